Context: an optimization exercise on an open-source flow, tuned for small area, a short achievable clock period and few clock cycles per item. The choices shown serve that exercise and are no tape-out recipe. Function was checked by simulation only, so behaviour that the tests miss may differ from the original. Runs are listed by start time; runs that overlapped did not see each other's results, and the first one shown may already differ from the original design. The series may have gaps, and a smaller design here may also do less where the tests do not look. Power and IR drop assume default switching activity.

==> design/flow/design.v <==
module hiker_xu (
    input  wire        clk,
    input  wire        rst,           
    input  wire        in_valid,
    output wire        in_ready,
    input  wire [31:0] in_instr,
    input  wire [31:0] in_a,          
    input  wire [31:0] in_b,          
    input  wire [3:0]  in_flags,      
    output reg         out_valid,
    output reg  [31:0] out_result,
    output reg         out_wen,
    output reg  [3:0]  out_rd,
    output reg  [3:0]  out_flags,
    output reg         out_illegal,
    output reg         out_divide
);
    wire [5:0]  op    = in_instr[31:26];
    wire [3:0]  gd    = in_instr[25:22];
    wire [3:0]  ga    = in_instr[21:18];
    wire [3:0]  gbf   = in_instr[17:14];
    wire        f_r   = in_instr[13];
    wire [2:0]  zr    = in_instr[12:10];
    wire [3:0]  cond  = in_instr[9:6];
    wire [5:0]  fn    = in_instr[5:0];
    wire        f_i   = in_instr[17];
    wire        zi    = in_instr[16];
    wire [15:0] imm   = in_instr[15:0];
    localparam OP_ALU  = 6'h01, OP_MD   = 6'h02, OP_ADDI = 6'h04,
               OP_ANDI = 6'h05, OP_ORI  = 6'h06, OP_XORI = 6'h07,
               OP_LUI  = 6'h08, OP_SHI  = 6'h09, OP_CMPI = 6'h0A;
    wire fl_n = in_flags[3];
    wire fl_z = in_flags[2];
    wire fl_c = in_flags[1];
    wire fl_v = in_flags[0];
    reg cond_true;
    always @(*) begin
        case (cond)
            4'h0: cond_true = 1'b1;
            4'h1: cond_true = fl_z;
            4'h2: cond_true = ~fl_z;
            4'h3: cond_true = fl_c;
            4'h4: cond_true = ~fl_c;
            4'h5: cond_true = fl_c & ~fl_z;
            4'h6: cond_true = ~fl_c | fl_z;
            4'h7: cond_true = fl_n;
            4'h8: cond_true = ~fl_n;
            4'h9: cond_true = fl_v;
            4'hA: cond_true = ~fl_v;
            4'hB: cond_true = (fl_n == fl_v);
            4'hC: cond_true = (fl_n != fl_v);
            4'hD: cond_true = ~fl_z & (fl_n == fl_v);
            4'hE: cond_true = fl_z | (fl_n != fl_v);
            default: cond_true = 1'b0;
        endcase
    end
    reg illegal;
    always @(*) begin
        case (op)
            OP_ALU: begin
                if (zr != 3'b0 || fn > 6'h15)
                    illegal = 1'b1;
                else if (fn == 6'h13)
                    illegal = (cond == 4'hF);
                else if (cond != 4'h0)
                    illegal = 1'b1;
                else if (fn == 6'h10 || fn == 6'h11 || fn == 6'h12)
                    illegal = (gbf != 4'h0);
                else
                    illegal = 1'b0;
            end
            OP_MD:   illegal = (zr != 3'b0) || (cond != 4'h0) ||
                               (fn == 6'h03) || (fn > 6'h07);
            OP_ADDI, OP_ANDI, OP_ORI, OP_XORI:
                     illegal = zi;
            OP_LUI:  illegal = zi || f_i || (ga != 4'h0);
            OP_SHI:  illegal = zi || (imm[15:8] != 8'h0) || imm[5];
            OP_CMPI: illegal = zi || f_i || (gd != 4'h0);
            default: illegal = 1'b1;
        endcase
    end
    wire [31:0] simm = {{16{imm[15]}}, imm};
    wire [31:0] zimm = {16'h0, imm};
    reg  [31:0] add_b;
    reg         add_cin;
    always @(*) begin
        add_b   = in_b;
        add_cin = 1'b0;
        if (op == OP_ADDI) begin
            add_b = simm;
        end else if (op == OP_CMPI) begin
            add_b = ~simm; add_cin = 1'b1;
        end else begin
            case (fn)
                6'h01: begin add_b = in_b;  add_cin = fl_c; end
                6'h02: begin add_b = ~in_b; add_cin = 1'b1; end
                6'h03: begin add_b = ~in_b; add_cin = fl_c; end
                default: begin add_b = in_b; add_cin = 1'b0; end
            endcase
        end
    end
    wire [32:0] add_sum = {1'b0, in_a} + {1'b0, add_b} + {32'b0, add_cin};
    wire        add_c   = add_sum[32];
    wire        add_v   = (in_a[31] == add_b[31]) && (add_sum[31] != in_a[31]);
    reg  [1:0] sh_kind;
    reg  [7:0] sh_amt;
    always @(*) begin
        if (op == OP_SHI) begin
            sh_kind = imm[7:6];
            sh_amt  = {3'b0, imm[4:0]};
        end else begin
            sh_kind = fn[1:0];            
            sh_amt  = in_b[7:0];
        end
    end
    wire        sh_big  = |sh_amt[7:6];   
    wire [32:0] shl_w   = {1'b0, in_a} << sh_amt[5:0];    
    wire [32:0] shr_w   = {in_a, 1'b0} >> sh_amt[5:0];    
    wire [4:0]  sar_amt = (sh_amt >= 8'd31) ? 5'd31 : sh_amt[4:0];
    wire [31:0] sar_r   = $signed(in_a) >>> sar_amt;
    wire [4:0]  ror_amt = sh_amt[4:0];
    wire [31:0] ror_r   = (in_a >> ror_amt) | (in_a << (6'd32 - {1'b0, ror_amt}));
    reg [31:0] sh_r;
    reg        sh_c;
    always @(*) begin
        case (sh_kind)
            2'd0: begin
                sh_r = sh_big ? 32'h0 : shl_w[31:0];
                sh_c = (sh_amt == 8'd0) ? fl_c : (sh_big ? 1'b0 : shl_w[32]);
            end
            2'd1: begin
                sh_r = sh_big ? 32'h0 : shr_w[32:1];
                sh_c = (sh_amt == 8'd0) ? fl_c : (sh_big ? 1'b0 : shr_w[0]);
            end
            2'd2: begin
                sh_r = sar_r;
                sh_c = (sh_amt == 8'd0) ? fl_c :
                       (sh_amt >= 8'd32) ? in_a[31] : in_a[sh_amt[4:0] - 5'd1];
            end
            default: begin
                sh_r = ror_r;
                sh_c = (ror_amt == 5'd0) ? fl_c : ror_r[31];
            end
        endcase
    end
    reg [5:0] clz;
    integer i;
    always @(*) begin
        clz = 6'd32;
        for (i = 0; i < 32; i = i + 1)
            if (in_a[i]) clz = 6'd31 - i[5:0];
    end
    wire lt_s = $signed(in_a) < $signed(in_b);
    wire lt_u = in_a < in_b;
    reg [31:0] s_res;
    reg        s_c, s_v;      
    reg        s_f;           
    reg        s_wr;          
    always @(*) begin
        s_res = 32'h0;
        s_c   = fl_c;
        s_v   = fl_v;
        s_f   = 1'b0;
        s_wr  = 1'b1;
        case (op)
            OP_ALU: begin
                s_f = f_r;
                case (fn)
                    6'h00, 6'h01, 6'h02, 6'h03: begin
                        s_res = add_sum[31:0]; s_c = add_c; s_v = add_v;
                    end
                    6'h04: s_res = in_a & in_b;
                    6'h05: s_res = in_a | in_b;
                    6'h06: s_res = in_a ^ in_b;
                    6'h07: s_res = in_a & ~in_b;
                    6'h08, 6'h09, 6'h0A, 6'h0B: begin
                        s_res = sh_r; s_c = sh_c;
                    end
                    6'h0C: s_res = lt_s ? in_a : in_b;
                    6'h0D: s_res = lt_s ? in_b : in_a;
                    6'h0E: s_res = lt_u ? in_a : in_b;
                    6'h0F: s_res = lt_u ? in_b : in_a;
                    6'h10: s_res = {26'h0, clz};
                    6'h11: s_res = {{24{in_a[7]}}, in_a[7:0]};
                    6'h12: s_res = {{16{in_a[15]}}, in_a[15:0]};
                    6'h13: s_res = cond_true ? in_a : in_b;
                    6'h14: s_res = {31'h0, lt_s};
                    6'h15: s_res = {31'h0, lt_u};
                    default: s_res = 32'h0;
                endcase
            end
            OP_ADDI: begin
                s_f = f_i; s_res = add_sum[31:0]; s_c = add_c; s_v = add_v;
            end
            OP_ANDI: begin s_f = f_i; s_res = in_a & zimm; end
            OP_ORI:  begin s_f = f_i; s_res = in_a | zimm; end
            OP_XORI: begin s_f = f_i; s_res = in_a ^ zimm; end
            OP_LUI:  begin s_res = {imm, 16'h0}; end
            OP_SHI:  begin
                s_f = f_i; s_res = sh_r; s_c = sh_c;
            end
            OP_CMPI: begin
                s_f = 1'b1; s_wr = 1'b0;
                s_res = add_sum[31:0]; s_c = add_c; s_v = add_v;
            end
            default: ;
        endcase
    end
    wire [3:0] s_flags = s_f ? {s_res[31], (s_res == 32'h0), s_c, s_v} : in_flags;
    wire is_md   = (op == OP_MD) && !illegal;
    wire is_div  = is_md && fn[2];
    wire div_by0 = is_div && (in_b == 32'h0);
    reg        busy;
    reg [4:0]  cnt;
    reg [2:0]  m_fn;
    reg [3:0]  m_rd;
    reg        m_f;
    reg [3:0]  m_flags;
    reg [31:0] m_a, m_b;
    wire        m_sgn  = (m_fn[1:0] == 2'd1);      
    wire [63:0] m_prod = $signed({m_sgn & m_a[31], m_a}) * $signed({m_sgn & m_b[31], m_b});
    reg  [31:0] d_rem;
    reg  [31:0] d_q;
    reg  [31:0] d_den;
    reg         d_negq, d_negr;
    wire [33:0] d_r4  = {d_rem[31:0], d_q[31:30]};
    wire [33:0] d_b1  = {2'b0, d_den};
    wire [33:0] d_b2  = {1'b0, d_den, 1'b0};
    wire [33:0] d_b3  = d_b1 + d_b2;
    reg  [33:0] d_next_rem;
    reg  [1:0]  d_digit;
    always @(*) begin
        if (d_r4 >= d_b3) begin
            d_next_rem = d_r4 - d_b3; d_digit = 2'd3;
        end else if (d_r4 >= d_b2) begin
            d_next_rem = d_r4 - d_b2; d_digit = 2'd2;
        end else if (d_r4 >= d_b1) begin
            d_next_rem = d_r4 - d_b1; d_digit = 2'd1;
        end else begin
            d_next_rem = d_r4;        d_digit = 2'd0;
        end
    end
    wire        in_sgn  = (fn[0] == 1'b0);         
    wire        a_neg   = in_sgn & in_a[31];
    wire        b_neg   = in_sgn & in_b[31];
    wire [31:0] a_mag   = a_neg ? (~in_a + 32'd1) : in_a;
    wire [31:0] b_mag   = b_neg ? (~in_b + 32'd1) : in_b;
    wire [31:0] d_quot  = d_negq ? (~d_q + 32'd1) : d_q;
    wire [31:0] d_remv  = d_negr ? (~d_rem[31:0] + 32'd1) : d_rem[31:0];
    reg [31:0] m_res;
    always @(*) begin
        case (m_fn)
            3'd0:    m_res = m_prod[31:0];
            3'd1,
            3'd2:    m_res = m_prod[63:32];
            3'd4,
            3'd5:    m_res = d_quot;
            default: m_res = d_remv;
        endcase
    end
    wire [3:0] m_out_flags = m_f ? {m_res[31], (m_res == 32'h0), m_flags[1:0]} : m_flags;
    assign in_ready = !busy;
    wire   accept   = in_valid && in_ready;
    always @(posedge clk) begin
        if (rst) begin
            busy      <= 1'b0;
            out_valid <= 1'b0;
        end else begin
            out_valid <= 1'b0;
            if (accept) begin
                if (is_md && !div_by0) begin
                    busy    <= 1'b1;
                    m_fn    <= fn[2:0];
                    m_rd    <= gd;
                    m_f     <= f_r;
                    m_flags <= in_flags;
                    m_a     <= in_a;
                    m_b     <= in_b;
                    if (is_div) begin
                        cnt    <= 5'd17;
                        d_rem  <= 32'h0;
                        d_q    <= a_mag;
                        d_den  <= b_mag;
                        d_negq <= a_neg ^ b_neg;
                        d_negr <= a_neg;
                    end else begin
                        cnt    <= (fn[1:0] == 2'd0) ? 5'd1 : 5'd2;
                    end
                end else begin
                    out_valid   <= 1'b1;
                    out_rd      <= gd;
                    out_illegal <= illegal;
                    out_divide  <= div_by0;
                    out_result  <= s_res;
                    if (illegal || div_by0) begin
                        out_wen   <= 1'b0;
                        out_flags <= in_flags;
                    end else begin
                        out_wen   <= s_wr && (gd != 4'h0);
                        out_flags <= s_flags;
                    end
                end
            end else if (busy) begin
                if (cnt == 5'd1) begin
                    busy        <= 1'b0;
                    out_valid   <= 1'b1;
                    out_rd      <= m_rd;
                    out_illegal <= 1'b0;
                    out_divide  <= 1'b0;
                    out_result  <= m_res;
                    out_wen     <= (m_rd != 4'h0);
                    out_flags   <= m_out_flags;
                end else begin
                    cnt <= cnt - 5'd1;
                    if (m_fn[2]) begin
                        d_rem <= d_next_rem[31:0];
                        d_q   <= {d_q[29:0], d_digit};
                    end
                end
            end
        end
    end
endmodule
==> design/flow/run.sh <==
#!/bin/bash
# synth_recipe.tcl (not shown) runs the flow's synth.tcl, then flattens the netlist and writes it again
# the make line also repeats each setting of config.mk as NAME=value (left out here)
make -C /OpenROAD-flow-scripts/flow DESIGN_CONFIG=/design/flow/config.mk WORK_HOME=/design/flow/orfs CLKGATE_MAP_FILE= SYNTH_SCRIPT=/design/flow/synth_recipe.tcl finish
==> design/flow/config.mk <==
export PLATFORM = sky130hd
export DESIGN_NAME = hiker_xu
export DESIGN_NICKNAME = hiker_xu
export VERILOG_FILES = /design/flow/design.v
export SDC_FILE = /design/flow/constraint.sdc
export NUM_CORES = 4
export LEC_CHECK = 0
export CAP_MARGIN = 20
export CORE_MARGIN = 2
export CORE_UTILIZATION = 40
export SLEW_MARGIN = 20
==> design/flow/constraint.sdc <==
create_clock -name core_clock -period 11.0 [get_ports {clk}]
set_input_delay 2.2000 -clock core_clock [delete_from_list [all_inputs] [get_ports {clk}]]
set_output_delay 2.2000 -clock core_clock [all_outputs]
set_load 0.01 [all_outputs]
==> flow_metrics.env, run 1 <==
export IMPL_synth_area_um2=72800
export IMPL_postCtsHoldBufs=0
export IMPL_start_util=0.403
export IMPL_multi_input_area_um2=58800
export IMPL_syn_to_final_growth_pct=8.81
export IMPL_synth_compound_area_frac=0.172
export IMPL_clock_latency_ns=0.63
export IMPL_cpMostUsedCell="fa_1"
export IMPL_finalSetupViolations=0
export IMPL_slowest_stage="fa_1"
export IMPL_synth_area_mux_share=0.0289
export IMPL_grt_pass1_vias=70300
export IMPL_yosys_area_share_simple=0.170
export IMPL_antenna_found_initial=43
export IMPL_yosysWarnings=1
export IMPL_fin_skew_ns=0.0361
export IMPL_critPathMaxFanout=10
export IMPL_row_count=156
export IMPL_overflow=0
export IMPL_drive_gt1_frac=0.0670
export IMPL_vdd_ir_drop_max_uv=85.9
export IMPL_drt_total_wl_um=359000
export IMPL_path_class="flip-flop to flip-flop"
export IMPL_die_area_um2=185000
export IMPL_track_usage=0.387
export IMPL_dieWidth_um=430
export IMPL_cpLargestDelayFamily="adder cells"
export IMPL_cp_depth=36
export IMPL_tns_ns=0
export IMPL_grt_first_pass_wirelength_um=517000
export IMPL_yosys_top_cells_count="inv_1, nand2_1, fa_1"
export IMPL_layout_nets=10600
export IMPL_numPortBuffers=147
export IMPL_cts_num_sinks=224
export IMPL_synthXorXnorAreaFrac=0.0411
export IMPL_cap_viol_max_count=0
export IMPL_slew_headroom=0.163
export IMPL_grt_max_degree=66
export IMPL_rsz0062_at_grt="no"
export IMPL_clk_pin_slew_ns=0.07
export IMPL_cp_required_ns=11.47
export IMPL_async_reset_ff_frac=0
export IMPL_htreeDepth=2
export IMPL_final_max_slew_violation_count=0
export IMPL_die_h_um=430
export IMPL_antenna_left=0
export IMPL_critPathLaunchType="flip-flop"
export IMPL_max_freq_mhz=95.8
export IMPL_synth_main_ff_cell="edfxtp_1"
export IMPL_fin_crit_sh=0.949
export IMPL_cts_buffers=34
export IMPL_outcome="no timing/DRC/antenna violations"
export IMPL_drt_initial_drc_count=9021
export IMPL_cts_buffer_depth=3
export IMPL_cts_tree="built"
export IMPL_fin_util=0.438
export IMPL_io_pins=148
export IMPL_yosysMostFrequentCell="inv_1"
export IMPL_yosysSeqAreaShare=0.0922
export IMPL_register_area_um2=6710
export IMPL_syn_inst=8900
export IMPL_hpwl_um=290000
export IMPL_synth_cell_types=108
export IMPL_synth_top_area_cell="fa_1"
export IMPL_synth_edf_count=222
export IMPL_syn_avg_cell_area_um2=8.18
export IMPL_power_leakage_nw=35.6
export IMPL_core_um2=181000
export IMPL_netlist_area_leader_share=0.311
export IMPL_cp_arrival_ns=10.91
export IMPL_postCtsResizedCells=0
export IMPL_drc=0
export IMPL_post_cts_buffers=0
export IMPL_rrSetupSlack_ns=0.56
export IMPL_gp_congestion=1.10
export IMPL_slowest_delay_ns=0.67
export IMPL_period_needed_ns=10.44
export IMPL_wire_per_inst_um=31.7
export IMPL_path_buf_inv=9
export IMPL_power_density_nw_per_um2=48.0
export IMPL_whs_path_depth=2
export IMPL_synthAdderAreaFrac=0.394
export IMPL_reg2regPathDepth=36
export IMPL_ctsRootBufferMaster="clkbuf_16"
export IMPL_hp_class="flip-flop to flip-flop"
export IMPL_synth_comb_area_leader="adder cells"
export IMPL_worst_slew_pin_slew_ns=1.26
export IMPL_vias=70400
export IMPL_detailedRoute_firstPassIterationCount=8
export IMPL_hold_viol_final=0
export IMPL_netlist_top_cells_area="fa_1, edfxtp_1, ha_1, inv_1, nand2_1"
export IMPL_endpoint_kind="flip-flop"
export IMPL_fill_cells=18000
export IMPL_viasPerCell=6.22
export IMPL_syn_nets=10600
export IMPL_ys_ff_latch=224
## layer usage
metal  global-route usage  part of all wire
met4                0.307             0.099
met3                0.110              0.11
met1                0.471              0.37
met2                0.573              0.43
met5                    0           0.00031
## layout by cell type, fill, tap and decap left out, types with 222 or more instances in the layout
| cell | netlist | final |
|---|---|---|
| a21oi_1 | 584 | 582 |
| and2_1 | 276 | 275 |
| buf_4 | 11 | 361 |
| edfxtp_1 | 222 | 222 |
| fa_1 | 1131 | 1130 |
| ha_1 | 480 | 480 |
| inv_1 | 1381 | 1381 |
| nand2_1 | 1257 | 1254 |
| nor2_1 | 431 | 427 |
| o21ai_0 | 368 | 367 |
| xnor2_1 | 236 | 231 |
## power by group
group,switching (mW),internal [mW],total [mW]
clock network,0.515,0.645,1.16
logic,1.18,0.497,1.68
registers,0.00984,0.958,0.968
## final cells by class
type                            instances  area share
Clock buffer                           39      0.0110
Timing Repair Buffer                  514      0.0538
Tap cell                             2370      0.0375
Clock inverter                         22     0.00278
Antenna cell                           24    0.000759
Inverter                             1397      0.0662
Sequential cell                       224      0.0847
Multi-Input combinational cell       6733       0.743
## worst paths after layout
path                      from                     end
max          m_fn[0]$_DFFE_PP_  out_flags[2]$_DFFE_PP_
max reg2reg  m_fn[0]$_DFFE_PP_  out_flags[2]$_DFFE_PP_
min          m_rd[2]$_DFFE_PP_     out_rd[2]$_DFFE_PP_
min reg2reg  m_rd[2]$_DFFE_PP_     out_rd[2]$_DFFE_PP_
## worst reg2reg max path: cells and delay by family, from the launching register on
family / cells / cell delay [ns]
AOI/OAI and AO/OA: 6 / 1.61
buffers and inverters: 9 / 0.89
adders and majority gates: 9 / 4.70
and+or+nand+nor: 12 / 2.61
DFF: 1 / 0.48
## logic make-up after synthesis
kind of cell,count (synthesis)
and+or+nand+nor,2680
buffers and inverters,1943
AOI/OAI and AO/OA,1926
adders and majority gates,1611
xor gates and xnor gates,340
DFF,224
muxes,176
## stage by stage
step | hold slack [ns] | power [mW] | cell area (µm²) | instances | worst slack (ns)
final | 0.569 | 3.80 | 79200 | 11300 | 0.560
after global routing | 0.586 | 3.87 | 79100 | 11300 | 0.106
after CTS | 0.561 | 3.71 | 79000 | 11300 | 0.690
after detailed placement | 0.544 | 2.55 | 77900 | 11200 | 0.752
after global placement | 0.544 | 2.55 | 77900 | 11200 | 0.716
after floorplan | 0.496 | 1.82 | 72800 | 8900 | 1.03
## state kept, by name, summed over array words and instances, names as in the netlist, 5 cells and up
signal      cells
d_den          32
d_q            32
d_rem          32
m_a            32
m_b            32
out_result     32
cnt             5
Testbench counts, summed over its fixed seeds: cycles 107,387, items 32,000.
==> run 2: changes to the inputs <==
==> design/flow/design.v (replaced) <==
module hiker_xu (
    input  wire        clk,
    input  wire        rst,           
    input  wire        in_valid,
    output wire        in_ready,
    input  wire [31:0] in_instr,
    input  wire [31:0] in_a,          
    input  wire [31:0] in_b,          
    input  wire [3:0]  in_flags,      
    output reg         out_valid,
    output reg  [31:0] out_result,
    output reg         out_wen,
    output reg  [3:0]  out_rd,
    output wire [3:0]  out_flags,
    output reg         out_illegal,
    output reg         out_divide
);
    localparam OP_ALU  = 6'h01, OP_MD   = 6'h02, OP_ADDI = 6'h04,
               OP_ANDI = 6'h05, OP_ORI  = 6'h06, OP_XORI = 6'h07,
               OP_LUI  = 6'h08, OP_SHI  = 6'h09, OP_CMPI = 6'h0A;
    wire [5:0]  i_op   = in_instr[31:26];
    wire [3:0]  i_gd   = in_instr[25:22];
    wire [3:0]  i_ga   = in_instr[21:18];
    wire [3:0]  i_gbf  = in_instr[17:14];
    wire        i_fr   = in_instr[13];
    wire [2:0]  i_zr   = in_instr[12:10];
    wire [3:0]  i_cond = in_instr[9:6];
    wire [5:0]  i_fn   = in_instr[5:0];
    wire        i_fi   = in_instr[17];
    wire        i_zi   = in_instr[16];
    wire [15:0] i_imm  = in_instr[15:0];
    reg i_illegal;
    always @(*) begin
        case (i_op)
            OP_ALU: begin
                if (i_zr != 3'b0 || i_fn > 6'h15)
                    i_illegal = 1'b1;
                else if (i_fn == 6'h13)
                    i_illegal = (i_cond == 4'hF);
                else if (i_cond != 4'h0)
                    i_illegal = 1'b1;
                else if (i_fn == 6'h10 || i_fn == 6'h11 || i_fn == 6'h12)
                    i_illegal = (i_gbf != 4'h0);
                else
                    i_illegal = 1'b0;
            end
            OP_MD:   i_illegal = (i_zr != 3'b0) || (i_cond != 4'h0) ||
                                 (i_fn == 6'h03) || (i_fn > 6'h07);
            OP_ADDI, OP_ANDI, OP_ORI, OP_XORI:
                     i_illegal = i_zi;
            OP_LUI:  i_illegal = i_zi || i_fi || (i_ga != 4'h0);
            OP_SHI:  i_illegal = i_zi || (i_imm[15:8] != 8'h0) || i_imm[5];
            OP_CMPI: i_illegal = i_zi || i_fi || (i_gd != 4'h0);
            default: i_illegal = 1'b1;
        endcase
    end
    wire i_alu  = (i_op == OP_ALU);
    wire i_md   = (i_op == OP_MD);
    wire i_addi = (i_op == OP_ADDI);
    wire i_andi = (i_op == OP_ANDI);
    wire i_ori  = (i_op == OP_ORI);
    wire i_xori = (i_op == OP_XORI);
    wire i_lui  = (i_op == OP_LUI);
    wire i_shi  = (i_op == OP_SHI);
    wire i_cmpi = (i_op == OP_CMPI);
    wire [4:0] i_f5 = i_fn[4:0];    
    wire i_bz   = (in_b == 32'h0);
    wire i_mul  = i_md && !i_illegal && !i_fn[2];
    wire i_div  = i_md && !i_illegal && i_fn[2] && !i_bz;
    wire i_dz   = i_md && !i_illegal && i_fn[2] && i_bz;
    wire fn_n = in_flags[3], fn_z = in_flags[2], fn_c = in_flags[1], fn_v = in_flags[0];
    reg i_condt;
    always @(*) begin
        case (i_cond)
            4'h0: i_condt = 1'b1;
            4'h1: i_condt = fn_z;
            4'h2: i_condt = ~fn_z;
            4'h3: i_condt = fn_c;
            4'h4: i_condt = ~fn_c;
            4'h5: i_condt = fn_c & ~fn_z;
            4'h6: i_condt = ~fn_c | fn_z;
            4'h7: i_condt = fn_n;
            4'h8: i_condt = ~fn_n;
            4'h9: i_condt = fn_v;
            4'hA: i_condt = ~fn_v;
            4'hB: i_condt = (fn_n == fn_v);
            4'hC: i_condt = (fn_n != fn_v);
            4'hD: i_condt = ~fn_z & (fn_n == fn_v);
            4'hE: i_condt = fn_z | (fn_n != fn_v);
            default: i_condt = 1'b0;
        endcase
    end
    wire i_rs_add  = (i_alu && i_f5 <= 5'h03) || i_addi || i_cmpi;
    wire i_rs_and  = (i_alu && i_f5 == 5'h04) || i_andi;
    wire i_rs_or   = (i_alu && i_f5 == 5'h05) || i_ori;
    wire i_rs_xor  = (i_alu && i_f5 == 5'h06) || i_xori;
    wire i_rs_andn = (i_alu && i_f5 == 5'h07);
    wire i_rs_sh   = (i_alu && i_f5[4:2] == 3'b010) || i_shi;
    wire i_rs_pick = (i_alu && (i_f5[4:2] == 3'b011 || i_f5 == 5'h13));
    wire i_rs_clz  = (i_alu && i_f5 == 5'h10);
    wire i_rs_sxb  = (i_alu && i_f5 == 5'h11);
    wire i_rs_sxh  = (i_alu && i_f5 == 5'h12);
    wire i_rs_slt  = (i_alu && i_f5[4:1] == 4'b1010);
    wire i_rs_b    = i_lui;
    wire i_fset = i_alu ? i_fr :
                  i_md  ? i_fr :
                  (i_addi || i_andi || i_ori || i_xori || i_shi) ? i_fi :
                  i_cmpi;
    wire i_sub = (i_alu && i_f5[1]) || i_cmpi;            
    wire i_cin = i_cmpi || (i_alu && (i_f5[1:0] == 2'd2 || (i_f5[0] && fn_c)));
    wire i_cmp_sg = (i_alu && (i_f5 == 5'h0C || i_f5 == 5'h0D || i_f5 == 5'h14));
    wire i_pk_cmp = (i_alu && i_f5[4:2] == 3'b011);
    wire i_pk_inv = i_f5[0];                                
    wire [31:0] i_bv = (i_addi || i_cmpi)          ? {{16{i_imm[15]}}, i_imm} :
                       (i_andi || i_ori || i_xori) ? {16'h0, i_imm} :
                       i_lui                       ? {i_imm, 16'h0} :
                                                     in_b;
    wire [1:0] i_sk   = i_shi ? i_imm[7:6] : i_f5[1:0];    
    wire [7:0] i_n    = i_shi ? {3'b0, i_imm[4:0]} : in_b[7:0];
    wire       i_n32  = (i_n == 8'd32);
    wire       i_nbig = (i_n > 8'd32);
    wire [5:0] i_s    = (i_sk == 2'd0) ? (6'd32 - {i_n32, i_n[4:0]}) :
                        (i_sk == 2'd3) ? {1'b0, i_n[4:0]} :
                        (i_n32 || i_nbig) ? 6'd32 : {1'b0, i_n[4:0]};
    wire       i_big  = i_nbig && (i_sk[1] == 1'b0);
    wire       i_zamt = (i_sk == 2'd3) ? (i_n[4:0] == 5'd0) : (i_n == 8'd0);
    wire i_msg = (i_fn[1:0] != 2'd2);
    function [1:0] chunks;
        input [31:0] v;
        input        sg;
        reg   [32:0] e;
        begin
            e = {sg & v[31], v};
            if (&e[32:7] || ~|e[32:7])        chunks = 2'd0;
            else if (&e[32:15] || ~|e[32:15]) chunks = 2'd1;
            else if (&e[32:23] || ~|e[32:23]) chunks = 2'd2;
            else                              chunks = 2'd3;
        end
    endfunction
    wire [1:0] i_ka   = chunks(in_a, i_msg);
    wire [1:0] i_kb   = chunks(in_b, i_msg);
    wire       i_swap = (i_ka < i_kb);         
    wire [1:0] i_k    = i_swap ? i_ka : i_kb;
    reg        v1, hold;
    reg [31:0] a1, b1;
    reg [3:0]  f1, gd1;
    reg [1:0]  fn1;           
    reg        ill1, dz1, mul1, div1, wen1, fset1, sub1, cin1;
    reg        rs_add, rs_and, rs_or, rs_xor, rs_andn, rs_sh, rs_pick;
    reg        rs_clz, rs_sxb, rs_sxh, rs_slt, rs_b;
    reg        cmp_sg, pk_cmp, pk_inv, condt;
    reg        sh_hia, sh_hisg, sh_loa, sh_cl, sh_cr31, sh_big, sh_zamt;
    reg [5:0]  s_amt;
    reg        swap1;
    assign in_ready = !hold;
    wire fl_n = f1[3], fl_z = f1[2], fl_c = f1[1], fl_v = f1[0];
    wire [31:0] add_b   = sub1 ? ~b1 : b1;
    wire [32:0] add_sum = {1'b0, a1} + {1'b0, add_b} + {32'b0, cin1};
    wire        add_c   = add_sum[32];
    wire        add_v   = (a1[31] == add_b[31]) && (add_sum[31] != a1[31]);
    wire lt_s = $signed(a1) < $signed(b1);
    wire lt_u = a1 < b1;
    wire lt   = cmp_sg ? lt_s : lt_u;
    wire pick_a = pk_cmp ? (lt ^ pk_inv) : condt;
    localparam DV_MAG = 2'd0, DV_ALN = 2'd1, DV_ITER = 2'd2, DV_FIN = 2'd3;
    reg  [1:0]  dst;
    reg  [31:0] d_den;
    wire [31:0] sh_hi = (div1)   ? d_den :
                        (sh_hia) ? a1 :
                        (sh_hisg ? {32{a1[31]}} : 32'h0);
    wire [31:0] sh_lo = sh_loa ? a1 : 32'h0;
    wire [65:0] sh_f  = {1'b0, sh_hi, sh_lo, 1'b0};
    wire [33:0] sh_w  = sh_f >> s_amt;
    wire [31:0] sh_r  = sh_big ? 32'h0 : sh_w[32:1];
    wire        sh_c  = sh_zamt ? fl_c : sh_big ? 1'b0 :
                        sh_cl ? sh_w[33] : sh_cr31 ? sh_w[32] : sh_w[0];
    function [5:0] clz32;
        input [31:0] v;
        integer j;
        begin
            clz32 = 6'd32;
            for (j = 0; j < 32; j = j + 1)
                if (v[j]) clz32 = 6'd31 - j[5:0];
        end
    endfunction
    wire        d_sgn = !fn1[0];              
    wire        sa    = div1 & d_sgn & a1[31];
    wire        sb    = div1 & d_sgn & b1[31];
    wire [5:0]  clz_a = clz32(a1 ^ {32{sa}});
    wire [31:0] alu_res =
          ({32{rs_add}}  & add_sum[31:0])
        | ({32{rs_and}}  & (a1 & b1))
        | ({32{rs_or}}   & (a1 | b1))
        | ({32{rs_xor}}  & (a1 ^ b1))
        | ({32{rs_andn}} & (a1 & ~b1))
        | ({32{rs_sh}}   & sh_r)
        | ({32{rs_pick}} & (pick_a ? a1 : b1))
        | ({32{rs_clz}}  & {26'h0, clz_a})
        | ({32{rs_sxb}}  & {{24{a1[7]}}, a1[7:0]})
        | ({32{rs_sxh}}  & {{16{a1[15]}}, a1[15:0]})
        | ({32{rs_slt}}  & {31'h0, lt})
        | ({32{rs_b}}    & b1);
    reg  [63:0] acc_s, acc_c;    
    reg  [1:0]  cnt_m;
    reg         first, mfin;
    wire        m_sg  = (fn1 != 2'd2);
    wire [31:0] m_x   = swap1 ? b1 : a1;
    wire [31:0] m_y   = swap1 ? a1 : b1;
    wire [32:0] m_xe  = {m_sg & m_x[31], m_x};
    reg  [7:0]  m_cb;
    reg         m_top;
    always @(*) begin
        case (cnt_m)
            2'd0: begin m_cb = m_y[7:0];   m_top = m_y[7];  end
            2'd1: begin m_cb = m_y[15:8];  m_top = m_y[15]; end
            2'd2: begin m_cb = m_y[23:16]; m_top = m_y[23]; end
            default: begin m_cb = m_y[31:24]; m_top = m_sg & m_y[31]; end
        endcase
    end
    wire        m_t   = first & m_top;        
    localparam [63:0] M_K = 64'h0000_0100 - 64'h0000_0100_0000_0000
                          - 64'h0000_00FF_0000_0000;
    wire [32:0] m_x8 = m_t ? m_xe : 33'h0;
    wire [63:0] r0 = {31'h0, ~(m_cb[0] & m_xe[32]), {32{m_cb[0]}} & m_xe[31:0]};
    wire [63:0] r1 = {30'h0, ~(m_cb[1] & m_xe[32]), {32{m_cb[1]}} & m_xe[31:0], 1'b0};
    wire [63:0] r2 = {29'h0, ~(m_cb[2] & m_xe[32]), {32{m_cb[2]}} & m_xe[31:0], 2'b0};
    wire [63:0] r3 = {28'h0, ~(m_cb[3] & m_xe[32]), {32{m_cb[3]}} & m_xe[31:0], 3'b0};
    wire [63:0] r4 = {27'h0, ~(m_cb[4] & m_xe[32]), {32{m_cb[4]}} & m_xe[31:0], 4'b0};
    wire [63:0] r5 = {26'h0, ~(m_cb[5] & m_xe[32]), {32{m_cb[5]}} & m_xe[31:0], 5'b0};
    wire [63:0] r6 = {25'h0, ~(m_cb[6] & m_xe[32]), {32{m_cb[6]}} & m_xe[31:0], 6'b0};
    wire [63:0] r7 = {24'h0, ~(m_cb[7] & m_xe[32]), {32{m_cb[7]}} & m_xe[31:0], 7'b0};
    wire [63:0] r8 = {23'h0, m_x8[32], ~m_x8[31:0], 8'b0};
    wire [63:0] ra = first ? 64'h0 : {acc_s[55:0], 8'h0};
    wire [63:0] rb = first ? 64'h0 : {acc_c[55:0], 8'h0};
    function [127:0] csa;
        input [63:0] x, y, z;
        begin
            csa[63:0]   = x ^ y ^ z;
            csa[127:64] = {((x & y) | (x & z) | (y & z)), 1'b0} ;
        end
    endfunction
    wire [127:0] l1a = csa(r0, r1, r2);
    wire [127:0] l1b = csa(r3, r4, r5);
    wire [127:0] l1c = csa(r6, r7, r8);
    wire [127:0] l1d = csa(ra, rb, M_K);
    wire [127:0] l2a = csa(l1a[63:0], l1a[127:64], l1b[63:0]);
    wire [127:0] l2b = csa(l1b[127:64], l1c[63:0], l1c[127:64]);
    wire [127:0] l3a = csa(l2a[63:0], l2a[127:64], l2b[63:0]);
    wire [127:0] l3b = csa(l2b[127:64], l1d[63:0], l1d[127:64]);
    wire [127:0] l4a = csa(l3a[63:0], l3a[127:64], l3b[63:0]);
    wire [127:0] l5a = csa(l4a[63:0], l4a[127:64], l3b[127:64]);
    wire [63:0] m_sum = acc_s + acc_c;
    wire [31:0] m_res = (fn1 == 2'd0) ? m_sum[31:0] : m_sum[63:32];
    reg  [4:0]  cnt_d;
    reg         d_negq, d_negr;
    function pow2neg;
        input [31:0] v;      
        integer j;
        begin
            pow2neg = 1'b1;
            for (j = 0; j < 31; j = j + 1)
                if (!v[j+1] && v[j]) pow2neg = 1'b0;
        end
    endfunction
    wire [5:0]  clz_b  = clz32(b1 ^ {32{sb}});
    wire [6:0]  d_diff = {1'b0, clz_b} - {6'b0, sb & pow2neg(b1)}
                       - {1'b0, clz_a} + {6'b0, sa & pow2neg(a1)};
    wire        d_q0   = d_diff[6];
    wire [31:0] d_r    = acc_s[63:32];
    wire [31:0] d_q    = acc_s[31:0];
    wire [32:0] d_sub  = {1'b0, d_r} - {1'b0, d_den};
    wire        d_ge   = !d_sub[32];
    wire        fin_rem = fn1[1];
    wire [31:0] n1_in  = (dst == DV_FIN) ? (fin_rem ? d_r : d_q) : a1;
    wire        n1_neg = (dst == DV_FIN) ? (fin_rem ? d_negr : d_negq) : sa;
    wire [31:0] n1_out = n1_neg ? (~n1_in + 32'd1) : n1_in;
    wire [31:0] b_mag  = sb ? (~b1 + 32'd1) : b1;
    reg o_f, o_n, o_z, o_c, o_v;
    assign out_flags = {o_f ? out_result[31] : o_n,
                        o_f ? (out_result == 32'h0) : o_z,
                        o_c, o_v};
    wire mul_done = mul1 && mfin;
    wire div_done = div1 && (dst == DV_FIN);
    wire s2_done  = v1 && !hold;       
    always @(posedge clk) begin
        if (v1 && mul1) begin
            acc_s <= l5a[63:0];
            acc_c <= l5a[127:64];
            first <= 1'b0;
            cnt_m <= cnt_m - 2'd1;
        end
        if (v1 && div1) begin
            case (dst)
                DV_MAG: begin
                    acc_s  <= {n1_out, 32'h0};
                    d_den  <= b_mag;
                    cnt_d  <= d_diff[4:0];
                    s_amt  <= 6'd32 - {1'b0, d_diff[4:0]};
                    d_negq <= sa ^ sb;
                    d_negr <= sa;
                end
                DV_ALN: begin
                    d_den <= sh_w[32:1];
                end
                DV_ITER: begin
                    acc_s <= {d_ge ? d_sub[31:0] : d_r, d_q[30:0], d_ge};
                    d_den <= {1'b0, d_den[31:1]};
                    cnt_d <= cnt_d - 5'd1;
                end
                default: ;
            endcase
        end
        if (s2_done) begin
            out_rd <= gd1;
            o_n    <= fl_n;
            o_z    <= fl_z;
            if (mul1) begin
                out_result  <= m_res;
                out_wen     <= wen1;
                out_illegal <= 1'b0;
                out_divide  <= 1'b0;
                o_f <= fset1; o_c <= fl_c; o_v <= fl_v;
            end else if (div1) begin
                out_result  <= n1_out;
                out_wen     <= wen1;
                out_illegal <= 1'b0;
                out_divide  <= 1'b0;
                o_f <= fset1; o_c <= fl_c; o_v <= fl_v;
            end else begin
                out_result  <= alu_res;
                out_wen     <= wen1;
                out_illegal <= ill1;
                out_divide  <= dz1;
                o_f <= fset1;
                o_c <= (fset1 && rs_add) ? add_c : (fset1 && rs_sh) ? sh_c : fl_c;
                o_v <= (fset1 && rs_add) ? add_v : fl_v;
            end
        end
        if (!hold) begin
            a1     <= in_a;
            b1     <= i_bv;
            f1     <= in_flags;
            gd1    <= i_gd;
            fn1    <= i_fn[1:0];
            ill1   <= i_illegal;
            dz1    <= i_dz;
            mul1   <= i_mul;
            div1   <= i_div;
            wen1   <= !i_illegal && !i_dz && !i_cmpi && (i_gd != 4'h0);
            fset1  <= !i_illegal && !i_dz && i_fset;
            sub1   <= i_sub;
            cin1   <= i_cin;
            rs_add <= i_rs_add;  rs_and <= i_rs_and;  rs_or  <= i_rs_or;
            rs_xor <= i_rs_xor;  rs_andn <= i_rs_andn; rs_sh <= i_rs_sh;
            rs_pick <= i_rs_pick; rs_clz <= i_rs_clz; rs_sxb <= i_rs_sxb;
            rs_sxh <= i_rs_sxh;  rs_slt <= i_rs_slt;  rs_b   <= i_rs_b;
            cmp_sg <= i_cmp_sg;  pk_cmp <= i_pk_cmp;  pk_inv <= i_pk_inv;
            condt  <= i_condt;
            sh_hia  <= (i_sk == 2'd0) || (i_sk == 2'd3);
            sh_hisg <= (i_sk == 2'd2) && in_a[31];
            sh_loa  <= (i_sk != 2'd0) && !i_md;
            sh_cl   <= (i_sk == 2'd0);
            sh_cr31 <= (i_sk == 2'd3);
            sh_big  <= i_big;
            sh_zamt <= i_zamt;
            s_amt   <= i_s;
            swap1   <= i_swap;
            cnt_m   <= i_k;
            first   <= 1'b1;
        end
        if (rst) begin
            v1        <= 1'b0;
            hold      <= 1'b0;
            out_valid <= 1'b0;
            dst       <= DV_MAG;
            mfin      <= 1'b0;
        end else begin
            out_valid <= s2_done;
            if (v1 && mul1) begin
                mfin <= (cnt_m == 2'd0);
                hold <= (cnt_m != 2'd0);
            end
            if (v1 && div1) begin
                case (dst)
                    DV_MAG:  begin dst <= d_q0 ? DV_FIN : DV_ALN; hold <= !d_q0; end
                    DV_ALN:  dst <= DV_ITER;
                    DV_ITER: if (cnt_d == 5'd0) begin dst <= DV_FIN; hold <= 1'b0; end
                    default: dst <= DV_MAG;
                endcase
            end
            if (!hold) begin
                v1   <= in_valid;
                hold <= in_valid && (i_mul || i_div);
                mfin <= 1'b0;
            end
        end
    end
endmodule
==> run 2 against run 1 <==
  * Cell area decreased by 38%
  * Still clean
  * Cell count decreased by 40%
  * Non-clock buffer count decreased by 242
==> flow_metrics.env, run 2 <==
export IMPL_outcome="no timing/DRC/antenna violations"
export IMPL_async_reset_ff_frac=0
export IMPL_htreeDepth=2
export IMPL_die_area_um2=114000
export IMPL_ys_ff_latch=324
export IMPL_syn_nets=6078
export IMPL_drt_initial_drc_count=5659
export IMPL_power_density_nw_per_um2=118
export IMPL_row_count=122
export IMPL_cts_num_sinks=324
export IMPL_path_class="flip-flop to flip-flop"
export IMPL_layout_commonest_cell="nand2_1"
export IMPL_tns_ns=0
export IMPL_power_leakage_nw=20.7
export IMPL_layout_nets=6053
export IMPL_crit_end="s_amt[3]$_DFFE_PP_"
export IMPL_cts_buffer_depth=3
export IMPL_cp_arrival_ns=6.85
export IMPL_max_freq_mhz=154
export IMPL_synth_cell_types=94
export IMPL_clk_pin_slew_ns=0.06
export IMPL_hpwl_um=152000
export IMPL_fin_area_um2=48900
export IMPL_synth_area_um2=44400
export IMPL_antenna_left=0
export IMPL_reg_top3="acc_s: 64 flops, acc_c: 58 flops"
export IMPL_postCtsHoldBufs=0
export IMPL_overflow=0
export IMPL_postCtsResizedCells=0
export IMPL_clock_latency_ns=0.67
export IMPL_dieWidth_um=337
export IMPL_grt_max_degree=100
export IMPL_place_inst=6734
export IMPL_netlist_top_cells_area="edfxtp_1, fa_1, ha_1, nand2_1, mux2i_1"
export IMPL_reg2reg_from="div1$_DFFE_PN_"
export IMPL_timing_rr_end="s_amt[3]$_DFFE_PP_"
export IMPL_slowest_delay_ns=0.75
export IMPL_final_cell_mix="nand2_1, inv_1, nor2_1"
export IMPL_io_pins=148
export IMPL_synth_top_area_cell="edfxtp_1"
export IMPL_netlist_area_leader_share=0.193
export IMPL_largest_reg_flops=64
export IMPL_critPathLaunchType="flip-flop"
export IMPL_start_util=0.403
export IMPL_numPortBuffers=147
export IMPL_finalSetupViolations=0
export IMPL_viasPerCell=6.21
export IMPL_critPathMaxFanout=36
export IMPL_syn_avg_cell_area_um2=8.35
export IMPL_yosysMostFrequentCell="nand2_1"
export IMPL_rsz0062_at_grt="no"
export IMPL_wire_per_inst_um=29.1
export IMPL_cts_buffers=44
export IMPL_fin_crit_sh=0.592
export IMPL_yosys_top_cells_count="nand2_1, inv_1, nor2_1"
export IMPL_core_um2=110000
export IMPL_cp_depth=20
export IMPL_reg2regPathDepth=20
export IMPL_fin_skew_ns=0.0429
export IMPL_cts_tree="built"
export IMPL_regMostFlops="acc_s"
export IMPL_final_max_slew_violation_count=0
export IMPL_vias=42300
export IMPL_slew_headroom=0.188
export IMPL_rrSetupSlack_ns=4.49
export IMPL_track_usage=0.344
export IMPL_period_needed_ns=6.51
export IMPL_synth_main_ff_cell="edfxtp_1"
export IMPL_syn_to_final_growth_pct=10.0
export IMPL_ctsRootBufferMaster="clkbuf_16"
export IMPL_cpLargestDelayFamily="compound AO/OA/AOI/OAI gates"
export IMPL_hold_viol_final=0
export IMPL_yosysWarnings=1
export IMPL_detailedRoute_firstPassIterationCount=6
export IMPL_synth_edf_count=286
export IMPL_critPathLaunch="div1$_DFFE_PN_"
export IMPL_drt_total_wl_um=199000
export IMPL_endpoint_kind="flip-flop"
export IMPL_drive_gt1_frac=0.0625
export IMPL_drc=0
export IMPL_antenna_found_initial=17
export IMPL_yosysSeqAreaShare=0.210
export IMPL_path_buf_inv=4
export IMPL_slowest_stage="inv_1"
export IMPL_post_cts_buffers=0
export IMPL_cp_cell_sequence="buf_4 > nor2b_1 > nand2_1 > inv_1 > o2111ai_1 > a32oi_1 > nor3_1 > o21ai_0 > nand3_1 > a31o_2 > a221oi_1 > fa_1 > inv_1 > fa_1 > ha_1 > inv_1 > fa_1 > and3_1 > xnor2_1 > o22ai_1"
export IMPL_finalNonFillerCells=6819
export IMPL_cp_required_ns=11.34
export IMPL_worst_slew_pin_slew_ns=1.22
export IMPL_grt_pass1_vias=40500
export IMPL_die_h_um=337
export IMPL_syn_inst=5317
export IMPL_hp_class="flip-flop to flip-flop"
export IMPL_grt_first_pass_wirelength_um=286000
export IMPL_cap_viol_max_count=0
export IMPL_dpl_cell_area_um2=47400
export IMPL_vdd_ir_drop_max_uv=112
export IMPL_power_mw=5.77
export IMPL_gp_congestion=1.04
==> run 2: cell count changes in the layout (fill, tap and decap cells not counted), sizes merged, moves of 76 or more <==
| cell | change |
|---|---|
| buf | -246 |
| and2 | -266 |
| inv | -870 |
| a21oi | -274 |
| xnor2 | -121 |
| nand2 | -646 |
| mux2i | +105 |
| ha | -108 |
| nor3 | -76 |
| a211oi | -79 |
| fa | -845 |
==> run 2: cell type report <==
cell class              count  area [µm²]
fillers                 11000       61500
multi-input cells        4121       31800
flip-flops and latches    324        9350
repair buffers            272        2410
inverters                 529        1990
well taps                1488        1860
clock buffers              57        1200
clock inverters            23         228
diodes                      5        12.5
==> run 2: per-layer routing <==
metal | wire [µm] | vias up | global-route usage
li1 | - | 18700 | -
met1 | 79500 | 20500 | 0.455
met2 | 81300 | 2562 | 0.496
met3 | 23400 | 553 | 0.103
met4 | 14100 | 20 | 0.204
met5 | 238 | - | 0
==> run 2: cells by family after synthesis <==
kind of cell | count (synthesis) | synth area share
buffers and inverters | 872 | 0.0742
DFF | 324 | 0.210
muxes | 299 | 0.0784
xor gates and xnor gates | 205 | 0.0404
AOI/OAI and AO/OA | 1313 | 0.194
adders and majority gates | 658 | 0.234
and+or+nand+nor | 1646 | 0.169
==> run 2: stage by stage <==
step	hold slack, ns	setup slack (ns)	util
2_1_floorplan	0.400	5.66	-
3_3_place_gp	0.402	4.79	0.430
3_5_place_dp	0.419	4.70	0.430
4_1_cts	0.422	4.68	0.443
5_1_grt	0.428	4.26	0.443
6_report	0.422	4.49	0.443
==> run 2: worst min-delay path by stage <==
stage / from / to / slack (ns) / cells after the start
final: gd1[3]$_DFFE_PN_ / out_rd[3]$_DFFE_PP_ / 0.42 / 0
after global routing: wen1$_DFFE_PN_ / out_wen$_DFFE_PP_ / 0.43 / 0
after CTS: gd1[0]$_DFFE_PN_ / out_rd[0]$_DFFE_PP_ / 0.42 / 0
after detailed placement: gd1[0]$_DFFE_PN_ / out_rd[0]$_DFFE_PP_ / 0.42 / 0
after global placement: gd1[1]$_DFFE_PN_ / out_rd[1]$_DFFE_PP_ / 0.40 / 0
after floorplan: f1[3]$_DFFE_PN_ / o_n$_DFFE_PP_ / 0.40 / 0
==> run 2: power by group <==
group | total (mW) | switching [mW] | internal, mW | leakage [nW]
Clock | 1.48 | 0.656 | 0.827 | 0.694
Combinational | 2.77 | 1.72 | 1.05 | 16.8
Sequential | 1.52 | 0.0940 | 1.42 | 3.24
Testbench counts for the RTL of run 2, summed over its fixed seeds: cycles 80,071, items 32,000.
==> run 3: changes to the inputs <==
==> design/flow/design.v (replaced) <==
module hiker_xu (
    input  wire        clk,
    input  wire        rst,           
    input  wire        in_valid,
    output wire        in_ready,
    input  wire [31:0] in_instr,
    input  wire [31:0] in_a,          
    input  wire [31:0] in_b,          
    input  wire [3:0]  in_flags,      
    output reg         out_valid,
    output reg  [31:0] out_result,
    output reg         out_wen,
    output reg  [3:0]  out_rd,
    output wire [3:0]  out_flags,
    output reg         out_illegal,
    output reg         out_divide
);
    localparam OP_ALU  = 6'h01, OP_MD   = 6'h02, OP_ADDI = 6'h04,
               OP_ANDI = 6'h05, OP_ORI  = 6'h06, OP_XORI = 6'h07,
               OP_LUI  = 6'h08, OP_SHI  = 6'h09, OP_CMPI = 6'h0A;
    function [5:0] clz32;
        input [31:0] v;
        reg [15:0] z1, n1;
        reg [7:0]  z2; reg [15:0] n2;
        reg [3:0]  z3; reg [11:0] n3;
        reg [1:0]  z4; reg [7:0]  n4;
        integer g;
        begin
            for (g = 0; g < 16; g = g + 1) begin
                z1[g] = ~v[2*g+1] & ~v[2*g];
                n1[g] = ~v[2*g+1];
            end
            for (g = 0; g < 8; g = g + 1) begin
                z2[g] = z1[2*g+1] & z1[2*g];
                n2[2*g +: 2] = z1[2*g+1] ? {1'b1, n1[2*g]} : {1'b0, n1[2*g+1]};
            end
            for (g = 0; g < 4; g = g + 1) begin
                z3[g] = z2[2*g+1] & z2[2*g];
                n3[3*g +: 3] = z2[2*g+1] ? {1'b1, n2[2*(2*g) +: 2]} : {1'b0, n2[2*(2*g+1) +: 2]};
            end
            for (g = 0; g < 2; g = g + 1) begin
                z4[g] = z3[2*g+1] & z3[2*g];
                n4[4*g +: 4] = z3[2*g+1] ? {1'b1, n3[3*(2*g) +: 3]} : {1'b0, n3[3*(2*g+1) +: 3]};
            end
            clz32 = (z4[1] & z4[0]) ? 6'd32 :
                    z4[1] ? {2'b01, n4[3:0]} : {2'b00, n4[7:4]};
        end
    endfunction
    function pow2neg;
        input [31:0] v;      
        integer j;
        begin
            pow2neg = 1'b1;
            for (j = 0; j < 31; j = j + 1)
                if (!v[j+1] && v[j]) pow2neg = 1'b0;
        end
    endfunction
    function [32:0] add32;
        input [31:0] x, y;
        input        ci;
        reg   [32:0] g, p, g2, p2;
        integer l, i;
        begin
            g = {x & y, ci};
            p = {x ^ y, 1'b0};
            for (l = 0; l < 6; l = l + 1) begin
                g2 = g; p2 = p;
                for (i = 0; i < 33; i = i + 1)
                    if ((i >> l) & 1) begin
                        g2[i] = g[i] | (p[i] & g[((i >> l) << l) - 1]);
                        p2[i] = p[i] & p[((i >> l) << l) - 1];
                    end
                g = g2; p = p2;
            end
            add32 = {g[32], (x ^ y) ^ g[31:0]};
        end
    endfunction
    function [31:0] cneg;
        input [31:0] x;
        input        neg;
        reg   [31:0] below;
        integer i;
        begin
            below[0] = 1'b0;
            for (i = 1; i < 32; i = i + 1)
                below[i] = below[i-1] | x[i-1];
            cneg = x ^ ({32{neg}} & below);
        end
    endfunction
    function [31:0] rotr;
        input [31:0] x;
        input [4:0]  n;
        reg   [31:0] r;
        begin
            r = x;
            if (n[0]) r = {r[0],    r[31:1]};
            if (n[1]) r = {r[1:0],  r[31:2]};
            if (n[2]) r = {r[3:0],  r[31:4]};
            if (n[3]) r = {r[7:0],  r[31:8]};
            if (n[4]) r = {r[15:0], r[31:16]};
            rotr = r;
        end
    endfunction
    wire [5:0]  i_op   = in_instr[31:26];
    wire [3:0]  i_gd   = in_instr[25:22];
    wire [3:0]  i_ga   = in_instr[21:18];
    wire [3:0]  i_gbf  = in_instr[17:14];
    wire        i_fr   = in_instr[13];
    wire [2:0]  i_zr   = in_instr[12:10];
    wire [3:0]  i_cond = in_instr[9:6];
    wire [5:0]  i_fn   = in_instr[5:0];
    wire        i_fi   = in_instr[17];
    wire        i_zi   = in_instr[16];
    wire [15:0] i_imm  = in_instr[15:0];
    reg i_illegal;
    always @(*) begin
        case (i_op)
            OP_ALU: begin
                if (i_zr != 3'b0 || i_fn > 6'h15)
                    i_illegal = 1'b1;
                else if (i_fn == 6'h13)
                    i_illegal = (i_cond == 4'hF);
                else if (i_cond != 4'h0)
                    i_illegal = 1'b1;
                else if (i_fn == 6'h10 || i_fn == 6'h11 || i_fn == 6'h12)
                    i_illegal = (i_gbf != 4'h0);
                else
                    i_illegal = 1'b0;
            end
            OP_MD:   i_illegal = (i_zr != 3'b0) || (i_cond != 4'h0) ||
                                 (i_fn == 6'h03) || (i_fn > 6'h07);
            OP_ADDI, OP_ANDI, OP_ORI, OP_XORI:
                     i_illegal = i_zi;
            OP_LUI:  i_illegal = i_zi || i_fi || (i_ga != 4'h0);
            OP_SHI:  i_illegal = i_zi || (i_imm[15:8] != 8'h0) || i_imm[5];
            OP_CMPI: i_illegal = i_zi || i_fi || (i_gd != 4'h0);
            default: i_illegal = 1'b1;
        endcase
    end
    wire i_alu  = (i_op == OP_ALU);
    wire i_md   = (i_op == OP_MD);
    wire i_addi = (i_op == OP_ADDI);
    wire i_andi = (i_op == OP_ANDI);
    wire i_ori  = (i_op == OP_ORI);
    wire i_xori = (i_op == OP_XORI);
    wire i_lui  = (i_op == OP_LUI);
    wire i_shi  = (i_op == OP_SHI);
    wire i_cmpi = (i_op == OP_CMPI);
    wire [4:0] i_f5 = i_fn[4:0];    
    wire i_bz   = (in_b == 32'h0);
    wire i_mul  = i_md && !i_illegal && !i_fn[2];
    wire i_div  = i_md && !i_illegal && i_fn[2] && !i_bz;
    wire i_dz   = i_md && !i_illegal && i_fn[2] && i_bz;
    wire fn_n = in_flags[3], fn_z = in_flags[2], fn_c = in_flags[1], fn_v = in_flags[0];
    reg i_condt;
    always @(*) begin
        case (i_cond)
            4'h0: i_condt = 1'b1;
            4'h1: i_condt = fn_z;
            4'h2: i_condt = ~fn_z;
            4'h3: i_condt = fn_c;
            4'h4: i_condt = ~fn_c;
            4'h5: i_condt = fn_c & ~fn_z;
            4'h6: i_condt = ~fn_c | fn_z;
            4'h7: i_condt = fn_n;
            4'h8: i_condt = ~fn_n;
            4'h9: i_condt = fn_v;
            4'hA: i_condt = ~fn_v;
            4'hB: i_condt = (fn_n == fn_v);
            4'hC: i_condt = (fn_n != fn_v);
            4'hD: i_condt = ~fn_z & (fn_n == fn_v);
            4'hE: i_condt = fn_z | (fn_n != fn_v);
            default: i_condt = 1'b0;
        endcase
    end
    wire i_rs_add  = (i_alu && i_f5 <= 5'h03) || i_addi || i_cmpi;
    wire i_rs_and  = (i_alu && i_f5 == 5'h04) || i_andi;
    wire i_rs_or   = (i_alu && i_f5 == 5'h05) || i_ori;
    wire i_rs_xor  = (i_alu && i_f5 == 5'h06) || i_xori;
    wire i_rs_andn = (i_alu && i_f5 == 5'h07);
    wire i_rs_sh   = (i_alu && i_f5[4:2] == 3'b010) || i_shi;
    wire i_rs_pick = (i_alu && (i_f5[4:2] == 3'b011 || i_f5 == 5'h13));
    wire i_rs_clz  = (i_alu && i_f5 == 5'h10);
    wire i_rs_sxb  = (i_alu && i_f5 == 5'h11);
    wire i_rs_sxh  = (i_alu && i_f5 == 5'h12);
    wire i_rs_slt  = (i_alu && i_f5[4:1] == 4'b1010);
    wire i_rs_b    = i_lui;
    wire i_fset = i_alu ? i_fr :
                  i_md  ? i_fr :
                  (i_addi || i_andi || i_ori || i_xori || i_shi) ? i_fi :
                  i_cmpi;
    wire i_sub = (i_alu && i_f5[1]) || i_cmpi;            
    wire i_cin = i_cmpi || (i_alu && (i_f5[1:0] == 2'd2 || (i_f5[0] && fn_c)));
    wire i_cmp_sg = (i_alu && (i_f5 == 5'h0C || i_f5 == 5'h0D || i_f5 == 5'h14));
    wire i_pk_cmp = (i_alu && i_f5[4:2] == 3'b011);
    wire i_pk_inv = i_f5[0];                                
    wire [31:0] i_bv = (i_addi || i_cmpi)          ? {{16{i_imm[15]}}, i_imm} :
                       (i_andi || i_ori || i_xori) ? {16'h0, i_imm} :
                       i_lui                       ? {i_imm, 16'h0} :
                                                     in_b;
    wire [1:0] i_sk   = i_shi ? i_imm[7:6] : i_f5[1:0];    
    wire [7:0] i_n    = i_shi ? {3'b0, i_imm[4:0]} : in_b[7:0];
    wire       i_nge  = (i_n[7:5] != 3'b0);                 
    wire       i_nbig = i_nge && (i_n[4:0] != 5'd0 || i_n[7:6] != 2'b0);
    wire [4:0] i_r5   = (i_sk == 2'd0) ? (5'd0 - i_n[4:0]) :
                        (i_sk == 2'd3) ? i_n[4:0] :
                        i_nge ? 5'd0 : i_n[4:0];
    wire [5:0] i_m    = (i_sk == 2'd3) ? 6'd0 :
                        i_nge ? 6'd32 : {1'b0, i_n[4:0]};
    wire       i_big  = i_nbig && (i_sk[1] == 1'b0);
    wire       i_zamt = (i_sk == 2'd3) ? (i_n[4:0] == 5'd0) : (i_n == 8'd0);
    wire       i_sdiv = i_md && !i_fn[0];
    wire       i_sga  = i_sdiv && in_a[31];
    wire       i_sgb  = i_sdiv && in_b[31];
    wire i_msg = (i_fn[1:0] != 2'd2);
    function [1:0] chunks;
        input [31:0] v;
        input        sg;
        reg   [32:0] e;
        begin
            e = {sg & v[31], v};
            if (&e[32:7] || ~|e[32:7])        chunks = 2'd0;
            else if (&e[32:15] || ~|e[32:15]) chunks = 2'd1;
            else if (&e[32:23] || ~|e[32:23]) chunks = 2'd2;
            else                              chunks = 2'd3;
        end
    endfunction
    wire [1:0] i_ka   = chunks(in_a, i_msg);
    wire [1:0] i_kb   = chunks(in_b, i_msg);
    wire       i_swap = (i_ka < i_kb);         
    wire [1:0] i_k    = i_swap ? i_ka : i_kb;
    reg        v1, hold;
    reg [31:0] a1, b1;
    reg [3:0]  f1, gd1;
    reg [1:0]  fn1;           
    reg        ill1, dz1, mul1, div1, wen1, fset1, sub1, cin1;
    reg        rs_add, rs_and, rs_or, rs_xor, rs_andn, rs_sh, rs_pick;
    reg        rs_clz, rs_sxb, rs_sxh, rs_slt, rs_b;
    reg        cmp_sg, pk_cmp, pk_inv, condt;
    reg        sh_left, sh_fill, sh_big, sh_zamt;
    reg [4:0]  rot_amt;
    reg [5:0]  m_cnt;
    reg        swap1;
    reg [5:0]  lza1, lzb1;
    reg        pa1, pb1;
    wire   go;               
    assign in_ready = go;
    wire fl_n = f1[3], fl_z = f1[2], fl_c = f1[1], fl_v = f1[0];
    wire [31:0] add_b   = sub1 ? ~b1 : b1;
    wire [32:0] add_sum = add32(a1, add_b, cin1);
    wire        add_c   = add_sum[32];
    wire        add_v   = (a1[31] == add_b[31]) && (add_sum[31] != a1[31]);
    wire lt_s = $signed(a1) < $signed(b1);
    wire lt_u = a1 < b1;
    wire lt   = cmp_sg ? lt_s : lt_u;
    wire pick_a = pk_cmp ? (lt ^ pk_inv) : condt;
    localparam DV_MAG = 2'd0, DV_ITER = 2'd2, DV_FIN = 2'd3;
    reg  [1:0]  dst;
    wire [31:0] d_den;
    wire [31:0] b_mag;
    wire [6:0]  d_diff = {1'b0, lzb1} - {6'b0, pb1} - {1'b0, lza1} + {6'b0, pa1};
    wire [4:0]  rot_n  = div1 ? (lza1[4:0] + {4'b0, pb1} - lzb1[4:0] - {4'b0, pa1})
                              : rot_amt;
    wire [31:0] rot_in = div1 ? b_mag : a1;
    wire [31:0] rot    = rotr(rot_in, rot_n);
    reg  [31:0] sh_keep;
    integer k;
    always @(*)
        for (k = 0; k < 32; k = k + 1)
            sh_keep[k] = sh_left ? (k >= m_cnt) : (31 - k >= m_cnt);
    wire [31:0] sh_r  = (rot & sh_keep) | (~sh_keep & {32{sh_fill}});
    wire        sh_c  = sh_zamt ? fl_c : sh_big ? 1'b0 :
                        sh_left ? rot[0] : rot[31];
    wire        d_sgn = !fn1[0];              
    wire        sa    = div1 & d_sgn & a1[31];
    wire        sb    = div1 & d_sgn & b1[31];
    wire [31:0] alu_res =
          ({32{rs_add}}  & add_sum[31:0])
        | ({32{rs_and}}  & (a1 & b1))
        | ({32{rs_or}}   & (a1 | b1))
        | ({32{rs_xor}}  & (a1 ^ b1))
        | ({32{rs_andn}} & (a1 & ~b1))
        | ({32{rs_sh}}   & sh_r)
        | ({32{rs_pick}} & (pick_a ? a1 : b1))
        | ({32{rs_clz}}  & {26'h0, lza1})
        | ({32{rs_sxb}}  & {{24{a1[7]}}, a1[7:0]})
        | ({32{rs_sxh}}  & {{16{a1[15]}}, a1[15:0]})
        | ({32{rs_slt}}  & {31'h0, lt})
        | ({32{rs_b}}    & b1);
    reg  [63:0] acc_s, acc_c;    
    reg  [3:0]  oh_m;            
    reg         first, mf1, mf2;
    wire        m_sg  = (fn1 != 2'd2);
    wire [31:0] m_x   = swap1 ? b1 : a1;
    wire [31:0] m_y   = swap1 ? a1 : b1;
    wire [32:0] m_xe  = {m_sg & m_x[31], m_x};
    wire [7:0]  m_cb  = ({8{oh_m[0]}} & m_y[7:0])   | ({8{oh_m[1]}} & m_y[15:8])
                      | ({8{oh_m[2]}} & m_y[23:16]) | ({8{oh_m[3]}} & m_y[31:24]);
    wire        m_top = oh_m[3] ? (m_sg & m_y[31]) : m_cb[7];
    wire        m_t   = first & m_top;        
    wire [10:0] bo_y  = {m_t, m_t, m_cb, 1'b0};
    reg  [4:0]  bo_one, bo_two, bo_neg;
    integer bj;
    always @(*)
        for (bj = 0; bj < 5; bj = bj + 1) begin
            bo_one[bj] = bo_y[2*bj+1] ^ bo_y[2*bj];
            bo_two[bj] = (bo_y[2*bj+2] & ~bo_y[2*bj+1] & ~bo_y[2*bj]) |
                         (~bo_y[2*bj+2] & bo_y[2*bj+1] & bo_y[2*bj]);
            bo_neg[bj] = bo_y[2*bj+2];
        end
    wire [63:0] ra = first ? 64'h0 : {acc_s[55:0], 8'h0};
    wire [63:0] rb = first ? 64'h0 : {acc_c[55:0], 8'h0};
    wire bp_0_0 = (bo_one[0] & m_xe[0]) ^ bo_neg[0];
    wire bp_0_1 = ((bo_one[0] & m_xe[1]) | (bo_two[0] & m_xe[0])) ^ bo_neg[0];
    wire bp_0_2 = ((bo_one[0] & m_xe[2]) | (bo_two[0] & m_xe[1])) ^ bo_neg[0];
    wire bp_0_3 = ((bo_one[0] & m_xe[3]) | (bo_two[0] & m_xe[2])) ^ bo_neg[0];
    wire bp_0_4 = ((bo_one[0] & m_xe[4]) | (bo_two[0] & m_xe[3])) ^ bo_neg[0];
    wire bp_0_5 = ((bo_one[0] & m_xe[5]) | (bo_two[0] & m_xe[4])) ^ bo_neg[0];
    wire bp_0_6 = ((bo_one[0] & m_xe[6]) | (bo_two[0] & m_xe[5])) ^ bo_neg[0];
    wire bp_0_7 = ((bo_one[0] & m_xe[7]) | (bo_two[0] & m_xe[6])) ^ bo_neg[0];
    wire bp_0_8 = ((bo_one[0] & m_xe[8]) | (bo_two[0] & m_xe[7])) ^ bo_neg[0];
    wire bp_0_9 = ((bo_one[0] & m_xe[9]) | (bo_two[0] & m_xe[8])) ^ bo_neg[0];
    wire bp_0_10 = ((bo_one[0] & m_xe[10]) | (bo_two[0] & m_xe[9])) ^ bo_neg[0];
    wire bp_0_11 = ((bo_one[0] & m_xe[11]) | (bo_two[0] & m_xe[10])) ^ bo_neg[0];
    wire bp_0_12 = ((bo_one[0] & m_xe[12]) | (bo_two[0] & m_xe[11])) ^ bo_neg[0];
    wire bp_0_13 = ((bo_one[0] & m_xe[13]) | (bo_two[0] & m_xe[12])) ^ bo_neg[0];
    wire bp_0_14 = ((bo_one[0] & m_xe[14]) | (bo_two[0] & m_xe[13])) ^ bo_neg[0];
    wire bp_0_15 = ((bo_one[0] & m_xe[15]) | (bo_two[0] & m_xe[14])) ^ bo_neg[0];
    wire bp_0_16 = ((bo_one[0] & m_xe[16]) | (bo_two[0] & m_xe[15])) ^ bo_neg[0];
    wire bp_0_17 = ((bo_one[0] & m_xe[17]) | (bo_two[0] & m_xe[16])) ^ bo_neg[0];
    wire bp_0_18 = ((bo_one[0] & m_xe[18]) | (bo_two[0] & m_xe[17])) ^ bo_neg[0];
    wire bp_0_19 = ((bo_one[0] & m_xe[19]) | (bo_two[0] & m_xe[18])) ^ bo_neg[0];
    wire bp_0_20 = ((bo_one[0] & m_xe[20]) | (bo_two[0] & m_xe[19])) ^ bo_neg[0];
    wire bp_0_21 = ((bo_one[0] & m_xe[21]) | (bo_two[0] & m_xe[20])) ^ bo_neg[0];
    wire bp_0_22 = ((bo_one[0] & m_xe[22]) | (bo_two[0] & m_xe[21])) ^ bo_neg[0];
    wire bp_0_23 = ((bo_one[0] & m_xe[23]) | (bo_two[0] & m_xe[22])) ^ bo_neg[0];
    wire bp_0_24 = ((bo_one[0] & m_xe[24]) | (bo_two[0] & m_xe[23])) ^ bo_neg[0];
    wire bp_0_25 = ((bo_one[0] & m_xe[25]) | (bo_two[0] & m_xe[24])) ^ bo_neg[0];
    wire bp_0_26 = ((bo_one[0] & m_xe[26]) | (bo_two[0] & m_xe[25])) ^ bo_neg[0];
    wire bp_0_27 = ((bo_one[0] & m_xe[27]) | (bo_two[0] & m_xe[26])) ^ bo_neg[0];
    wire bp_0_28 = ((bo_one[0] & m_xe[28]) | (bo_two[0] & m_xe[27])) ^ bo_neg[0];
    wire bp_0_29 = ((bo_one[0] & m_xe[29]) | (bo_two[0] & m_xe[28])) ^ bo_neg[0];
    wire bp_0_30 = ((bo_one[0] & m_xe[30]) | (bo_two[0] & m_xe[29])) ^ bo_neg[0];
    wire bp_0_31 = ((bo_one[0] & m_xe[31]) | (bo_two[0] & m_xe[30])) ^ bo_neg[0];
    wire bp_0_32 = ((bo_one[0] & m_xe[32]) | (bo_two[0] & m_xe[31])) ^ bo_neg[0];
    wire bp_0_33 = ~(((bo_one[0] & m_xe[32]) | (bo_two[0] & m_xe[32])) ^ bo_neg[0]);
    wire bp_1_0 = (bo_one[1] & m_xe[0]) ^ bo_neg[1];
    wire bp_1_1 = ((bo_one[1] & m_xe[1]) | (bo_two[1] & m_xe[0])) ^ bo_neg[1];
    wire bp_1_2 = ((bo_one[1] & m_xe[2]) | (bo_two[1] & m_xe[1])) ^ bo_neg[1];
    wire bp_1_3 = ((bo_one[1] & m_xe[3]) | (bo_two[1] & m_xe[2])) ^ bo_neg[1];
    wire bp_1_4 = ((bo_one[1] & m_xe[4]) | (bo_two[1] & m_xe[3])) ^ bo_neg[1];
    wire bp_1_5 = ((bo_one[1] & m_xe[5]) | (bo_two[1] & m_xe[4])) ^ bo_neg[1];
    wire bp_1_6 = ((bo_one[1] & m_xe[6]) | (bo_two[1] & m_xe[5])) ^ bo_neg[1];
    wire bp_1_7 = ((bo_one[1] & m_xe[7]) | (bo_two[1] & m_xe[6])) ^ bo_neg[1];
    wire bp_1_8 = ((bo_one[1] & m_xe[8]) | (bo_two[1] & m_xe[7])) ^ bo_neg[1];
    wire bp_1_9 = ((bo_one[1] & m_xe[9]) | (bo_two[1] & m_xe[8])) ^ bo_neg[1];
    wire bp_1_10 = ((bo_one[1] & m_xe[10]) | (bo_two[1] & m_xe[9])) ^ bo_neg[1];
    wire bp_1_11 = ((bo_one[1] & m_xe[11]) | (bo_two[1] & m_xe[10])) ^ bo_neg[1];
    wire bp_1_12 = ((bo_one[1] & m_xe[12]) | (bo_two[1] & m_xe[11])) ^ bo_neg[1];
    wire bp_1_13 = ((bo_one[1] & m_xe[13]) | (bo_two[1] & m_xe[12])) ^ bo_neg[1];
    wire bp_1_14 = ((bo_one[1] & m_xe[14]) | (bo_two[1] & m_xe[13])) ^ bo_neg[1];
    wire bp_1_15 = ((bo_one[1] & m_xe[15]) | (bo_two[1] & m_xe[14])) ^ bo_neg[1];
    wire bp_1_16 = ((bo_one[1] & m_xe[16]) | (bo_two[1] & m_xe[15])) ^ bo_neg[1];
    wire bp_1_17 = ((bo_one[1] & m_xe[17]) | (bo_two[1] & m_xe[16])) ^ bo_neg[1];
    wire bp_1_18 = ((bo_one[1] & m_xe[18]) | (bo_two[1] & m_xe[17])) ^ bo_neg[1];
    wire bp_1_19 = ((bo_one[1] & m_xe[19]) | (bo_two[1] & m_xe[18])) ^ bo_neg[1];
    wire bp_1_20 = ((bo_one[1] & m_xe[20]) | (bo_two[1] & m_xe[19])) ^ bo_neg[1];
    wire bp_1_21 = ((bo_one[1] & m_xe[21]) | (bo_two[1] & m_xe[20])) ^ bo_neg[1];
    wire bp_1_22 = ((bo_one[1] & m_xe[22]) | (bo_two[1] & m_xe[21])) ^ bo_neg[1];
    wire bp_1_23 = ((bo_one[1] & m_xe[23]) | (bo_two[1] & m_xe[22])) ^ bo_neg[1];
    wire bp_1_24 = ((bo_one[1] & m_xe[24]) | (bo_two[1] & m_xe[23])) ^ bo_neg[1];
    wire bp_1_25 = ((bo_one[1] & m_xe[25]) | (bo_two[1] & m_xe[24])) ^ bo_neg[1];
    wire bp_1_26 = ((bo_one[1] & m_xe[26]) | (bo_two[1] & m_xe[25])) ^ bo_neg[1];
    wire bp_1_27 = ((bo_one[1] & m_xe[27]) | (bo_two[1] & m_xe[26])) ^ bo_neg[1];
    wire bp_1_28 = ((bo_one[1] & m_xe[28]) | (bo_two[1] & m_xe[27])) ^ bo_neg[1];
    wire bp_1_29 = ((bo_one[1] & m_xe[29]) | (bo_two[1] & m_xe[28])) ^ bo_neg[1];
    wire bp_1_30 = ((bo_one[1] & m_xe[30]) | (bo_two[1] & m_xe[29])) ^ bo_neg[1];
    wire bp_1_31 = ((bo_one[1] & m_xe[31]) | (bo_two[1] & m_xe[30])) ^ bo_neg[1];
    wire bp_1_32 = ((bo_one[1] & m_xe[32]) | (bo_two[1] & m_xe[31])) ^ bo_neg[1];
    wire bp_1_33 = ~(((bo_one[1] & m_xe[32]) | (bo_two[1] & m_xe[32])) ^ bo_neg[1]);
    wire bp_2_0 = (bo_one[2] & m_xe[0]) ^ bo_neg[2];
    wire bp_2_1 = ((bo_one[2] & m_xe[1]) | (bo_two[2] & m_xe[0])) ^ bo_neg[2];
    wire bp_2_2 = ((bo_one[2] & m_xe[2]) | (bo_two[2] & m_xe[1])) ^ bo_neg[2];
    wire bp_2_3 = ((bo_one[2] & m_xe[3]) | (bo_two[2] & m_xe[2])) ^ bo_neg[2];
    wire bp_2_4 = ((bo_one[2] & m_xe[4]) | (bo_two[2] & m_xe[3])) ^ bo_neg[2];
    wire bp_2_5 = ((bo_one[2] & m_xe[5]) | (bo_two[2] & m_xe[4])) ^ bo_neg[2];
    wire bp_2_6 = ((bo_one[2] & m_xe[6]) | (bo_two[2] & m_xe[5])) ^ bo_neg[2];
    wire bp_2_7 = ((bo_one[2] & m_xe[7]) | (bo_two[2] & m_xe[6])) ^ bo_neg[2];
    wire bp_2_8 = ((bo_one[2] & m_xe[8]) | (bo_two[2] & m_xe[7])) ^ bo_neg[2];
    wire bp_2_9 = ((bo_one[2] & m_xe[9]) | (bo_two[2] & m_xe[8])) ^ bo_neg[2];
    wire bp_2_10 = ((bo_one[2] & m_xe[10]) | (bo_two[2] & m_xe[9])) ^ bo_neg[2];
    wire bp_2_11 = ((bo_one[2] & m_xe[11]) | (bo_two[2] & m_xe[10])) ^ bo_neg[2];
    wire bp_2_12 = ((bo_one[2] & m_xe[12]) | (bo_two[2] & m_xe[11])) ^ bo_neg[2];
    wire bp_2_13 = ((bo_one[2] & m_xe[13]) | (bo_two[2] & m_xe[12])) ^ bo_neg[2];
    wire bp_2_14 = ((bo_one[2] & m_xe[14]) | (bo_two[2] & m_xe[13])) ^ bo_neg[2];
    wire bp_2_15 = ((bo_one[2] & m_xe[15]) | (bo_two[2] & m_xe[14])) ^ bo_neg[2];
    wire bp_2_16 = ((bo_one[2] & m_xe[16]) | (bo_two[2] & m_xe[15])) ^ bo_neg[2];
    wire bp_2_17 = ((bo_one[2] & m_xe[17]) | (bo_two[2] & m_xe[16])) ^ bo_neg[2];
    wire bp_2_18 = ((bo_one[2] & m_xe[18]) | (bo_two[2] & m_xe[17])) ^ bo_neg[2];
    wire bp_2_19 = ((bo_one[2] & m_xe[19]) | (bo_two[2] & m_xe[18])) ^ bo_neg[2];
    wire bp_2_20 = ((bo_one[2] & m_xe[20]) | (bo_two[2] & m_xe[19])) ^ bo_neg[2];
    wire bp_2_21 = ((bo_one[2] & m_xe[21]) | (bo_two[2] & m_xe[20])) ^ bo_neg[2];
    wire bp_2_22 = ((bo_one[2] & m_xe[22]) | (bo_two[2] & m_xe[21])) ^ bo_neg[2];
    wire bp_2_23 = ((bo_one[2] & m_xe[23]) | (bo_two[2] & m_xe[22])) ^ bo_neg[2];
    wire bp_2_24 = ((bo_one[2] & m_xe[24]) | (bo_two[2] & m_xe[23])) ^ bo_neg[2];
    wire bp_2_25 = ((bo_one[2] & m_xe[25]) | (bo_two[2] & m_xe[24])) ^ bo_neg[2];
    wire bp_2_26 = ((bo_one[2] & m_xe[26]) | (bo_two[2] & m_xe[25])) ^ bo_neg[2];
    wire bp_2_27 = ((bo_one[2] & m_xe[27]) | (bo_two[2] & m_xe[26])) ^ bo_neg[2];
    wire bp_2_28 = ((bo_one[2] & m_xe[28]) | (bo_two[2] & m_xe[27])) ^ bo_neg[2];
    wire bp_2_29 = ((bo_one[2] & m_xe[29]) | (bo_two[2] & m_xe[28])) ^ bo_neg[2];
    wire bp_2_30 = ((bo_one[2] & m_xe[30]) | (bo_two[2] & m_xe[29])) ^ bo_neg[2];
    wire bp_2_31 = ((bo_one[2] & m_xe[31]) | (bo_two[2] & m_xe[30])) ^ bo_neg[2];
    wire bp_2_32 = ((bo_one[2] & m_xe[32]) | (bo_two[2] & m_xe[31])) ^ bo_neg[2];
    wire bp_2_33 = ~(((bo_one[2] & m_xe[32]) | (bo_two[2] & m_xe[32])) ^ bo_neg[2]);
    wire bp_3_0 = (bo_one[3] & m_xe[0]) ^ bo_neg[3];
    wire bp_3_1 = ((bo_one[3] & m_xe[1]) | (bo_two[3] & m_xe[0])) ^ bo_neg[3];
    wire bp_3_2 = ((bo_one[3] & m_xe[2]) | (bo_two[3] & m_xe[1])) ^ bo_neg[3];
    wire bp_3_3 = ((bo_one[3] & m_xe[3]) | (bo_two[3] & m_xe[2])) ^ bo_neg[3];
    wire bp_3_4 = ((bo_one[3] & m_xe[4]) | (bo_two[3] & m_xe[3])) ^ bo_neg[3];
    wire bp_3_5 = ((bo_one[3] & m_xe[5]) | (bo_two[3] & m_xe[4])) ^ bo_neg[3];
    wire bp_3_6 = ((bo_one[3] & m_xe[6]) | (bo_two[3] & m_xe[5])) ^ bo_neg[3];
    wire bp_3_7 = ((bo_one[3] & m_xe[7]) | (bo_two[3] & m_xe[6])) ^ bo_neg[3];
    wire bp_3_8 = ((bo_one[3] & m_xe[8]) | (bo_two[3] & m_xe[7])) ^ bo_neg[3];
    wire bp_3_9 = ((bo_one[3] & m_xe[9]) | (bo_two[3] & m_xe[8])) ^ bo_neg[3];
    wire bp_3_10 = ((bo_one[3] & m_xe[10]) | (bo_two[3] & m_xe[9])) ^ bo_neg[3];
    wire bp_3_11 = ((bo_one[3] & m_xe[11]) | (bo_two[3] & m_xe[10])) ^ bo_neg[3];
    wire bp_3_12 = ((bo_one[3] & m_xe[12]) | (bo_two[3] & m_xe[11])) ^ bo_neg[3];
    wire bp_3_13 = ((bo_one[3] & m_xe[13]) | (bo_two[3] & m_xe[12])) ^ bo_neg[3];
    wire bp_3_14 = ((bo_one[3] & m_xe[14]) | (bo_two[3] & m_xe[13])) ^ bo_neg[3];
    wire bp_3_15 = ((bo_one[3] & m_xe[15]) | (bo_two[3] & m_xe[14])) ^ bo_neg[3];
    wire bp_3_16 = ((bo_one[3] & m_xe[16]) | (bo_two[3] & m_xe[15])) ^ bo_neg[3];
    wire bp_3_17 = ((bo_one[3] & m_xe[17]) | (bo_two[3] & m_xe[16])) ^ bo_neg[3];
    wire bp_3_18 = ((bo_one[3] & m_xe[18]) | (bo_two[3] & m_xe[17])) ^ bo_neg[3];
    wire bp_3_19 = ((bo_one[3] & m_xe[19]) | (bo_two[3] & m_xe[18])) ^ bo_neg[3];
    wire bp_3_20 = ((bo_one[3] & m_xe[20]) | (bo_two[3] & m_xe[19])) ^ bo_neg[3];
    wire bp_3_21 = ((bo_one[3] & m_xe[21]) | (bo_two[3] & m_xe[20])) ^ bo_neg[3];
    wire bp_3_22 = ((bo_one[3] & m_xe[22]) | (bo_two[3] & m_xe[21])) ^ bo_neg[3];
    wire bp_3_23 = ((bo_one[3] & m_xe[23]) | (bo_two[3] & m_xe[22])) ^ bo_neg[3];
    wire bp_3_24 = ((bo_one[3] & m_xe[24]) | (bo_two[3] & m_xe[23])) ^ bo_neg[3];
    wire bp_3_25 = ((bo_one[3] & m_xe[25]) | (bo_two[3] & m_xe[24])) ^ bo_neg[3];
    wire bp_3_26 = ((bo_one[3] & m_xe[26]) | (bo_two[3] & m_xe[25])) ^ bo_neg[3];
    wire bp_3_27 = ((bo_one[3] & m_xe[27]) | (bo_two[3] & m_xe[26])) ^ bo_neg[3];
    wire bp_3_28 = ((bo_one[3] & m_xe[28]) | (bo_two[3] & m_xe[27])) ^ bo_neg[3];
    wire bp_3_29 = ((bo_one[3] & m_xe[29]) | (bo_two[3] & m_xe[28])) ^ bo_neg[3];
    wire bp_3_30 = ((bo_one[3] & m_xe[30]) | (bo_two[3] & m_xe[29])) ^ bo_neg[3];
    wire bp_3_31 = ((bo_one[3] & m_xe[31]) | (bo_two[3] & m_xe[30])) ^ bo_neg[3];
    wire bp_3_32 = ((bo_one[3] & m_xe[32]) | (bo_two[3] & m_xe[31])) ^ bo_neg[3];
    wire bp_3_33 = ~(((bo_one[3] & m_xe[32]) | (bo_two[3] & m_xe[32])) ^ bo_neg[3]);
    wire bp_4_0 = (bo_one[4] & m_xe[0]) ^ bo_neg[4];
    wire bp_4_1 = ((bo_one[4] & m_xe[1]) | (bo_two[4] & m_xe[0])) ^ bo_neg[4];
    wire bp_4_2 = ((bo_one[4] & m_xe[2]) | (bo_two[4] & m_xe[1])) ^ bo_neg[4];
    wire bp_4_3 = ((bo_one[4] & m_xe[3]) | (bo_two[4] & m_xe[2])) ^ bo_neg[4];
    wire bp_4_4 = ((bo_one[4] & m_xe[4]) | (bo_two[4] & m_xe[3])) ^ bo_neg[4];
    wire bp_4_5 = ((bo_one[4] & m_xe[5]) | (bo_two[4] & m_xe[4])) ^ bo_neg[4];
    wire bp_4_6 = ((bo_one[4] & m_xe[6]) | (bo_two[4] & m_xe[5])) ^ bo_neg[4];
    wire bp_4_7 = ((bo_one[4] & m_xe[7]) | (bo_two[4] & m_xe[6])) ^ bo_neg[4];
    wire bp_4_8 = ((bo_one[4] & m_xe[8]) | (bo_two[4] & m_xe[7])) ^ bo_neg[4];
    wire bp_4_9 = ((bo_one[4] & m_xe[9]) | (bo_two[4] & m_xe[8])) ^ bo_neg[4];
    wire bp_4_10 = ((bo_one[4] & m_xe[10]) | (bo_two[4] & m_xe[9])) ^ bo_neg[4];
    wire bp_4_11 = ((bo_one[4] & m_xe[11]) | (bo_two[4] & m_xe[10])) ^ bo_neg[4];
    wire bp_4_12 = ((bo_one[4] & m_xe[12]) | (bo_two[4] & m_xe[11])) ^ bo_neg[4];
    wire bp_4_13 = ((bo_one[4] & m_xe[13]) | (bo_two[4] & m_xe[12])) ^ bo_neg[4];
    wire bp_4_14 = ((bo_one[4] & m_xe[14]) | (bo_two[4] & m_xe[13])) ^ bo_neg[4];
    wire bp_4_15 = ((bo_one[4] & m_xe[15]) | (bo_two[4] & m_xe[14])) ^ bo_neg[4];
    wire bp_4_16 = ((bo_one[4] & m_xe[16]) | (bo_two[4] & m_xe[15])) ^ bo_neg[4];
    wire bp_4_17 = ((bo_one[4] & m_xe[17]) | (bo_two[4] & m_xe[16])) ^ bo_neg[4];
    wire bp_4_18 = ((bo_one[4] & m_xe[18]) | (bo_two[4] & m_xe[17])) ^ bo_neg[4];
    wire bp_4_19 = ((bo_one[4] & m_xe[19]) | (bo_two[4] & m_xe[18])) ^ bo_neg[4];
    wire bp_4_20 = ((bo_one[4] & m_xe[20]) | (bo_two[4] & m_xe[19])) ^ bo_neg[4];
    wire bp_4_21 = ((bo_one[4] & m_xe[21]) | (bo_two[4] & m_xe[20])) ^ bo_neg[4];
    wire bp_4_22 = ((bo_one[4] & m_xe[22]) | (bo_two[4] & m_xe[21])) ^ bo_neg[4];
    wire bp_4_23 = ((bo_one[4] & m_xe[23]) | (bo_two[4] & m_xe[22])) ^ bo_neg[4];
    wire bp_4_24 = ((bo_one[4] & m_xe[24]) | (bo_two[4] & m_xe[23])) ^ bo_neg[4];
    wire bp_4_25 = ((bo_one[4] & m_xe[25]) | (bo_two[4] & m_xe[24])) ^ bo_neg[4];
    wire bp_4_26 = ((bo_one[4] & m_xe[26]) | (bo_two[4] & m_xe[25])) ^ bo_neg[4];
    wire bp_4_27 = ((bo_one[4] & m_xe[27]) | (bo_two[4] & m_xe[26])) ^ bo_neg[4];
    wire bp_4_28 = ((bo_one[4] & m_xe[28]) | (bo_two[4] & m_xe[27])) ^ bo_neg[4];
    wire bp_4_29 = ((bo_one[4] & m_xe[29]) | (bo_two[4] & m_xe[28])) ^ bo_neg[4];
    wire bp_4_30 = ((bo_one[4] & m_xe[30]) | (bo_two[4] & m_xe[29])) ^ bo_neg[4];
    wire bp_4_31 = ((bo_one[4] & m_xe[31]) | (bo_two[4] & m_xe[30])) ^ bo_neg[4];
    wire bp_4_32 = ((bo_one[4] & m_xe[32]) | (bo_two[4] & m_xe[31])) ^ bo_neg[4];
    wire bp_4_33 = ~(((bo_one[4] & m_xe[32]) | (bo_two[4] & m_xe[32])) ^ bo_neg[4]);
    wire md_1 = bp_0_8 ^ bp_1_6 ^ bp_2_4;
    wire md_2 = (bp_0_8 & bp_1_6) | (bp_0_8 & bp_2_4) | (bp_1_6 & bp_2_4);
    wire md_3 = bp_0_9 ^ bp_1_7 ^ bp_2_5;
    wire md_4 = (bp_0_9 & bp_1_7) | (bp_0_9 & bp_2_5) | (bp_1_7 & bp_2_5);
    wire md_5 = bp_0_10 ^ bp_1_8 ^ bp_2_6;
    wire md_6 = (bp_0_10 & bp_1_8) | (bp_0_10 & bp_2_6) | (bp_1_8 & bp_2_6);
    wire md_7 = bp_0_11 ^ bp_1_9 ^ bp_2_7;
    wire md_8 = (bp_0_11 & bp_1_9) | (bp_0_11 & bp_2_7) | (bp_1_9 & bp_2_7);
    wire md_9 = bp_0_12 ^ bp_1_10 ^ bp_2_8;
    wire md_10 = (bp_0_12 & bp_1_10) | (bp_0_12 & bp_2_8) | (bp_1_10 & bp_2_8);
    wire md_11 = bp_0_13 ^ bp_1_11 ^ bp_2_9;
    wire md_12 = (bp_0_13 & bp_1_11) | (bp_0_13 & bp_2_9) | (bp_1_11 & bp_2_9);
    wire md_13 = bp_0_14 ^ bp_1_12 ^ bp_2_10;
    wire md_14 = (bp_0_14 & bp_1_12) | (bp_0_14 & bp_2_10) | (bp_1_12 & bp_2_10);
    wire md_15 = bp_0_15 ^ bp_1_13 ^ bp_2_11;
    wire md_16 = (bp_0_15 & bp_1_13) | (bp_0_15 & bp_2_11) | (bp_1_13 & bp_2_11);
    wire md_17 = bp_0_16 ^ bp_1_14 ^ bp_2_12;
    wire md_18 = (bp_0_16 & bp_1_14) | (bp_0_16 & bp_2_12) | (bp_1_14 & bp_2_12);
    wire md_19 = bp_0_17 ^ bp_1_15 ^ bp_2_13;
    wire md_20 = (bp_0_17 & bp_1_15) | (bp_0_17 & bp_2_13) | (bp_1_15 & bp_2_13);
    wire md_21 = bp_0_18 ^ bp_1_16 ^ bp_2_14;
    wire md_22 = (bp_0_18 & bp_1_16) | (bp_0_18 & bp_2_14) | (bp_1_16 & bp_2_14);
    wire md_23 = bp_0_19 ^ bp_1_17 ^ bp_2_15;
    wire md_24 = (bp_0_19 & bp_1_17) | (bp_0_19 & bp_2_15) | (bp_1_17 & bp_2_15);
    wire md_25 = bp_0_20 ^ bp_1_18 ^ bp_2_16;
    wire md_26 = (bp_0_20 & bp_1_18) | (bp_0_20 & bp_2_16) | (bp_1_18 & bp_2_16);
    wire md_27 = bp_0_21 ^ bp_1_19 ^ bp_2_17;
    wire md_28 = (bp_0_21 & bp_1_19) | (bp_0_21 & bp_2_17) | (bp_1_19 & bp_2_17);
    wire md_29 = bp_0_22 ^ bp_1_20 ^ bp_2_18;
    wire md_30 = (bp_0_22 & bp_1_20) | (bp_0_22 & bp_2_18) | (bp_1_20 & bp_2_18);
    wire md_31 = bp_0_23 ^ bp_1_21 ^ bp_2_19;
    wire md_32 = (bp_0_23 & bp_1_21) | (bp_0_23 & bp_2_19) | (bp_1_21 & bp_2_19);
    wire md_33 = bp_0_24 ^ bp_1_22 ^ bp_2_20;
    wire md_34 = (bp_0_24 & bp_1_22) | (bp_0_24 & bp_2_20) | (bp_1_22 & bp_2_20);
    wire md_35 = bp_0_25 ^ bp_1_23 ^ bp_2_21;
    wire md_36 = (bp_0_25 & bp_1_23) | (bp_0_25 & bp_2_21) | (bp_1_23 & bp_2_21);
    wire md_37 = bp_0_26 ^ bp_1_24 ^ bp_2_22;
    wire md_38 = (bp_0_26 & bp_1_24) | (bp_0_26 & bp_2_22) | (bp_1_24 & bp_2_22);
    wire md_39 = bp_0_27 ^ bp_1_25 ^ bp_2_23;
    wire md_40 = (bp_0_27 & bp_1_25) | (bp_0_27 & bp_2_23) | (bp_1_25 & bp_2_23);
    wire md_41 = bp_0_28 ^ bp_1_26 ^ bp_2_24;
    wire md_42 = (bp_0_28 & bp_1_26) | (bp_0_28 & bp_2_24) | (bp_1_26 & bp_2_24);
    wire md_43 = bp_0_29 ^ bp_1_27 ^ bp_2_25;
    wire md_44 = (bp_0_29 & bp_1_27) | (bp_0_29 & bp_2_25) | (bp_1_27 & bp_2_25);
    wire md_45 = bp_0_30 ^ bp_1_28 ^ bp_2_26;
    wire md_46 = (bp_0_30 & bp_1_28) | (bp_0_30 & bp_2_26) | (bp_1_28 & bp_2_26);
    wire md_47 = bp_0_31 ^ bp_1_29 ^ bp_2_27;
    wire md_48 = (bp_0_31 & bp_1_29) | (bp_0_31 & bp_2_27) | (bp_1_29 & bp_2_27);
    wire md_49 = bp_0_32 ^ bp_1_30 ^ bp_2_28;
    wire md_50 = (bp_0_32 & bp_1_30) | (bp_0_32 & bp_2_28) | (bp_1_30 & bp_2_28);
    wire md_51 = bp_0_33 ^ bp_1_31 ^ bp_2_29;
    wire md_52 = (bp_0_33 & bp_1_31) | (bp_0_33 & bp_2_29) | (bp_1_31 & bp_2_29);
    wire md_53 = bp_3_27 ^ bp_4_25;
    wire md_54 = bp_3_27 & bp_4_25;
    wire md_55 = bp_1_32 ^ bp_2_30 ^ bp_3_28;
    wire md_56 = (bp_1_32 & bp_2_30) | (bp_1_32 & bp_3_28) | (bp_2_30 & bp_3_28);
    wire md_57 = bp_4_26 ^ ra[34];
    wire md_58 = bp_4_26 & ra[34];
    wire md_59 = bp_1_33 ^ bp_2_31 ^ bp_3_29;
    wire md_60 = (bp_1_33 & bp_2_31) | (bp_1_33 & bp_3_29) | (bp_2_31 & bp_3_29);
    wire md_61 = bp_2_32 ^ bp_3_30;
    wire md_62 = bp_2_32 & bp_3_30;
    wire md_63 = bp_0_6 ^ bp_1_4;
    wire md_64 = bp_0_6 & bp_1_4;
    wire md_65 = bp_0_7 ^ bp_1_5;
    wire md_66 = bp_0_7 & bp_1_5;
    wire md_67 = md_1 ^ bp_3_2 ^ bp_4_0;
    wire md_68 = (md_1 & bp_3_2) | (md_1 & bp_4_0) | (bp_3_2 & bp_4_0);
    wire md_69 = bo_neg[4] ^ ra[8];
    wire md_70 = bo_neg[4] & ra[8];
    wire md_71 = md_2 ^ md_3 ^ bp_3_3;
    wire md_72 = (md_2 & md_3) | (md_2 & bp_3_3) | (md_3 & bp_3_3);
    wire md_73 = bp_4_1 ^ ra[9] ^ rb[9];
    wire md_74 = (bp_4_1 & ra[9]) | (bp_4_1 & rb[9]) | (ra[9] & rb[9]);
    wire md_75 = md_4 ^ md_5 ^ bp_3_4;
    wire md_76 = (md_4 & md_5) | (md_4 & bp_3_4) | (md_5 & bp_3_4);
    wire md_77 = bp_4_2 ^ ra[10] ^ rb[10];
    wire md_78 = (bp_4_2 & ra[10]) | (bp_4_2 & rb[10]) | (ra[10] & rb[10]);
    wire md_79 = md_6 ^ md_7 ^ bp_3_5;
    wire md_80 = (md_6 & md_7) | (md_6 & bp_3_5) | (md_7 & bp_3_5);
    wire md_81 = bp_4_3 ^ ra[11] ^ rb[11];
    wire md_82 = (bp_4_3 & ra[11]) | (bp_4_3 & rb[11]) | (ra[11] & rb[11]);
    wire md_83 = md_8 ^ md_9 ^ bp_3_6;
    wire md_84 = (md_8 & md_9) | (md_8 & bp_3_6) | (md_9 & bp_3_6);
    wire md_85 = bp_4_4 ^ ra[12] ^ rb[12];
    wire md_86 = (bp_4_4 & ra[12]) | (bp_4_4 & rb[12]) | (ra[12] & rb[12]);
    wire md_87 = md_10 ^ md_11 ^ bp_3_7;
    wire md_88 = (md_10 & md_11) | (md_10 & bp_3_7) | (md_11 & bp_3_7);
    wire md_89 = bp_4_5 ^ ra[13] ^ rb[13];
    wire md_90 = (bp_4_5 & ra[13]) | (bp_4_5 & rb[13]) | (ra[13] & rb[13]);
    wire md_91 = md_12 ^ md_13 ^ bp_3_8;
    wire md_92 = (md_12 & md_13) | (md_12 & bp_3_8) | (md_13 & bp_3_8);
    wire md_93 = bp_4_6 ^ ra[14] ^ rb[14];
    wire md_94 = (bp_4_6 & ra[14]) | (bp_4_6 & rb[14]) | (ra[14] & rb[14]);
    wire md_95 = md_14 ^ md_15 ^ bp_3_9;
    wire md_96 = (md_14 & md_15) | (md_14 & bp_3_9) | (md_15 & bp_3_9);
    wire md_97 = bp_4_7 ^ ra[15] ^ rb[15];
    wire md_98 = (bp_4_7 & ra[15]) | (bp_4_7 & rb[15]) | (ra[15] & rb[15]);
    wire md_99 = md_16 ^ md_17 ^ bp_3_10;
    wire md_100 = (md_16 & md_17) | (md_16 & bp_3_10) | (md_17 & bp_3_10);
    wire md_101 = bp_4_8 ^ ra[16] ^ rb[16];
    wire md_102 = (bp_4_8 & ra[16]) | (bp_4_8 & rb[16]) | (ra[16] & rb[16]);
    wire md_103 = md_18 ^ md_19 ^ bp_3_11;
    wire md_104 = (md_18 & md_19) | (md_18 & bp_3_11) | (md_19 & bp_3_11);
    wire md_105 = bp_4_9 ^ ra[17] ^ rb[17];
    wire md_106 = (bp_4_9 & ra[17]) | (bp_4_9 & rb[17]) | (ra[17] & rb[17]);
    wire md_107 = md_20 ^ md_21 ^ bp_3_12;
    wire md_108 = (md_20 & md_21) | (md_20 & bp_3_12) | (md_21 & bp_3_12);
    wire md_109 = bp_4_10 ^ ra[18] ^ rb[18];
    wire md_110 = (bp_4_10 & ra[18]) | (bp_4_10 & rb[18]) | (ra[18] & rb[18]);
    wire md_111 = md_22 ^ md_23 ^ bp_3_13;
    wire md_112 = (md_22 & md_23) | (md_22 & bp_3_13) | (md_23 & bp_3_13);
    wire md_113 = bp_4_11 ^ ra[19] ^ rb[19];
    wire md_114 = (bp_4_11 & ra[19]) | (bp_4_11 & rb[19]) | (ra[19] & rb[19]);
    wire md_115 = md_24 ^ md_25 ^ bp_3_14;
    wire md_116 = (md_24 & md_25) | (md_24 & bp_3_14) | (md_25 & bp_3_14);
    wire md_117 = bp_4_12 ^ ra[20] ^ rb[20];
    wire md_118 = (bp_4_12 & ra[20]) | (bp_4_12 & rb[20]) | (ra[20] & rb[20]);
    wire md_119 = md_26 ^ md_27 ^ bp_3_15;
    wire md_120 = (md_26 & md_27) | (md_26 & bp_3_15) | (md_27 & bp_3_15);
    wire md_121 = bp_4_13 ^ ra[21] ^ rb[21];
    wire md_122 = (bp_4_13 & ra[21]) | (bp_4_13 & rb[21]) | (ra[21] & rb[21]);
    wire md_123 = md_28 ^ md_29 ^ bp_3_16;
    wire md_124 = (md_28 & md_29) | (md_28 & bp_3_16) | (md_29 & bp_3_16);
    wire md_125 = bp_4_14 ^ ra[22] ^ rb[22];
    wire md_126 = (bp_4_14 & ra[22]) | (bp_4_14 & rb[22]) | (ra[22] & rb[22]);
    wire md_127 = md_30 ^ md_31 ^ bp_3_17;
    wire md_128 = (md_30 & md_31) | (md_30 & bp_3_17) | (md_31 & bp_3_17);
    wire md_129 = bp_4_15 ^ ra[23] ^ rb[23];
    wire md_130 = (bp_4_15 & ra[23]) | (bp_4_15 & rb[23]) | (ra[23] & rb[23]);
    wire md_131 = md_32 ^ md_33 ^ bp_3_18;
    wire md_132 = (md_32 & md_33) | (md_32 & bp_3_18) | (md_33 & bp_3_18);
    wire md_133 = bp_4_16 ^ ra[24] ^ rb[24];
    wire md_134 = (bp_4_16 & ra[24]) | (bp_4_16 & rb[24]) | (ra[24] & rb[24]);
    wire md_135 = md_34 ^ md_35 ^ bp_3_19;
    wire md_136 = (md_34 & md_35) | (md_34 & bp_3_19) | (md_35 & bp_3_19);
    wire md_137 = bp_4_17 ^ ra[25] ^ rb[25];
    wire md_138 = (bp_4_17 & ra[25]) | (bp_4_17 & rb[25]) | (ra[25] & rb[25]);
    wire md_139 = md_36 ^ md_37 ^ bp_3_20;
    wire md_140 = (md_36 & md_37) | (md_36 & bp_3_20) | (md_37 & bp_3_20);
    wire md_141 = bp_4_18 ^ ra[26] ^ rb[26];
    wire md_142 = (bp_4_18 & ra[26]) | (bp_4_18 & rb[26]) | (ra[26] & rb[26]);
    wire md_143 = md_38 ^ md_39 ^ bp_3_21;
    wire md_144 = (md_38 & md_39) | (md_38 & bp_3_21) | (md_39 & bp_3_21);
    wire md_145 = bp_4_19 ^ ra[27] ^ rb[27];
    wire md_146 = (bp_4_19 & ra[27]) | (bp_4_19 & rb[27]) | (ra[27] & rb[27]);
    wire md_147 = md_40 ^ md_41 ^ bp_3_22;
    wire md_148 = (md_40 & md_41) | (md_40 & bp_3_22) | (md_41 & bp_3_22);
    wire md_149 = bp_4_20 ^ ra[28] ^ rb[28];
    wire md_150 = (bp_4_20 & ra[28]) | (bp_4_20 & rb[28]) | (ra[28] & rb[28]);
    wire md_151 = md_42 ^ md_43 ^ bp_3_23;
    wire md_152 = (md_42 & md_43) | (md_42 & bp_3_23) | (md_43 & bp_3_23);
    wire md_153 = bp_4_21 ^ ra[29] ^ rb[29];
    wire md_154 = (bp_4_21 & ra[29]) | (bp_4_21 & rb[29]) | (ra[29] & rb[29]);
    wire md_155 = md_44 ^ md_45 ^ bp_3_24;
    wire md_156 = (md_44 & md_45) | (md_44 & bp_3_24) | (md_45 & bp_3_24);
    wire md_157 = bp_4_22 ^ ra[30] ^ rb[30];
    wire md_158 = (bp_4_22 & ra[30]) | (bp_4_22 & rb[30]) | (ra[30] & rb[30]);
    wire md_159 = md_46 ^ md_47 ^ bp_3_25;
    wire md_160 = (md_46 & md_47) | (md_46 & bp_3_25) | (md_47 & bp_3_25);
    wire md_161 = bp_4_23 ^ ra[31] ^ rb[31];
    wire md_162 = (bp_4_23 & ra[31]) | (bp_4_23 & rb[31]) | (ra[31] & rb[31]);
    wire md_163 = md_48 ^ md_49 ^ bp_3_26;
    wire md_164 = (md_48 & md_49) | (md_48 & bp_3_26) | (md_49 & bp_3_26);
    wire md_165 = bp_4_24 ^ ra[32] ^ rb[32];
    wire md_166 = (bp_4_24 & ra[32]) | (bp_4_24 & rb[32]) | (ra[32] & rb[32]);
    wire md_167 = md_50 ^ md_51 ^ md_53;
    wire md_168 = (md_50 & md_51) | (md_50 & md_53) | (md_51 & md_53);
    wire md_169 = ra[33] ^ rb[33] ^ 1'b1;
    wire md_170 = (ra[33] & rb[33]) | (ra[33] & 1'b1) | (rb[33] & 1'b1);
    wire md_171 = md_52 ^ md_54 ^ md_55;
    wire md_172 = (md_52 & md_54) | (md_52 & md_55) | (md_54 & md_55);
    wire md_173 = md_57 ^ rb[34] ^ 1'b1;
    wire md_174 = (md_57 & rb[34]) | (md_57 & 1'b1) | (rb[34] & 1'b1);
    wire md_175 = md_56 ^ md_58 ^ md_59;
    wire md_176 = (md_56 & md_58) | (md_56 & md_59) | (md_58 & md_59);
    wire md_177 = bp_4_27 ^ ra[35] ^ rb[35];
    wire md_178 = (bp_4_27 & ra[35]) | (bp_4_27 & rb[35]) | (ra[35] & rb[35]);
    wire md_179 = md_60 ^ md_61 ^ bp_4_28;
    wire md_180 = (md_60 & md_61) | (md_60 & bp_4_28) | (md_61 & bp_4_28);
    wire md_181 = ra[36] ^ rb[36] ^ 1'b1;
    wire md_182 = (ra[36] & rb[36]) | (ra[36] & 1'b1) | (rb[36] & 1'b1);
    wire md_183 = md_62 ^ bp_2_33 ^ bp_3_31;
    wire md_184 = (md_62 & bp_2_33) | (md_62 & bp_3_31) | (bp_2_33 & bp_3_31);
    wire md_185 = bp_4_29 ^ ra[37] ^ rb[37];
    wire md_186 = (bp_4_29 & ra[37]) | (bp_4_29 & rb[37]) | (ra[37] & rb[37]);
    wire md_187 = bp_3_32 ^ bp_4_30 ^ ra[38];
    wire md_188 = (bp_3_32 & bp_4_30) | (bp_3_32 & ra[38]) | (bp_4_30 & ra[38]);
    wire md_189 = rb[38] ^ 1'b1;
    wire md_190 = rb[38] & 1'b1;
    wire md_191 = bp_3_33 ^ bp_4_31 ^ ra[39];
    wire md_192 = (bp_3_33 & bp_4_31) | (bp_3_33 & ra[39]) | (bp_4_31 & ra[39]);
    wire md_193 = bp_4_32 ^ ra[40];
    wire md_194 = bp_4_32 & ra[40];
    wire md_195 = bp_0_4 ^ bp_1_2;
    wire md_196 = bp_0_4 & bp_1_2;
    wire md_197 = bp_0_5 ^ bp_1_3;
    wire md_198 = bp_0_5 & bp_1_3;
    wire md_199 = md_63 ^ bp_2_2 ^ bp_3_0;
    wire md_200 = (md_63 & bp_2_2) | (md_63 & bp_3_0) | (bp_2_2 & bp_3_0);
    wire md_201 = md_64 ^ md_65 ^ bp_2_3;
    wire md_202 = (md_64 & md_65) | (md_64 & bp_2_3) | (md_65 & bp_2_3);
    wire md_203 = md_66 ^ md_67 ^ md_69;
    wire md_204 = (md_66 & md_67) | (md_66 & md_69) | (md_67 & md_69);
    wire md_205 = md_68 ^ md_70 ^ md_71;
    wire md_206 = (md_68 & md_70) | (md_68 & md_71) | (md_70 & md_71);
    wire md_207 = md_72 ^ md_74 ^ md_75;
    wire md_208 = (md_72 & md_74) | (md_72 & md_75) | (md_74 & md_75);
    wire md_209 = md_76 ^ md_78 ^ md_79;
    wire md_210 = (md_76 & md_78) | (md_76 & md_79) | (md_78 & md_79);
    wire md_211 = md_80 ^ md_82 ^ md_83;
    wire md_212 = (md_80 & md_82) | (md_80 & md_83) | (md_82 & md_83);
    wire md_213 = md_84 ^ md_86 ^ md_87;
    wire md_214 = (md_84 & md_86) | (md_84 & md_87) | (md_86 & md_87);
    wire md_215 = md_88 ^ md_90 ^ md_91;
    wire md_216 = (md_88 & md_90) | (md_88 & md_91) | (md_90 & md_91);
    wire md_217 = md_92 ^ md_94 ^ md_95;
    wire md_218 = (md_92 & md_94) | (md_92 & md_95) | (md_94 & md_95);
    wire md_219 = md_96 ^ md_98 ^ md_99;
    wire md_220 = (md_96 & md_98) | (md_96 & md_99) | (md_98 & md_99);
    wire md_221 = md_100 ^ md_102 ^ md_103;
    wire md_222 = (md_100 & md_102) | (md_100 & md_103) | (md_102 & md_103);
    wire md_223 = md_104 ^ md_106 ^ md_107;
    wire md_224 = (md_104 & md_106) | (md_104 & md_107) | (md_106 & md_107);
    wire md_225 = md_108 ^ md_110 ^ md_111;
    wire md_226 = (md_108 & md_110) | (md_108 & md_111) | (md_110 & md_111);
    wire md_227 = md_112 ^ md_114 ^ md_115;
    wire md_228 = (md_112 & md_114) | (md_112 & md_115) | (md_114 & md_115);
    wire md_229 = md_116 ^ md_118 ^ md_119;
    wire md_230 = (md_116 & md_118) | (md_116 & md_119) | (md_118 & md_119);
    wire md_231 = md_120 ^ md_122 ^ md_123;
    wire md_232 = (md_120 & md_122) | (md_120 & md_123) | (md_122 & md_123);
    wire md_233 = md_124 ^ md_126 ^ md_127;
    wire md_234 = (md_124 & md_126) | (md_124 & md_127) | (md_126 & md_127);
    wire md_235 = md_128 ^ md_130 ^ md_131;
    wire md_236 = (md_128 & md_130) | (md_128 & md_131) | (md_130 & md_131);
    wire md_237 = md_132 ^ md_134 ^ md_135;
    wire md_238 = (md_132 & md_134) | (md_132 & md_135) | (md_134 & md_135);
    wire md_239 = md_136 ^ md_138 ^ md_139;
    wire md_240 = (md_136 & md_138) | (md_136 & md_139) | (md_138 & md_139);
    wire md_241 = md_140 ^ md_142 ^ md_143;
    wire md_242 = (md_140 & md_142) | (md_140 & md_143) | (md_142 & md_143);
    wire md_243 = md_144 ^ md_146 ^ md_147;
    wire md_244 = (md_144 & md_146) | (md_144 & md_147) | (md_146 & md_147);
    wire md_245 = md_148 ^ md_150 ^ md_151;
    wire md_246 = (md_148 & md_150) | (md_148 & md_151) | (md_150 & md_151);
    wire md_247 = md_152 ^ md_154 ^ md_155;
    wire md_248 = (md_152 & md_154) | (md_152 & md_155) | (md_154 & md_155);
    wire md_249 = md_156 ^ md_158 ^ md_159;
    wire md_250 = (md_156 & md_158) | (md_156 & md_159) | (md_158 & md_159);
    wire md_251 = md_160 ^ md_162 ^ md_163;
    wire md_252 = (md_160 & md_162) | (md_160 & md_163) | (md_162 & md_163);
    wire md_253 = md_164 ^ md_166 ^ md_167;
    wire md_254 = (md_164 & md_166) | (md_164 & md_167) | (md_166 & md_167);
    wire md_255 = md_168 ^ md_170 ^ md_171;
    wire md_256 = (md_168 & md_170) | (md_168 & md_171) | (md_170 & md_171);
    wire md_257 = md_172 ^ md_174 ^ md_175;
    wire md_258 = (md_172 & md_174) | (md_172 & md_175) | (md_174 & md_175);
    wire md_259 = md_176 ^ md_178 ^ md_179;
    wire md_260 = (md_176 & md_178) | (md_176 & md_179) | (md_178 & md_179);
    wire md_261 = md_180 ^ md_182 ^ md_183;
    wire md_262 = (md_180 & md_182) | (md_180 & md_183) | (md_182 & md_183);
    wire md_263 = md_184 ^ md_186 ^ md_187;
    wire md_264 = (md_184 & md_186) | (md_184 & md_187) | (md_186 & md_187);
    wire md_265 = md_188 ^ md_190 ^ md_191;
    wire md_266 = (md_188 & md_190) | (md_188 & md_191) | (md_190 & md_191);
    wire md_267 = md_192 ^ md_193 ^ rb[40];
    wire md_268 = (md_192 & md_193) | (md_192 & rb[40]) | (md_193 & rb[40]);
    wire md_269 = md_194 ^ bp_4_33 ^ ra[41];
    wire md_270 = (md_194 & bp_4_33) | (md_194 & ra[41]) | (bp_4_33 & ra[41]);
    wire md_271 = ra[42] ^ rb[42];
    wire md_272 = ra[42] & rb[42];
    wire md_273 = ra[43] ^ rb[43];
    wire md_274 = ra[43] & rb[43];
    wire md_275 = ra[44] ^ rb[44];
    wire md_276 = ra[44] & rb[44];
    wire md_277 = ra[45] ^ rb[45];
    wire md_278 = ra[45] & rb[45];
    wire md_279 = ra[46] ^ rb[46];
    wire md_280 = ra[46] & rb[46];
    wire md_281 = ra[47] ^ rb[47];
    wire md_282 = ra[47] & rb[47];
    wire md_283 = ra[48] ^ rb[48];
    wire md_284 = ra[48] & rb[48];
    wire md_285 = ra[49] ^ rb[49];
    wire md_286 = ra[49] & rb[49];
    wire md_287 = ra[50] ^ rb[50];
    wire md_288 = ra[50] & rb[50];
    wire md_289 = ra[51] ^ rb[51];
    wire md_290 = ra[51] & rb[51];
    wire md_291 = ra[52] ^ rb[52];
    wire md_292 = ra[52] & rb[52];
    wire md_293 = ra[53] ^ rb[53];
    wire md_294 = ra[53] & rb[53];
    wire md_295 = ra[54] ^ rb[54];
    wire md_296 = ra[54] & rb[54];
    wire md_297 = ra[55] ^ rb[55];
    wire md_298 = ra[55] & rb[55];
    wire md_299 = ra[56] ^ rb[56];
    wire md_300 = ra[56] & rb[56];
    wire md_301 = ra[57] ^ rb[57];
    wire md_302 = ra[57] & rb[57];
    wire md_303 = ra[58] ^ rb[58];
    wire md_304 = ra[58] & rb[58];
    wire md_305 = ra[59] ^ rb[59];
    wire md_306 = ra[59] & rb[59];
    wire md_307 = ra[60] ^ rb[60];
    wire md_308 = ra[60] & rb[60];
    wire md_309 = ra[61] ^ rb[61];
    wire md_310 = ra[61] & rb[61];
    wire md_311 = ra[62] ^ rb[62];
    wire md_312 = ra[62] & rb[62];
    wire md_313 = ra[63] ^ rb[63];
    wire md_314 = ra[63] & rb[63];
    wire md_315 = bp_0_2 ^ bp_1_0;
    wire md_316 = bp_0_2 & bp_1_0;
    wire md_317 = bp_0_3 ^ bp_1_1;
    wire md_318 = bp_0_3 & bp_1_1;
    wire md_319 = md_195 ^ bp_2_0 ^ bo_neg[2];
    wire md_320 = (md_195 & bp_2_0) | (md_195 & bo_neg[2]) | (bp_2_0 & bo_neg[2]);
    wire md_321 = md_196 ^ md_197 ^ bp_2_1;
    wire md_322 = (md_196 & md_197) | (md_196 & bp_2_1) | (md_197 & bp_2_1);
    wire md_323 = md_198 ^ md_199 ^ bo_neg[3];
    wire md_324 = (md_198 & md_199) | (md_198 & bo_neg[3]) | (md_199 & bo_neg[3]);
    wire md_325 = md_200 ^ md_201 ^ bp_3_1;
    wire md_326 = (md_200 & md_201) | (md_200 & bp_3_1) | (md_201 & bp_3_1);
    wire md_327 = md_202 ^ md_203 ^ rb[8];
    wire md_328 = (md_202 & md_203) | (md_202 & rb[8]) | (md_203 & rb[8]);
    wire md_329 = md_204 ^ md_205 ^ md_73;
    wire md_330 = (md_204 & md_205) | (md_204 & md_73) | (md_205 & md_73);
    wire md_331 = md_206 ^ md_207 ^ md_77;
    wire md_332 = (md_206 & md_207) | (md_206 & md_77) | (md_207 & md_77);
    wire md_333 = md_208 ^ md_209 ^ md_81;
    wire md_334 = (md_208 & md_209) | (md_208 & md_81) | (md_209 & md_81);
    wire md_335 = md_210 ^ md_211 ^ md_85;
    wire md_336 = (md_210 & md_211) | (md_210 & md_85) | (md_211 & md_85);
    wire md_337 = md_212 ^ md_213 ^ md_89;
    wire md_338 = (md_212 & md_213) | (md_212 & md_89) | (md_213 & md_89);
    wire md_339 = md_214 ^ md_215 ^ md_93;
    wire md_340 = (md_214 & md_215) | (md_214 & md_93) | (md_215 & md_93);
    wire md_341 = md_216 ^ md_217 ^ md_97;
    wire md_342 = (md_216 & md_217) | (md_216 & md_97) | (md_217 & md_97);
    wire md_343 = md_218 ^ md_219 ^ md_101;
    wire md_344 = (md_218 & md_219) | (md_218 & md_101) | (md_219 & md_101);
    wire md_345 = md_220 ^ md_221 ^ md_105;
    wire md_346 = (md_220 & md_221) | (md_220 & md_105) | (md_221 & md_105);
    wire md_347 = md_222 ^ md_223 ^ md_109;
    wire md_348 = (md_222 & md_223) | (md_222 & md_109) | (md_223 & md_109);
    wire md_349 = md_224 ^ md_225 ^ md_113;
    wire md_350 = (md_224 & md_225) | (md_224 & md_113) | (md_225 & md_113);
    wire md_351 = md_226 ^ md_227 ^ md_117;
    wire md_352 = (md_226 & md_227) | (md_226 & md_117) | (md_227 & md_117);
    wire md_353 = md_228 ^ md_229 ^ md_121;
    wire md_354 = (md_228 & md_229) | (md_228 & md_121) | (md_229 & md_121);
    wire md_355 = md_230 ^ md_231 ^ md_125;
    wire md_356 = (md_230 & md_231) | (md_230 & md_125) | (md_231 & md_125);
    wire md_357 = md_232 ^ md_233 ^ md_129;
    wire md_358 = (md_232 & md_233) | (md_232 & md_129) | (md_233 & md_129);
    wire md_359 = md_234 ^ md_235 ^ md_133;
    wire md_360 = (md_234 & md_235) | (md_234 & md_133) | (md_235 & md_133);
    wire md_361 = md_236 ^ md_237 ^ md_137;
    wire md_362 = (md_236 & md_237) | (md_236 & md_137) | (md_237 & md_137);
    wire md_363 = md_238 ^ md_239 ^ md_141;
    wire md_364 = (md_238 & md_239) | (md_238 & md_141) | (md_239 & md_141);
    wire md_365 = md_240 ^ md_241 ^ md_145;
    wire md_366 = (md_240 & md_241) | (md_240 & md_145) | (md_241 & md_145);
    wire md_367 = md_242 ^ md_243 ^ md_149;
    wire md_368 = (md_242 & md_243) | (md_242 & md_149) | (md_243 & md_149);
    wire md_369 = md_244 ^ md_245 ^ md_153;
    wire md_370 = (md_244 & md_245) | (md_244 & md_153) | (md_245 & md_153);
    wire md_371 = md_246 ^ md_247 ^ md_157;
    wire md_372 = (md_246 & md_247) | (md_246 & md_157) | (md_247 & md_157);
    wire md_373 = md_248 ^ md_249 ^ md_161;
    wire md_374 = (md_248 & md_249) | (md_248 & md_161) | (md_249 & md_161);
    wire md_375 = md_250 ^ md_251 ^ md_165;
    wire md_376 = (md_250 & md_251) | (md_250 & md_165) | (md_251 & md_165);
    wire md_377 = md_252 ^ md_253 ^ md_169;
    wire md_378 = (md_252 & md_253) | (md_252 & md_169) | (md_253 & md_169);
    wire md_379 = md_254 ^ md_255 ^ md_173;
    wire md_380 = (md_254 & md_255) | (md_254 & md_173) | (md_255 & md_173);
    wire md_381 = md_256 ^ md_257 ^ md_177;
    wire md_382 = (md_256 & md_257) | (md_256 & md_177) | (md_257 & md_177);
    wire md_383 = md_258 ^ md_259 ^ md_181;
    wire md_384 = (md_258 & md_259) | (md_258 & md_181) | (md_259 & md_181);
    wire md_385 = md_260 ^ md_261 ^ md_185;
    wire md_386 = (md_260 & md_261) | (md_260 & md_185) | (md_261 & md_185);
    wire md_387 = md_262 ^ md_263 ^ md_189;
    wire md_388 = (md_262 & md_263) | (md_262 & md_189) | (md_263 & md_189);
    wire md_389 = md_264 ^ md_265 ^ rb[39];
    wire md_390 = (md_264 & md_265) | (md_264 & rb[39]) | (md_265 & rb[39]);
    wire md_391 = md_266 ^ md_267 ^ 1'b1;
    wire md_392 = (md_266 & md_267) | (md_266 & 1'b1) | (md_267 & 1'b1);
    wire md_393 = md_268 ^ md_269 ^ rb[41];
    wire md_394 = (md_268 & md_269) | (md_268 & rb[41]) | (md_269 & rb[41]);
    wire md_395 = md_270 ^ md_271 ^ 1'b1;
    wire md_396 = (md_270 & md_271) | (md_270 & 1'b1) | (md_271 & 1'b1);
    wire md_397 = md_272 ^ md_273 ^ 1'b1;
    wire md_398 = (md_272 & md_273) | (md_272 & 1'b1) | (md_273 & 1'b1);
    wire md_399 = md_274 ^ md_275 ^ 1'b1;
    wire md_400 = (md_274 & md_275) | (md_274 & 1'b1) | (md_275 & 1'b1);
    wire md_401 = md_276 ^ md_277 ^ 1'b1;
    wire md_402 = (md_276 & md_277) | (md_276 & 1'b1) | (md_277 & 1'b1);
    wire md_403 = md_278 ^ md_279 ^ 1'b1;
    wire md_404 = (md_278 & md_279) | (md_278 & 1'b1) | (md_279 & 1'b1);
    wire md_405 = md_280 ^ md_281 ^ 1'b1;
    wire md_406 = (md_280 & md_281) | (md_280 & 1'b1) | (md_281 & 1'b1);
    wire md_407 = md_282 ^ md_283 ^ 1'b1;
    wire md_408 = (md_282 & md_283) | (md_282 & 1'b1) | (md_283 & 1'b1);
    wire md_409 = md_284 ^ md_285 ^ 1'b1;
    wire md_410 = (md_284 & md_285) | (md_284 & 1'b1) | (md_285 & 1'b1);
    wire md_411 = md_286 ^ md_287 ^ 1'b1;
    wire md_412 = (md_286 & md_287) | (md_286 & 1'b1) | (md_287 & 1'b1);
    wire md_413 = md_288 ^ md_289 ^ 1'b1;
    wire md_414 = (md_288 & md_289) | (md_288 & 1'b1) | (md_289 & 1'b1);
    wire md_415 = md_290 ^ md_291 ^ 1'b1;
    wire md_416 = (md_290 & md_291) | (md_290 & 1'b1) | (md_291 & 1'b1);
    wire md_417 = md_292 ^ md_293 ^ 1'b1;
    wire md_418 = (md_292 & md_293) | (md_292 & 1'b1) | (md_293 & 1'b1);
    wire md_419 = md_294 ^ md_295 ^ 1'b1;
    wire md_420 = (md_294 & md_295) | (md_294 & 1'b1) | (md_295 & 1'b1);
    wire md_421 = md_296 ^ md_297 ^ 1'b1;
    wire md_422 = (md_296 & md_297) | (md_296 & 1'b1) | (md_297 & 1'b1);
    wire md_423 = md_298 ^ md_299 ^ 1'b1;
    wire md_424 = (md_298 & md_299) | (md_298 & 1'b1) | (md_299 & 1'b1);
    wire md_425 = md_300 ^ md_301 ^ 1'b1;
    wire md_426 = (md_300 & md_301) | (md_300 & 1'b1) | (md_301 & 1'b1);
    wire md_427 = md_302 ^ md_303 ^ 1'b1;
    wire md_428 = (md_302 & md_303) | (md_302 & 1'b1) | (md_303 & 1'b1);
    wire md_429 = md_304 ^ md_305 ^ 1'b1;
    wire md_430 = (md_304 & md_305) | (md_304 & 1'b1) | (md_305 & 1'b1);
    wire md_431 = md_306 ^ md_307 ^ 1'b1;
    wire md_432 = (md_306 & md_307) | (md_306 & 1'b1) | (md_307 & 1'b1);
    wire md_433 = md_308 ^ md_309 ^ 1'b1;
    wire md_434 = (md_308 & md_309) | (md_308 & 1'b1) | (md_309 & 1'b1);
    wire md_435 = md_310 ^ md_311 ^ 1'b1;
    wire md_436 = (md_310 & md_311) | (md_310 & 1'b1) | (md_311 & 1'b1);
    wire md_437 = md_312 ^ md_313 ^ 1'b1;
    wire md_438 = (md_312 & md_313) | (md_312 & 1'b1) | (md_313 & 1'b1);
    wire [63:0] mstep_s = {md_436, md_434, md_432, md_430, md_428, md_426, md_424, md_422, md_420, md_418, md_416, md_414, md_412, md_410, md_408, md_406, md_404, md_402, md_400, md_398, md_396, md_394, md_392, md_390, md_388, md_386, md_384, md_382, md_380, md_378, md_376, md_374, md_372, md_370, md_368, md_366, md_364, md_362, md_360, md_358, md_356, md_354, md_352, md_350, md_348, md_346, md_344, md_342, md_340, md_338, md_336, md_334, md_332, md_330, md_328, md_326, md_324, md_322, md_320, md_318, md_316, md_315, bp_0_1, bp_0_0};
    wire [63:0] mstep_c = {md_437, md_435, md_433, md_431, md_429, md_427, md_425, md_423, md_421, md_419, md_417, md_415, md_413, md_411, md_409, md_407, md_405, md_403, md_401, md_399, md_397, md_395, md_393, md_391, md_389, md_387, md_385, md_383, md_381, md_379, md_377, md_375, md_373, md_371, md_369, md_367, md_365, md_363, md_361, md_359, md_357, md_355, md_353, md_351, md_349, md_347, md_345, md_343, md_341, md_339, md_337, md_335, md_333, md_331, md_329, md_327, md_325, md_323, md_321, md_319, md_317, bo_neg[1], 1'b0, bo_neg[0]};
    wire        m_step = !mf1 && !mf2;
    wire        m_last = m_step && oh_m[0];
    reg  [4:0]  cnt_d;
    assign d_den = acc_c[31:0];
    reg         d_negq, d_negr;
    wire        d_q0   = d_diff[6];
    wire [31:0] d_r    = acc_s[63:32];
    wire [31:0] d_q    = acc_s[31:0];
    wire [32:0] d_sub  = add32(d_r, ~d_den, 1'b1);
    wire        d_ge   = d_sub[32];
    wire        fin_rem = fn1[1];
    wire        in_mag = (dst == DV_MAG);
    wire        in_fin = (dst == DV_FIN);
    wire [31:0] n1_in  = in_mag ? a1 : (in_fin && fin_rem) ? d_r : d_q;
    wire        n1_neg = in_mag ? sa : in_fin ? (fin_rem ? d_negr : d_negq) : 1'b1;
    wire [31:0] n1_out = cneg(n1_in, n1_neg);
    assign      b_mag  = cneg(b1, sb);
    wire [31:0] d_rn   = d_ge ? d_sub[31:0] : d_r;
    wire [31:0] d_qn   = {d_q[30:0], d_ge};
    wire [31:0] d_nqn  = d_ge ? ~{d_q[30:0], 1'b0} : {n1_out[30:0], 1'b0};
    wire [31:0] d_dres = fin_rem ? d_rn : (d_negq ? d_nqn : d_qn);
    wire        d_dir  = !(fin_rem && d_negr);
    reg o_f, o_n, o_z, o_c, o_v;
    assign out_flags = {o_f ? out_result[31] : o_n,
                        o_f ? (out_result == 32'h0) : o_z,
                        o_c, o_v};
    wire [6:0] lz_gap = {1'b0, lza1} - {1'b0, lzb1};
    wire       lz_ge1 = !lz_gap[6] && (lz_gap[5:0] != 6'd0);
    wire       lz_ge2 = !lz_gap[6] && (lz_gap[5:1] != 5'd0);
    wire       q0_f   = (pa1 == pb1) ? lz_ge1 : pa1 ? lz_ge2 : !lz_gap[6];
    wire q0_now   = v1 && div1 && in_mag && q0_f;
    assign go     = !hold || q0_now;
    wire s2_done  = v1 && go;
    always @(posedge clk) begin
        if (v1 && mul1 && m_step) begin
            acc_s <= mstep_s;
            acc_c <= mstep_c;
            first <= 1'b0;
            oh_m  <= {1'b0, oh_m[3:1]};
            if (m_last) begin
                a1 <= mstep_s[31:0];
                b1 <= mstep_c[31:0];
            end
        end
        if (v1 && mul1 && mf1) begin
            a1   <= acc_s[63:32];
            b1   <= acc_c[63:32];
            cin1 <= add_c;
        end
        if (v1 && div1) begin
            case (dst)
                DV_MAG: begin
                    acc_s  <= {n1_out, 32'h0};
                    acc_c[31:0] <= rot;
                    cnt_d  <= d_diff[4:0];
                    d_negq <= sa ^ sb;
                    d_negr <= sa;
                end
                DV_ITER: begin
                    acc_s <= {d_ge ? d_sub[31:0] : d_r, d_q[30:0], d_ge};
                    acc_c[31:0] <= {1'b0, d_den[31:1]};
                    cnt_d <= cnt_d - 5'd1;
                end
                default: ;
            endcase
        end
        out_rd  <= gd1;
        o_n     <= fl_n;
        o_z     <= fl_z;
        out_wen <= wen1;
        o_f     <= fset1;
        if (mul1 || div1) begin
            out_result  <= mul1 ? add_sum[31:0] :
                           in_mag ? (fin_rem ? a1 : 32'h0) :
                           (dst == DV_ITER) ? d_dres : n1_out;
            out_illegal <= 1'b0;
            out_divide  <= 1'b0;
            o_c <= fl_c; o_v <= fl_v;
        end else begin
            out_result  <= alu_res;
            out_illegal <= ill1;
            out_divide  <= dz1;
            o_c <= (fset1 && rs_add) ? add_c : (fset1 && rs_sh) ? sh_c : fl_c;
            o_v <= (fset1 && rs_add) ? add_v : fl_v;
        end
        if (go) begin
            a1     <= in_a;
            b1     <= i_bv;
            f1     <= in_flags;
            gd1    <= i_gd;
            fn1    <= i_fn[1:0];
            ill1   <= i_illegal;
            dz1    <= i_dz;
            mul1   <= i_mul;
            div1   <= i_div;
            wen1   <= !i_illegal && !i_dz && !i_cmpi && (i_gd != 4'h0);
            fset1  <= !i_illegal && !i_dz && i_fset;
            sub1   <= i_sub;
            cin1   <= i_cin;
            rs_add <= i_rs_add;  rs_and <= i_rs_and;  rs_or  <= i_rs_or;
            rs_xor <= i_rs_xor;  rs_andn <= i_rs_andn; rs_sh <= i_rs_sh;
            rs_pick <= i_rs_pick; rs_clz <= i_rs_clz; rs_sxb <= i_rs_sxb;
            rs_sxh <= i_rs_sxh;  rs_slt <= i_rs_slt;  rs_b   <= i_rs_b;
            cmp_sg <= i_cmp_sg;  pk_cmp <= i_pk_cmp;  pk_inv <= i_pk_inv;
            condt  <= i_condt;
            sh_left <= (i_sk == 2'd0);
            sh_fill <= (i_sk == 2'd2) && in_a[31];
            sh_big  <= i_big;
            sh_zamt <= i_zamt;
            rot_amt      <= i_r5;
            m_cnt   <= i_m;
            swap1   <= i_swap;
            lza1    <= i_sga ? clz32(~in_a) : clz32(in_a);
            lzb1    <= i_sgb ? clz32(~in_b) : clz32(in_b);
            pa1     <= i_sga && pow2neg(in_a);
            pb1     <= i_sgb && pow2neg(in_b);
            oh_m    <= 4'b0001 << i_k;
            first   <= 1'b1;
        end
        if (rst) begin
            v1        <= 1'b0;
            hold      <= 1'b0;
            out_valid <= 1'b0;
            dst       <= DV_MAG;
            mf1       <= 1'b0;
            mf2       <= 1'b0;
        end else begin
            out_valid <= s2_done;
            if (v1 && mul1) begin
                if (m_last) begin
                    mf1  <= 1'b1;
                    hold <= (fn1 != 2'd0);
                end
                if (mf1) begin
                    mf1  <= 1'b0;
                    mf2  <= 1'b1;
                    hold <= 1'b0;
                end
            end
            if (v1 && div1) begin
                case (dst)
                    DV_MAG: begin
                        dst  <= d_q0 ? DV_MAG : DV_ITER;
                        hold <= d_diff[4:0] != 5'd0 || (fin_rem && sa);
                    end
                    DV_ITER: begin
                        if (cnt_d == 5'd1)
                            hold <= !d_dir;
                        if (cnt_d == 5'd0) begin
                            dst  <= d_dir ? DV_MAG : DV_FIN;
                            hold <= 1'b0;
                        end
                    end
                    default: dst <= DV_MAG;
                endcase
            end
            if (go) begin
                v1   <= in_valid;
                hold <= in_valid && (i_mul || i_div);
                mf1  <= 1'b0;
                mf2  <= 1'b0;
            end
        end
    end
endmodule
--- a/design/flow/config.mk
+++ b/design/flow/config.mk
@@ -5,7 +5,9 @@
 export SDC_FILE = /design/flow/constraint.sdc
 export NUM_CORES = 4
 export LEC_CHECK = 0
+export ABC_AREA = 1
 export CAP_MARGIN = 20
 export CORE_MARGIN = 2
 export CORE_UTILIZATION = 40
+export SETUP_SLACK_MARGIN = 5
 export SLEW_MARGIN = 20
==> run 3 against run 2 <==
  * Sequential share of layout area shrank 0.65 points
  * Flip-flop and latch count is 6 lower
  * Non-clock buffer count up 14
  * Cell count is 3.8% higher
  * First-iteration DRC count is 23% higher
  * Routed wire length rose by 11%
  * Via count grew 4.3%
  * Critical path depth fell by 4
  * Die area is 12% lower
  * Synthesized area shrank 12%
  * Setup slack improved by 0.50 ns
  * Clock power rose by 3%
==> flow_metrics.env, run 3 <==
export IMPL_numPortBuffers=147
export IMPL_async_reset_ff_frac=0
export IMPL_gp_congestion=1.05
export IMPL_detailedRoute_firstPassIterationCount=7
export IMPL_worst_slew_pin_slew_ns=1.26
export IMPL_core_um2=96700
export IMPL_antenna_found_initial=15
export IMPL_critPathMaxFanout=9
export IMPL_hold_viol_final=0
export IMPL_synth_edf_count=170
export IMPL_drc=0
export IMPL_cp_arrival_ns=6.46
export IMPL_overflow=0
export IMPL_ctsRootBufferMaster="clkbuf_16"
export IMPL_path_class="flip-flop to flip-flop"
export IMPL_clock_latency_ns=0.65
export IMPL_cp_required_ns=11.45
export IMPL_dieWidth_um=316
export IMPL_fin_crit_sh=0.546
export IMPL_grt_max_degree=69
export IMPL_die_h_um=316
export IMPL_syn_avg_cell_area_um2=6.80
export IMPL_cts_tree="built"
export IMPL_cts_num_sinks=318
export IMPL_syn_inst=5739
export IMPL_syn_nets=6266
export IMPL_ys_ff_latch=318
export IMPL_netlist_top_cells_area="edfxtp_1, nand2_1, fa_1, o21ai_0, ha_1"
export IMPL_syn_to_final_growth_pct=11.8
export IMPL_yosysWarnings=1
export IMPL_layout_nets=6291
export IMPL_power_density_nw_per_um2=137
export IMPL_drt_total_wl_um=220000
export IMPL_netlist_area_leader_share=0.131
export IMPL_row_count=114
export IMPL_hp_class="flip-flop to flip-flop"
export IMPL_critPathLaunchType="flip-flop"
export IMPL_drive_gt1_frac=0.0579
export IMPL_yosysSeqAreaShare=0.207
export IMPL_finalSetupViolations=0
export IMPL_rrSetupSlack_ns=4.99
export IMPL_antenna_left=0
export IMPL_fin_skew_ns=0.0343
export IMPL_die_area_um2=100000
export IMPL_track_usage=0.429
export IMPL_synth_cell_types=72
export IMPL_tns_ns=0
export IMPL_synth_area_um2=39000
export IMPL_grt_pass1_vias=39700
export IMPL_viasPerCell=6.24
export IMPL_period_needed_ns=6.01
export IMPL_cts_buffer_depth=3
export IMPL_fill_cells=10200
export IMPL_final_max_slew_violation_count=0
export IMPL_grt_first_pass_wirelength_um=305000
export IMPL_max_freq_mhz=166
export IMPL_reg_top3="acc_c: 64 flops, acc_s: 64 flops"
export IMPL_outcome="no timing/DRC/antenna violations"
export IMPL_cap_viol_max_count=0
export IMPL_yosys_top_cells_count="nand2_1, inv_1, o21ai_0"
export IMPL_htreeDepth=2
export IMPL_endpoint_kind="flip-flop"
export IMPL_power_leakage_nw=18.9
export IMPL_final_cell_mix="nand2_1, inv_1, o21ai_0"
export IMPL_hold_ws_ns=0.329
export IMPL_layout_commonest_cell="nand2_1"
export IMPL_hpwl_um=170000
export IMPL_vias=44200
export IMPL_wire_per_inst_um=31.1
export IMPL_cts_buffers=44
export IMPL_slew_headroom=0.151
export IMPL_io_pins=148
export IMPL_synth_top_area_cell="edfxtp_1"
export IMPL_drt_initial_drc_count=6956
export IMPL_rsz0062_at_grt="yes"
export IMPL_clk_pin_slew_ns=0.07
export IMPL_vdd_ir_drop_max_uv=116
export IMPL_synth_main_ff_cell="edfxtp_1"
export IMPL_start_util=0.404
export IMPL_yosysMostFrequentCell="nand2_1"
==> run 3: layout make-up <==
type,count,area [µm²],share of cell area
Sequential cell,318,8070,0.185
Multi-Input combinational cell,4258,26700,0.611
Tap cell,1276,1600,0.0366
Inverter,854,3230,0.0740
Clock buffer,56,1170,0.0267
Timing Repair inverter,2,15.0,0.000344
Timing Repair Buffer,286,2640,0.0605
Clock inverter,26,275,0.00630
Antenna cell,3,7.51,0.000172
==> run 3: final timing paths <==
kind	to	cells after the start	from
setup reg to reg	b1[29]$_DFFE_PP_	16	a1[27]$_DFFE_PP_
setup / recovery	b1[29]$_DFFE_PP_	16	a1[27]$_DFFE_PP_
hold / removal	out_rd[2]$_DFF_P_	0	gd1[2]$_DFFE_PN_
hold reg to reg	out_rd[2]$_DFF_P_	0	gd1[2]$_DFFE_PN_
==> run 3: worst max-delay path, stage by stage (launching register included) <==
cell and delay [ns]:
edfxtp_1 0.80, inv_1 0.43, o21ai_0 0.90, clkinv_1 0.57, o22ai_1 0.32, xor2_1 0.12, fa_1 0.53, inv_1 0.05
fa_1 0.50, inv_1 0.05, fa_1 0.53, inv_1 0.05, fa_1 0.53, inv_1 0.05, o21ai_0 0.15, nor2_1 0.07
a31oi_1 0.16
==> run 3: per-layer routing <==
layer | vias to the layer above | GRT usage | part of all wire
met5 | - | 0 | 0.00059
met2 | 3128 | 0.595 | 0.40
met4 | 22 | 0.273 | 0.080
li1 | 19300 | - | -
met1 | 21100 | 0.562 | 0.38
met3 | 600 | 0.153 | 0.14
==> run 3: cells by family (layout without fill, tap and decap cells) <==
logic type      after synthesis  count (layout)  synth area share
simple gates               2008            2010             0.215
compound gates             1566            1566             0.234
buf+inv                    1165            1224             0.117
fa+ha+maj                   425             425             0.170
flops                       318             318             0.207
xor+xnor                    254             254            0.0572
mux                           2               2          0.000513
other cells                   1               4         0.0000961
==> run 3: what timing repair did <==
item | 4_1_cts | 5_1_grt
resized for setup | 30 | 44
pin swaps | 4 | 8
setup buffers | 14 | 26
cloned | 3 | 2
endpoints found under the hold margin | 0 | 0
setup endpoints to repair | 136 | 96
hold buffers | 0 | 0
==> run 3: through the flow <==
| step | cell area, µm² | power [mW] | utilization | setup slack, ns | cells |
|---|---|---|---|---|---|
| floorplan | 39000 | 3.24 | - | 5.48 | 5739 |
| global placement | 41500 | 4.32 | 0.430 | 3.86 | 6946 |
| detailed placement | 41500 | 4.32 | 0.430 | 3.88 | 6947 |
| CTS | 43200 | 5.85 | 0.447 | 5.00 | 7046 |
| global route | 43700 | 6.27 | 0.451 | 4.87 | 7076 |
| finish | 43700 | 5.97 | 0.451 | 4.99 | 7079 |
==> run 3: where the power goes <==
| group | internal (mW) | switching, mW |
|---|---|---|
| combinational | 1.09 | 1.93 |
| clock | 0.852 | 0.683 |
| sequential | 1.32 | 0.0946 |
Testbench counts for the RTL of run 3, summed over its fixed seeds: cycles 76,920, items 32,000.
==> run 4: changes to the inputs <==
==> design/flow/flow/run.sh (new file) <==
#!/bin/bash
# Layout flow: the standard ORFS flow (standard.sh: the standard
# synthesis, floorplan, power grid, placement, CTS and routing), with timing
# repair aimed at a tighter period than the 11 ns clock:
set -euo pipefail
export SETUP_SLACK_MARGIN=7
bash standard.sh floorplan > flow_floorplan.log 2>&1
export SETUP_SLACK_MARGIN=6.5
export TNS_END_PERCENT=0
bash standard.sh > flow_finish.log 2>&1
==> design/flow/standard.sh (new file) <==
#!/bin/bash
# synth_recipe.tcl (not shown) runs the flow's synth.tcl, then flattens the netlist and writes it again
# the make line also repeats each setting of config.mk as NAME=value (left out here)
make -C /OpenROAD-flow-scripts/flow DESIGN_CONFIG=/design/flow/config.mk WORK_HOME=/design/flow/orfs CLKGATE_MAP_FILE= SYNTH_SCRIPT=/design/flow/synth_recipe.tcl "${@:-finish}"
--- a/design/flow/config.mk
+++ b/design/flow/config.mk
@@ -8,6 +8,5 @@
 export ABC_AREA = 1
 export CAP_MARGIN = 20
 export CORE_MARGIN = 2
-export CORE_UTILIZATION = 40
-export SETUP_SLACK_MARGIN = 5
+export CORE_UTILIZATION = 45
 export SLEW_MARGIN = 20
removed: design/flow/run.sh
==> run 4 against run 3 <==
  * Non-clock buffer count grew 94
  * Cell count shrank 0.28%
  * Setup slack gained 0.82 ns
  * Sequential share of layout area shrank 0.95 points
  * Clock power is essentially flat
  * First-iteration DRC count shrank 7.5%
  * Synthesized cell count is the same
  * Global-route usage grew 4.3 points
  * Combinational power grew 3%
  * Utilization grew 8.3 points
  * Die area shrank 11%
  * Via count grew 2.2%
  * Critical endpoint is now out_result[22]$_DFF_P_
  * Largest cell class unchanged
  * Highest routed layer unchanged
==> flow_metrics.env, run 4 <==
export IMPL_track_usage=0.472
export IMPL_tns_ns=0
export IMPL_syn_nets=6266
export IMPL_yosys_top_cells_count="nand2_1, inv_1, o21ai_0"
export IMPL_antenna_left=0
export IMPL_maxUsedRoutingLayer="met5"
export IMPL_detailedRoute_firstPassIterationCount=7
export IMPL_numPortBuffers=147
export IMPL_core_um2=86300
export IMPL_finalSetupViolations=0
export IMPL_antenna_found_initial=18
export IMPL_syn_avg_cell_area_um2=6.80
export IMPL_vdd_ir_drop_max_uv=131
export IMPL_max_freq_mhz=192
export IMPL_viasPerCell=6.39
export IMPL_cts_buffers=42
export IMPL_cts_num_sinks=318
export IMPL_gp_congestion=1.08
export IMPL_layout_nets=6388
export IMPL_start_util=0.452
export IMPL_fill_cells=8682
export IMPL_wire_per_inst_um=31.3
export IMPL_min_delay_start="gd1[0]$_DFFE_PN_"
export IMPL_die_h_um=299
export IMPL_drive_gt1_frac=0.118
export IMPL_power_leakage_nw=20.0
export IMPL_netlist_area_leader_share=0.131
export IMPL_rsz0062_at_grt="yes"
export IMPL_yosysWarnings=1
export IMPL_hpwl_um=162000
export IMPL_io_pins=148
export IMPL_outcome="no timing/DRC/antenna violations"
export IMPL_layout_commonest_cell="nand2_1"
export IMPL_power_density_nw_per_um2=131
export IMPL_synth_top_area_cell="edfxtp_1"
export IMPL_netlist_top_cells_area="edfxtp_1, nand2_1, fa_1, o21ai_0, ha_1"
export IMPL_met1_length_um=80400
export IMPL_dieWidth_um=299
export IMPL_drt_total_wl_um=221000
export IMPL_reg_top3="acc_c: 64 flops, acc_s: 64 flops"
export IMPL_cts_tree="built"
export IMPL_cp_arrival_ns=5.72
export IMPL_drt_initial_drc_count=6436
export IMPL_slowest_stage="a21oi_2"
export IMPL_clock_latency_ns=0.64
export IMPL_hold_viol_final=0
export IMPL_critPathLaunchType="flip-flop"
export IMPL_yosysMostFrequentCell="nand2_1"
export IMPL_synth_edf_count=170
export IMPL_critPathMaxFanout=11
export IMPL_worst_slew_pin_slew_ns=1.26
export IMPL_slew_headroom=0.149
export IMPL_cap_viol_max_count=0
export IMPL_slowest_delay_ns=0.45
export IMPL_overflow=0
export IMPL_async_reset_ff_frac=0
export IMPL_synth_cell_types=72
export IMPL_clk_pin_slew_ns=0.06
export IMPL_cpMostUsedCell="nand2_1"
export IMPL_cp_required_ns=11.53
export IMPL_htreeDepth=2
export IMPL_grt_pass1_vias=40400
export IMPL_critPathLaunch="acc_s[32]$_DFF_P_"
export IMPL_wl_met3_um=35300
export IMPL_final_cell_mix="nand2_1, inv_1, o21ai_0"
export IMPL_yosysSeqAreaShare=0.207
export IMPL_fin_skew_ns=0.0403
export IMPL_vias=45100
export IMPL_final_max_slew_violation_count=0
export IMPL_grt_max_degree=69
export IMPL_fin_crit_sh=0.472
export IMPL_row_count=108
export IMPL_hold_ws_ns=0.339
export IMPL_reg2reg_from="acc_s[32]$_DFF_P_"
export IMPL_hp_class="flip-flop to flip-flop"
export IMPL_ctsRootBufferMaster="clkbuf_16"
export IMPL_postCtsHoldBufs=0
export IMPL_synth_main_ff_cell="edfxtp_1"
export IMPL_endpoint_kind="flip-flop"
export IMPL_grt_first_pass_wirelength_um=302000
export IMPL_synth_area_um2=39000
export IMPL_path_class="flip-flop to flip-flop"
export IMPL_ys_ff_latch=318
export IMPL_wl_met2_um=85900
export IMPL_cts_buffer_depth=3
export IMPL_period_needed_ns=5.20
export IMPL_syn_to_final_growth_pct=18.1
export IMPL_drc=0
export IMPL_syn_inst=5739
export IMPL_die_area_um2=89100
## run 4: cell counts after synthesis
Identical to the previous run, type by type.
## run 4: per-stage QoR
stage | setup WS [ns] | util | total power, mW | std cells | cell area (µm²)
floorplan | 6.56 | - | 3.33 | 5739 | 39800
global placement | 3.85 | 0.483 | 4.25 | 6809 | 41700
detailed placement | 3.83 | 0.483 | 4.27 | 6809 | 41700
CTS | 5.90 | 0.515 | 5.85 | 6957 | 44500
global route | 5.79 | 0.534 | 6.36 | 7051 | 46100
finish | 5.80 | 0.534 | 6.04 | 7059 | 46100
## run 4: what timing repair did
action	4_1_cts	5_1_grt
setup endpoints to repair	261	262
pin swaps	34	76
gates resized for setup	154	232
setup buffers	57	83
cloned	13	10
## run 4: cells by family after synthesis
family,Yosys count,synth area share
mux,2,0.000513
fa+ha+maj,425,0.170
other cells,1,0.0000961
xor+xnor,254,0.0572
buf+inv,1165,0.117
compound gates,1566,0.234
simple gates,2008,0.215
flops,318,0.207
## run 4: path summary, 6_finish.rpt
check | end | slack (ns) | cells after the start
worst min-delay path | out_rd[0]$_DFF_P_ | 0.34 | 0
worst max register to register | out_result[22]$_DFF_P_ | 5.80 | 28
worst max-delay path | out_result[22]$_DFF_P_ | 5.80 | 28
worst min register to register | out_rd[0]$_DFF_P_ | 0.34 | 0
## run 4: worst max-delay path, delay by kind of cell, from the launching register on
| family | cells | cell delay (ns) |
|---|---|---|
| buffers and inverters | 4 | 0.78 |
| AND/OR/NAND/NOR | 12 | 1.42 |
| adder cells (fa/ha/maj) | 2 | 0.53 |
| AO/OA/AOI/OAI | 10 | 1.96 |
| flip-flops | 1 | 0.39 |
## run 4: cell type report
cell class                      count  area [µm²]  area share
Clock inverter                     18         239     0.00518
Clock buffer                       60        1230      0.0267
Multi-Input combinational cell   4262       28000       0.607
Tap cell                         1155        1450      0.0313
Timing Repair Buffer              380        3790      0.0822
Antenna cell                        9        22.5    0.000488
Timing Repair inverter              3        21.3    0.000461
Sequential cell                   318        8080       0.175
Inverter                          854        3300      0.0716
## run 4: power breakdown
part / switching (mW) / total [mW] / internal [mW]
combinational: 1.94 / 3.10 / 1.16
clock: 0.639 / 1.54 / 0.899
sequential: 0.0823 / 1.40 / 1.32
## run 4: per-layer routing
metal,up-vias,global-route usage
met2,3515,0.648
met5,-,0
met3,854,0.209
met1,21200,0.597
li1,19500,-
met4,32,0.305
==> run 5: changes to the inputs <==
--- a/design/flow/design.v
+++ b/design/flow/design.v
@@ -954,9 +954,10 @@
     assign go     = !hold || q0_now;
     wire s2_done  = v1 && go;
     always @(posedge clk) begin
+        acc_c[63:32] <= mstep_c[63:32];
         if (v1 && mul1 && m_step) begin
             acc_s <= mstep_s;
-            acc_c <= mstep_c;
+            acc_c[31:0] <= mstep_c[31:0];
             first <= 1'b0;
             oh_m  <= {1'b0, oh_m[3:1]};
             if (m_last) begin
==> run 5 against run 4 <==
  * Synthesized cell count increased by 0.70%
  * Clock skew decreased by 0.015 ns
  * Still clean
  * Synthesized area decreased by 0.69%
  * Clock-buffer cell count decreased by 5
  * Critical endpoint is now b1[6]$_DFFE_PP_
  * Non-clock buffer count increased by 14
  * Register-to-register slack got worse by 0.35 ns
  * Clock power decreased by 5%
  * Sequential power increased by 5%
  * Flip-flop and latch count unchanged
==> flow_metrics.env, run 5 <==
export IMPL_netlist_area_leader_share=0.115
export IMPL_cts_tree="built"
export IMPL_antenna_found_initial=19
export IMPL_vdd_ir_drop_max_uv=217
export IMPL_syn_nets=6306
export IMPL_track_usage=0.520
export IMPL_critPathLaunchType="flip-flop"
export IMPL_async_reset_ff_frac=0
export IMPL_max_freq_mhz=180
export IMPL_cap_viol_max_count=0
export IMPL_swShare=0.475
export IMPL_io_pins=148
export IMPL_cts_num_sinks=318
export IMPL_finalSetupViolations=0
export IMPL_core_um2=85300
export IMPL_drt_total_wl_um=237000
export IMPL_yosysWarnings=1
export IMPL_die_h_um=298
export IMPL_hold_viol_final=0
export IMPL_wire_per_inst_um=33.3
export IMPL_dpl_cell_area_um2=41700
export IMPL_finalNonFillerCells=7109
export IMPL_antenna_left=0
export IMPL_tns_ns=0
export IMPL_numPortBuffers=147
export IMPL_synth_edf_count=138
export IMPL_synth_comb_area_leader="compound AO/OA/AOI/OAI gates"
export IMPL_power_leakage_nw=20.2
export IMPL_reg_top3="acc_c: 64 flops, acc_s: 64 flops"
export IMPL_grt_first_pass_wirelength_um=328000
export IMPL_synth_main_ff_cell="dfxtp_1"
export IMPL_endpoint_kind="flip-flop"
export IMPL_synth_cell_types=75
export IMPL_worst_slew_pin_slew_ns=1.46
export IMPL_syn_avg_cell_area_um2=6.71
export IMPL_rsz0062_at_grt="yes"
export IMPL_synth_area_um2=38800
export IMPL_final_max_slew_violation_count=0
export IMPL_syn_to_final_growth_pct=19.4
export IMPL_synthAdderAreaFrac=0.171
export IMPL_grt_max_degree=81
export IMPL_viasPerCell=6.51
export IMPL_p_switching_mw=3.13
export IMPL_layout_nets=6446
export IMPL_power_density_nw_per_um2=142
export IMPL_yosysMostFrequentCell="nand2_1"
export IMPL_start_util=0.455
export IMPL_place_inst=6845
export IMPL_critPathMaxFanout=19
export IMPL_p_comb_frac=0.554
export IMPL_final_cell_mix="nand2_1, inv_1, o21ai_0"
export IMPL_yosys_area_share_simple=0.218
export IMPL_yosysSeqAreaShare=0.200
export IMPL_power_frac_clock=0.222
export IMPL_drt_initial_drc_count=6998
export IMPL_yosys_top_cells_count="nand2_1, inv_1, o21ai_0"
export IMPL_die_area_um2=88500
export IMPL_synth_area_mux_share=0.000775
export IMPL_synthXorXnorAreaFrac=0.0574
export IMPL_slew_headroom=0.0191
export IMPL_grt_pass1_vias=42700
export IMPL_netlist_top_cells_area="nand2_1, edfxtp_1, dfxtp_1, fa_1, o21ai_0"
export IMPL_overflow=0
export IMPL_cp_arrival_ns=5.88
export IMPL_p_seq_frac=0.224
export IMPL_cts_buffer_depth=3
export IMPL_clk_pin_slew_ns=0.07
export IMPL_ctsRootBufferMaster="clkbuf_16"
export IMPL_synth_compound_area_frac=0.238
export IMPL_period_needed_ns=5.55
export IMPL_synth_top_area_cell="nand2_1"
export IMPL_row_count=107
export IMPL_hpwl_um=172000
export IMPL_drive_gt1_frac=0.131
export IMPL_dieWidth_um=298
export IMPL_cp_required_ns=11.34
export IMPL_clock_latency_ns=0.63
export IMPL_ys_ff_latch=318
export IMPL_htreeDepth=2
export IMPL_p_int_mw=3.45
export IMPL_fin_skew_ns=0.0252
export IMPL_detailedRoute_firstPassIterationCount=10
export IMPL_syn_inst=5779
export IMPL_drc=0
export IMPL_path_class="flip-flop to flip-flop"
export IMPL_vias=46300
export IMPL_fin_area_um2=46300
export IMPL_fin_crit_sh=0.504
export IMPL_hp_class="flip-flop to flip-flop"
export IMPL_outcome="no timing/DRC/antenna violations"
export IMPL_gp_congestion=1.09
export IMPL_cts_buffers=43
export IMPL_layout_commonest_cell="nand2_1"
-- run 5: worst paths after layout --
path | start | endpoint | slack (ns) | cells after the start
max | swap1$_DFFE_PN_ | b1[6]$_DFFE_PP_ | 5.45 | 12
min | gd1[1]$_DFFE_PN_ | out_rd[1]$_DFF_P_ | 0.34 | 0
max reg2reg | swap1$_DFFE_PN_ | b1[6]$_DFFE_PP_ | 5.45 | 12
min reg2reg | gd1[1]$_DFFE_PN_ | out_rd[1]$_DFF_P_ | 0.34 | 0
-- run 5: through the flow --
step | power (mW) | setup WS [ns] | utilization | hold slack (ns)
CTS | 6.29 | 6.00 | 0.534 | 0.340
floorplan | 3.48 | 6.39 | - | 0.323
finish | 6.58 | 5.45 | 0.543 | 0.337
global route | 6.82 | 5.67 | 0.542 | 0.344
detailed placement | 4.68 | 3.49 | 0.489 | 0.329
global placement | 4.66 | 3.56 | 0.489 | 0.325
-- run 5: final cells by class --
class	instances	area, µm²
multi-input combinational	4310	28300
timing repair inverter	4	41.3
clock inverter	25	238
timing repair buffer	394	3990
clock buffer	55	1140
fill	8662	39000
antenna	11	27.5
tap	1144	1430
inverter	848	3330
sequential	318	7770
-- run 5: logic make-up (layout without fill, tap and decap cells) --
logic type	count (synthesis)	after routing
adder cells (fa/ha/maj)	425	425
multiplexers	3	3
buffers and inverters	1164	1326
flip-flops	318	318
AO/OA/AOI/OAI	1577	1577
XOR/XNOR	253	253
AND/OR/NAND/NOR	2038	2051
other	1	12
-- run 5: power by group through the flow --
stage	combinational (mW)	clock [mW]	sequential, mW
finish	3.64	1.46	1.47
global route	3.87	1.48	1.47
CTS	3.39	1.44	1.46
detailed placement	3.18	0	1.49
global placement	3.17	0	1.50
floorplan	2.07	0	1.41
-- run 5: repair_timing --
item / in CTS / in global routing
resized for setup: 276 / 112
pin swaps: 65 / 51
gates cloned: 30 / 0
setup buffers: 110 / 33
hold buffers: 0 / 0
setup endpoints to repair: 266 / 243
-- run 5: worst max-delay path: stages, from the launching register on --
cell and delay, ns:
edfxtp_1 0.43, buf_4 0.18, buf_4 0.14, bufbuf_16 0.29, o21ai_0 0.85, clkinv_1 0.74, o22ai_1 0.38, xor2_1 0.16
fa_1 0.52, inv_1 0.14, fa_1 0.63, nand2_1 0.12, a31oi_1 0.67
-- run 5: layer usage --
metal | up-vias | share of wire | track usage
li1 | 19700 | - | -
met1 | 21600 | 0.34 | 0.595
met2 | 3783 | 0.39 | 0.729
met3 | 1131 | 0.16 | 0.242
met4 | 20 | 0.11 | 0.438
met5 | - | 0.0024 | 0.0363
Testbench counts for the RTL of run 5, summed over its fixed seeds: cycles 76,920, items 32,000.

## static timing again, ports no longer ideal
The results above use ideal ports. As a check the final layouts listed here were re-extracted and re-timed, cells and wires unchanged.
Step 1 (the two cells are an assumption about what drives the block):
set clk [get_ports {clk}]
set_driving_cell -lib_cell sky130_fd_sc_hd__clkbuf_16 $clk
set_driving_cell -lib_cell sky130_fd_sc_hd__buf_2 [delete_from_list [all_inputs] $clk]
Step 2, shift: input delay + t, output delay - t, t = (earliest + latest rising clock arrival at the registers) / 2. This alone moves slack from input paths to output paths.
a / b / c = ideal ports / drivers / drivers and shift; a / b = the first two.
run	shift t [ns]	setup slack, ns	hold slack, ns	worst setup path after step 2	clock arrival spread, ns
run 1	0.704	0.560 / 0.560 / 0.371	0.569 / 0.569 / 0.569	input to register	0.036 / 0.036
run 2	0.722	4.492 / 4.492 / 4.492	0.422 / 0.422 / 0.422	register to register	0.043 / 0.043
run 3	0.705	4.989 / 4.989 / 4.412	0.329 / 0.329 / 0.329	input to register	0.034 / 0.034
run 4	0.696	5.804 / 5.804 / 5.384	0.339 / 0.339 / 0.339	input to register	0.040 / 0.040
run 5	0.698	5.452 / 5.452 / 5.113	0.337 / 0.337 / 0.337	input to register	0.026 / 0.026
After both steps every run listed still meets setup and hold. The setup slack of run 3, which loses most, moves by 0.000 ns with the drivers and by -0.577 ns with both steps.
